Source: an optimization exercise on an open RTL-to-GDS flow (aim: small area). Production flows keep margins and buffers that such runs may drop. RTL that was checked went through simulation tests only; none was proved equivalent to the original. Runs are listed by start time; runs that overlapped did not see each other's results, and the first one shown may already differ from the original design. The series may have gaps, and a smaller design here may also do less where the tests do not look. The RTL of runs 8 and 9 was laid out without a check of its function. No driver is modelled on the clock port, so clocking that relies on it looks cheaper here than on a real chip.

`design.v`:
```
module sinc_dec_channel (
    input  wire        clk,
    input  wire        rst,         
    input  wire        restart,     
    input  wire        sinc4,       
    input  wire [10:0] osr,         
    input  wire [15:0] ofs,         
    input  wire [15:0] gain,        
    input  wire        md_valid,    
    input  wire        md_bit,      
    output reg         out_valid,
    output reg  [15:0] out_value,
    output reg         out_ok,      
    output reg  [3:0]  out_settle,
    output reg         out_clip,
    output reg  [3:0]  out_seq
);
    localparam W = 42;   
    wire [10:0] osr_clamped = (osr < 11'd16)   ? 11'd16 :
                              (osr > 11'd1024) ? 11'd1024 : osr;
    reg        active;
    reg        k4;
    reg [10:0] r_val;
    reg [40:0] divisor;      
    reg [1:0]  pow_cnt;      
    always @(posedge clk) begin
        if (rst) begin
            active  <= 1'b0;
            k4      <= 1'b0;
            r_val   <= 11'd16;
            divisor <= 41'd0;
            pow_cnt <= 2'd0;
        end else if (restart) begin
            active  <= 1'b1;
            k4      <= sinc4;
            r_val   <= osr_clamped;
            divisor <= {30'd0, osr_clamped};
            pow_cnt <= sinc4 ? 2'd3 : 2'd2;
        end else if (pow_cnt != 2'd0) begin
            divisor <= divisor * r_val;
            pow_cnt <= pow_cnt - 2'd1;
        end
    end
    reg  [W-1:0] int1, int2, int3, int4;
    reg  [W-1:0] dly1, dly2, dly3, dly4;
    reg  [10:0]  phase;      
    reg  [3:0]   int_pipe;   
    reg  [3:0]   cap_pipe;   
    wire [W-1:0] x = md_bit ? {{(W-1){1'b0}}, 1'b1} : {W{1'b1}};
    wire bit_in  = active && md_valid && !restart;
    wire capture = bit_in && (phase == 11'd0);
    reg          comb_busy;
    reg  [2:0]   comb_step;
    reg  [W-1:0] comb_val;
    reg          comb_done;
    wire [W-1:0] comb_dly  = (comb_step == 3'd0) ? dly1 :
                             (comb_step == 3'd1) ? dly2 :
                             (comb_step == 3'd2) ? dly3 : dly4;
    wire [W-1:0] comb_next = comb_val - comb_dly;
    wire [2:0]   k_last    = k4 ? 3'd3 : 3'd2;
    always @(posedge clk) begin
        if (rst || restart) begin
            int1 <= {W{1'b0}}; int2 <= {W{1'b0}};
            int3 <= {W{1'b0}}; int4 <= {W{1'b0}};
            dly1 <= {W{1'b0}}; dly2 <= {W{1'b0}};
            dly3 <= {W{1'b0}}; dly4 <= {W{1'b0}};
            phase     <= 11'd0;
            int_pipe  <= 4'd0;
            cap_pipe  <= 4'd0;
            comb_busy <= 1'b0;
            comb_step <= 3'd0;
            comb_val  <= {W{1'b0}};
            comb_done <= 1'b0;
        end else begin
            int_pipe  <= {int_pipe[2:0], bit_in};
            cap_pipe  <= {cap_pipe[2:0], capture};
            comb_done <= 1'b0;
            if (bit_in) begin
                int1  <= int1 + x;
                phase <= (phase == r_val - 11'd1) ? 11'd0 : phase + 11'd1;
            end
            if (int_pipe[0]) int2 <= int2 + int1;
            if (int_pipe[1]) int3 <= int3 + int2;
            if (int_pipe[2]) int4 <= int4 + int3;
            if ((k4 && cap_pipe[3]) || (!k4 && cap_pipe[2])) begin
                comb_busy <= 1'b1;
                comb_step <= 3'd0;
                comb_val  <= k4 ? int4 : int3;
            end else if (comb_busy) begin
                case (comb_step)
                    3'd0: dly1 <= comb_val;
                    3'd1: dly2 <= comb_val;
                    3'd2: dly3 <= comb_val;
                    default: dly4 <= comb_val;
                endcase
                comb_val  <= comb_next;
                comb_step <= comb_step + 3'd1;
                if (comb_step == k_last) begin
                    comb_busy <= 1'b0;
                    comb_done <= 1'b1;
                end
            end
        end
    end
    wire [W-1:0] sum_s = comb_val;
    reg [2:0]  settle_left;
    reg [3:0]  cap_settle;
    reg [15:0] cap_ofs, cap_gain;
    always @(posedge clk) begin
        if (rst) begin
            settle_left <= 3'd0;
            cap_settle  <= 4'd0;
            cap_ofs     <= 16'd0;
            cap_gain    <= 16'd0;
        end else if (restart) begin
            settle_left <= sinc4 ? 3'd4 : 3'd3;
        end else if (capture) begin
            cap_settle <= {1'b0, settle_left};
            cap_ofs    <= ofs;
            cap_gain   <= gain;
            if (settle_left != 3'd0)
                settle_left <= settle_left - 3'd1;
        end
    end
    localparam ST_IDLE = 3'd0, ST_DIV = 3'd1, ST_ROUND = 3'd2, ST_MUL = 3'd3,
               ST_CAL = 3'd4;
    reg [2:0]  state;
    reg [4:0]  step;
    reg        neg;
    reg [41:0] rem;
    reg [23:0] quo;
    reg [23:0] y;            
    reg        stage_clip;
    wire [W-1:0] s_abs   = sum_s[W-1] ? (~sum_s + 1'b1) : sum_s;
    wire [42:0]  trial   = (step == 5'd0) ? {1'b0, rem} : {rem, 1'b0};
    wire         ge      = trial >= {2'b0, divisor};
    wire [42:0]  trial_s = ge ? trial - {2'b0, divisor} : trial;
    wire [42:0]  rem2    = {rem, 1'b0};
    wire         rnd_up  = (rem2 > {2'b0, divisor}) ||
                           ((rem2 == {2'b0, divisor}) && quo[0]);
    wire [24:0]  q_rnd   = {1'b0, quo} + {24'd0, rnd_up};
    wire signed [24:0] cal_sum  = $signed({y[23], y}) +
                                  $signed({{4{cap_ofs[15]}}, cap_ofs, 5'd0});
    reg  signed [41:0] cal_prod;
    wire signed [18:0] cal_q    = cal_prod[41:23];
    wire [22:0]        cal_r    = cal_prod[22:0];
    wire               cal_up   = (cal_r > 23'h400000) ||
                                  ((cal_r == 23'h400000) && cal_q[0]);
    wire signed [18:0] cal_rnd  = cal_q + $signed({18'd0, cal_up});
    wire               cal_hi   = cal_rnd > 19'sd32767;
    wire               cal_lo   = cal_rnd < -19'sd32768;
    reg [3:0] seq;
    always @(posedge clk) begin
        if (rst) begin
            state      <= ST_IDLE;
            step       <= 5'd0;
            neg        <= 1'b0;
            rem        <= 42'd0;
            quo        <= 24'd0;
            y          <= 24'd0;
            stage_clip <= 1'b0;
            cal_prod   <= 42'sd0;
            seq        <= 4'd0;
            out_valid  <= 1'b0;
            out_value  <= 16'd0;
            out_ok     <= 1'b0;
            out_settle <= 4'd0;
            out_clip   <= 1'b0;
            out_seq    <= 4'd0;
        end else begin
            out_valid <= 1'b0;
            case (state)
                ST_IDLE: begin
                    if (comb_done) begin
                        neg   <= sum_s[W-1];
                        rem   <= s_abs;
                        quo   <= 24'd0;
                        step  <= 5'd0;
                        state <= ST_DIV;
                    end
                end
                ST_DIV: begin
                    rem  <= trial_s[41:0];
                    quo  <= {quo[22:0], ge};
                    step <= step + 5'd1;
                    if (step == 5'd23)
                        state <= ST_ROUND;
                end
                ST_ROUND: begin
                    if (!neg && q_rnd > 25'h7FFFFF) begin
                        y          <= 24'h7FFFFF;
                        stage_clip <= 1'b1;
                    end else begin
                        y          <= neg ? (~q_rnd[23:0] + 24'd1) : q_rnd[23:0];
                        stage_clip <= 1'b0;
                    end
                    state <= ST_MUL;
                end
                ST_MUL: begin
                    cal_prod <= cal_sum * $signed({1'b0, cap_gain});
                    state    <= ST_CAL;
                end
                ST_CAL: begin
                    out_valid  <= 1'b1;
                    out_value  <= cal_hi ? 16'h7FFF :
                                  cal_lo ? 16'h8000 : cal_rnd[15:0];
                    out_clip   <= stage_clip | cal_hi | cal_lo;
                    out_settle <= cap_settle;
                    out_ok     <= (cap_settle == 4'd0);
                    out_seq    <= seq + 4'd1;
                    seq        <= seq + 4'd1;
                    state      <= ST_IDLE;
                end
            endcase
        end
    end
endmodule
```
`run.sh`:
```
#!/bin/bash
# synth_recipe.tcl (not shown) runs the flow's synth.tcl, then flattens the netlist and writes it again
# the make line also repeats each setting of config.mk as NAME=value (left out here)
make -C /OpenROAD-flow-scripts/flow DESIGN_CONFIG=/design/flow/config.mk WORK_HOME=/design/flow/orfs CLKGATE_MAP_FILE= SYNTH_SCRIPT=/design/flow/synth_recipe.tcl finish
```
`config.mk`:
```
export PLATFORM = sky130hd
export DESIGN_NAME = sinc_dec_channel
export DESIGN_NICKNAME = sinc_dec_channel
export VERILOG_FILES = /design/flow/design.v
export SDC_FILE = /design/flow/constraint.sdc
export NUM_CORES = 4
export LEC_CHECK = 0
export CAP_MARGIN = 20
export CORE_MARGIN = 2
export CORE_UTILIZATION = 40
export SLEW_MARGIN = 20
```
`constraint.sdc`:
```
create_clock -name core_clock -period 10.0 [get_ports {clk}]
set_input_delay 2.0000 -clock core_clock [delete_from_list [all_inputs] [get_ports {clk}]]
set_output_delay 2.0000 -clock core_clock [all_outputs]
set_load 0.01 [all_outputs]
```
==> metrics.yaml, run 1 <==
synth-seq-cells: 663
portBuffers: 74
grt_max_degree: 199
final_cell_mix: "nand2_1, inv_1, fa_1"
die_area_sq_um: 176900
max_slew_margin_pct: 28.01
cts_tree: "done"
initial_core_util_pct: 40.34
diodes: 0
ios: 76
via_per_inst: 5.494
arrival_ps: 9850
cts_sinks: 663
status: "finished clean"
die_x_um: 420.6
max_stage_delay_ps: 720
synth_ff_type: "dfxtp_1"
num_rows: 152
start_kind: "flip-flop"
drtIter0Drc: 4073
syn_area_sq_um: 69430
path_clk_slew_ps: 60
synth_cells: 8636
path_max_fanout: 10
rsz0062_at_grt: "no"
tightest_slew_ps: 1080
fin_worst_skew_ps: 41.75
path_class: "reg2reg"
hold_violations: 0
firstDrtPassIters: 8
hpwl_um: 149900
root_buffer: "clkbuf_16"
slew_violations: 0
post-route-min-period_ps: 9242
slowest_stage: "xnor2_1"
cap_violations: 0
layout.nets: 9618
clkLatencyLatePin_ps: 730
fin_crit_sh_pct: 92.42
yosysSeqAreaShare_pct: 19.12
synth_nets: 9861
ys_top_cells_by_area: "fa_1, dfxtp_1, ha_1"
setup_viol: 0
ys_warn_count: 1
syn2layout_area_growth_pct: 7.879
clk_path_buf_depth: 3
async_reset_ff_share_pct: 0
netlist.area_leader.share_pct: 19.95
chipHeight_um: 420.6
post_drt_wl_per_cell_um: 18.80
mostFrequentLayoutCell: "nand2_1"
drcViolationCount: 0
grt_use_total_pct: 22.86
vias: 59160
cts_max_level: 3
drive_gt1_share_pct: 4.575
drt_wl_total_um: 202400
gp_congestion: 0.9141
grt_pass1_wl_um: 326600
synth_edf_count: 0
syn_avg_cell_area_sq_um: 8.040
required_ps: 10610
worstSetupEndpointType: "flip-flop"
cts_buffers: 85
core_sq_um: 172100
yosysTopAreaCell: "fa_1"
ys_types: 89
hold_path_class: "reg2reg"
fmax_mhz: 108.2
fin_tns_setup_ps: 0
grt_pass1_vias: 59250
antenna_found_initial: 2
ant_nets: 0
overflow: 0
-- final timing paths --
path / from / endpoint / slack (ps) / cells past startpoint
max: y[6]$_SDFFE_PP0P_ / cal_prod[41]$_SDFFE_PP0P_ / 760 / 31
min: cap_pipe[0]$_SDFF_PP0_ / cap_pipe[1]$_SDFF_PP0_ / 430 / 1
max reg2reg: y[6]$_SDFFE_PP0P_ / cal_prod[41]$_SDFFE_PP0P_ / 760 / 31
min reg2reg: cap_pipe[0]$_SDFF_PP0_ / cap_pipe[1]$_SDFF_PP0_ / 430 / 1
-- state kept, by name, indices dropped and copies added, names as in the netlist, 24 cells and up --
name and flops:
cal_prod 42, comb_val 42, dly1 42, dly2 42, dly3 42, dly4 42, int1 42, int2 42
int3 42, int4 42, rem 42, divisor 41, quo 24, y 24
-- logic make-up (layout without fill, tap and decap cells) --
logic type               Yosys count  count (layout)  synth area share [%]
AND/OR/NAND/NOR                 2930            2930                 19.20
AO/OA/AOI/OAI                   1826            1826                 16.72
buffers and inverters           1392            1215                 7.585
adder cells (fa/ha/maj)         1182            1182                 28.76
flip-flops                       663             663                 19.12
XOR/XNOR                         417             417                 5.260
multiplexers                     225             225                 3.350
other                              1               1              0.005401
-- Yosys cell counts (156+ instances only) --
cell and number:
a21oi_1 641, nor2_1 658, xnor2_1 264, and2_1 300
o21ai_0 271, a21o_1 156, clkbuf_1 459, dfxtp_1 663
mux2i_1 166, inv_1 878, fa_1 692, ha_1 484
nand2_1 1290
-- metrics by stage --
step           hold WS, ps  instance area, sq um  cells  setup WS [ps]  util, %
6_report             428.3                 74900  10770          758.1    43.52
2_1_floorplan        405.7                 69430   8636           1155        -
3_3_place_gp         414.2                 72040  10620          700.7    41.85
5_1_grt              454.4                 74900  10770          24.51    43.52
4_1_cts              437.6                 74860  10770          603.5    43.49
3_5_place_dp         429.3                 72040  10620          634.7    41.85
-- metal layers --
layer | global-route usage, % | vias to the layer above | share of wire (%)
li1 | - | 28360 | -
met1 | 29.89 | 28990 | 44
met2 | 39.18 | 1483 | 48
met3 | 2.612 | 328 | 4.7
met4 | 7.381 | 0 | 3.3
met5 | 0 | - | 0
-- worst max-delay path, delay by kind of cell, from the launching register on --
| family | cells | cell delay, ps |
|---|---|---|
| AO/OA/AOI/OAI | 16 | 3750 |
| adder cells (fa/ha/maj) | 7 | 3400 |
| XOR/XNOR | 3 | 1000 |
| AND/OR/NAND/NOR | 3 | 560 |
| flip-flops | 1 | 330 |
| buffers and inverters | 2 | 80 |
-- layout make-up --
| cell class | instances | area (sq um) |
|---|---|---|
| clock inverter | 34 | 337.8 |
| clock buffer | 119 | 2485 |
| tap | 2310 | 2890 |
| fill | 17100 | 97210 |
| multi-input combinational | 6581 | 51010 |
| inverter | 882 | 3311 |
| timing repair buffer | 180 | 1585 |
| sequential | 663 | 13290 |
-- what timing repair did --
action | CTS | global route
setup buffers | 0 | 0
resized for setup | 0 | 3
hold buffers | 0 | 0
endpoints found under the setup margin | 0 | 3
Power of run 1 is not shown: the default activity estimate is doubtful for this run.
==> run 2: changes to the inputs <==
==> design.v (replaced) <==
module sinc_dec_channel (
    input  wire        clk,
    input  wire        rst,         
    input  wire        restart,     
    input  wire        sinc4,       
    input  wire [10:0] osr,         
    input  wire [15:0] ofs,         
    input  wire [15:0] gain,        
    input  wire        md_valid,    
    input  wire        md_bit,      
    output reg         out_valid,
    output wire [15:0] out_value,
    output wire        out_ok,      
    output wire [3:0]  out_settle,
    output wire        out_clip,
    output wire [3:0]  out_seq
);
    wire [10:0] osr_m1 = osr - 11'd1;
    wire [9:0]  rm1_in = (osr < 11'd16)   ? 10'd15 :
                         (osr > 11'd1024) ? 10'd1023 : osr_m1[9:0];
    reg        active;
    reg        k4;
    reg [9:0]  rm1;          
    reg [2:0]  rc;           
    reg        clr;          
    reg [9:0]  phase;        
    reg        pend, pbit;   
    reg        busy, cbit, ccap;
    reg [2:0]  settle;
    reg [3:0]  seq;
    wire rc0  = (rc == 3'd0);
    wire rc6  = (rc == 3'd6);
    wire ph0  = (phase == 10'd0);
    wire pick = rc0 & pend;
    wire go   = pick | (busy & ~rc0);
    wire b    = rc0 ? pbit : cbit;
    wire cap  = rc0 ? ph0 : ccap;
    wire gcap = go & cap;
    always @(posedge clk) begin
        rc <= (restart | rc6) ? 3'd0 : rc + 3'd1;
        if (rst)
            active <= 1'b0;
        else if (restart)
            active <= 1'b1;
        if (restart) begin
            k4  <= sinc4;
            rm1 <= rm1_in;
        end
        clr <= restart | (clr & ~rc6);
        if (rst | restart) begin
            pend <= 1'b0;
            busy <= 1'b0;
        end else begin
            if (md_valid & active)
                pend <= 1'b1;
            else if (pick)
                pend <= 1'b0;
            if (pick)
                busy <= 1'b1;
            else if (rc6)
                busy <= 1'b0;
        end
        if (md_valid)
            pbit <= md_bit;
        if (pick) begin
            cbit <= pbit;
            ccap <= ph0;
        end
        if (restart)
            phase <= 10'd0;
        else if (pick)
            phase <= ph0 ? rm1 : phase - 10'd1;
    end
    reg [15:0] cofs, cgain;
    always @(posedge clk)
        if (md_valid & ph0) begin
            cofs  <= ofs;
            cgain <= gain;
        end
    reg [41:0] i1, i2, i3, i4, z2, z3, z4, s;
    reg [6:0]  cy;
    wire [5:0] xg = ~go ? 6'd0 : b ? {5'd0, rc0} : 6'h3F;
    wire [6:0] a1 = i1[5:0] + xg + {5'd0, ~rc0 & cy[0]};
    wire [5:0] g1 = go ? a1[5:0] : 6'd0;
    wire [6:0] a2 = i2[5:0] + g1 + {5'd0, ~rc0 & cy[1]};
    wire [5:0] g2 = go ? a2[5:0] : 6'd0;
    wire [6:0] a3 = i3[5:0] + g2 + {5'd0, ~rc0 & cy[2]};
    wire [5:0] g3 = go ? a3[5:0] : 6'd0;
    wire [6:0] a4 = i4[5:0] + g3 + {5'd0, ~rc0 & cy[3]};
    wire [5:0] d  = k4 ? a4[5:0] : a3[5:0];
    wire [6:0] c2 = d     + {1'b0, ~z2[5:0]} + {5'd0, rc0 | cy[4]};
    wire [6:0] c3 = c2[5:0] + {1'b0, ~z3[5:0]} + {5'd0, rc0 | cy[5]};
    wire [6:0] c4 = c3[5:0] + {1'b0, ~z4[5:0]} + {5'd0, rc0 | cy[6]};
    wire [5:0] sw = gcap ? (k4 ? c4[5:0] : c3[5:0]) : s[5:0];
    always @(posedge clk) begin
        cy <= {c4[6], c3[6], c2[6], a4[6], a3[6], a2[6], a1[6]};
        i1 <= {clr ? 6'd0 : a1[5:0], i1[41:6]};
        i2 <= {clr ? 6'd0 : a2[5:0], i2[41:6]};
        i3 <= {(clr | (gcap & ~k4)) ? 6'd0 : a3[5:0], i3[41:6]};
        i4 <= {(clr | (gcap & k4)) ? 6'd0 : a4[5:0], i4[41:6]};
        z2 <= {clr ? 6'd0 : gcap ? d       : z2[5:0], z2[41:6]};
        z3 <= {clr ? 6'd0 : gcap ? c2[5:0] : z3[5:0], z3[41:6]};
        z4 <= {clr ? 6'd0 : gcap ? c3[5:0] : z4[5:0], z4[41:6]};
        s  <= {sw, s[41:6]};
    end
    reg  [6:0] pc;           
    reg  [5:0] dbuf;         
    reg  [9:0] r1, r2, r3, r4;
    wire start = go & ccap & rc6 & active;
    wire ld    = (pc == 7'd6) | (pc == 7'd12) | (pc == 7'd18) | (pc == 7'd24) |
                 (pc == 7'd30) | (pc == 7'd36);
    wire [10:0] nrm = ~{1'b0, rm1};
    wire [10:0] t1 = {r1, dbuf[5]};
    wire [11:0] e1 = {1'b0, t1} + {1'b0, nrm};
    wire        q1 = e1[11];
    wire [10:0] t2 = {r2, q1};
    wire [11:0] e2 = {1'b0, t2} + {1'b0, nrm};
    wire        q2 = e2[11];
    wire [10:0] t3 = {r3, q2};
    wire [11:0] e3 = {1'b0, t3} + {1'b0, nrm};
    wire        q3 = e3[11];
    wire [10:0] t4 = {r4, q3};
    wire [11:0] e4 = {1'b0, t4} + {1'b0, nrm};
    wire        q4 = e4[11];
    wire        qo = k4 ? q4 : q3;
    wire [9:0]  rinit = sw[5] ? rm1 : 10'd0;
    always @(posedge clk) begin
        dbuf <= (start | ld) ? sw : {dbuf[4:0], 1'b0};
        r1 <= start ? rinit : q1 ? e1[9:0] : t1[9:0];
        r2 <= start ? rinit : q2 ? e2[9:0] : t2[9:0];
        r3 <= start ? rinit : q3 ? e3[9:0] : t3[9:0];
        r4 <= start ? rinit : q4 ? e4[9:0] : t4[9:0];
    end
    reg        qd1, qd2;
    reg        fa, fb;       
    reg [40:0] acc;
    wire sticky = (r1 != 10'd0) | (r2 != 10'd0) | (r3 != 10'd0) |
                  (k4 & (r4 != 10'd0));
    wire hstep  = (pc >= 7'd43);
    wire w24    = (pc == 7'd43);
    wire w20    = (pc == 7'd47);
    wire wofs   = (pc >= 7'd47) & (pc <= 7'd62);
    wire wlast  = (pc == 7'd67);
    wire [6:0] oidx7 = 7'd62 - pc;
    wire obit   = wofs & cofs[oidx7[3:0]];
    wire ysat   = fb | (fa & qd1);
    wire rnd    = qd1 & (sticky | qd2);
    reg signed [2:0] dg;
    always @(*) begin
        if (!hstep)
            dg = 3'sd0;
        else if (w24)
            dg = qd2 ? -3'sd1 : 3'sd0;
        else if (w20)
            dg = $signed({2'b0, qd2}) - $signed({2'b0, obit});
        else if (wlast)
            dg = $signed({2'b0, qd2}) + $signed({2'b0, rnd}) - $signed({2'b0, ysat});
        else
            dg = $signed({2'b0, qd2}) + $signed({2'b0, obit});
    end
    wire [40:0] gext = {25'd0, cgain};
    wire [40:0] addend = (dg == 3'sd1)  ? gext :
                         (dg == 3'sd2)  ? {gext[39:0], 1'b0} :
                         (dg == -3'sd1) ? ~gext : 41'd0;
    wire        acin = (dg == -3'sd1);
    always @(posedge clk) begin
        qd1 <= qo;
        qd2 <= qd1;
        acc <= {acc[39:0], 1'b0} + addend + {40'd0, acin};
        if (w24) begin
            fa <= ~qd2 & ~qd1;
            fb <= ~qd2 & qd1;
        end else if (wlast) begin
            fb <= ysat;
        end else begin
            fa <= fa & qd1;
        end
    end
    always @(posedge clk) begin
        if (rst)
            pc <= 7'd0;
        else if (start)
            pc <= 7'd1;
        else if (wlast)
            pc <= 7'd0;
        else if (pc != 7'd0)
            pc <= pc + 7'd1;
        out_valid <= ~rst & wlast;
        if (rst)
            seq <= 4'd0;
        else if (wlast)
            seq <= seq + 4'd1;
        if (restart)
            settle <= sinc4 ? 3'd4 : 3'd3;
        else if (out_valid && settle != 3'd0)
            settle <= settle - 3'd1;
    end
    wire [17:0] qv   = acc[40:23];
    wire        vup  = acc[22] & ((acc[21:0] != 22'd0) | acc[23]);
    wire [17:0] vf   = qv + {17'd0, vup};
    wire        vhi  = ~vf[17] & (vf[16] | vf[15]);
    wire        vlo  = vf[17] & ~(vf[16] & vf[15]);
    assign out_value  = vhi ? 16'h7FFF : vlo ? 16'h8000 : vf[15:0];
    assign out_clip   = fb | vhi | vlo;
    assign out_settle = {1'b0, settle};
    assign out_ok     = (settle == 3'd0);
    assign out_seq    = seq;
endmodule
==> run 2 against run 1 <==
  * Final area shrank 69%
  * Sequential cell count shrank 151
  * Still clean
  * Final cell count is 75% lower
  * Global-route usage fell by 7.8 points
  * Critical path type unchanged
  * Critical path depth rose by 2
  * Via count fell by 78%
==> metrics.yaml, run 2 <==
status: "finished clean"
hold_violations: 0
rsz0062_at_grt: "no"
synth_ff_type: "dfxtp_1"
hpwl_um: 26910
synth_cells: 1852
ios: 76
initial_core_util_pct: 40.45
layout.nets: 2143
ys_top_cells_by_count: "dfxtp_1, nor2_1, a21oi_1, ha_1, nand2_1"
grt_use_total_pct: 15.09
clkLatencyLatePin_ps: 600
whs_ps: 297.8
fin_worst_skew_ps: 41.77
cts_resized: 0
arrival_ps: 9190
cts_buffers: 51
synth_edf_count: 51
startpoint: "rc[0]$_SDFF_PP0_"
drt_wl_total_um: 37910
start_kind: "flip-flop"
path_clk_slew_ps: 70
fmax_mhz: 114.8
portBuffers: 74
yosysSeqAreaShare_pct: 54.58
crit_cells: 33
synth-seq-cells: 512
syn_area_sq_um: 19720
setup_viol: 0
via_per_inst: 4.877
grt_pass1_wl_um: 62160
worstReg2RegEnd: "r2[5]$_DFF_P_"
final_area_sq_um: 23050
place_area_sq_um: 21150
chipHeight_um: 226.0
fin_tns_setup_ps: 0
synth_nets: 2053
endpoint: "r2[5]$_DFF_P_"
overflow: 0
drive_gt1_share_pct: 7.463
worstSetupEndpointType: "flip-flop"
hold_start: "i4[36]$_SDFF_PP0_"
syn_avg_cell_area_sq_um: 10.65
path_class: "reg2reg"
root_buffer: "clkbuf_16"
ff2ff_path_depth: 33
cpMostUsedCell: "fa_1"
die_x_um: 226.0
hold_path_class: "reg2reg"
grt_max_degree: 36
slew_violations: 0
grt_pass1_vias: 12540
cap_violations: 0
ys_top_cells_by_area: "dfxtp_1, ha_1, edfxtp_1"
num_rows: 81
gp_congestion: 0.8422
reg2reg_slack_ps: 1290
cts_sinks: 512
path_max_fanout: 13
clk_path_buf_depth: 3
ys_warn_count: 1
cts_tree: "done"
max_slew_margin_pct: 35.89
antenna_found_initial: 1
core_sq_um: 48750
firstDrtPassIters: 5
critPathBufInv: 5
vias: 12910
yosysTopAreaCell: "dfxtp_1"
postCtsSetupBuffers: 0
ys_types: 83
hold_buffers: 0
post-route-min-period_ps: 8708
reg2reg_from: "rc[0]$_SDFF_PP0_"
drtIter0Drc: 701
ant_nets: 0
cts_max_level: 2
finish.utilization_pct: 47.28
tightest_slew_ps: 960.6
netlist.area_leader.share_pct: 46.81
fin_crit_sh_pct: 87.08
required_ps: 10480
async_reset_ff_share_pct: 0
drcViolationCount: 0
yosysMostFrequentCell: "dfxtp_1"
post_drt_wl_per_cell_um: 14.32
slowest_stage: "fa_1"
mostFrequentLayoutCell: "dfxtp_1"
final_cell_mix: "dfxtp_1, nor2_1, a21oi_1"
syn2layout_area_growth_pct: 16.89
die_area_sq_um: 51080
path_delay_family: "adder cells"
max_stage_delay_ps: 560
run 2: cell types whose count changed in the layout (fill, tap and decap cells not counted), sizes merged, moves of 109 or more:
cell    delta
a211oi   -132
xnor2    -183
fa       -673
ha       -351
o21ai    -178
dfxtp    -202
nand2   -1166
inv      -763
mux2i    -148
nor2     -501
nand3    -120
xor2     -109
a21oi    -495
and2     -289
run 2: metrics by stage:
| step | worst slack, ps | std cells |
|---|---|---|
| floorplan | 1710 | 1852 |
| global placement | 1461 | 2553 |
| detailed placement | 1334 | 2553 |
| CTS | 1268 | 2647 |
| global route | 638.5 | 2648 |
| finish | 1292 | 2648 |
run 2: layer usage:
layer	vias to the layer above	GRT usage [%]	part of all wire [%]	wire, um
li1	6628	-	-	-
met1	6052	20.30	49	18540
met2	175	24.53	45	17190
met3	59	2.524	3.7	1415
met4	0	5.284	2.0	758
met5	-	0	0	0
run 2: logic make-up after synthesis:
kind of cell    synth area share, %
flops                         54.58
buf+inv                       3.325
fa+ha+maj                     10.37
simple gates                  10.38
xor+xnor                      5.553
compound gates                13.95
mux                           1.828
other cells                 0.01902
run 2: how the worst min path moves through the flow:
stage / endpoint / cells after the start
after CTS: i4[11]$_DFF_P_ / 0
final: i4[30]$_DFF_P_ / 0
after global routing: z3[4]$_DFF_P_ / 0
after detailed placement: i1[22]$_DFF_P_ / 0
after global placement: z2[15]$_DFF_P_ / 0
after floorplan: i1[0]$_DFF_P_ / 0
run 2: cell type report:
| type | instances | area (sq um) |
|---|---|---|
| Sequential cell | 512 | 10760 |
| Timing Repair Buffer | 86 | 830.8 |
| Fill cell | 4481 | 25700 |
| Clock inverter | 23 | 336.6 |
| Antenna cell | 1 | 2.502 |
| Multi-Input combinational cell | 1180 | 8318 |
| Clock buffer | 71 | 1548 |
| Tap cell | 664 | 830.8 |
| Inverter | 111 | 419.2 |
Power of run 2 is not shown: the default activity estimate is doubtful for this run.
==> run 3: changes to the inputs <==
--- a/config.mk
+++ b/config.mk
@@ -5,6 +5,7 @@
 export SDC_FILE = /design/flow/constraint.sdc
 export NUM_CORES = 4
 export LEC_CHECK = 0
+export ABC_AREA = 1
 export CAP_MARGIN = 20
 export CORE_MARGIN = 2
 export CORE_UTILIZATION = 40
==> run 3 against run 2 <==
  * Hold slack better by 11 ps
  * Area after synthesis grew 9.1%
  * Maximum frequency decreased by 0.65%
  * Register-to-register slack got worse by 60 ps
  * First-iteration DRC count grew 71%
  * Via count grew 26%
  * Largest cell class unchanged
  * Still clean
  * Worst setup slack worse by 57 ps
  * Clock skew down 6.1 ps
==> metrics.yaml, run 3 <==
status: "finished clean"
post_drt_wl_per_cell_um: 15.02
synth_nets: 2691
hold_violations: 0
grt_pass1_wl_um: 79780
seqCellArea_sq_um: 10760
num_rows: 84
ant_nets: 0
required_ps: 10520
mostFrequentLayoutCell: "nand2_1"
layout.nets: 2787
yosysTopAreaCell: "dfxtp_1"
cts_max_level: 2
drt_wl_total_um: 49750
synthAdderAreaFrac_pct: 9.507
path_class: "reg2reg"
vias: 16240
multi_input_area_sq_um: 9429
cts_tree: "done"
worstReg2RegEnd: "r2[9]$_DFF_P_"
path_clk_slew_ps: 60
synthMuxAreaShare_pct: 0.04654
chipHeight_um: 235.9
hpwl_um: 37950
fin_tns_setup_ps: 0
ios: 76
drcViolationCount: 0
initial_core_util_pct: 40.68
grt_max_degree: 35
ys_warn_count: 1
yosys.area_share.simple_pct: 20.70
fin_worst_skew_ps: 35.70
ff2ff_path_depth: 44
arrival_ps: 9290
overflow: 0
via_per_inst: 4.901
tightest_slew_ps: 1023
reg2reg_from: "rc[0]$_SDFF_PP0_"
cts_sinks: 512
ys_types: 58
hold_buffers: 0
synth-seq-cells: 512
ys_top_cells_by_count: "nand2_1, dfxtp_1, inv_1, nor2_1, a21oi_1"
yosys.area_share.xor_xnor_pct: 3.828
yosysMostFrequentCell: "nand2_1"
grt_use_total_pct: 17.69
syn_area_sq_um: 21510
core_sq_um: 52870
gp_congestion: 0.9410
syn2layout_area_growth_pct: 14.95
postCtsSetupBuffers: 0
slew_violations: 0
whs_endpoint: "i4[27]$_DFF_P_"
synth_ff_type: "dfxtp_1"
path_max_fanout: 14
drive_gt1_share_pct: 5.867
portBuffers: 74
fin_crit_sh_pct: 87.65
fmax_mhz: 114.1
grt_pass1_vias: 15480
setup_viol: 0
final_area_sq_um: 24720
nFillCells: 5081
cts_buffers: 50
antenna_found_initial: 1
synth-compound-area-share_pct: 9.710
netlist.area_leader.share_pct: 42.91
place_area_sq_um: 22950
cpMostUsedCell: "inv_1"
whs_ps: 308.7
clk_path_buf_depth: 3
rsz0062_at_grt: "no"
diodes: 0
post-route-min-period_ps: 8765
yosysSeqAreaShare_pct: 50.03
firstDrtPassIters: 5
slowest_stage: "fa_1"
cap_violations: 0
die_x_um: 235.9
syn_avg_cell_area_sq_um: 8.637
synth_comb_area_leader: "simple AND/OR/NAND/NOR gates"
async_reset_ff_share_pct: 0
whs_path_depth: 0
start_kind: "flip-flop"
cts_resized: 0
die_area_sq_um: 55630
reg2reg_slack_ps: 1230
synth_edf_count: 51
ys_top_cells_by_area: "dfxtp_1, nand2_1, ha_1"
drtIter0Drc: 1197
hold_path_class: "reg2reg"
max_stage_delay_ps: 490
final_cell_mix: "nand2_1, dfxtp_1, inv_1"
worstSetupEndpointType: "flip-flop"
max_slew_margin_pct: 31.72
synth_cells: 2490
hold_start: "i4[33]$_DFF_P_"
root_buffer: "clkbuf_16"
clkLatencyLatePin_ps: 610
run 3: changes by cell type in the layout (fill, tap and decap cells not counted), sizes merged, moves of 26 or more:
cell / delta
a21o: -49
inv: +182
nand2: +440
nand3: +105
nand4: +36
nor2: +83
o211ai: +26
xnor2: -42
run 3: metal layers:
metal | GRT usage [%] | up-vias | routed length [um]
met1 | 25.53 | 7467 | 24790
met5 | 0 | - | 0
met3 | 2.657 | 80 | 2480
met2 | 27.11 | 366 | 21180
li1 | - | 8324 | -
met4 | 5.694 | 0 | 1299
run 3: how the worst max path moves through the flow:
stage | start | end | slack (ps) | cells past startpoint
finish | rc[0]$_SDFF_PP0_ | r2[9]$_DFF_P_ | 1230 | 44
global route | rc[0]$_SDFF_PP0_ | r2[9]$_DFF_P_ | 490 | 44
CTS | rc[1]$_SDFF_PP0_ | r2[9]$_DFF_P_ | 1230 | 44
detailed placement | rc[0]$_SDFF_PP0_ | r2[9]$_DFF_P_ | 1270 | 44
global placement | rc[0]$_SDFF_PP0_ | r1[9]$_DFF_P_ | 1600 | 44
floorplan | rc[0]$_SDFF_PP0_ | r4[7]$_DFF_P_ | 2730 | 43
run 3: cell families (layout without fill, tap and decap cells):
logic type                 count (synthesis)  after routing
muxes                                      1              1
adders and majority gates                152            152
other                                      1              1
DFF                                      512            512
xor gates and xnor gates                  94             94
and+or+nand+nor                         1038           1038
AOI/OAI and AO/OA                        358            358
buffers and inverters                    334            469
run 3: layout make-up:
| class | count | area share [%] |
|---|---|---|
| clock buffers | 70 | 5.993 |
| inverters | 298 | 4.525 |
| multi-input cells | 1644 | 38.14 |
| flip-flops and latches | 512 | 43.53 |
| repair buffers | 80 | 3.179 |
| clock inverters | 21 | 1.149 |
| well taps | 688 | 3.482 |
run 3: per-stage QoR:
| stage | instances | util (%) | worst slack, ps |
|---|---|---|---|
| after floorplan | 2490 | - | 2734 |
| after global placement | 3222 | 43.42 | 1603 |
| after detailed placement | 3222 | 43.42 | 1272 |
| after CTS | 3313 | 46.76 | 1229 |
| after global routing | 3313 | 46.76 | 494.2 |
| final | 3313 | 46.76 | 1235 |
run 3: critical path: cells and delay by family, from the launching register on:
kind | cells | cell delay (ps)
AO/OA/AOI/OAI | 5 | 990
XOR/XNOR | 3 | 700
adder cells (fa/ha/maj) | 9 | 3480
buffers and inverters | 10 | 1010
flip-flops | 1 | 350
AND/OR/NAND/NOR | 17 | 2190
Power of run 3 is not shown: the default activity estimate is doubtful for this run.
==> run 4: changes to the inputs <==
--- a/config.mk
+++ b/config.mk
@@ -9,4 +9,6 @@
 export CAP_MARGIN = 20
 export CORE_MARGIN = 2
 export CORE_UTILIZATION = 40
+export CTS_BUF_LIST = sky130_fd_sc_hd__clkbuf_4
+export CTS_CLUSTER_SIZE = 30
 export SLEW_MARGIN = 20
==> run 4 against run 3 <==
  * Synthesized cell count unchanged
  * Utilization increased by 0.088 points
  * Critical path depth unchanged
  * Clock skew increased by 4.0 ps
  * Final area increased by 0.19%
  * Maximum frequency decreased by 0.34%
  * Final cell count increased by 4.7%
  * Sequential cell count unchanged
  * Global-route usage increased by 0.64 points
  * Hold slack got worse by 1.8 ps
  * Via count increased by 3.3%
  * Critical endpoint is now r4[9]$_DFF_P_
==> metrics.yaml, run 4 <==
yosysSeqAreaShare_pct: 50.03
path_delay_family: "adder cells"
root_buffer: "clkbuf_4"
grt_pass1_vias: 16280
cts_buffers: 133
cts_sinks: 512
chipHeight_um: 235.9
cts_resized: 0
nFillCells: 5178
cts_tree: "done"
fmax_mhz: 113.7
tightest_slew_ps: 1028
drive_gt1_share_pct: 10.15
core_sq_um: 52870
setup_viol: 0
drt_wl_total_um: 50640
start_kind: "flip-flop"
syn_avg_cell_area_sq_um: 8.637
firstDrtPassIters: 5
cts_max_level: 4
multi_input_area_sq_um: 9429
critPathBufInv: 10
num_rows: 84
fin_crit_sh_pct: 87.95
ys_top_cells_by_area: "dfxtp_1, nand2_1, ha_1"
required_ps: 10820
syn_area_sq_um: 21510
initial_core_util_pct: 40.68
final_area_sq_um: 24770
drtIter0Drc: 1082
ys_types: 58
cap_violations: 0
antenna_found_initial: 3
syn2layout_area_growth_pct: 15.16
ios: 76
hold_violations: 0
slew_violations: 0
postCtsSetupBuffers: 0
async_reset_ff_share_pct: 0
synth_nets: 2691
ant_nets: 0
synth_edf_count: 51
fin_worst_skew_ps: 39.69
grt_use_total_pct: 18.34
max_slew_margin_pct: 31.42
gp_congestion: 0.9410
die_x_um: 235.9
ys_top_cells_by_count: "nand2_1, dfxtp_1, inv_1, nor2_1, a21oi_1"
clkLatencyLatePin_ps: 900
hold_path_class: "reg2reg"
hpwl_um: 37950
synth-seq-cells: 512
finish.utilization_pct: 46.85
rsz0062_at_grt: "no"
via_per_inst: 4.834
layout.nets: 2870
max_stage_delay_ps: 480
synth_ff_type: "dfxtp_1"
worstSetupEndpointType: "flip-flop"
clk_path_buf_depth: 3
yosysMostFrequentCell: "nand2_1"
cpMostUsedCell: "inv_1"
ys_warn_count: 1
seqCellArea_sq_um: 10760
synth_cells: 2490
final_cell_mix: "nand2_1, dfxtp_1, inv_1"
post-route-min-period_ps: 8795
status: "finished clean"
mostFrequentLayoutCell: "nand2_1"
overflow: 0
path_class: "reg2reg"
grt_max_degree: 35
drcViolationCount: 0
vias: 16770
portBuffers: 74
arrival_ps: 9610
path_clk_slew_ps: 70
netlist.area_leader.share_pct: 42.91
fin_tns_setup_ps: 0
place_area_sq_um: 22950
hold_buffers: 0
grt_pass1_wl_um: 81480
yosysTopAreaCell: "dfxtp_1"
path_max_fanout: 14
post_drt_wl_per_cell_um: 14.59
die_area_sq_um: 55630
slowest_stage: "fa_1"
run 4: cell count changes in the layout (fill, tap and decap cells not counted), moves of 2 or more:
cell / change
clkbuf_16: -54
clkinv_2: +3
diode_2: +5
clkbuf_1: -9
clkinv_1: +33
clkbuf_8: -7
clkbuf_4: +188
clkinv_4: -2
run 4: cells by family after synthesis:
kind of cell / after synthesis / share of synthesized area, %
muxes: 1 / 0.04655
AOI/OAI and AO/OA: 358 / 9.710
and+or+nand+nor: 1038 / 20.70
adders and majority gates: 152 / 9.507
xor gates and xnor gates: 94 / 3.828
DFF: 512 / 50.03
buffers and inverters: 334 / 6.155
other: 1 / 0.01744
run 4: metal layers:
metal | global-route usage, % | part of all wire, %
met1 | 25.47 | 50
met2 | 27.08 | 43
met3 | 4.073 | 4.9
met4 | 8.512 | 2.5
met5 | 0 | 0
run 4: final timing paths:
check / slack (ps) / start / end / cells past startpoint
worst max-delay path: 1200 / rc[0]$_SDFF_PP0_ / r4[9]$_DFF_P_ / 44
worst min-delay path: 310 / s[26]$_DFF_P_ / s[20]$_DFF_P_ / 0
worst max register to register: 1200 / rc[0]$_SDFF_PP0_ / r4[9]$_DFF_P_ / 44
worst min register to register: 310 / s[26]$_DFF_P_ / s[20]$_DFF_P_ / 0
run 4: per-stage QoR:
stage               instances  hold slack, ps  setup WS (ps)
CTS                      3465           295.5           1213
global route             3469           299.8          487.3
finish                   3470           306.9           1205
global placement         3222           309.6           1603
detailed placement       3222           312.1           1272
floorplan                2490           309.6           2734
run 4: area by class of cell:
class                           count  share of cell area (%)
Sequential cell                   512                   43.45
Clock buffer                      188                   5.699
Clock inverter                     55                   1.566
Antenna cell                        5                 0.05052
Tap cell                          688                   3.476
Multi-Input combinational cell   1644                   38.07
Inverter                          298                   4.517
Timing Repair Buffer               80                   3.173
Power of run 4 is not shown: the default activity estimate is doubtful for this run.
==> run 5: changes to the inputs <==
==> design.v (replaced) <==
module sinc_dec_channel (
    input  wire        clk,
    input  wire        rst,         
    input  wire        restart,     
    input  wire        sinc4,       
    input  wire [10:0] osr,         
    input  wire [15:0] ofs,         
    input  wire [15:0] gain,        
    input  wire        md_valid,    
    input  wire        md_bit,      
    output reg         out_valid,
    output wire [15:0] out_value,
    output wire        out_ok,      
    output wire [3:0]  out_settle,
    output wire        out_clip,
    output wire [3:0]  out_seq
);
    function [6:0] add6(input [5:0] a, input [5:0] b, input c);
        integer i;
        reg cc;
        begin
            cc = c;
            for (i = 0; i < 6; i = i + 1) begin
                add6[i] = a[i] ^ b[i] ^ cc;
                cc = (a[i] & b[i]) | (cc & (a[i] ^ b[i]));
            end
            add6[6] = cc;
        end
    endfunction
    function [11:0] add11(input [10:0] a, input [10:0] b, input c);
        integer i;
        reg cc;
        begin
            cc = c;
            for (i = 0; i < 11; i = i + 1) begin
                add11[i] = a[i] ^ b[i] ^ cc;
                cc = (a[i] & b[i]) | (cc & (a[i] ^ b[i]));
            end
            add11[11] = cc;
        end
    endfunction
    function [20:0] add21(input [20:0] a, input [20:0] b, input c);
        integer i;
        reg cc;
        begin
            cc = c;
            for (i = 0; i < 21; i = i + 1) begin
                add21[i] = a[i] ^ b[i] ^ cc;
                cc = (a[i] & b[i]) | (cc & (a[i] ^ b[i]));
            end
        end
    endfunction
    function [22:0] inc23(input [22:0] a, input c1, input c0);
        integer i;
        reg cc;
        begin
            inc23[0] = a[0] ^ c0;
            cc = a[0] & c0;
            inc23[1] = a[1] ^ c1 ^ cc;
            cc = (a[1] & c1) | (cc & (a[1] ^ c1));
            for (i = 2; i < 23; i = i + 1) begin
                inc23[i] = a[i] ^ cc;
                cc = a[i] & cc;
            end
        end
    endfunction
    function [9:0] dec10(input [9:0] a);
        integer i;
        reg bb;
        begin
            bb = 1'b1;
            for (i = 0; i < 10; i = i + 1) begin
                dec10[i] = a[i] ^ bb;
                bb = ~a[i] & bb;
            end
        end
    endfunction
    function [6:0] inc7(input [6:0] a);
        integer i;
        reg cc;
        begin
            cc = 1'b1;
            for (i = 0; i < 7; i = i + 1) begin
                inc7[i] = a[i] ^ cc;
                cc = a[i] & cc;
            end
        end
    endfunction
    wire [9:0]  rm1_in = (osr[10] & (osr[9:0] != 10'd0)) ? 10'd1023 :
                         (osr[10:4] == 7'd0)              ? 10'd15 :
                         osr[9:0] - 10'd1;
    reg        active;
    reg        k4;
    reg [9:0]  rm1;          
    reg [2:0]  rc;           
    reg        clr;          
    reg [9:0]  phase;        
    reg        pend, pbit;   
    reg        busy, cbit, ccap;
    reg [2:0]  settle;
    reg [3:0]  seq;
    wire rc0  = (rc == 3'd0);
    wire rc6  = (rc == 3'd6);
    wire ph0  = (phase == 10'd0);
    wire pick = rc0 & pend;
    wire go   = pick | (busy & ~rc0);
    wire b    = rc0 ? pbit : cbit;
    wire cap  = rc0 ? ph0 : ccap;
    wire gcap = go & cap;
    always @(posedge clk) begin
        rc <= (restart | rc6) ? 3'd0 : rc + 3'd1;
        if (rst)
            active <= 1'b0;
        else if (restart)
            active <= 1'b1;
        if (restart) begin
            k4  <= sinc4;
            rm1 <= rm1_in;
        end
        clr <= restart | (clr & ~rc6);
        if (rst | restart) begin
            pend <= 1'b0;
            busy <= 1'b0;
        end else begin
            if (md_valid & active)
                pend <= 1'b1;
            else if (pick)
                pend <= 1'b0;
            if (pick)
                busy <= 1'b1;
            else if (rc6)
                busy <= 1'b0;
        end
        if (md_valid)
            pbit <= md_bit;
        if (pick) begin
            cbit <= pbit;
            ccap <= ph0;
        end
        if (restart)
            phase <= 10'd0;
        else if (pick)
            phase <= ph0 ? rm1 : dec10(phase);
    end
    reg [15:0] cofs, cgain;
    always @(posedge clk)
        if (md_valid & ph0) begin
            cofs  <= ofs;
            cgain <= gain;
        end
    reg [41:0] i1, i2, i3, i4, z2, z3, z4, s;
    reg [6:0]  cy;
    wire [5:0] xg = ~go ? 6'd0 : b ? {5'd0, rc0} : 6'h3F;
    wire [6:0] a1 = add6(i1[5:0], xg, ~rc0 & cy[0]);
    wire [5:0] g1 = go ? a1[5:0] : 6'd0;
    wire [6:0] a2 = add6(i2[5:0], g1, ~rc0 & cy[1]);
    wire [5:0] g2 = go ? a2[5:0] : 6'd0;
    wire [6:0] a3 = add6(i3[5:0], g2, ~rc0 & cy[2]);
    wire [5:0] g3 = go ? a3[5:0] : 6'd0;
    wire [6:0] a4 = add6(i4[5:0], g3, ~rc0 & cy[3]);
    wire [5:0] d  = k4 ? a4[5:0] : a3[5:0];
    wire [6:0] c2 = add6(d,       ~z2[5:0], rc0 | cy[4]);
    wire [6:0] c3 = add6(c2[5:0], ~z3[5:0], rc0 | cy[5]);
    wire [6:0] c4 = add6(c3[5:0], ~z4[5:0], rc0 | cy[6]);
    wire [5:0] sw = gcap ? (k4 ? c4[5:0] : c3[5:0]) : s[5:0];
    always @(posedge clk) begin
        cy <= {c4[6], c3[6], c2[6], a4[6], a3[6], a2[6], a1[6]};
        i1 <= {clr ? 6'd0 : a1[5:0], i1[41:6]};
        i2 <= {clr ? 6'd0 : a2[5:0], i2[41:6]};
        i3 <= {(clr | (gcap & ~k4)) ? 6'd0 : a3[5:0], i3[41:6]};
        i4 <= {(clr | (gcap & k4)) ? 6'd0 : a4[5:0], i4[41:6]};
        z2 <= {clr ? 6'd0 : gcap ? d       : z2[5:0], z2[41:6]};
        z3 <= {clr ? 6'd0 : gcap ? c2[5:0] : z3[5:0], z3[41:6]};
        z4 <= {clr ? 6'd0 : gcap ? c3[5:0] : z4[5:0], z4[41:6]};
        s  <= {sw, s[41:6]};
    end
    reg  [6:0] pc;
    reg  [5:0] dbuf;         
    reg  [9:0] r1, r2, r3, r4;
    reg        qr1, qr2, qr3;
    wire start = go & ccap & rc6 & active;
    wire ld    = (pc == 7'd20) | (pc == 7'd26) | (pc == 7'd32) | (pc == 7'd38) |
                 (pc == 7'd44) | (pc == 7'd50);
    wire [9:0]  rm4 = k4 ? rm1 : 10'd0;
    wire [10:0] t1 = {r1, dbuf[5]};
    wire [11:0] e1 = add11(t1, ~{1'b0, rm1}, 1'b0);
    wire [10:0] t2 = {r2, qr1};
    wire [11:0] e2 = add11(t2, ~{1'b0, rm1}, 1'b0);
    wire [10:0] t3 = {r3, qr2};
    wire [11:0] e3 = add11(t3, ~{1'b0, rm1}, 1'b0);
    wire [10:0] t4 = {r4, qr3};
    wire [11:0] e4 = add11(t4, ~{1'b0, rm4}, 1'b0);
    wire        q1 = e1[11], q2 = e2[11], q3 = e3[11], q4 = e4[11];
    wire        sgn   = sw[5];
    wire [9:0]  rinit = sgn ? rm1 : 10'd0;
    wire [9:0]  rini4 = sgn ? rm4 : 10'd0;
    always @(posedge clk) begin
        dbuf <= (start | ld) ? sw : {dbuf[4:0], 1'b0};
        r1  <= start ? rinit : q1 ? e1[9:0] : t1[9:0];
        r2  <= start ? rinit : q2 ? e2[9:0] : t2[9:0];
        r3  <= start ? rinit : q3 ? e3[9:0] : t3[9:0];
        r4  <= start ? rini4 : q4 ? e4[9:0] : t4[9:0];
        qr1 <= start ? sgn : q1;
        qr2 <= start ? sgn : q2;
        qr3 <= start ? sgn : q3;
    end
    reg        qd1, qd2;     
    reg        fa, fb;       
    reg        sflag;        
    reg        dneg, dcin;
    reg  [1:0] dmag;
    wire nz1 = (r1 != 10'd0), nz2 = (r2 != 10'd0), nz3 = (r3 != 10'd0);
    wire nz4 = (r4 != 10'd0);
    wire sticky = sflag | nz4;
    wire w24   = (pc == 7'd60);
    wire w23   = (pc == 7'd61);
    wire w22   = (pc == 7'd62);
    wire wo15  = (pc >= 7'd61) & (pc <= 7'd63);
    wire wofs  = (pc >= 7'd64) & (pc <= 7'd79);
    wire wlast = (pc == 7'd84);
    wire hdig  = (pc >= 7'd61) & (pc <= 7'd84);
    wire obit  = (wofs & cofs[~pc[3:0]]) | (wo15 & cofs[15]);
    wire ysat2 = fa & qd1;
    wire rnd   = wlast & qd1 & (sticky | qd2) & ~ysat2;
    wire ypart = hdig & (fb ? ~w23 : qd2);
    wire [1:0] dsum = {1'b0, ypart} + {1'b0, obit} + {1'b0, rnd};
    wire [1:0] e24  = {1'b0, qd2} + {1'b0, cofs[15]};
    always @(posedge clk) begin
        qd1 <= q4;
        qd2 <= qd1;
        if (w24) begin
            fa <= ~qd2 & ~qd1;
            fb <= ~qd2 & qd1;
        end else if (wlast) begin
            fb <= fb | ysat2;
        end else begin
            fa <= fa & qd1;
        end
        sflag <= (pc == 7'd80) ? 1'b0 :
                 sflag | ((pc == 7'd81) & nz1) | ((pc == 7'd82) & nz2) |
                 ((pc == 7'd83) & nz3);
        if (w24) begin
            dneg <= (e24 != 2'd0);
            dmag <= e24;
            dcin <= (e24 != 2'd0);
        end else begin
            dneg <= 1'b0;
            dmag <= dsum;
            dcin <= w22;
        end
    end
    reg [17:0] alo;
    reg [22:0] ahi;
    reg [2:0]  cp;
    wire [16:0] gm  = dmag[1] ? {cgain, 1'b0} : dmag[0] ? {1'b0, cgain} : 17'd0;
    wire [20:0] add = dneg ? ~{4'd0, gm} : {4'd0, gm};
    wire [20:0] lsum = add21({2'b0, alo, 1'b0}, add, dcin);
    wire [22:0] thi = cp[2] ? 23'h7FFFFF : inc23(ahi, cp[1], cp[0]);
    always @(posedge clk) begin
        alo <= lsum[17:0];
        cp  <= lsum[20:18];
        ahi <= {thi[21:0], 1'b0};
    end
    always @(posedge clk) begin
        if (rst)
            pc <= 7'd0;
        else if (start)
            pc <= 7'd15;
        else if (pc == 7'd85)
            pc <= 7'd0;
        else if (pc != 7'd0)
            pc <= inc7(pc);
        out_valid <= ~rst & (pc == 7'd85);
        if (rst)
            seq <= 4'd0;
        else if (pc == 7'd85)
            seq <= seq + 4'd1;
        if (restart)
            settle <= sinc4 ? 3'd4 : 3'd3;
        else if (out_valid && settle != 3'd0)
            settle <= settle - 3'd1;
    end
    wire [17:0] qv   = thi[22:5];
    wire        tie  = ({thi[4:0], alo} == 23'd0);
    wire        vhi  = ~qv[17] & (qv[16] | qv[15]);
    wire        vlo  = qv[17] & ~(qv[16] & qv[15]);
    assign out_value  = vhi ? 16'h7FFF : vlo ? 16'h8000 : {qv[15:1], qv[0] & ~tie};
    assign out_clip   = fb | vhi | vlo;
    assign out_settle = {1'b0, settle};
    assign out_ok     = (settle == 3'd0);
    assign out_seq    = seq;
endmodule
==> config.mk (replaced) <==
export PLATFORM = sky130hd
export DESIGN_NAME = sinc_dec_channel
export DESIGN_NICKNAME = sinc_dec_channel
export VERILOG_FILES = /design/flow/design.v
export SDC_FILE = /design/flow/constraint.sdc
export NUM_CORES = 4
export LEC_CHECK = 0
export CAP_MARGIN = 20
export CORE_MARGIN = 2
export CORE_UTILIZATION = 40
export SLEW_MARGIN = 20
==> run 5 against run 4 <==
  * Routed wire length fell by 39%
  * Still clean
  * Utilization increased by 0.61 points
  * Clock-buffer cell count fell by 121
  * Clock skew fell by 20 ps
  * Sequential share of layout area increased by 9.0 points
  * Hold slack improved by 9.3 ps
  * Critical path depth shrank 14
  * Worst setup slack got worse by 500 ps
  * Register-to-register slack got worse by 500 ps
  * First-iteration DRC count down 57%
==> metrics.yaml, run 5 <==
cts_resized: 0
status: "finished clean"
hold_violations: 0
required_ps: 10400
ys_types: 57
cts_tree: "done"
drt_wl_total_um: 30820
drive_gt1_share_pct: 8.290
syn_area_sq_um: 17740
synth_cells: 1431
mostFrequentLayoutCell: "dfxtp_1"
syn_avg_cell_area_sq_um: 12.39
layout.nets: 1716
rsz0062_at_grt: "no"
synth_nets: 1630
tightest_slew_ps: 1046
path_max_fanout: 45
initial_core_util_pct: 40.29
grt_max_degree: 75
gp_congestion: 0.7826
netlist.area_leader.share_pct: 53.16
hold_path_class: "reg2reg"
cts_sinks: 522
start_kind: "flip-flop"
post_drt_wl_per_cell_um: 14.35
reg2reg_from: "rc[0]$_SDFF_PP0_"
drtIter0Drc: 465
chipHeight_um: 214.6
via_per_inst: 4.552
ys_top_cells_by_count: "dfxtp_1, inv_1, nor2_1, fa_1, a21oi_1"
ios: 76
fin_tns_setup_ps: 0
ant_nets: 0
synth_edf_count: 51
fin_worst_skew_ps: 20.02
ys_top_cells_by_area: "dfxtp_1, fa_1, edfxtp_1"
yosysTopAreaCell: "dfxtp_1"
worstReg2RegEnd: "r3[9]$_DFF_P_"
cts_max_level: 2
place_area_sq_um: 19100
max_stage_delay_ps: 570
slowest_stage: "fa_1"
yosysSeqAreaShare_pct: 61.79
cts_buffers: 49
num_rows: 77
synth_ff_type: "dfxtp_1"
ff2ff_path_depth: 30
synth-seq-cells: 522
hold_start: "i4[20]$_DFF_P_"
max_slew_margin_pct: 29.81
fmax_mhz: 107.6
grt_pass1_vias: 9980
grt_use_total_pct: 13.71
final_area_sq_um: 20890
antenna_found_initial: 0
vias: 9777
syn2layout_area_growth_pct: 17.80
grt_pass1_wl_um: 51170
portBuffers: 74
drcViolationCount: 0
path_class: "reg2reg"
setup_viol: 0
overflow: 0
cap_violations: 0
die_x_um: 214.6
async_reset_ff_share_pct: 0
reg2reg_slack_ps: 710
cpMostUsedCell: "fa_1"
slew_violations: 0
post-route-min-period_ps: 9292
clk_path_buf_depth: 3
final_cell_mix: "dfxtp_1, inv_1, nor2_1"
clkLatencyLatePin_ps: 570
whs_path_depth: 0
hold_buffers: 0
worstSetupEndpointType: "flip-flop"
whs_endpoint: "i4[14]$_DFF_P_"
diodes: 0
yosysMostFrequentCell: "dfxtp_1"
fin_crit_sh_pct: 92.92
die_area_sq_um: 46040
ys_warn_count: 1
path_clk_slew_ps: 70
postCtsSetupBuffers: 0
core_sq_um: 44030
hpwl_um: 21010
root_buffer: "clkbuf_16"
firstDrtPassIters: 4
arrival_ps: 9690
[run 5: cell count changes after synthesis, sizes merged, moves of 78 or more]
cell,change
nor2,-137
a21oi,-81
o21ai,-95
nand2,-502
fa,+78
nand3,-112
inv,-144
ha,-80
[run 5: logic make-up (layout without fill, tap and decap cells)]
group / count (synthesis) / after routing / synth area share [%]
AND/OR/NAND/NOR: 297 / 297 / 8.126
other: 1 / 1 / 0.02114
XOR/XNOR: 29 / 29 / 1.432
buffers and inverters: 200 / 325 / 4.402
multiplexers: 46 / 46 / 2.977
AO/OA/AOI/OAI: 186 / 186 / 6.560
adder cells (fa/ha/maj): 150 / 150 / 14.69
flip-flops: 522 / 522 / 61.79
[run 5: critical path: cells and delay by family (launching register included)]
family	cells	cell delay (ps)
AOI/OAI and AO/OA	3	470
adders and majority gates	13	5560
buffers and inverters	6	960
DFF	1	330
muxes	3	750
and+or+nand+nor	5	1020
[run 5: layer usage]
metal / part of all wire [%] / track usage (%) / wire length [um] / vias up
met2: 47 / 22.51 / 14340 / 139
met3: 4.0 / 2.610 / 1244 / 45
met4: 2.4 / 4.259 / 744 / 0
li1: - / - / - / 4869
met5: 0 / 0 / 0 / -
met1: 47 / 18.38 / 14490 / 4724
[run 5: through the flow]
stage | util, % | hold slack, ps | std cells | setup slack [ps]
after global routing | 47.46 | 327.4 | 2148 | 64.18
final | 47.46 | 316.2 | 2148 | 708.2
after global placement | 43.39 | 309.8 | 2058 | 946.6
after detailed placement | 43.39 | 312.1 | 2058 | 706.9
after floorplan | - | 309.6 | 1431 | 1463
after CTS | 47.42 | 315.3 | 2148 | 655.6
[run 5: layout make-up]
| cell class | instances | area (sq um) |
|---|---|---|
| clock buffers | 67 | 1479 |
| clock inverters | 23 | 297.8 |
| fillers | 3918 | 23130 |
| inverters | 151 | 566.8 |
| multi-input cells | 709 | 6033 |
| flip-flops and latches | 522 | 10960 |
| well taps | 592 | 740.7 |
| repair buffers | 84 | 815.8 |
[run 5: worst max-delay path by stage]
stage               cells past startpoint       endpoint             start  slack [ps]
floorplan                              29  r1[2]$_DFF_P_  rc[0]$_SDFF_PP0_        1460
global placement                       30  r2[3]$_DFF_P_  rc[0]$_SDFF_PP0_         950
detailed placement                     30  r3[9]$_DFF_P_  rc[0]$_SDFF_PP0_         710
CTS                                    30  r3[9]$_DFF_P_  rc[0]$_SDFF_PP0_         660
global route                           30  r1[3]$_DFF_P_  rc[0]$_SDFF_PP0_          60
finish                                 30  r3[9]$_DFF_P_  rc[0]$_SDFF_PP0_         710
Power of run 5 is not shown: the default activity estimate is doubtful for this run.
==> run 6: changes to the inputs <==
==> flow/run.sh (new file) <==
#!/bin/bash
# Standard ORFS flow, with single-drive port buffers and a leaner clock tree.
bash standard.sh \
  "BUFFER_PORTS_ARGS=-buffer_cell sky130_fd_sc_hd__buf_1" \
  "CTS_ARGS=-sink_clustering_enable -repair_clock_nets -sink_clustering_size 20 -sink_clustering_max_diameter 150 -buf_list sky130_fd_sc_hd__clkbuf_16 -dont_use_dummy_load" \
  finish > standard_run.log 2>&1
==> standard.sh (new file) <==
#!/bin/bash
# synth_recipe.tcl (not shown) runs the flow's synth.tcl, then flattens the netlist and writes it again
# the make line also repeats each setting of config.mk as NAME=value (left out here)
make -C /OpenROAD-flow-scripts/flow DESIGN_CONFIG=/design/flow/config.mk WORK_HOME=/design/flow/orfs CLKGATE_MAP_FILE= SYNTH_SCRIPT=/design/flow/synth_recipe.tcl "${@:-finish}"
removed: run.sh
==> run 6 against run 5 <==
  * Critical endpoint is now r1[1]$_DFF_P_
  * Utilization shrank 3.4 points
  * Critical path type unchanged
  * Final area shrank 7.2%
  * Still clean on timing, DRC and antenna
  * Global-route usage shrank 0.50 points
==> metrics.yaml, run 6 <==
hold_violations: 0
drtIter0Drc: 546
ys_top_cells_by_area: "dfxtp_1, fa_1, edfxtp_1"
ys_warn_count: 1
fin_crit_sh_pct: 93.09
via_per_inst: 4.597
slew_violations: 0
path_max_fanout: 45
post_drt_wl_per_cell_um: 14.32
fmax_mhz: 107.4
portBuffers: 74
drive_gt1_share_pct: 4.883
syn_avg_cell_area_sq_um: 12.39
grt_use_total_pct: 13.20
syn_area_sq_um: 17740
post-route-min-period_ps: 9309
worstSetupEndpointType: "flip-flop"
path_class: "reg2reg"
drt_wl_total_um: 29880
cts_sinks: 522
yosysTopAreaCell: "dfxtp_1"
synth-seq-cells: 522
ys_types: 57
status: "finished clean"
clkLatencyLatePin_ps: 590
mostFrequentLayoutCell: "dfxtp_1"
cpMostUsedCell: "fa_1"
cts_buffers: 30
cts_resized: 0
path_clk_slew_ps: 90
ys_top_cells_by_count: "dfxtp_1, inv_1, nor2_1, fa_1, a21oi_1"
hpwl_um: 20680
fin_tns_setup_ps: 0
yosysSeqAreaShare_pct: 61.79
synth_cells: 1431
synth_nets: 1630
firstDrtPassIters: 4
grt_pass1_wl_um: 49520
gp_congestion: 0.7911
die_area_sq_um: 46040
grt_pass1_vias: 9720
vias: 9593
synth_ff_type: "dfxtp_1"
drcViolationCount: 0
initial_core_util_pct: 40.29
clk_path_buf_depth: 3
fin_worst_skew_ps: 48.79
layout.nets: 1696
hold_path_class: "reg2reg"
num_rows: 77
tightest_slew_ps: 1029
rsz0062_at_grt: "no"
ios: 76
antenna_found_initial: 0
setup_viol: 0
core_sq_um: 44030
cts_tree: "done"
cts_max_level: 1
slowest_stage: "fa_1"
diodes: 0
netlist.area_leader.share_pct: 53.16
cap_violations: 0
synth_edf_count: 51
start_kind: "flip-flop"
die_x_um: 214.6
required_ps: 10400
ant_nets: 0
overflow: 0
syn2layout_area_growth_pct: 9.368
yosysMostFrequentCell: "dfxtp_1"
grt_max_degree: 75
chipHeight_um: 214.6
max_slew_margin_pct: 30.95
final_cell_mix: "dfxtp_1, inv_1, nor2_1"
root_buffer: "clkbuf_16"
max_stage_delay_ps: 560
nFillCells: 4110
async_reset_ff_share_pct: 0
arrival_ps: 9710
postCtsSetupBuffers: 0
hold_buffers: 0
==> run 6: kinds of logic (layout without fill, tap and decap cells) <==
kind of cell,count (synthesis),after routing,share of synthesized area (%)
flops,522,522,61.79
xor+xnor,29,29,1.432
simple gates,297,297,8.126
fa+ha+maj,150,150,14.69
mux,46,46,2.977
compound gates,186,186,6.560
other cells,1,1,0.02114
buf+inv,200,264,4.402
==> run 6: path summary, 6_finish.rpt <==
check | startpoint | to | slack [ps] | cells past startpoint
worst max register to register | rc[0]$_SDFF_PP0_ | r1[1]$_DFF_P_ | 690 | 30
worst max-delay path | rc[0]$_SDFF_PP0_ | r1[1]$_DFF_P_ | 690 | 30
worst min-delay path | z3[11]$_DFF_P_ | z3[5]$_DFF_P_ | 270 | 0
worst min register to register | z3[11]$_DFF_P_ | z3[5]$_DFF_P_ | 270 | 0
==> run 6: through the flow <==
step	hold WS (ps)	utilization [%]	worst slack, ps	std cells	cell area, sq um
2_1_floorplan	309.6	-	1463	1431	17740
3_3_place_gp	309.6	42.32	934.3	2057	18630
3_5_place_dp	312.1	42.32	692.7	2057	18630
4_1_cts	263.9	44.03	643.6	2087	19380
5_1_grt	274.7	44.06	118.2	2087	19400
6_report	265.8	44.06	691.5	2087	19400
==> run 6: area by class of cell <==
cell class / instances / area [sq um] / share of cell area (%)
clock buffers: 30 / 750.7 / 3.870
inverters: 151 / 566.8 / 2.922
well taps: 592 / 740.7 / 3.818
flip-flops and latches: 522 / 10960 / 56.50
multi-input cells: 709 / 6033 / 31.10
repair buffers: 83 / 346.6 / 1.787
==> run 6: layer usage <==
metal	up-vias	routed length, um	global-route usage, %
li1	4788	-	-
met4	0	631	3.194
met3	43	1048	2.043
met1	4638	14080	18.12
met2	124	14130	21.98
met5	-	0	0
==> run 6: worst max-delay path: cells and delay by family, from the launching register on <==
family	cells	cell delay, ps
compound gates	3	480
fa+ha+maj	13	5570
buf+inv	6	980
flops	1	340
mux	3	760
simple gates	5	1000
Power of run 6 is not shown: the default activity estimate is doubtful for this run.
==> run 7: changes to the inputs <==
==> flow/run.sh (replaced) <==
#!/bin/bash
# Standard ORFS flow, with single-drive port buffers and a leaner clock tree.
bash standard.sh \
  "BUFFER_PORTS_ARGS=-buffer_cell sky130_fd_sc_hd__buf_1" \
  "CTS_ARGS=-sink_clustering_enable -repair_clock_nets -sink_clustering_size 28 -sink_clustering_max_diameter 150 -buf_list sky130_fd_sc_hd__clkbuf_16 -dont_use_dummy_load" \
  finish > standard_run.log 2>&1
==> run 7 against run 6 <==
  * Still clean
  * Critical path depth unchanged
  * Register-to-register slack worse by 60 ps
  * Clock-buffer cell count down 8
  * Final area down 1.0%
  * Routed wire length down 1.1%
  * Critical path type unchanged
  * Largest cell class unchanged
==> metrics.yaml, run 7 <==
status: "finished clean"
worstSetupEndpointType: "flip-flop"
required_ps: 10390
layout.nets: 1688
whs_endpoint: "z3[5]$_DFF_P_"
grt_use_met3_pct: 1.957
ys_warn_count: 1
dpl.cell_count: 2057
reg2reg_from: "rc[0]$_SDFF_PP0_"
gp_congestion: 0.7911
setup_viol: 0
worstReg2RegEnd: "r1[1]$_DFF_P_"
antenna_found_initial: 0
via_per_inst: 4.596
pre_cts_ws_ps: 692.7
synth_nets: 1630
max_stage_delay_ps: 560
hold_violations: 0
fin_ws_ps: 634.7
ys_types: 57
core_sq_um: 44030
synth-seq-cells: 522
syn_area_sq_um: 17740
cts_sinks: 522
grtUsageMet2_pct: 21.29
reg2reg_slack_ps: 630
final_cell_mix: "dfxtp_1, inv_1, nor2_1"
cts_tree: "done"
drtIter0Drc: 601
whs_path_depth: 0
path_clk_slew_ps: 100
cts_max_level: 1
grt_util_met1_pct: 17.92
ys_top_cells_by_count: "dfxtp_1, inv_1, nor2_1, fa_1, a21oi_1"
path_class: "reg2reg"
post_drt_wl_per_cell_um: 14.21
whs_ps: 294.5
path_max_fanout: 45
drive_gt1_share_pct: 4.371
rsz0062_at_grt: "no"
arrival_ps: 9750
ff2ff_path_depth: 30
cts_buffers: 22
grt_pass1_wl_um: 48660
fin_crit_sh_pct: 93.65
max_slew_margin_pct: 31.21
synth_cells: 1431
num_rows: 77
drcViolationCount: 0
hold_path_class: "reg2reg"
hold_buffers: 0
clk_path_buf_depth: 3
slew_violations: 0
grt_max_degree: 75
synth_ff_type: "dfxtp_1"
start_kind: "flip-flop"
async_reset_ff_share_pct: 0
firstDrtPassIters: 5
hpwl_um: 20680
grt_busiest_layer: "met2"
overflow: 0
postCtsSetupBuffers: 0
cts_resized: 0
hold_start: "z3[11]$_DFF_P_"
drt_wl_total_um: 29540
diodes: 0
tightest_slew_ps: 1025
yosysMostFrequentCell: "dfxtp_1"
root_buffer: "clkbuf_16"
die_x_um: 214.6
mostFrequentLayoutCell: "dfxtp_1"
portBuffers: 74
fin_worst_skew_ps: 36.12
initial_core_util_pct: 40.29
die_area_sq_um: 46040
yosysSeqAreaShare_pct: 61.79
fin_tns_setup_ps: 0
yosysTopAreaCell: "dfxtp_1"
clkLatencyLatePin_ps: 560
cap_violations: 0
fmax_mhz: 106.8
finalNonFillerCells: 2079
ant_nets: 0
grt_pass1_vias: 9577
grt_use_total_pct: 12.95
cpMostUsedCell: "fa_1"
vias: 9555
syn2layout_area_growth_pct: 8.239
slowest_stage: "fa_1"
post-route-min-period_ps: 9365
netlist.area_leader.share_pct: 53.16
syn_avg_cell_area_sq_um: 12.39
ys_top_cells_by_area: "dfxtp_1, fa_1, edfxtp_1"
synth_edf_count: 51
chipHeight_um: 214.6
ios: 76
-- run 7: area by class of cell --
class                           instances  area, sq um
Sequential cell                       522        10960
Multi-Input combinational cell        709         6033
Fill cell                            4136        24830
Inverter                              151        566.8
Clock buffer                           22        550.5
Timing Repair Buffer                   83        346.6
Tap cell                              592        740.7
-- run 7: kinds of logic (layout without fill, tap and decap cells) --
family / after synthesis / count (layout) / synth area share, %
compound gates: 186 / 186 / 6.560
xor+xnor: 29 / 29 / 1.432
fa+ha+maj: 150 / 150 / 14.69
buf+inv: 200 / 256 / 4.402
flops: 522 / 522 / 61.79
mux: 46 / 46 / 2.977
other cells: 1 / 1 / 0.02114
simple gates: 297 / 297 / 8.126
-- run 7: critical path: cells and delay by family (launching register included) --
kind,cells,cell delay (ps)
buffers and inverters,6,960
multiplexers,3,760
adder cells (fa/ha/maj),13,5560
flip-flops,1,340
AO/OA/AOI/OAI,3,480
AND/OR/NAND/NOR,5,1030
-- run 7: how the worst max path moves through the flow --
stage / from / end / slack [ps] / cells past startpoint
after CTS: rc[0]$_SDFF_PP0_ / r1[0]$_DFF_P_ / 630 / 30
final: rc[0]$_SDFF_PP0_ / r1[1]$_DFF_P_ / 630 / 30
after global routing: rc[0]$_SDFF_PP0_ / r4[4]$_DFF_P_ / 100 / 30
after detailed placement: rc[0]$_SDFF_PP0_ / r1[1]$_DFF_P_ / 690 / 30
after floorplan: rc[0]$_SDFF_PP0_ / r1[2]$_DFF_P_ / 1460 / 29
after global placement: rc[0]$_SDFF_PP0_ / r2[3]$_DFF_P_ / 930 / 30
-- run 7: per-stage QoR --
stage          util, %  area [sq um]
2_1_floorplan        -         17740
5_1_grt          43.60         19200
3_3_place_gp     42.32         18630
6_report         43.60         19200
3_5_place_dp     42.32         18630
4_1_cts          43.57         19180
-- run 7: layer usage --
metal	wire length (um)	vias up
met5	0	-
met4	705	0
met3	970	40
met2	13650	137
met1	14210	4607
li1	-	4771
Power of run 7 is not shown: the default activity estimate is doubtful for this run.
==> run 8: changes to the inputs <==
--- a/design.v
+++ b/design.v
@@ -39,13 +39,13 @@
             add11[11] = cc;
         end
     endfunction
-    function [20:0] add21(input [20:0] a, input [20:0] b, input c);
+    function [19:0] add20(input [19:0] a, input [19:0] b, input c);
         integer i;
         reg cc;
         begin
             cc = c;
-            for (i = 0; i < 21; i = i + 1) begin
-                add21[i] = a[i] ^ b[i] ^ cc;
+            for (i = 0; i < 20; i = i + 1) begin
+                add20[i] = a[i] ^ b[i] ^ cc;
                 cc = (a[i] & b[i]) | (cc & (a[i] ^ b[i]));
             end
         end
@@ -251,14 +251,14 @@
     end
     reg [17:0] alo;
     reg [22:0] ahi;
-    reg [2:0]  cp;
+    reg [1:0]  cp;
     wire [16:0] gm  = dmag[1] ? {cgain, 1'b0} : dmag[0] ? {1'b0, cgain} : 17'd0;
-    wire [20:0] add = dneg ? ~{4'd0, gm} : {4'd0, gm};
-    wire [20:0] lsum = add21({2'b0, alo, 1'b0}, add, dcin);
-    wire [22:0] thi = cp[2] ? 23'h7FFFFF : inc23(ahi, cp[1], cp[0]);
+    wire [16:0] add = dneg ? ~gm : gm;
+    wire [19:0] lsum = add20({1'b0, alo, 1'b0}, {3'd0, add}, dcin);
+    wire [22:0] thi = inc23(ahi, cp[1], cp[0]);
     always @(posedge clk) begin
         alo <= lsum[17:0];
-        cp  <= lsum[20:18];
+        cp  <= lsum[19:18];
         ahi <= {thi[21:0], 1'b0};
     end
     always @(posedge clk) begin
==> run 8 against run 7 <==
  * Highest routed layer unchanged
  * Sequential cell count shrank 1
  * Synthesized cell count shrank 3.4%
  * Clock-buffer cell count is the same
  * Worst setup slack gained 130 ps
  * Global-route usage grew 0.23 points
==> metrics.yaml, run 8 <==
synth-seq-cells: 521
firstDrtPassIters: 5
path_clk_slew_ps: 110
num_rows: 76
start_kind: "flip-flop"
path_class: "reg2reg"
overflow: 0
portBuffers: 74
whs_path_depth: 0
ys_warn_count: 1
cap_violations: 0
root_buffer: "clkbuf_16"
seqCellArea_sq_um: 10940
final_cell_mix: "dfxtp_1, inv_1, fa_1"
ys_top_cells_by_count: "dfxtp_1, inv_1, fa_1, nor2_1, nand2_1"
fin_crit_sh_pct: 92.37
via_per_inst: 4.620
synth_cells: 1383
hold_violations: 0
hpwl_um: 20860
ys_types: 52
fin_tns_setup_ps: 0
pre_cts_ws_ps: 735.4
grt_pass1_wl_um: 47950
cts_sinks: 521
worstReg2RegEnd: "r4[3]$_DFF_P_"
yosysMostFrequentCell: "dfxtp_1"
grt_use_total_pct: 13.19
reg2reg_from: "rc[0]$_SDFF_PP0_"
worstSetupEndpointType: "flip-flop"
synth_nets: 1581
ios: 76
drive_gt1_share_pct: 4.083
tightest_slew_ps: 1023
netlist.area_leader.share_pct: 53.57
ant_nets: 0
vias: 9378
syn_area_sq_um: 17560
synth_ff_type: "dfxtp_1"
max_slew_margin_pct: 31.56
nFillCells: 4032
drt_wl_total_um: 29370
cts_buffers: 22
rsz0062_at_grt: "no"
cts_tree: "done"
status: "finished clean"
synth_edf_count: 51
initial_core_util_pct: 40.69
layout.nets: 1645
cts_resized: 0
fin_ws_ps: 762.7
antenna_found_initial: 0
required_ps: 10390
drtIter0Drc: 510
arrival_ps: 9630
ys_top_cells_by_area: "dfxtp_1, fa_1, edfxtp_1"
chipHeight_um: 213.6
ff2ff_path_depth: 25
async_reset_ff_share_pct: 0
reg2reg_slack_ps: 760
hold_buffers: 0
post_drt_wl_per_cell_um: 14.47
fin_worst_skew_ps: 45.85
path_max_fanout: 45
hold_path_class: "reg2reg"
clk_path_buf_depth: 3
syn_avg_cell_area_sq_um: 12.70
grt_max_degree: 73
gp_congestion: 0.7941
grt_pass1_vias: 9489
die_area_sq_um: 45600
cts_max_level: 1
drcViolationCount: 0
die_x_um: 213.6
syn2layout_area_growth_pct: 8.277
yosysTopAreaCell: "dfxtp_1"
fmax_mhz: 108.3
post-route-min-period_ps: 9237
whs_endpoint: "i1[1]$_DFF_P_"
setup_viol: 0
diodes: 0
slew_violations: 0
yosysSeqAreaShare_pct: 62.29
postCtsSetupBuffers: 0
mostFrequentLayoutCell: "dfxtp_1"
hold_start: "i1[7]$_DFF_P_"
multi_input_area_sq_um: 5939
clkLatencyLatePin_ps: 550
core_sq_um: 43170
-- run 8: cell count changes after synthesis, sizes merged, moves of 14 or more --
cell   before  now
a21o        3   17
a21oi      74   58
inv       151  128
nor2      104   87
xnor2      25    8
xor2        4   21
-- run 8: metrics by stage --
| step | cells | hold slack [ps] | utilization, % | instance area (sq um) |
|---|---|---|---|---|
| floorplan | 1383 | 309.6 | - | 17560 |
| global placement | 2008 | 309.5 | 42.77 | 18460 |
| finish | 2030 | 289.2 | 44.05 | 19020 |
| global route | 2030 | 288.1 | 44.05 | 19020 |
| detailed placement | 2008 | 312.1 | 42.77 | 18460 |
| CTS | 2030 | 294.7 | 44.04 | 19010 |
-- run 8: worst max-delay path by stage --
| stage | from | end | slack [ps] | cells past startpoint |
|---|---|---|---|---|
| 6_report | rc[0]$_SDFF_PP0_ | r4[3]$_DFF_P_ | 760 | 25 |
| 5_1_grt | rc[0]$_SDFF_PP0_ | r4[3]$_DFF_P_ | 240 | 26 |
| 4_1_cts | rc[0]$_SDFF_PP0_ | r4[7]$_DFF_P_ | 730 | 25 |
| 3_5_place_dp | rc[0]$_SDFF_PP0_ | r4[7]$_DFF_P_ | 740 | 25 |
| 3_3_place_gp | rc[0]$_SDFF_PP0_ | r3[4]$_DFF_P_ | 1000 | 26 |
| 2_1_floorplan | rc[0]$_SDFF_PP0_ | dbuf[5]$_DFF_P_ | 1380 | 26 |
-- run 8: layout make-up --
type | instances | share of cell area [%]
Sequential cell | 521 | 57.53
Multi-Input combinational cell | 687 | 31.23
Tap cell | 585 | 3.849
Clock buffer | 22 | 2.895
Inverter | 128 | 2.526
Timing Repair Buffer | 87 | 1.974
-- run 8: logic make-up after synthesis --
family / count (synthesis) / share of synthesized area, %
flip-flops: 521 / 62.29
AND/OR/NAND/NOR: 275 / 7.665
AO/OA/AOI/OAI: 184 / 6.696
buffers and inverters: 175 / 4.018
adder cells (fa/ha/maj): 149 / 14.67
multiplexers: 49 / 3.191
XOR/XNOR: 29 / 1.446
other: 1 / 0.02135
-- run 8: critical path, cell delays in order, from the launching register on --
cell     delay, ps
dfxtp_1        350
inv_1           90
ha_1           170
nor2b_1        360
nand2_1        440
o21ai_0        310
fa_1           500
nor2b_1        160
fa_1           410
fa_1           390
fa_1           460
nor2b_1        160
fa_1           400
fa_1           380
fa_1           530
nor2b_1        190
fa_1           440
mux2_2         310
fa_1           510
fa_1           440
fa_1           580
fa_1           430
mux2_2         310
mux2i_4        130
buf_4          430
o22ai_1        170
-- run 8: layer usage --
layer | track usage (%) | wire, um
met1 | 18.66 | 14620
met2 | 21.43 | 13260
met3 | 2.373 | 1020
met4 | 2.419 | 474
met5 | 0 | 0
Power of run 8 is not shown: the default activity estimate is doubtful for this run.
==> run 9: changes to the inputs <==
==> flow/run.sh (replaced) <==
#!/bin/bash
# Standard ORFS flow, with single-drive port buffers and a leaner clock tree.
bash standard.sh \
  "BUFFER_PORTS_ARGS=-buffer_cell sky130_fd_sc_hd__buf_1" \
  "CTS_ARGS=-sink_clustering_enable -repair_clock_nets -sink_clustering_size 30 -sink_clustering_max_diameter 150 -buf_list sky130_fd_sc_hd__clkbuf_16 -dont_use_dummy_load" \
  finish > standard_run.log 2>&1
--- a/config.mk
+++ b/config.mk
@@ -7,5 +7,5 @@
 export LEC_CHECK = 0
 export CAP_MARGIN = 20
 export CORE_MARGIN = 2
-export CORE_UTILIZATION = 40
+export CORE_UTILIZATION = 60
 export SLEW_MARGIN = 20
==> run 9 against run 8 <==
  * Final area decreased by 1.6%
  * Critical endpoint is now r1[0]$_DFF_P_
  * Synthesized cell count unchanged
  * Highest routed layer unchanged
  * Critical path type unchanged
  * Clock-buffer cell count decreased by 1
==> metrics.yaml, run 9 <==
status: "finished clean"
fin_worst_skew_ps: 44.07
yosysSeqAreaShare_pct: 62.29
synth_nets: 1581
setup_viol: 0
post-route-min-period_ps: 9276
hold_violations: 0
postCtsSetupBuffers: 0
startpoint: "rc[0]$_SDFF_PP0_"
syn2layout_area_growth_pct: 6.597
finish.utilization_pct: 65.06
via_per_inst: 5.092
slew_violations: 0
max_slew_margin_pct: 23.48
fin_tns_setup_ps: 0
reg2reg_from: "rc[0]$_SDFF_PP0_"
grt_pass1_wl_um: 46640
cts_sinks: 521
initial_core_util_pct: 61.03
core_sq_um: 28780
ys_top_cells_by_area: "dfxtp_1, fa_1, edfxtp_1"
cts_max_level: 1
drive_gt1_share_pct: 3.956
drt_wl_total_um: 28220
path_class: "reg2reg"
syn_area_sq_um: 17560
yosysTopAreaCell: "dfxtp_1"
firstDrtPassIters: 4
ys_top_cells_by_count: "dfxtp_1, inv_1, fa_1, nor2_1, nand2_1"
ys_warn_count: 1
root_buffer: "clkbuf_16"
cts_buffers: 21
rsz0062_at_grt: "no"
overflow: 0
hpwl_um: 20100
final_cell_mix: "dfxtp_1, inv_1, fa_1"
portBuffers: 74
required_ps: 10400
synth_ff_type: "dfxtp_1"
whs_ps: 277.6
mostFrequentLayoutCell: "dfxtp_1"
cts_resized: 0
hold_path_class: "reg2reg"
ios: 76
grt_pass1_vias: 9255
final_area_sq_um: 18720
fin_crit_sh_pct: 92.76
gp_congestion: 0.7870
place_area_sq_um: 18190
grt_max_degree: 73
num_rows: 62
arrival_ps: 9680
synth_cells: 1383
cap_violations: 0
drtIter0Drc: 476
antenna_found_initial: 0
drcViolationCount: 0
synth-seq-cells: 521
worstSetupEndpointType: "flip-flop"
diodes: 0
post_drt_wl_per_cell_um: 15.46
start_kind: "flip-flop"
fmax_mhz: 107.8
nFillCells: 2213
ys_types: 52
vias: 9292
clkLatencyLatePin_ps: 530
syn_avg_cell_area_sq_um: 12.70
tightest_slew_ps: 1144
hold_buffers: 0
path_max_fanout: 45
hold_start: "i1[9]$_DFF_P_"
die_area_sq_um: 30660
clk_path_buf_depth: 3
async_reset_ff_share_pct: 0
ant_nets: 0
chipHeight_um: 175.1
layout.nets: 1641
grt_use_total_pct: 19.02
path_clk_slew_ps: 110
cts_tree: "done"
synth_edf_count: 51
netlist.area_leader.share_pct: 53.57
die_x_um: 175.1
yosysMostFrequentCell: "dfxtp_1"
run 9: cell count changes in the layout (fill, tap and decap cells not counted):
| cell | delta |
|---|---|
| clkbuf_16 | -1 |
| buf_4 | -3 |
| nor2_2 | +1 |
| buf_1 | -1 |
| clkbuf_2 | +1 |
| nor2_1 | -1 |
run 9: path summary, 6_finish.rpt:
| check | endpoint | slack [ps] | cells after the start |
|---|---|---|---|
| min reg2reg | i1[3]$_DFF_P_ | 280 | 0 |
| max | r1[0]$_DFF_P_ | 720 | 25 |
| min | i1[3]$_DFF_P_ | 280 | 0 |
| max reg2reg | r1[0]$_DFF_P_ | 720 | 25 |
run 9: kinds of logic (layout without fill, tap and decap cells):
family | count (synthesis) | in the layout | share of synthesized area (%)
multiplexers | 49 | 49 | 3.191
flip-flops | 521 | 521 | 62.29
XOR/XNOR | 29 | 29 | 1.446
adder cells (fa/ha/maj) | 149 | 149 | 14.67
buffers and inverters | 175 | 233 | 4.018
other | 1 | 1 | 0.02135
AND/OR/NAND/NOR | 275 | 275 | 7.665
AO/OA/AOI/OAI | 184 | 184 | 6.696
run 9: stage by stage:
stage	instances	setup WS [ps]
after floorplan	1383	1377
after global placement	1804	965.2
after detailed placement	1804	726.6
after CTS	1825	705.6
after global routing	1825	169.4
final	1825	724.3
run 9: layout make-up:
| cell class | instances | area (sq um) | area share (%) |
|---|---|---|---|
| Clock buffer | 21 | 525.5 | 2.807 |
| Tap cell | 384 | 480.5 | 2.566 |
| Timing Repair Buffer | 84 | 354.1 | 1.891 |
| Multi-Input combinational cell | 687 | 5942 | 31.74 |
| Inverter | 128 | 480.5 | 2.566 |
| Sequential cell | 521 | 10940 | 58.43 |
run 9: metal layers:
metal | wire length, um | track usage, % | vias up | share of wire [%]
li1 | - | - | 4646 | -
met1 | 13350 | 26.60 | 4517 | 47
met2 | 13560 | 32.03 | 102 | 48
met3 | 800 | 2.480 | 27 | 2.8
met4 | 509 | 4.167 | 0 | 1.8
met5 | 0 | 0 | - | 0
run 9: critical path, stage by stage, from the launching register on:
cell	delay, ps
dfxtp_1	350
inv_1	90
ha_1	160
nor2b_1	400
nand2_1	430
o21ai_0	310
fa_1	490
nor2b_1	160
fa_1	400
fa_1	510
nor2b_1	180
fa_1	470
nor2b_1	170
fa_1	400
fa_1	390
fa_1	390
fa_1	460
mux2_2	310
fa_1	510
fa_1	420
fa_1	580
fa_1	430
mux2_2	320
mux2i_4	140
buf_4	460
o22ai_1	170
Power of run 9 is not shown: the default activity estimate is doubtful for this run.
==> run 10: changes to the inputs <==
--- a/design.v
+++ b/design.v
@@ -162,7 +162,10 @@
     wire [6:0] c2 = add6(d,       ~z2[5:0], rc0 | cy[4]);
     wire [6:0] c3 = add6(c2[5:0], ~z3[5:0], rc0 | cy[5]);
     wire [6:0] c4 = add6(c3[5:0], ~z4[5:0], rc0 | cy[6]);
-    wire [5:0] sw = gcap ? (k4 ? c4[5:0] : c3[5:0]) : s[5:0];
+    wire [5:0] rd = gcap ? (k4 ? c4[5:0] : c3[5:0]) : s[5:0];
+    wire [5:0] sw;           
+    wire [41:0] hnext;       
+    wire        hmode;
     always @(posedge clk) begin
         cy <= {c4[6], c3[6], c2[6], a4[6], a3[6], a2[6], a1[6]};
         i1 <= {clr ? 6'd0 : a1[5:0], i1[41:6]};
@@ -172,7 +175,7 @@
         z2 <= {clr ? 6'd0 : gcap ? d       : z2[5:0], z2[41:6]};
         z3 <= {clr ? 6'd0 : gcap ? c2[5:0] : z3[5:0], z3[41:6]};
         z4 <= {clr ? 6'd0 : gcap ? c3[5:0] : z4[5:0], z4[41:6]};
-        s  <= {sw, s[41:6]};
+        s  <= hmode ? hnext : {sw, s[41:6]};
     end
     reg  [6:0] pc;
     reg  [5:0] dbuf;         
@@ -191,11 +194,13 @@
     wire [10:0] t4 = {r4, qr3};
     wire [11:0] e4 = add11(t4, ~{1'b0, rm4}, 1'b0);
     wire        q1 = e1[11], q2 = e2[11], q3 = e3[11], q4 = e4[11];
-    wire        sgn   = sw[5];
+    wire        zfill = start | ld;
+    assign      sw    = zfill ? 6'd0 : rd;
+    wire        sgn   = rd[5];
     wire [9:0]  rinit = sgn ? rm1 : 10'd0;
     wire [9:0]  rini4 = sgn ? rm4 : 10'd0;
     always @(posedge clk) begin
-        dbuf <= (start | ld) ? sw : {dbuf[4:0], 1'b0};
+        dbuf <= zfill ? rd : {dbuf[4:0], 1'b0};
         r1  <= start ? rinit : q1 ? e1[9:0] : t1[9:0];
         r2  <= start ? rinit : q2 ? e2[9:0] : t2[9:0];
         r3  <= start ? rinit : q3 ? e3[9:0] : t3[9:0];
@@ -249,18 +254,18 @@
             dcin <= w22;
         end
     end
-    reg [17:0] alo;
-    reg [22:0] ahi;
-    reg [1:0]  cp;
+    reg        hx;
+    wire [17:0] alo = s[17:0];
+    wire [22:0] ahi = s[40:18];
+    wire [1:0]  cp  = {hx, s[41]};
+    assign hmode = (pc >= 7'd52);
     wire [16:0] gm  = dmag[1] ? {cgain, 1'b0} : dmag[0] ? {1'b0, cgain} : 17'd0;
     wire [16:0] add = dneg ? ~gm : gm;
     wire [19:0] lsum = add20({1'b0, alo, 1'b0}, {3'd0, add}, dcin);
     wire [22:0] thi = inc23(ahi, cp[1], cp[0]);
-    always @(posedge clk) begin
-        alo <= lsum[17:0];
-        cp  <= lsum[19:18];
-        ahi <= {thi[21:0], 1'b0};
-    end
+    assign hnext = {lsum[18], thi[21:0], 1'b0, lsum[17:0]};
+    always @(posedge clk)
+        hx <= lsum[19];
     always @(posedge clk) begin
         if (rst)
             pc <= 7'd0;
==> run 10 against run 9 <==
  * Still clean
  * Final area fell by 1.7%
  * Synthesized cell count rose by 3.3%
  * Critical path depth rose by 2
  * Clock-buffer cell count fell by 2
  * Sequential cell count fell by 41
  * Sequential share of layout area fell by 3.5 points
  * Area after synthesis fell by 1.2%
  * Clock skew fell by 6.1 ps
  * Non-clock buffer count fell by 1
  * Via count rose by 4.3%
  * Register-to-register slack improved by 120 ps
  * Routed wire length rose by 5.9%
  * Critical endpoint is now r1[2]$_DFF_P_
==> metrics.yaml, run 10 <==
cts_resized: 0
final_cell_mix: "dfxtp_1, inv_1, fa_1"
die_x_um: 174.1
grtUsageMet2_pct: 32.04
async_reset_ff_share_pct: 0
synth-seq-cells: 480
ys_types: 72
hold_buffers: 0
drtIter0Drc: 528
yosysMostFrequentCell: "dfxtp_1"
synth_ff_type: "dfxtp_1"
hold_violations: 0
setup_viol: 0
cts_buffers: 19
slew_violations: 0
start_kind: "flip-flop"
grt_max_degree: 66
core_sq_um: 28630
netlist.area_leader.share_pct: 49.47
cts_max_level: 1
required_ps: 10420
fin_tns_setup_ps: 0
antenna_found_initial: 0
grt_busiest_layer: "met2"
synth_edf_count: 51
vias: 9692
rsz0062_at_grt: "no"
grt_use_met3_pct: 2.209
ys_top_cells_by_area: "dfxtp_1, fa_1, edfxtp_1"
ios: 76
die_area_sq_um: 30310
portBuffers: 74
fmax_mhz: 109.2
fin_worst_skew_ps: 37.94
nFillCells: 2262
chipHeight_um: 174.1
path_clk_slew_ps: 110
firstDrtPassIters: 5
tightest_slew_ps: 1050
mostFrequentLayoutCell: "dfxtp_1"
post-route-min-period_ps: 9159
clkLatencyLatePin_ps: 540
post_drt_wl_per_cell_um: 16.09
synth_nets: 1627
cts_sinks: 480
grt_pass1_wl_um: 49740
fin_crit_sh_pct: 91.59
num_rows: 62
postCtsSetupBuffers: 0
ant_nets: 0
cts_tree: "done"
synth_cells: 1429
syn2layout_area_growth_pct: 6.025
syn_area_sq_um: 17360
drive_gt1_share_pct: 4.752
status: "finished clean"
yosysSeqAreaShare_pct: 58.29
yosysTopAreaCell: "dfxtp_1"
drcViolationCount: 0
path_max_fanout: 21
hold_path_class: "reg2reg"
whs_ps: 309.8
hpwl_um: 21440
ys_top_cells_by_count: "dfxtp_1, inv_1, fa_1, nand2_1, nor2_1"
arrival_ps: 9580
clk_path_buf_depth: 3
via_per_inst: 5.219
grt_util_met1_pct: 30.81
diodes: 0
cap_violations: 0
overflow: 0
max_slew_margin_pct: 29.77
gp_congestion: 0.7920
syn_avg_cell_area_sq_um: 12.15
drt_wl_total_um: 29880
root_buffer: "clkbuf_16"
grt_use_total_pct: 20.36
grt_pass1_vias: 9584
path_class: "reg2reg"
ys_warn_count: 1
worstSetupEndpointType: "flip-flop"
initial_core_util_pct: 60.65
layout.nets: 1673
run 10: changes by cell type after synthesis, moves of 6 or more:
cell	before	now
nand2_1	64	93
buf_2	3	10
a22o_1	1	21
o31ai_1	2	8
o21ai_0	13	31
inv_1	128	114
o22ai_1	40	19
mux2_2	13	21
dfxtp_1	470	429
a21oi_1	58	69
nor3_1	9	22
run 10: final cells by class:
cell class | count | area [sq um] | area share [%]
Clock buffer | 19 | 475.5 | 2.583
Inverter | 115 | 431.7 | 2.345
Multi-Input combinational cell | 776 | 6555 | 35.61
Sequential cell | 480 | 10120 | 54.98
Tap cell | 384 | 480.5 | 2.610
Timing Repair Buffer | 83 | 345.3 | 1.876
run 10: cells by family after synthesis:
group | synth area share [%]
flip-flops | 58.29
AND/OR/NAND/NOR | 9.268
buffers and inverters | 4.050
XOR/XNOR | 1.413
AO/OA/AOI/OAI | 8.432
multiplexers | 3.639
other | 0.02160
adder cells (fa/ha/maj) | 14.89
run 10: stage by stage:
step | utilization, % | setup slack [ps] | cell area, sq um | instances
after detailed placement | 62.64 | 814.9 | 17930 | 1838
after global placement | 62.64 | 1016 | 17930 | 1838
after CTS | 64.30 | 781.6 | 18410 | 1857
after floorplan | - | 1694 | 17360 | 1429
after global routing | 64.31 | 314.0 | 18410 | 1857
final | 64.31 | 841.0 | 18410 | 1857
run 10: path summary, 6_finish.rpt:
check,depth (start not counted),slack (ps),endpoint,start
worst min register to register,0,310,i4[11]$_DFF_P_,i4[17]$_DFF_P_
worst min-delay path,0,310,i4[11]$_DFF_P_,i4[17]$_DFF_P_
worst max register to register,27,840,r1[2]$_DFF_P_,rc[0]$_SDFF_PP0_
worst max-delay path,27,840,r1[2]$_DFF_P_,rc[0]$_SDFF_PP0_
run 10: critical path, cell delays in order, from the launching register on:
cell and delay [ps]:
dfxtp_1 340, inv_1 80, ha_1 180, nor2b_4 210, nand2_1 290, inv_2 380
a21oi_2 60, a21oi_1 240, fa_1 480, nor2b_1 170, fa_1 400, fa_1 390
fa_1 380, fa_1 400, fa_1 460, nor2b_1 160, fa_1 540, nor2b_1 200
fa_1 450, mux2_2 300, fa_1 510, fa_1 420, fa_1 560, fa_1 480
a221oi_4 330, a311oi_2 80, buf_4 270, a22o_2 280
run 10: per-layer routing:
| metal | wire (um) | vias up |
|---|---|---|
| met2 | 13190 | 134 |
| li1 | - | 4831 |
| met5 | 0 | - |
| met3 | 866 | 37 |
| met4 | 592 | 0 |
| met1 | 15230 | 4690 |
Power of run 10 is not shown: the default activity estimate is doubtful for this run.
==> run 11: changes to the inputs <==
==> flow/run.sh (replaced) <==
#!/bin/bash
# Standard ORFS flow, with single-drive port buffers and a leaner clock tree.
bash standard.sh \
  "BUFFER_PORTS_ARGS=-buffer_cell sky130_fd_sc_hd__buf_1" \
  "CTS_ARGS=-sink_clustering_enable -repair_clock_nets -sink_clustering_size 30 -sink_clustering_max_diameter 150 -buf_list sky130_fd_sc_hd__clkbuf_16 -dont_use_dummy_load -root_buf sky130_fd_sc_hd__clkbuf_4" \
  finish > standard_run.log 2>&1
==> run 11 against run 10 <==
  * Die area unchanged
  * Still clean
  * Critical path depth unchanged
  * Sequential cell count unchanged
  * First-iteration DRC count up 0.76%
==> metrics.yaml, run 11 <==
status: "finished clean"
synth_ff_type: "dfxtp_1"
antenna_found_initial: 1
worstReg2RegEnd: "r1[2]$_DFF_P_"
clk_path_buf_depth: 3
overflow: 0
mostFrequentLayoutCell: "dfxtp_1"
drive_gt1_share_pct: 4.752
netlist.area_leader.share_pct: 49.47
core_sq_um: 28630
max_stage_delay_ps: 560
die_x_um: 174.1
yosysSeqAreaShare_pct: 58.29
yosysMostFrequentCell: "dfxtp_1"
ys_top_cells_by_count: "dfxtp_1, inv_1, fa_1, nand2_1, nor2_1"
portBuffers: 74
drcViolationCount: 0
startpoint: "rc[0]$_SDFF_PP0_"
grt_use_total_pct: 20.36
synth_nets: 1627
grt_util_met1_pct: 30.76
slowest_stage: "fa_1"
cpMostUsedCell: "fa_1"
synth_edf_count: 51
gp_congestion: 0.7920
fmax_mhz: 109.3
endpoint: "r1[2]$_DFF_P_"
fin_tns_setup_ps: 0
required_ps: 10610
initial_core_util_pct: 60.65
grtUsageMet2_pct: 31.94
finish.utilization_pct: 64.13
multi_input_area_sq_um: 6555
hold_violations: 0
clkLatencyLatePin_ps: 770
grt_busiest_layer: "met2"
grt_use_met3_pct: 2.275
postCtsSetupBuffers: 0
fin_worst_skew_ps: 74.22
grt_pass1_vias: 9580
via_per_inst: 5.207
cap_violations: 0
grt_max_degree: 66
tightest_slew_ps: 1054
drtIter0Drc: 532
firstDrtPassIters: 5
ys_top_cells_by_area: "dfxtp_1, fa_1, edfxtp_1"
worstSetupEndpointType: "flip-flop"
path_clk_slew_ps: 110
synth-seq-cells: 480
syn2layout_area_growth_pct: 5.736
reg2reg_slack_ps: 850
ys_warn_count: 1
final_cell_mix: "dfxtp_1, inv_1, fa_1"
hpwl_um: 21440
chipHeight_um: 174.1
syn_avg_cell_area_sq_um: 12.15
max_slew_margin_pct: 29.49
synth_cells: 1429
root_buffer: "clkbuf_4"
vias: 9675
fin_crit_sh_pct: 91.46
start_kind: "flip-flop"
cts_buffers: 19
ant_nets: 0
cts_resized: 0
post_drt_wl_per_cell_um: 16.05
async_reset_ff_share_pct: 0
ff2ff_path_depth: 27
slew_violations: 0
drt_wl_total_um: 29820
arrival_ps: 9750
yosysTopAreaCell: "dfxtp_1"
die_area_sq_um: 30310
cts_max_level: 1
reg2reg_from: "rc[0]$_SDFF_PP0_"
cts_tree: "done"
path_max_fanout: 21
syn_area_sq_um: 17360
num_rows: 62
cts_sinks: 480
layout.nets: 1673
seqCellArea_sq_um: 10120
rsz0062_at_grt: "no"
ys_types: 72
hold_buffers: 0
nFillCells: 2275
hold_path_class: "reg2reg"
grt_pass1_wl_um: 49730
ios: 76
path_class: "reg2reg"
post-route-min-period_ps: 9146
setup_viol: 0
[run 11: worst min path at each step]
stage | to | depth (start not counted) | start | slack [ps]
finish | i4[11]$_DFF_P_ | 0 | i4[17]$_DFF_P_ | 270
floorplan | i1[0]$_DFF_P_ | 0 | i1[6]$_DFF_P_ | 310
CTS | i4[11]$_DFF_P_ | 0 | i4[17]$_DFF_P_ | 260
global placement | i2[19]$_DFF_P_ | 0 | i2[25]$_DFF_P_ | 310
detailed placement | i1[32]$_DFF_P_ | 0 | i1[38]$_SDFF_PP0_ | 310
global route | i4[11]$_DFF_P_ | 0 | i4[17]$_DFF_P_ | 280
[run 11: cells by family after synthesis]
| kind of cell | after synthesis | synth area share, % |
|---|---|---|
| XOR/XNOR | 28 | 1.413 |
| multiplexers | 58 | 3.639 |
| AND/OR/NAND/NOR | 319 | 9.268 |
| AO/OA/AOI/OAI | 221 | 8.432 |
| flip-flops | 480 | 58.29 |
| adder cells (fa/ha/maj) | 149 | 14.89 |
| other | 1 | 0.02160 |
| buffers and inverters | 173 | 4.050 |
[run 11: through the flow]
step	cell area, sq um	cells	hold slack (ps)	setup slack (ps)
floorplan	17360	1429	309.6	1694
global placement	17930	1838	309.5	1016
CTS	18350	1857	259.8	784.2
detailed placement	17930	1838	312.1	814.9
global route	18360	1858	278.1	311.8
finish	18360	1858	273.3	853.6
[run 11: routing by layer]
metal	vias to the layer above	part of all wire (%)
met1	4678	51
li1	4828	-
met5	-	0
met4	0	2.1
met3	39	2.9
met2	130	44
[run 11: area by class of cell]
class	instances	area share (%)
sequential	480	55.13
timing repair buffer	83	1.881
antenna	1	0.01363
multi-input combinational	776	35.71
inverter	115	2.351
clock buffer	19	2.304
tap	384	2.617
[run 11: worst max-delay path, delay by kind of cell (launching register included)]
kind / cells / cell delay [ps]
adder cells (fa/ha/maj): 13 / 5650
multiplexers: 1 / 300
AND/OR/NAND/NOR: 5 / 1020
buffers and inverters: 3 / 730
AO/OA/AOI/OAI: 5 / 990
flip-flops: 1 / 340
Power of run 11 is not shown: the default activity estimate is doubtful for this run.
==> run 12: changes to the inputs <==
==> flow/run.sh (replaced) <==
#!/bin/bash
# Standard ORFS flow, with single-drive port buffers and a leaner clock tree.
bash standard.sh \
  "BUFFER_PORTS_ARGS=-buffer_cell sky130_fd_sc_hd__buf_1" \
  "CTS_ARGS=-sink_clustering_enable -repair_clock_nets -sink_clustering_size 30 -sink_clustering_max_diameter 150 -buf_list sky130_fd_sc_hd__clkbuf_16 -dont_use_dummy_load -root_buf sky130_fd_sc_hd__clkbuf_4 -tree_buf sky130_fd_sc_hd__clkbuf_4" \
  finish > standard_run.log 2>&1
==> run 12 against run 11 <==
  * Still clean
  * Critical path depth stayed put
  * Non-clock buffer count stayed put
  * Sequential cell count did not move
  * Maximum frequency did not move
  * Global-route usage did not move
  * Via count unchanged
  * Hold slack did not move
  * Critical endpoint unchanged
  * Highest routed layer unchanged
==> metrics.yaml, run 12 <==
reg2reg_slack_ps: 850
final_cell_mix: "dfxtp_1, inv_1, fa_1"
whs_path_depth: 0
clk_path_buf_depth: 3
pre_cts_ws_ps: 814.9
drcViolationCount: 0
post-route-min-period_ps: 9146
layout.nets: 1673
cts_max_level: 1
status: "finished clean"
fin_tns_setup_ps: 0
synth_cells: 1429
die_x_um: 174.1
overflow: 0
fin_crit_sh_pct: 91.46
max_stage_delay_ps: 560
yosysMostFrequentCell: "dfxtp_1"
grt_util_met1_pct: 30.76
syn2layout_area_growth_pct: 5.736
arrival_ps: 9750
vias: 9675
worstReg2RegEnd: "r1[2]$_DFF_P_"
tightest_slew_ps: 1054
ant_nets: 0
syn_area_sq_um: 17360
ys_warn_count: 1
critPathBufInv: 3
grt_use_total_pct: 20.36
nFillCells: 2275
path_max_fanout: 21
post_drt_wl_per_cell_um: 16.05
cts_sinks: 480
chipHeight_um: 174.1
fmax_mhz: 109.3
hpwl_um: 21440
gp_congestion: 0.7920
path_clk_slew_ps: 110
async_reset_ff_share_pct: 0
hold_start: "i4[17]$_DFF_P_"
initial_core_util_pct: 60.65
via_per_inst: 5.207
hold_violations: 0
grt_max_degree: 66
start_kind: "flip-flop"
antenna_found_initial: 1
drtIter0Drc: 532
hold_buffers: 0
portBuffers: 74
path_delay_family: "adder cells"
netlist.area_leader.share_pct: 49.47
cpMostUsedCell: "fa_1"
synth_nets: 1627
synth-seq-cells: 480
drive_gt1_share_pct: 4.752
core_sq_um: 28630
drt_wl_total_um: 29820
ios: 76
cap_violations: 0
whs_ps: 273.3
crit_cells: 27
num_rows: 62
ys_top_cells_by_area: "dfxtp_1, fa_1, edfxtp_1"
cts_buffers: 19
fin_worst_skew_ps: 74.22
slowest_stage: "fa_1"
syn_avg_cell_area_sq_um: 12.15
reg2reg_from: "rc[0]$_SDFF_PP0_"
synth_edf_count: 51
grt_busiest_layer: "met2"
worstSetupEndpointType: "flip-flop"
grtUsageMet2_pct: 31.94
required_ps: 10610
slew_violations: 0
root_buffer: "clkbuf_4"
fin_ws_ps: 853.6
cts_resized: 0
setup_viol: 0
grt_use_met3_pct: 2.275
startpoint: "rc[0]$_SDFF_PP0_"
ys_types: 72
synth_ff_type: "dfxtp_1"
clkLatencyLatePin_ps: 770
hold_path_class: "reg2reg"
max_slew_margin_pct: 29.49
ff2ff_path_depth: 27
yosysTopAreaCell: "dfxtp_1"
path_class: "reg2reg"
rsz0062_at_grt: "no"
postCtsSetupBuffers: 0
grt_pass1_wl_um: 49730
mostFrequentLayoutCell: "dfxtp_1"
firstDrtPassIters: 5
ys_top_cells_by_count: "dfxtp_1, inv_1, fa_1, nand2_1, nor2_1"
die_area_sq_um: 30310
endpoint: "r1[2]$_DFF_P_"
cts_tree: "done"
grt_pass1_vias: 9580
yosysSeqAreaShare_pct: 58.29
==> run 12: cell counts after synthesis <==
Identical to the previous run, type by type.
==> run 12: how the worst min path moves through the flow <==
| stage | end | slack, ps |
|---|---|---|
| after floorplan | i1[0]$_DFF_P_ | 310 |
| after global placement | i2[19]$_DFF_P_ | 310 |
| after detailed placement | i1[32]$_DFF_P_ | 310 |
| after CTS | i4[11]$_DFF_P_ | 260 |
| after global routing | i4[11]$_DFF_P_ | 280 |
| final | i4[11]$_DFF_P_ | 270 |
==> run 12: cell families (layout without fill, tap and decap cells) <==
kind of cell / count (synthesis) / in the layout / share of synthesized area, %
compound gates: 221 / 221 / 8.432
flops: 480 / 480 / 58.29
other cells: 1 / 2 / 0.02160
fa+ha+maj: 149 / 149 / 14.89
xor+xnor: 28 / 28 / 1.413
simple gates: 319 / 319 / 9.268
mux: 58 / 58 / 3.639
buf+inv: 173 / 217 / 4.050
==> run 12: worst reg2reg max path: cells and delay by family (launching register included) <==
kind | cells | cell delay (ps)
AO/OA/AOI/OAI | 5 | 1000
AND/OR/NAND/NOR | 5 | 1020
buffers and inverters | 3 | 730
multiplexers | 1 | 300
flip-flops | 1 | 340
adder cells (fa/ha/maj) | 13 | 5650
==> run 12: per-stage QoR <==
step           utilization (%)  area (sq um)  cells
4_1_cts                  64.11         18350   1857
6_report                 64.13         18360   1858
3_3_place_gp             62.64         17930   1838
2_1_floorplan                -         17360   1429
5_1_grt                  64.13         18360   1858
3_5_place_dp             62.64         17930   1838
==> run 12: routing by layer <==
metal	wire length, um	up-vias	share of wire (%)
met5	0	-	0
met1	15190	4678	51
met4	612	0	2.1
li1	-	4828	-
met3	871	39	2.9
met2	13150	130	44
==> run 12: cell type report <==
cell class,instances,area (sq um),share of cell area (%)
Antenna cell,1,2.502,0.01363
Multi-Input combinational cell,776,6555,35.71
Sequential cell,480,10120,55.13
Clock buffer,19,422.9,2.304
Inverter,115,431.7,2.351
Timing Repair Buffer,83,345.3,1.881
Tap cell,384,480.5,2.617
Power of run 12 is not shown: the default activity estimate is doubtful for this run.
==> run 13: changes to the inputs <==
==> flow/run.sh (replaced) <==
#!/bin/bash
# Standard ORFS flow, with single-drive port buffers and a leaner clock tree.
bash standard.sh \
  "BUFFER_PORTS_ARGS=-buffer_cell sky130_fd_sc_hd__buf_1" \
  "CTS_ARGS=-sink_clustering_enable -repair_clock_nets -sink_clustering_size 30 -sink_clustering_max_diameter 150 -buf_list sky130_fd_sc_hd__clkbuf_16 -dont_use_dummy_load -root_buf sky130_fd_sc_hd__clkbuf_4" \
  RECOVER_POWER=100 \
  finish > standard_run.log 2>&1
==> run 13 against run 12 <==
  * The layout now fails its checks (max-capacitance violations, max-slew violations)
  * Synthesized cell count unchanged
  * Critical path depth unchanged
  * First-iteration DRC count up 1.1%
  * Worst setup slack worse by 74 ps
  * Critical endpoint unchanged
==> metrics.yaml, run 13 <==
cts_resized: 0
slew_violations: 161
firstDrtPassIters: 4
ys_types: 72
yosysSeqAreaShare_pct: 58.29
hold_buffers: 0
start_kind: "flip-flop"
whs_ps: 271.8
synth_cells: 1429
path_class: "reg2reg"
post_drt_wl_per_cell_um: 16.04
yosysTopAreaCell: "dfxtp_1"
overflow: 0
vias: 9688
path_max_fanout: 21
drtIter0Drc: 538
fin_crit_sh_pct: 92.21
drive_gt1_share_pct: 4.141
cts_sinks: 480
cts_max_level: 1
synth_ff_type: "dfxtp_1"
ys_top_cells_by_area: "dfxtp_1, fa_1, edfxtp_1"
cts_tree: "done"
root_buffer: "clkbuf_4"
critPathBufInv: 3
max_slew_margin_pct: -85.71
clkLatencyLatePin_ps: 770
synth_edf_count: 51
synth_nets: 1627
gp_congestion: 0.7920
async_reset_ff_share_pct: 0
so.violations: "max-capacitance violations, max-slew violations"
drcViolationCount: 0
setup_viol: 0
hold_path_class: "reg2reg"
grt_pass1_wl_um: 49730
fin_worst_skew_ps: 74.89
core_sq_um: 28630
syn_area_sq_um: 17360
portBuffers: 74
grt_max_degree: 66
status: "finished with violations"
fmax_mhz: 108.5
path_delay_family: "adder cells"
post-route-min-period_ps: 9221
hpwl_um: 21440
tightest_slew_ps: 2786
yosysMostFrequentCell: "dfxtp_1"
layout.nets: 1673
grt_pass1_vias: 9580
arrival_ps: 9830
num_rows: 62
path_clk_slew_ps: 110
worstSetupEndpointType: "flip-flop"
synth-seq-cells: 480
ys_warn_count: 1
rsz0062_at_grt: "no"
syn2layout_area_growth_pct: 5.571
final_cell_mix: "dfxtp_1, inv_1, fa_1"
cpMostUsedCell: "fa_1"
slowest_stage: "fa_1"
cts_buffers: 19
die_area_sq_um: 30310
chipHeight_um: 174.1
cap_violations: 4
ios: 76
grt_use_total_pct: 20.36
required_ps: 10610
postCtsSetupBuffers: 0
via_per_inst: 5.214
mostFrequentLayoutCell: "dfxtp_1"
ys_top_cells_by_count: "dfxtp_1, inv_1, fa_1, nand2_1, nor2_1"
antenna_found_initial: 1
syn_avg_cell_area_sq_um: 12.15
drt_wl_total_um: 29800
fin_tns_setup_ps: 0
max_stage_delay_ps: 570
netlist.area_leader.share_pct: 49.47
initial_core_util_pct: 60.65
ant_nets: 0
die_x_um: 174.1
clk_path_buf_depth: 3
hold_violations: 0
run 13: cell counts after synthesis:
No cell type changed its count.
run 13: path summary, 6_finish.rpt:
kind	from	to	slack, ps	cells past startpoint
worst max-delay path	rc[0]$_SDFF_PP0_	r1[2]$_DFF_P_	780	27
worst min-delay path	i4[17]$_DFF_P_	i4[11]$_DFF_P_	270	0
worst max register to register	rc[0]$_SDFF_PP0_	r1[2]$_DFF_P_	780	27
worst min register to register	i4[17]$_DFF_P_	i4[11]$_DFF_P_	270	0
run 13: stage by stage:
step                      area (sq um)  std cells  utilization, %  worst slack [ps]
after floorplan                  17360       1429               -              1694
after global placement           17930       1838           62.64              1016
after detailed placement         17930       1838           62.64             814.9
after CTS                        18350       1857           64.11             784.2
after global routing             18330       1858           64.03             213.4
final                            18330       1858           64.03             779.3
run 13: kinds of logic after synthesis:
| kind of cell | Yosys count | share of synthesized area, % |
|---|---|---|
| multiplexers | 58 | 3.639 |
| AO/OA/AOI/OAI | 221 | 8.432 |
| flip-flops | 480 | 58.29 |
| adder cells (fa/ha/maj) | 149 | 14.89 |
| XOR/XNOR | 28 | 1.413 |
| buffers and inverters | 173 | 4.050 |
| other | 1 | 0.02160 |
| AND/OR/NAND/NOR | 319 | 9.268 |
run 13: cell type report:
| class | instances | area, sq um |
|---|---|---|
| fill | 2283 | 10300 |
| sequential | 480 | 10120 |
| multi-input combinational | 776 | 6545 |
| tap | 384 | 480.5 |
| inverter | 115 | 431.7 |
| clock buffer | 19 | 422.9 |
| timing repair buffer | 83 | 326.6 |
| antenna | 1 | 2.502 |
run 13: worst reg2reg max path, stage by stage, from the launching register on:
cell,delay (ps)
dfxtp_1,340
inv_1,80
ha_1,180
nor2b_4,210
nand2_1,290
inv_2,370
a21oi_1,100
a21oi_1,250
fa_1,470
nor2b_1,160
fa_1,400
fa_1,390
fa_1,380
fa_1,400
fa_1,460
nor2b_1,160
fa_1,540
nor2b_1,200
fa_1,450
mux2_1,350
fa_1,570
fa_1,480
fa_1,430
fa_1,490
a221oi_4,320
a311oi_1,80
buf_4,270
a22o_2,290
run 13: routing by layer:
layer | vias up | wire, um | global-route usage [%]
li1 | 4834 | - | -
met1 | 4700 | 15130 | 30.76
met2 | 120 | 13210 | 31.94
met3 | 34 | 893 | 2.275
met4 | 0 | 566 | 4.447
met5 | - | 0 | 0
Power of run 13 is not shown: the default activity estimate is doubtful for this run.
==> run 14: changes to the inputs <==
--- a/design.v
+++ b/design.v
@@ -184,7 +184,6 @@
     wire start = go & ccap & rc6 & active;
     wire ld    = (pc == 7'd20) | (pc == 7'd26) | (pc == 7'd32) | (pc == 7'd38) |
                  (pc == 7'd44) | (pc == 7'd50);
-    wire [9:0]  rm4 = k4 ? rm1 : 10'd0;
     wire [10:0] t1 = {r1, dbuf[5]};
     wire [11:0] e1 = add11(t1, ~{1'b0, rm1}, 1'b0);
     wire [10:0] t2 = {r2, qr1};
@@ -192,19 +191,19 @@
     wire [10:0] t3 = {r3, qr2};
     wire [11:0] e3 = add11(t3, ~{1'b0, rm1}, 1'b0);
     wire [10:0] t4 = {r4, qr3};
-    wire [11:0] e4 = add11(t4, ~{1'b0, rm4}, 1'b0);
+    wire [11:0] e4 = add11(t4, ~{1'b0, rm1}, 1'b0);
     wire        q1 = e1[11], q2 = e2[11], q3 = e3[11], q4 = e4[11];
+    wire        qo = k4 ? q4 : qr3;
     wire        zfill = start | ld;
     assign      sw    = zfill ? 6'd0 : rd;
     wire        sgn   = rd[5];
     wire [9:0]  rinit = sgn ? rm1 : 10'd0;
-    wire [9:0]  rini4 = sgn ? rm4 : 10'd0;
     always @(posedge clk) begin
         dbuf <= zfill ? rd : {dbuf[4:0], 1'b0};
         r1  <= start ? rinit : q1 ? e1[9:0] : t1[9:0];
         r2  <= start ? rinit : q2 ? e2[9:0] : t2[9:0];
         r3  <= start ? rinit : q3 ? e3[9:0] : t3[9:0];
-        r4  <= start ? rini4 : q4 ? e4[9:0] : t4[9:0];
+        r4  <= start ? rinit : q4 ? e4[9:0] : t4[9:0];
         qr1 <= start ? sgn : q1;
         qr2 <= start ? sgn : q2;
         qr3 <= start ? sgn : q3;
@@ -215,7 +214,7 @@
     reg        dneg, dcin;
     reg  [1:0] dmag;
     wire nz1 = (r1 != 10'd0), nz2 = (r2 != 10'd0), nz3 = (r3 != 10'd0);
-    wire nz4 = (r4 != 10'd0);
+    wire nz4 = k4 & (r4 != 10'd0);
     wire sticky = sflag | nz4;
     wire w24   = (pc == 7'd60);
     wire w23   = (pc == 7'd61);
@@ -231,7 +230,7 @@
     wire [1:0] dsum = {1'b0, ypart} + {1'b0, obit} + {1'b0, rnd};
     wire [1:0] e24  = {1'b0, qd2} + {1'b0, cofs[15]};
     always @(posedge clk) begin
-        qd1 <= q4;
+        qd1 <= qo;
         qd2 <= qd1;
         if (w24) begin
             fa <= ~qd2 & ~qd1;
--- a/flow/run.sh
+++ b/flow/run.sh
@@ -3,5 +3,4 @@
 bash standard.sh \
   "BUFFER_PORTS_ARGS=-buffer_cell sky130_fd_sc_hd__buf_1" \
   "CTS_ARGS=-sink_clustering_enable -repair_clock_nets -sink_clustering_size 30 -sink_clustering_max_diameter 150 -buf_list sky130_fd_sc_hd__clkbuf_16 -dont_use_dummy_load -root_buf sky130_fd_sc_hd__clkbuf_4" \
-  RECOVER_POWER=100 \
   finish > standard_run.log 2>&1
==> run 14 against run 13 <==
  * Now clean on timing, DRC and antenna
  * Critical path depth unchanged
  * Hold slack better by 51 ps
  * Global-route usage up 0.40 points
  * Sequential cell count unchanged
  * Register-to-register slack better by 200 ps
  * Clock-buffer cell count unchanged
  * Area after synthesis down 0.79%
  * Final cell count down 0.16%
  * Sequential share of layout area up 0.43 points
  * Die area down 0.77%
  * Synthesized cell count down 0.14%
==> metrics.yaml, run 14 <==
status: "finished clean"
die_x_um: 173.4
cts_tree: "done"
drtIter0Drc: 581
yosysSeqAreaShare_pct: 58.75
portBuffers: 74
fmax_mhz: 110.8
syn_avg_cell_area_sq_um: 12.07
synth-seq-cells: 480
drt_wl_total_um: 30220
post-route-min-period_ps: 9025
final_cell_mix: "dfxtp_1, nand2_1, inv_1"
grt_pass1_vias: 9529
synth_ff_type: "dfxtp_1"
grt_use_total_pct: 20.76
ys_warn_count: 1
overflow: 0
root_buffer: "clkbuf_4"
grt_max_degree: 65
cts_sinks: 480
hpwl_um: 21600
yosys.area_share.xor_xnor_pct: 1.424
clkLatencyLatePin_ps: 740
ys_types: 71
fin_tns_setup_ps: 0
clk_path_buf_depth: 3
async_reset_ff_share_pct: 0
postCtsSetupBuffers: 0
mostFrequentLayoutCell: "dfxtp_1"
ys_top_cells_by_count: "dfxtp_1, nand2_1, inv_1, nor2_1, fa_1"
drcViolationCount: 0
ios: 76
core_sq_um: 28470
initial_core_util_pct: 60.50
antenna_found_initial: 1
yosysMostFrequentCell: "dfxtp_1"
grt_pass1_wl_um: 49910
yosysTopAreaCell: "dfxtp_1"
required_ps: 10600
ant_nets: 0
arrival_ps: 9620
die_area_sq_um: 30080
synth_edf_count: 51
syn2layout_area_growth_pct: 5.593
synthAdderAreaFrac_pct: 15.01
max_stage_delay_ps: 570
cts_resized: 0
yosys.area_share.simple_pct: 9.486
hold_start: "z3[31]$_DFF_P_"
ys_top_cells_by_area: "dfxtp_1, fa_1, edfxtp_1"
setup_viol: 0
hold_buffers: 0
hold_violations: 0
synth_nets: 1625
synth-compound-area-share_pct: 7.765
firstDrtPassIters: 5
via_per_inst: 5.209
hold_path_class: "reg2reg"
synth_comb_area_leader: "adder cells"
num_rows: 62
drive_gt1_share_pct: 4.218
slowest_stage: "fa_1"
startpoint: "rc[0]$_SDFF_PP0_"
reg2reg_from: "rc[0]$_SDFF_PP0_"
synth_cells: 1427
netlist.area_leader.share_pct: 49.86
worstSetupEndpointType: "flip-flop"
start_kind: "flip-flop"
fin_worst_skew_ps: 25.23
path_class: "reg2reg"
layout.nets: 1670
slew_violations: 0
cts_max_level: 1
path_max_fanout: 45
multi_input_area_sq_um: 6392
rsz0062_at_grt: "no"
max_slew_margin_pct: 35.02
chipHeight_um: 173.4
tightest_slew_ps: 971.6
path_clk_slew_ps: 110
vias: 9662
cap_violations: 0
fin_crit_sh_pct: 90.25
post_drt_wl_per_cell_um: 16.29
seqCellArea_sq_um: 10120
cts_buffers: 19
syn_area_sq_um: 17230
cpMostUsedCell: "fa_1"
gp_congestion: 0.8006
nFillCells: 2344
synthMuxAreaShare_pct: 3.349
[run 14: cells by family (layout without fill, tap and decap cells)]
logic type / after synthesis / after routing
buffers and inverters: 172 / 215
AND/OR/NAND/NOR: 340 / 340
multiplexers: 52 / 52
AO/OA/AOI/OAI: 205 / 205
adder cells (fa/ha/maj): 149 / 149
XOR/XNOR: 28 / 28
other: 1 / 2
flip-flops: 480 / 480
[run 14: final cells by class]
type	instances	share of cell area (%)
multi-input cells	775	35.14
clock buffers	19	2.325
inverters	113	2.332
diodes	1	0.01376
repair buffers	83	1.905
flip-flops and latches	480	55.64
well taps	384	2.642
[run 14: worst max-delay path, delay by kind of cell, from the launching register on]
kind | cells | cell delay [ps]
AND/OR/NAND/NOR | 5 | 930
adder cells (fa/ha/maj) | 13 | 5620
AO/OA/AOI/OAI | 3 | 460
flip-flops | 1 | 340
multiplexers | 3 | 750
buffers and inverters | 3 | 760
[run 14: final timing paths]
path | end | slack (ps) | depth (start not counted)
worst max-delay path | r3[9]$_DFF_P_ | 980 | 27
worst min-delay path | z3[25]$_DFF_P_ | 320 | 0
worst max register to register | r3[9]$_DFF_P_ | 980 | 27
worst min register to register | z3[25]$_DFF_P_ | 320 | 0
[run 14: layer usage]
metal / global-route usage (%) / up-vias / routed length, um
met2: 33.07 / 199 / 13570
met5: 0 / - / 0
met4: 3.990 / 0 / 517
li1: - / 4814 / -
met3: 2.061 / 29 / 1227
met1: 31.35 / 4620 / 14900
[run 14: stage by stage]
step / hold slack, ps / cells / instance area (sq um) / utilization, % / worst slack (ps)
finish: 322.9 / 1855 / 18190 / 63.89 / 975.3
global route: 328.7 / 1855 / 18190 / 63.89 / 401.5
CTS: 324.7 / 1854 / 18180 / 63.85 / 915.0
detailed placement: 312.1 / 1835 / 17760 / 62.37 / 923.7
global placement: 309.6 / 1835 / 17750 / 62.36 / 1130
floorplan: 309.6 / 1427 / 17230 / - / 1562
Power of run 14 is not shown: the default activity estimate is doubtful for this run.
==> run 15: changes to the inputs <==
==> flow/run.sh (replaced) <==
#!/bin/bash
# Standard ORFS flow, with single-drive port buffers and a leaner clock tree.
bash standard.sh \
  "BUFFER_PORTS_ARGS=-buffer_cell sky130_fd_sc_hd__buf_1" \
  "CTS_ARGS=-sink_clustering_enable -repair_clock_nets -sink_clustering_size 32 -sink_clustering_max_diameter 100 -buf_list sky130_fd_sc_hd__clkbuf_16 -dont_use_dummy_load -root_buf sky130_fd_sc_hd__clkbuf_4" \
  finish > standard_run.log 2>&1
==> run 15 against run 14 <==
  * Critical path depth is the same
  * Sequential share of layout area is the same
  * Still clean on timing, DRC and antenna
  * Clock skew is 5.0 ps higher
  * Sequential cell count unchanged
  * Maximum frequency down 0.33%
  * Global-route usage hardly changed
  * Routed wire length shrank 0.18%
==> metrics.yaml, run 15 <==
hold_start: "z3[31]$_DFF_P_"
nFillCells: 2333
worstReg2RegEnd: "r1[8]$_DFF_P_"
cts_max_level: 1
final_cell_mix: "dfxtp_1, nand2_1, inv_1"
drt_wl_total_um: 30170
whs_ps: 325.5
async_reset_ff_share_pct: 0
ys_top_cells_by_count: "dfxtp_1, nand2_1, inv_1, nor2_1, fa_1"
portBuffers: 74
die_area_sq_um: 30080
netlist.area_leader.share_pct: 49.86
via_per_inst: 5.199
path_class: "reg2reg"
multi_input_area_sq_um: 6392
drtIter0Drc: 577
hold_buffers: 0
cts_sinks: 480
worstSetupEndpointType: "flip-flop"
yosysSeqAreaShare_pct: 58.75
cap_violations: 0
synth_edf_count: 51
tightest_slew_ps: 1011
hpwl_um: 21600
grt_use_total_pct: 20.75
path_max_fanout: 45
synth_ff_type: "dfxtp_1"
num_rows: 62
synth-seq-cells: 480
firstDrtPassIters: 5
cts_resized: 0
grt_pass1_wl_um: 49840
arrival_ps: 9630
syn2layout_area_growth_pct: 5.593
syn_area_sq_um: 17230
syn_avg_cell_area_sq_um: 12.07
ff2ff_path_depth: 27
postCtsSetupBuffers: 0
post_drt_wl_per_cell_um: 16.26
die_x_um: 173.4
setup_viol: 0
gp_congestion: 0.8006
fin_tns_setup_ps: 0
fin_worst_skew_ps: 30.24
post-route-min-period_ps: 9054
ys_warn_count: 1
synth_nets: 1625
drcViolationCount: 0
chipHeight_um: 173.4
clkLatencyLatePin_ps: 750
yosysMostFrequentCell: "dfxtp_1"
path_clk_slew_ps: 120
fin_crit_sh_pct: 90.54
grt_max_degree: 65
hold_violations: 0
rsz0062_at_grt: "no"
whs_endpoint: "z3[25]$_DFF_P_"
antenna_found_initial: 1
slew_violations: 0
required_ps: 10580
whs_path_depth: 0
reg2reg_from: "rc[0]$_SDFF_PP0_"
seqCellArea_sq_um: 10120
ys_types: 71
start_kind: "flip-flop"
drive_gt1_share_pct: 4.218
mostFrequentLayoutCell: "dfxtp_1"
vias: 9645
hold_path_class: "reg2reg"
max_slew_margin_pct: 32.33
ys_top_cells_by_area: "dfxtp_1, fa_1, edfxtp_1"
root_buffer: "clkbuf_4"
finalNonFillerCells: 1855
yosysTopAreaCell: "dfxtp_1"
grt_pass1_vias: 9547
dpl.cell_count: 1835
cts_tree: "done"
status: "finished clean"
overflow: 0
pre_cts_ws_ps: 923.7
reg2reg_slack_ps: 950
initial_core_util_pct: 60.50
fmax_mhz: 110.4
synth_cells: 1427
layout.nets: 1670
ios: 76
clk_path_buf_depth: 3
ant_nets: 0
fin_ws_ps: 945.8
core_sq_um: 28470
cts_buffers: 19
## run 15: stage by stage
step                cell area [sq um]  util [%]
floorplan                       17230         -
global placement                17750     62.36
detailed placement              17760     62.37
CTS                             18180     63.85
global route                    18190     63.89
finish                          18190     63.89
## run 15: worst max path at each step
stage               slack (ps)  cells past startpoint              from       endpoint
detailed placement         920                     28  rc[0]$_SDFF_PP0_  r3[4]$_DFF_P_
CTS                        890                     28  rc[0]$_SDFF_PP0_  r3[4]$_DFF_P_
floorplan                 1560                     28  rc[0]$_SDFF_PP0_  r4[6]$_DFF_P_
finish                     950                     27  rc[0]$_SDFF_PP0_  r1[8]$_DFF_P_
global route               390                     28  rc[0]$_SDFF_PP0_  r1[5]$_DFF_P_
global placement          1130                     27  rc[0]$_SDFF_PP0_  r1[8]$_DFF_P_
## run 15: area by class of cell
type                            instances  share of cell area (%)
Timing Repair Buffer                   83                   1.905
Sequential cell                       480                   55.64
Antenna cell                            1                 0.01376
Inverter                              113                   2.332
Tap cell                              384                   2.642
Clock buffer                           19                   2.325
Multi-Input combinational cell        775                   35.14
## run 15: metal layers
layer | vias up | track usage [%] | part of all wire [%]
li1 | 4808 | - | -
met1 | 4634 | 31.29 | 50
met2 | 166 | 32.87 | 45
met3 | 37 | 2.193 | 3.6
met4 | 0 | 4.237 | 1.8
met5 | - | 0 | 0
## run 15: critical path, cell delays in order, from the launching register on
cell	delay, ps
dfxtp_1	340
inv_1	80
ha_1	190
nor2b_4	260
nand2_4	160
inv_2	250
a21oi_4	50
a21oi_1	250
fa_1	470
nor2b_1	160
fa_1	400
fa_1	380
fa_1	460
nor2b_1	160
fa_1	410
fa_1	380
fa_1	530
nor2b_1	190
fa_1	440
mux2_2	310
fa_1	520
fa_1	430
fa_1	570
fa_1	430
mux2_2	310
mux2i_4	130
buf_4	420
o22ai_1	170
## run 15: kinds of logic after synthesis
logic type,count (synthesis),synth area share [%]
fa+ha+maj,149,15.01
mux,52,3.349
other cells,1,0.02177
xor+xnor,28,1.424
flops,480,58.75
simple gates,340,9.486
compound gates,205,7.765
buf+inv,172,4.198
Power of run 15 is not shown: the default activity estimate is doubtful for this run.
==> run 16: changes to the inputs <==
--- a/design.v
+++ b/design.v
@@ -86,14 +86,14 @@
             end
         end
     endfunction
-    wire [9:0]  rm1_in = (osr[10] & (osr[9:0] != 10'd0)) ? 10'd1023 :
-                         (osr[10:4] == 7'd0)              ? 10'd15 :
-                         osr[9:0] - 10'd1;
+    wire [9:0]  r_in = osr[10]            ? 10'd0  :
+                       (osr[9:4] == 6'd0) ? 10'd16 : osr[9:0];
     reg        active;
     reg        k4;
     reg [9:0]  rm1;          
     reg [2:0]  rc;           
     reg        clr;          
+    reg        ld2;          
     reg [9:0]  phase;        
     reg        pend, pbit;   
     reg        busy, cbit, ccap;
@@ -113,10 +113,11 @@
             active <= 1'b0;
         else if (restart)
             active <= 1'b1;
-        if (restart) begin
+        if (restart)
             k4  <= sinc4;
-            rm1 <= rm1_in;
-        end
+        ld2 <= restart;
+        if (ld2)
+            rm1 <= dec10(phase);
         clr <= restart | (clr & ~rc6);
         if (rst | restart) begin
             pend <= 1'b0;
@@ -138,6 +139,8 @@
             ccap <= ph0;
         end
         if (restart)
+            phase <= r_in;
+        else if (ld2)
             phase <= 10'd0;
         else if (pick)
             phase <= ph0 ? rm1 : dec10(phase);
==> flow/run.sh (replaced) <==
#!/bin/bash
# Standard ORFS flow, with single-drive port buffers and a leaner clock tree.
bash standard.sh \
  "BUFFER_PORTS_ARGS=-buffer_cell sky130_fd_sc_hd__buf_1" \
  "CTS_ARGS=-sink_clustering_enable -repair_clock_nets -sink_clustering_size 30 -sink_clustering_max_diameter 150 -buf_list sky130_fd_sc_hd__clkbuf_16 -dont_use_dummy_load -root_buf sky130_fd_sc_hd__clkbuf_4" \
  finish > standard_run.log 2>&1
==> run 16 against run 15 <==
  * Still clean on timing, DRC and antenna
  * Maximum frequency rose by 2.7%
  * Area after synthesis fell by 0.38%
  * Sequential share of layout area up 0.82 points
  * Critical path depth shrank 1
  * Non-clock buffer count shrank 3
  * Routed wire length is 0.72% higher
  * First-iteration DRC count decreased by 4.0%
  * Worst setup slack improved by 240 ps
  * Via count decreased by 2.5%
  * Clock-buffer cell count increased by 1
  * Critical path type unchanged
  * Highest routed layer unchanged
==> metrics.yaml, run 16 <==
path_delay_family: "adder cells"
core_sq_um: 27930
synth_ff_type: "dfxtp_1"
synth_nets: 1622
arrival_ps: 9440
ant_nets: 0
postCtsSetupBuffers: 0
ys_top_cells_by_count: "dfxtp_1, nand2_1, inv_1, fa_1, nor2_1"
finish.utilization_pct: 64.93
cts_resized: 0
rsz0062_at_grt: "no"
netlist.area_leader.share_pct: 49.00
highest-signal-layer: "met4"
dr_wl_met2_um: 13770
cap_violations: 0
synth-seq-cells: 481
nFillCells: 2236
syn_avg_cell_area_sq_um: 12.04
final_cell_mix: "dfxtp_1, nand2_1, inv_1"
worstSetupEndpointType: "flip-flop"
ys_warn_count: 1
hold_violations: 0
post-route-min-period_ps: 8816
async_reset_ff_share_pct: 0
grt_pass1_vias: 9317
path_clk_slew_ps: 110
ys_top_cells_by_area: "dfxtp_1, fa_1, edfxtp_1"
via_per_inst: 5.087
max_slew_margin_pct: 34.72
layout.nets: 1666
critPathBufInv: 2
max_stage_delay_ps: 590
cts_buffers: 20
seqCellArea_sq_um: 10240
whs_ps: 247.8
fin_tns_setup_ps: 0
syn2layout_area_growth_pct: 5.702
drtIter0Drc: 554
hold_path_class: "reg2reg"
hpwl_um: 22400
grt_use_total_pct: 20.65
pre_cts_ws_ps: 1227
syn_area_sq_um: 17160
grt_max_degree: 59
gp_congestion: 0.8494
synth_cells: 1425
fin_worst_skew_ps: 67.15
vias: 9401
grt_pass1_wl_um: 49390
route.met3.wl_um: 1015
antenna_found_initial: 3
portBuffers: 74
hold_buffers: 0
path_max_fanout: 20
clk_path_buf_depth: 3
fin_crit_sh_pct: 88.16
ios: 76
cts_tree: "done"
initial_core_util_pct: 61.43
slew_violations: 0
start_kind: "flip-flop"
firstDrtPassIters: 5
tightest_slew_ps: 976.1
path_class: "reg2reg"
root_buffer: "clkbuf_4"
fin_ws_ps: 1184
multi_input_area_sq_um: 6177
drt_wl_total_um: 30390
yosysSeqAreaShare_pct: 59.68
die_x_um: 173.1
synth_edf_count: 61
ys_types: 66
drt-met1-wl_um: 15110
cts_sinks: 481
cts_max_level: 1
clkLatencyLatePin_ps: 750
overflow: 0
yosysMostFrequentCell: "dfxtp_1"
required_ps: 10620
status: "finished clean"
drcViolationCount: 0
die_area_sq_um: 29970
slowest_stage: "fa_1"
post_drt_wl_per_cell_um: 16.44
mostFrequentLayoutCell: "dfxtp_1"
fmax_mhz: 113.4
drive_gt1_share_pct: 4.226
cpMostUsedCell: "fa_1"
yosysTopAreaCell: "dfxtp_1"
chipHeight_um: 173.1
setup_viol: 0
num_rows: 61
run 16: worst paths after layout:
check | from | to | slack [ps] | cells past startpoint
worst min register to register | i1[29]$_DFF_P_ | i1[23]$_DFF_P_ | 250 | 0
worst max-delay path | rc[0]$_SDFF_PP0_ | r1[3]$_DFF_P_ | 1180 | 26
worst min-delay path | i1[29]$_DFF_P_ | i1[23]$_DFF_P_ | 250 | 0
worst max register to register | rc[0]$_SDFF_PP0_ | r1[3]$_DFF_P_ | 1180 | 26
run 16: kinds of logic after synthesis:
kind of cell,synth area share (%)
xor+xnor,1.225
simple gates,9.669
fa+ha+maj,14.99
buf+inv,4.455
other cells,0.02185
mux,2.428
compound gates,7.533
flops,59.68
run 16: area by class of cell:
type | instances | share of cell area (%)
sequential | 481 | 56.46
multi-input combinational | 761 | 34.06
tap | 378 | 2.608
inverter | 125 | 2.587
clock buffer | 20 | 2.470
timing repair buffer | 80 | 1.780
antenna | 3 | 0.04139
run 16: metrics by stage:
step                cell area [sq um]  cells
global route                    18140   1848
CTS                             18120   1845
floorplan                       17160   1425
global placement                17670   1825
detailed placement              17670   1825
finish                          18140   1848
run 16: routing by layer:
layer / GRT usage (%) / up-vias
li1: - / 4761
met1: 30.98 / 4461
met2: 32.78 / 151
met3: 2.419 / 28
met4: 4.061 / 0
met5: 0 / -
Power of run 16 is not shown: the default activity estimate is doubtful for this run.
==> run 17: changes to the inputs <==
--- a/design.v
+++ b/design.v
@@ -152,7 +152,8 @@
             cgain <= gain;
         end
     reg [41:0] i1, i2, i3, i4, z2, z3, z4, s;
-    reg [6:0]  cy;
+    reg [4:0]  cy;
+    reg        cpb, cpc;     
     wire [5:0] xg = ~go ? 6'd0 : b ? {5'd0, rc0} : 6'h3F;
     wire [6:0] a1 = add6(i1[5:0], xg, ~rc0 & cy[0]);
     wire [5:0] g1 = go ? a1[5:0] : 6'd0;
@@ -162,29 +163,38 @@
     wire [5:0] g3 = go ? a3[5:0] : 6'd0;
     wire [6:0] a4 = add6(i4[5:0], g3, ~rc0 & cy[3]);
     wire [5:0] d  = k4 ? a4[5:0] : a3[5:0];
-    wire [6:0] c2 = add6(d,       ~z2[5:0], rc0 | cy[4]);
-    wire [6:0] c3 = add6(c2[5:0], ~z3[5:0], rc0 | cy[5]);
-    wire [6:0] c4 = add6(c3[5:0], ~z4[5:0], rc0 | cy[6]);
-    wire [5:0] rd = gcap ? (k4 ? c4[5:0] : c3[5:0]) : s[5:0];
+    wire       cpa = gcap;
+    wire       cpx = cpa | cpb | cpc;
+    wire [5:0] cm  = cpa ? d : s[5:0];
+    wire [5:0] cz  = cpa ? z2[5:0] : cpb ? z3[5:0] : z4[5:0];
+    wire [6:0] cd  = add6(cm, ~cz, rc0 | cy[4]);
+    wire [5:0] rd = cpx ? cd[5:0] : s[5:0];
     wire [5:0] sw;           
     wire [41:0] hnext;       
     wire        hmode;
     always @(posedge clk) begin
-        cy <= {c4[6], c3[6], c2[6], a4[6], a3[6], a2[6], a1[6]};
+        cy <= {cd[6], a4[6], a3[6], a2[6], a1[6]};
+        if (restart) begin
+            cpb <= 1'b0;
+            cpc <= 1'b0;
+        end else if (rc6) begin
+            cpb <= cpa;
+            cpc <= cpb & k4;
+        end
         i1 <= {clr ? 6'd0 : a1[5:0], i1[41:6]};
         i2 <= {clr ? 6'd0 : a2[5:0], i2[41:6]};
         i3 <= {(clr | (gcap & ~k4)) ? 6'd0 : a3[5:0], i3[41:6]};
         i4 <= {(clr | (gcap & k4)) ? 6'd0 : a4[5:0], i4[41:6]};
-        z2 <= {clr ? 6'd0 : gcap ? d       : z2[5:0], z2[41:6]};
-        z3 <= {clr ? 6'd0 : gcap ? c2[5:0] : z3[5:0], z3[41:6]};
-        z4 <= {clr ? 6'd0 : gcap ? c3[5:0] : z4[5:0], z4[41:6]};
+        z2 <= {clr ? 6'd0 : cpa ? d      : z2[5:0], z2[41:6]};
+        z3 <= {clr ? 6'd0 : cpb ? s[5:0] : z3[5:0], z3[41:6]};
+        z4 <= {clr ? 6'd0 : cpc ? s[5:0] : z4[5:0], z4[41:6]};
         s  <= hmode ? hnext : {sw, s[41:6]};
     end
     reg  [6:0] pc;
     reg  [5:0] dbuf;         
     reg  [9:0] r1, r2, r3, r4;
     reg        qr1, qr2, qr3;
-    wire start = go & ccap & rc6 & active;
+    wire start = (k4 ? cpc : cpb) & rc6 & active;
     wire ld    = (pc == 7'd20) | (pc == 7'd26) | (pc == 7'd32) | (pc == 7'd38) |
                  (pc == 7'd44) | (pc == 7'd50);
     wire [10:0] t1 = {r1, dbuf[5]};
==> run 17 against run 16 <==
  * Final area is 0.18% lower
  * Non-clock buffer count rose by 3
  * First-iteration DRC count grew 10%
  * Via count grew 2.2%
  * Still clean on timing, DRC and antenna
  * Critical path depth increased by 2
  * Utilization decreased by 0.12 points
  * Register-to-register slack improved by 550 ps
  * Clock skew decreased by 7.5 ps
==> metrics.yaml, run 17 <==
cts_tree: "done"
setup_viol: 0
ios: 76
cts_resized: 0
worstSetupEndpointType: "output pin"
hold_violations: 0
yosysTopAreaCell: "dfxtp_1"
gp_congestion: 0.8089
synth-seq-cells: 481
core_sq_um: 27930
yosysSeqAreaShare_pct: 59.87
chipHeight_um: 172.8
layout.nets: 1661
post_drt_wl_per_cell_um: 16.79
fin_worst_skew_ps: 59.69
mostFrequentLayoutCell: "dfxtp_1"
start_kind: "flip-flop"
reg2reg_slack_ps: 1730
vias: 9611
cap_violations: 0
via_per_inst: 5.187
netlist.area_leader.share_pct: 49.16
initial_core_util_pct: 61.23
final_cell_mix: "dfxtp_1, nand2_1, inv_1"
yosysMostFrequentCell: "dfxtp_1"
hpwl_um: 22390
cpMostUsedCell: "ha_1"
nFillCells: 2234
fin_tns_setup_ps: 0
clk_path_buf_depth: 3
path_max_fanout: 16
drcViolationCount: 0
grt_use_total_pct: 21.18
async_reset_ff_share_pct: 0
syn_avg_cell_area_sq_um: 11.97
firstDrtPassIters: 5
synth_nets: 1614
syn_area_sq_um: 17100
multi_input_area_sq_um: 6161
clkLatencyLatePin_ps: 750
antenna_found_initial: 1
die_x_um: 172.8
slowest_stage: "or3b_2"
rsz0062_at_grt: "no"
synth_ff_type: "dfxtp_1"
status: "finished clean"
grt_max_degree: 59
portBuffers: 74
cts_max_level: 1
ys_top_cells_by_count: "dfxtp_1, nand2_1, inv_1, nor2_1, fa_1"
ant_nets: 0
fmax_mhz: 118.8
synth_edf_count: 61
tightest_slew_ps: 1003
cts_sinks: 481
synth_cells: 1429
hold_path_class: "reg2reg"
path_delay_family: "adder cells"
overflow: 0
cts_buffers: 20
post-route-min-period_ps: 8417
path_class: "reg2out"
postCtsSetupBuffers: 0
critPathBufInv: 3
required_ps: 8000
drt_wl_total_um: 31100
num_rows: 61
ys_types: 67
die_area_sq_um: 29870
path_clk_slew_ps: 110
arrival_ps: 6420
fin_crit_sh_pct: 84.17
root_buffer: "clkbuf_4"
slew_violations: 0
grt_pass1_wl_um: 51180
grt_pass1_vias: 9700
syn2layout_area_growth_pct: 5.852
max_slew_margin_pct: 32.88
drtIter0Drc: 612
ys_warn_count: 1
drive_gt1_share_pct: 4.003
hold_buffers: 0
seqCellArea_sq_um: 10240
max_stage_delay_ps: 490
ys_top_cells_by_area: "dfxtp_1, edfxtp_1, fa_1"
## run 17: cell types whose count changed after synthesis, sizes merged, moves of 9 or more
cell | before | now
a22o | 1 | 29
nor2 | 82 | 92
nand2 | 130 | 151
inv | 125 | 116
nor3 | 23 | 9
a211oi | 15 | 3
a31oi | 3 | 13
fa | 96 | 84
o22ai | 33 | 3
o21ai | 63 | 52
## run 17: final cells by class
type | count | share of cell area, %
sequential | 481 | 56.56
timing repair buffer | 83 | 1.907
antenna | 1 | 0.01382
multi-input combinational | 774 | 34.03
tap | 378 | 2.612
clock buffer | 20 | 2.474
inverter | 116 | 2.405
## run 17: logic make-up after synthesis
family          Yosys count  synth area share, %
compound gates          221                8.493
xor+xnor                 24                1.229
fa+ha+maj               136                13.64
buf+inv                 174                4.192
flops                   481                59.87
mux                      45                3.102
other cells               1              0.02192
simple gates            347                9.459
## run 17: worst register-to-register path: cells and delay by family (launching register included)
family | cells | cell delay [ps]
fa+ha+maj | 19 | 6570
flops | 1 | 700
buf+inv | 5 | 450
simple gates | 3 | 260
xor+xnor | 1 | 120
compound gates | 1 | 70
## run 17: path summary, 6_finish.rpt
check / startpoint / endpoint / depth (start not counted)
min: i2[11]$_DFF_P_ / i2[5]$_DFF_P_ / 0
max: s[18]$_SDFF_PN0_ / out_clip / 28
max reg2reg: dmag[1]$_DFF_P_ / s[41]$_DFF_P_ / 29
min reg2reg: i2[11]$_DFF_P_ / i2[5]$_DFF_P_ / 0
## run 17: metrics by stage
step	worst slack [ps]	hold slack [ps]	instances	instance area (sq um)	utilization (%)
after floorplan	2068	309.6	1429	17100	-
after global placement	1979	309.5	1832	17650	63.19
after detailed placement	1819	312.1	1832	17650	63.19
after CTS	1312	268.0	1852	18100	64.79
after global routing	1167	261.2	1853	18100	64.81
final	1583	265.7	1853	18100	64.81
## run 17: layer usage
layer	global-route usage [%]	wire length [um]	vias up
met5	0	0	-
met4	3.990	457	0
met3	2.419	1096	29
met2	33.90	14130	145
met1	31.65	15420	4644
li1	-	-	4793
Power of run 17 is not shown: the default activity estimate is doubtful for this run.
==> run 18: changes to the inputs <==
==> flow/run.sh (replaced) <==
#!/bin/bash
# Standard ORFS flow, with single-drive port buffers and a leaner clock tree.
bash standard.sh \
  "BUFFER_PORTS_ARGS=-buffer_cell sky130_fd_sc_hd__buf_1" \
  "CTS_ARGS=-sink_clustering_enable -repair_clock_nets -sink_clustering_size 32 -sink_clustering_max_diameter 100 -buf_list sky130_fd_sc_hd__clkbuf_16 -dont_use_dummy_load -root_buf sky130_fd_sc_hd__clkbuf_4" \
  finish > standard_run.log 2>&1
==> run 18 against run 17 <==
  * Final cell count is essentially flat
  * Sequential share of layout area is 0.071 points higher
  * Critical path type unchanged
  * Via count is 0.27% higher
  * Final area decreased by 0.12%
  * Critical endpoint unchanged
  * Still clean on timing, DRC and antenna
  * Hold slack improved by 29 ps
  * Critical path depth is the same
==> metrics.yaml, run 18 <==
fin_crit_sh_pct: 84.23
syn_area_sq_um: 17100
post_drt_wl_per_cell_um: 16.77
synth_nets: 1614
status: "finished clean"
path_max_fanout: 16
ios: 76
max_stage_delay_ps: 490
path_clk_slew_ps: 120
yosysMostFrequentCell: "dfxtp_1"
ys_top_cells_by_area: "dfxtp_1, edfxtp_1, fa_1"
drcViolationCount: 0
whs_path_depth: 0
ys_warn_count: 1
ys_top_cells_by_count: "dfxtp_1, nand2_1, inv_1, nor2_1, fa_1"
ys_types: 67
worstSetupEndpointType: "output pin"
tightest_slew_ps: 903.2
die_x_um: 172.8
slew_violations: 0
root_buffer: "clkbuf_4"
hpwl_um: 22390
cts_sinks: 481
cap_violations: 0
fin_tns_setup_ps: 0
synth_cells: 1429
clkLatencyLatePin_ps: 760
async_reset_ff_share_pct: 0
via_per_inst: 5.204
required_ps: 8000
max_slew_margin_pct: 39.56
postCtsSetupBuffers: 0
synth_edf_count: 61
drt_wl_total_um: 31050
hold_path_class: "reg2reg"
cts_buffers: 19
fin_worst_skew_ps: 55.64
grt_pass1_wl_um: 51150
arrival_ps: 6420
layout.nets: 1660
drive_gt1_share_pct: 4.005
die_area_sq_um: 29870
setup_viol: 0
dpl.cell_count: 1832
syn_avg_cell_area_sq_um: 11.97
initial_core_util_pct: 61.23
portBuffers: 74
hold_violations: 0
cts_resized: 0
pre_cts_ws_ps: 1819
fin_ws_ps: 1577
cts_max_level: 1
grt_use_total_pct: 21.13
rsz0062_at_grt: "no"
place_area_sq_um: 17650
core_sq_um: 27930
post-route-min-period_ps: 8423
ant_nets: 0
yosysTopAreaCell: "dfxtp_1"
firstDrtPassIters: 5
chipHeight_um: 172.8
slowest_stage: "or3b_2"
netlist.area_leader.share_pct: 49.16
start_kind: "flip-flop"
yosysSeqAreaShare_pct: 59.87
num_rows: 61
finalNonFillerCells: 1852
path_class: "reg2out"
synth-seq-cells: 481
cts_tree: "done"
overflow: 0
gp_congestion: 0.8089
mostFrequentLayoutCell: "dfxtp_1"
syn2layout_area_growth_pct: 5.720
grt_max_degree: 59
antenna_found_initial: 2
grt_pass1_vias: 9724
reg2reg_slack_ps: 1750
vias: 9637
fmax_mhz: 118.7
final_area_sq_um: 18080
hold_buffers: 0
clk_path_buf_depth: 3
synth_ff_type: "dfxtp_1"
ff2ff_path_depth: 29
final_cell_mix: "dfxtp_1, nand2_1, inv_1"
cpMostUsedCell: "ha_1"
drtIter0Drc: 581
run 18: path summary, 6_finish.rpt:
check | start | endpoint
hold / removal | i1[21]$_DFF_P_ | i1[15]$_DFF_P_
setup reg to reg | dmag[1]$_DFF_P_ | s[41]$_DFF_P_
setup / recovery | s[18]$_SDFF_PN0_ | out_clip
hold reg to reg | i1[21]$_DFF_P_ | i1[15]$_DFF_P_
run 18: worst max-delay path, delay by kind of cell, from the launching register on:
family | cells | cell delay [ps]
adders and majority gates | 22 | 3990
buffers and inverters | 3 | 270
xor gates and xnor gates | 1 | 200
and+or+nand+nor | 2 | 920
DFF | 1 | 340
run 18: metrics by stage:
| step | util [%] | hold WS (ps) |
|---|---|---|
| after floorplan | - | 309.6 |
| after global placement | 63.19 | 309.5 |
| after detailed placement | 63.19 | 312.1 |
| after CTS | 64.70 | 296.9 |
| after global routing | 64.73 | 302.4 |
| final | 64.73 | 294.9 |
run 18: metal layers:
layer  routed length (um)  up-vias  track usage, %
met3                  998       34           2.748
met5                    0        -               0
met1                15400     4670           31.10
met4                  585        0           4.379
li1                     -     4794               -
met2                14070      139           33.92
run 18: final cells by class:
cell class                 count  area, sq um
tap                          378        473.0
clock buffer                  19        422.9
sequential                   481        10240
antenna                        1        2.502
fill                        2242         9852
inverter                     116        435.4
multi-input combinational    774         6163
timing repair buffer          83        345.3
run 18: cell families after synthesis:
kind of cell    Yosys count  synth area share [%]
flops                   481                 59.87
simple gates            347                 9.459
compound gates          221                 8.493
buf+inv                 174                 4.192
fa+ha+maj               136                 13.64
mux                      45                 3.102
xor+xnor                 24                 1.229
other cells               1               0.02192
Power of run 18 is not shown: the default activity estimate is doubtful for this run.
==> run 19: changes to the inputs <==
--- a/design.v
+++ b/design.v
@@ -166,7 +166,8 @@
     wire       cpa = gcap;
     wire       cpx = cpa | cpb | cpc;
     wire [5:0] cm  = cpa ? d : s[5:0];
-    wire [5:0] cz  = cpa ? z2[5:0] : cpb ? z3[5:0] : z4[5:0];
+    wire       fz  = k4 ? (settle == 3'd4) : (settle == 3'd3);
+    wire [5:0] cz  = fz ? 6'd0 : cpa ? z2[5:0] : cpb ? z3[5:0] : z4[5:0];
     wire [6:0] cd  = add6(cm, ~cz, rc0 | cy[4]);
     wire [5:0] rd = cpx ? cd[5:0] : s[5:0];
     wire [5:0] sw;           
@@ -185,9 +186,9 @@
         i2 <= {clr ? 6'd0 : a2[5:0], i2[41:6]};
         i3 <= {(clr | (gcap & ~k4)) ? 6'd0 : a3[5:0], i3[41:6]};
         i4 <= {(clr | (gcap & k4)) ? 6'd0 : a4[5:0], i4[41:6]};
-        z2 <= {clr ? 6'd0 : cpa ? d      : z2[5:0], z2[41:6]};
-        z3 <= {clr ? 6'd0 : cpb ? s[5:0] : z3[5:0], z3[41:6]};
-        z4 <= {clr ? 6'd0 : cpc ? s[5:0] : z4[5:0], z4[41:6]};
+        z2 <= {cpa ? d      : z2[5:0], z2[41:6]};
+        z3 <= {cpb ? s[5:0] : z3[5:0], z3[41:6]};
+        z4 <= {cpc ? s[5:0] : z4[5:0], z4[41:6]};
         s  <= hmode ? hnext : {sw, s[41:6]};
     end
     reg  [6:0] pc;
==> run 19 against run 18 <==
  * Highest routed layer unchanged
  * Critical path depth unchanged
  * First-iteration DRC count down 11%
  * Routed wire length is 4.3% lower
  * Register-to-register slack worse by 470 ps
==> metrics.yaml, run 19 <==
synth-seq-cells: 481
grt_use_total_pct: 20.88
synth_cells: 1364
finalNonFillerCells: 1787
ys_warn_count: 1
ys_top_cells_by_area: "dfxtp_1, edfxtp_1, fa_1"
gp_congestion: 0.7928
overflow: 0
grt_pass1_vias: 9192
fin_worst_skew_ps: 52.05
cts_buffers: 19
grt_max_degree: 62
num_rows: 61
root_buffer: "clkbuf_4"
max_stage_delay_ps: 790
required_ps: 10610
worstSetupEndpointType: "flip-flop"
core_sq_um: 27780
cts_tree: "done"
fin_crit_sh_pct: 87.21
syn_area_sq_um: 16970
place_area_sq_um: 17530
cts_max_level: 1
post-route-min-period_ps: 8721
chipHeight_um: 172.2
drt_wl_total_um: 29710
synth_ff_type: "dfxtp_1"
via_per_inst: 5.190
synth_edf_count: 61
path_clk_slew_ps: 120
cts_resized: 0
status: "finished clean"
hold_buffers: 0
cap_violations: 0
hold_violations: 0
final_area_sq_um: 17960
yosysSeqAreaShare_pct: 60.35
path_class: "reg2reg"
synth_nets: 1549
ios: 76
clkLatencyLatePin_ps: 760
fin_tns_setup_ps: 0
dpl.cell_count: 1767
whs_ps: 318.1
start_kind: "flip-flop"
rsz0062_at_grt: "no"
vias: 9275
setup_viol: 0
syn_avg_cell_area_sq_um: 12.44
portBuffers: 74
ant_nets: 0
tightest_slew_ps: 992.6
firstDrtPassIters: 5
async_reset_ff_share_pct: 0
drive_gt1_share_pct: 5.824
hpwl_um: 21330
postCtsSetupBuffers: 0
post_drt_wl_per_cell_um: 16.62
ys_top_cells_by_count: "dfxtp_1, inv_1, nor2_1, fa_1, a21oi_1"
cpMostUsedCell: "fa_1"
clk_path_buf_depth: 3
die_area_sq_um: 29640
max_slew_margin_pct: 33.59
hold_path_class: "reg2reg"
reg2reg_slack_ps: 1280
fmax_mhz: 114.7
antenna_found_initial: 1
mostFrequentLayoutCell: "dfxtp_1"
yosysTopAreaCell: "dfxtp_1"
syn2layout_area_growth_pct: 5.833
slowest_stage: "nor2b_1"
layout.nets: 1595
die_x_um: 172.2
ys_types: 58
grt_pass1_wl_um: 48440
slew_violations: 0
arrival_ps: 9330
drcViolationCount: 0
final_cell_mix: "dfxtp_1, inv_1, nor2_1"
path_max_fanout: 18
initial_core_util_pct: 61.08
drtIter0Drc: 516
yosysMostFrequentCell: "dfxtp_1"
netlist.area_leader.share_pct: 49.55
cts_sinks: 481
[run 19: cell types whose count changed in the layout (fill, tap and decap cells not counted), moves of 5 or more]
| cell | before | now |
|---|---|---|
| o21ai_0 | 45 | 36 |
| nor2_1 | 88 | 96 |
| o21ai_1 | 5 | 0 |
| nand2_1 | 151 | 64 |
| a21oi_1 | 63 | 82 |
| mux2_2 | 5 | 34 |
| a31oi_1 | 11 | 1 |
[run 19: kinds of logic after synthesis]
| kind of cell | synth area share [%] |
|---|---|
| DFF | 60.35 |
| and+or+nand+nor | 7.661 |
| muxes | 4.616 |
| adders and majority gates | 13.74 |
| other | 0.02210 |
| buffers and inverters | 3.996 |
| AOI/OAI and AO/OA | 8.325 |
| xor gates and xnor gates | 1.290 |
[run 19: metrics by stage]
stage / util [%] / setup slack [ps]
after CTS: 64.63 / 1327
final: 64.64 / 1279
after global routing: 64.64 / 900.5
after global placement: 63.11 / 1579
after floorplan: - / 2045
after detailed placement: 63.11 / 1430
[run 19: final timing paths]
path | from | endpoint | cells past startpoint
worst min-delay path | i4[29]$_DFF_P_ | i4[23]$_DFF_P_ | 0
worst min register to register | i4[29]$_DFF_P_ | i4[23]$_DFF_P_ | 0
worst max-delay path | dmag[1]$_DFF_P_ | s[41]$_DFF_P_ | 28
worst max register to register | dmag[1]$_DFF_P_ | s[41]$_DFF_P_ | 28
[run 19: routing by layer]
metal  part of all wire (%)  global-route usage (%)  wire [um]
met1                     49                   31.07      14550
met2                     46                   33.32      13550
met3                    3.3                   2.426        995
met4                    2.1                   4.348        614
met5                      0                       0          0
[run 19: critical path, delay by kind of cell (launching register included)]
kind / cells / cell delay (ps)
flops: 1 / 500
buf+inv: 4 / 230
fa+ha+maj: 19 / 6570
simple gates: 3 / 1000
compound gates: 1 / 80
xor+xnor: 1 / 210
[run 19: layout make-up]
type / instances / area (sq um)
multi-input cells: 713 / 6062
repair buffers: 81 / 330.3
fillers: 2240 / 9823
well taps: 378 / 473.0
diodes: 1 / 2.502
clock buffers: 19 / 422.9
inverters: 114 / 427.9
flip-flops and latches: 481 / 10240
Power of run 19 is not shown: the default activity estimate is doubtful for this run.
==> run 20: changes to the inputs <==
--- a/config.mk
+++ b/config.mk
@@ -7,5 +7,6 @@
 export LEC_CHECK = 0
 export CAP_MARGIN = 20
 export CORE_MARGIN = 2
-export CORE_UTILIZATION = 60
+export CORE_UTILIZATION = 75
+export PLACE_DENSITY = 0.85
 export SLEW_MARGIN = 20
==> run 20 against run 19 <==
  * Still clean
  * Hold slack worse by 31 ps
  * Non-clock buffer count down 1
  * Critical path depth unchanged
  * Clock-buffer cell count unchanged
  * Critical path type unchanged
  * Critical endpoint unchanged
  * Largest cell class unchanged
==> metrics.yaml, run 20 <==
status: "finished clean"
cpMostUsedCell: "fa_1"
fmax_mhz: 114.8
ys_types: 58
syn2layout_area_growth_pct: 5.102
slowest_stage: "nor2b_1"
hpwl_um: 21640
worstSetupEndpointType: "flip-flop"
grt_pass1_vias: 9854
num_rows: 55
worstReg2RegEnd: "s[41]$_DFF_P_"
post_drt_wl_per_cell_um: 17.88
cap_violations: 0
path_class: "reg2reg"
clk_path_buf_depth: 3
tightest_slew_ps: 1046
synth_ff_type: "dfxtp_1"
critPathBufInv: 4
post-route-min-period_ps: 8708
final_area_sq_um: 17830
drcViolationCount: 0
setup_viol: 0
yosysMostFrequentCell: "dfxtp_1"
rsz0062_at_grt: "no"
layout.nets: 1594
firstDrtPassIters: 5
finish.utilization_pct: 79.50
syn_avg_cell_area_sq_um: 12.44
final_cell_mix: "dfxtp_1, inv_1, nor2_1"
postCtsSetupBuffers: 0
antenna_found_initial: 1
netlist.area_leader.share_pct: 49.55
vias: 9600
core_sq_um: 22430
slew_violations: 0
drive_gt1_share_pct: 5.757
mostFrequentLayoutCell: "dfxtp_1"
synth_nets: 1549
synth-seq-cells: 481
crit_cells: 28
start_kind: "flip-flop"
fin_crit_sh_pct: 87.08
reg2reg_from: "dmag[1]$_DFF_P_"
cts_sinks: 481
ff2ff_path_depth: 28
overflow: 0
initial_core_util_pct: 75.64
pre_cts_ws_ps: 1365
arrival_ps: 9310
required_ps: 10600
hold_path_class: "reg2reg"
grt_max_degree: 62
fin_tns_setup_ps: 0
root_buffer: "clkbuf_4"
syn_area_sq_um: 16970
path_max_fanout: 18
clkLatencyLatePin_ps: 770
fin_worst_skew_ps: 123.2
yosysTopAreaCell: "dfxtp_1"
place_area_sq_um: 17410
cts_buffers: 19
die_area_sq_um: 23840
synth_edf_count: 61
ios: 76
path_clk_slew_ps: 120
async_reset_ff_share_pct: 0
portBuffers: 74
yosysSeqAreaShare_pct: 60.35
cts_tree: "done"
endpoint: "s[41]$_DFF_P_"
gp_congestion: 0.8363
ys_warn_count: 1
path_delay_family: "adder cells"
hold_violations: 0
synth_cells: 1364
fin_ws_ps: 1292
grt_pass1_wl_um: 49780
startpoint: "dmag[1]$_DFF_P_"
drtIter0Drc: 629
ant_nets: 0
reg2reg_slack_ps: 1290
hold_buffers: 0
grt_use_total_pct: 26.18
drt_wl_total_um: 30270
die_x_um: 154.4
cts_max_level: 1
ys_top_cells_by_count: "dfxtp_1, inv_1, nor2_1, fa_1, a21oi_1"
chipHeight_um: 154.4
via_per_inst: 5.670
ys_top_cells_by_area: "dfxtp_1, edfxtp_1, fa_1"
max_stage_delay_ps: 800
max_slew_margin_pct: 30.26
cts_resized: 0
==> run 20: worst min-delay path by stage <==
stage                    from             end  slack [ps]  cells after the start
3_3_place_gp   z3[38]$_DFF_P_  z3[32]$_DFF_P_         310                      0
6_report       z4[11]$_DFF_P_   z4[5]$_DFF_P_         290                      0
4_1_cts        z4[11]$_DFF_P_   z4[5]$_DFF_P_         290                      0
3_5_place_dp   i1[28]$_DFF_P_  i1[22]$_DFF_P_         310                      0
2_1_floorplan   i1[6]$_DFF_P_   i1[0]$_DFF_P_         310                      0
5_1_grt        i4[28]$_DFF_P_  i4[22]$_DFF_P_         290                      0
==> run 20: cell type report <==
class	instances	area [sq um]
Antenna cell	1	2.502
Clock buffer	19	422.9
Fill cell	1309	4599
Inverter	114	427.9
Multi-Input combinational cell	713	6062
Sequential cell	481	10240
Tap cell	285	356.6
Timing Repair Buffer	80	322.8
==> run 20: kinds of logic (layout without fill, tap and decap cells) <==
family                     Yosys count  count (layout)  share of synthesized area, %
AOI/OAI and AO/OA                  216             216                         8.325
xor gates and xnor gates            25              25                         1.290
adders and majority gates          136             136                         13.74
buffers and inverters              170             213                         3.996
DFF                                481             481                         60.35
muxes                               69              69                         4.616
other                                1               2                       0.02210
and+or+nand+nor                    266             266                         7.661
==> run 20: per-layer routing <==
layer  up-vias  GRT usage [%]  share of wire (%)
met1      4652          37.35                 44
met3        57          2.578                4.2
met2       275          43.92                 49
met4         0          6.790                2.5
met5         -              0                  0
li1       4616              -                  -
==> run 20: metrics by stage <==
step	instances	hold slack, ps
2_1_floorplan	1364	309.6
3_3_place_gp	1673	309.5
3_5_place_dp	1673	312.1
4_1_cts	1692	293.4
5_1_grt	1693	294.5
6_report	1693	286.6
Power of run 20 is not shown: the default activity estimate is doubtful for this run.
==> run 21: changes to the inputs <==
==> flow/run.sh (replaced) <==
#!/bin/bash
# Standard ORFS flow, with single-drive port buffers and a leaner clock tree.
bash standard.sh \
  "BUFFER_PORTS_ARGS=-buffer_cell sky130_fd_sc_hd__buf_1" \
  "CTS_ARGS=-sink_clustering_enable -repair_clock_nets -sink_clustering_size 28 -sink_clustering_max_diameter 100 -buf_list sky130_fd_sc_hd__clkbuf_16 -dont_use_dummy_load -root_buf sky130_fd_sc_hd__clkbuf_4" \
  finish > standard_run.log 2>&1
--- a/config.mk
+++ b/config.mk
@@ -7,6 +7,5 @@
 export LEC_CHECK = 0
 export CAP_MARGIN = 20
 export CORE_MARGIN = 2
-export CORE_UTILIZATION = 75
-export PLACE_DENSITY = 0.85
+export CORE_UTILIZATION = 60
 export SLEW_MARGIN = 20
==> run 21 against run 20 <==
  * Still clean
  * Global-route usage fell by 5.2 points
  * Via count shrank 3.2%
  * Critical path type unchanged
  * Synthesized cell count unchanged
  * Worst setup slack better by 63 ps
  * Critical endpoint unchanged
  * Register-to-register slack gained 60 ps
==> metrics.yaml, run 21 <==
max_slew_margin_pct: 33.25
hold_path_class: "reg2reg"
ff2ff_path_depth: 28
fin_worst_skew_ps: 68.94
grt_use_total_pct: 20.93
arrival_ps: 9280
rsz0062_at_grt: "no"
grt_pass1_wl_um: 48400
post_drt_wl_per_cell_um: 16.71
ys_warn_count: 1
path_max_fanout: 18
clk_path_buf_depth: 3
whs_ps: 304.0
die_area_sq_um: 29640
via_per_inst: 5.192
synth_edf_count: 61
ys_top_cells_by_area: "dfxtp_1, edfxtp_1, fa_1"
num_rows: 61
root_buffer: "clkbuf_4"
cts_tree: "done"
fin_crit_sh_pct: 86.45
hold_start: "z2[10]$_DFF_P_"
yosysSeqAreaShare_pct: 60.35
die_x_um: 172.2
drt_wl_total_um: 29890
finalNonFillerCells: 1789
core_sq_um: 27780
tightest_slew_ps: 1001
cpMostUsedCell: "fa_1"
drive_gt1_share_pct: 5.957
postCtsSetupBuffers: 0
fin_tns_setup_ps: 0
antenna_found_initial: 2
hold_violations: 0
slowest_stage: "nor2b_1"
fmax_mhz: 115.7
layout.nets: 1597
netlist.area_leader.share_pct: 49.55
synth_cells: 1364
async_reset_ff_share_pct: 0
yosysTopAreaCell: "dfxtp_1"
syn_avg_cell_area_sq_um: 12.44
ys_types: 58
reg2reg_from: "dmag[1]$_DFF_P_"
setup_viol: 0
hpwl_um: 21330
start_kind: "flip-flop"
dpl.cell_count: 1767
required_ps: 10640
portBuffers: 74
path_class: "reg2reg"
cts_sinks: 481
grt_max_degree: 62
chipHeight_um: 172.2
worstReg2RegEnd: "s[41]$_DFF_P_"
initial_core_util_pct: 61.08
vias: 9289
syn_area_sq_um: 16970
reg2reg_slack_ps: 1360
worstSetupEndpointType: "flip-flop"
drtIter0Drc: 509
synth-seq-cells: 481
whs_endpoint: "z2[4]$_DFF_P_"
cts_buffers: 21
cts_max_level: 1
firstDrtPassIters: 5
mostFrequentLayoutCell: "dfxtp_1"
yosysMostFrequentCell: "dfxtp_1"
final_cell_mix: "dfxtp_1, inv_1, nor2_1"
cts_resized: 0
ios: 76
hold_buffers: 0
overflow: 0
synth_ff_type: "dfxtp_1"
status: "finished clean"
post-route-min-period_ps: 8645
synth_nets: 1549
grt_pass1_vias: 9164
whs_path_depth: 0
syn2layout_area_growth_pct: 6.127
clkLatencyLatePin_ps: 790
max_stage_delay_ps: 780
path_clk_slew_ps: 110
ys_top_cells_by_count: "dfxtp_1, inv_1, nor2_1, fa_1, a21oi_1"
gp_congestion: 0.7928
cap_violations: 0
ant_nets: 0
slew_violations: 0
drcViolationCount: 0
==> run 21: cell counts after synthesis <==
No cell type changed its count.
==> run 21: cells by family (layout without fill, tap and decap cells) <==
kind of cell | count (synthesis) | in the layout | share of synthesized area, %
flip-flops | 481 | 481 | 60.35
AND/OR/NAND/NOR | 266 | 266 | 7.661
AO/OA/AOI/OAI | 216 | 216 | 8.325
buffers and inverters | 170 | 216 | 3.996
adder cells (fa/ha/maj) | 136 | 136 | 13.74
multiplexers | 69 | 69 | 4.616
XOR/XNOR | 25 | 25 | 1.290
other | 1 | 2 | 0.02210
==> run 21: worst max path at each step <==
stage                               end  cells after the start  slack [ps]             start
after global routing       out_value[0]                     29         940  s[18]$_SDFF_PN0_
final                     s[41]$_DFF_P_                     28        1360   dmag[1]$_DFF_P_
after floorplan           s[17]$_DFF_P_                     26        2050   dneg$_SDFF_PN0_
after CTS                  out_value[0]                     29        1300     s[41]$_DFF_P_
after global placement    s[41]$_DFF_P_                     28        1580   dmag[1]$_DFF_P_
after detailed placement  s[41]$_DFF_P_                     28        1430   dmag[1]$_DFF_P_
==> run 21: worst max-delay path, delay by kind of cell (launching register included) <==
kind	cells	cell delay (ps)
compound gates	1	80
xor+xnor	1	180
buf+inv	4	230
fa+ha+maj	19	6570
flops	1	490
simple gates	3	990
==> run 21: area by class of cell <==
class	instances	area, sq um
fill	2248	9773
antenna	1	2.502
tap	378	473.0
sequential	481	10240
timing repair buffer	81	330.3
clock buffer	21	473.0
inverter	114	427.9
multi-input combinational	713	6062
==> run 21: per-layer routing <==
layer | vias up | part of all wire (%) | track usage (%)
met1 | 4506 | 49 | 31.01
met4 | 2 | 1.9 | 4.750
li1 | 4619 | - | -
met2 | 127 | 45 | 33.33
met3 | 35 | 3.3 | 2.472
met5 | - | 0.043 | 0
==> run 21: per-stage QoR <==
stage / utilization (%) / setup slack (ps) / area, sq um
2_1_floorplan: - / 2045 / 16970
3_3_place_gp: 63.11 / 1579 / 17530
3_5_place_dp: 63.11 / 1430 / 17530
4_1_cts: 64.81 / 1298 / 18010
5_1_grt: 64.82 / 937.8 / 18010
6_report: 64.82 / 1355 / 18010
Power of run 21 is not shown: the default activity estimate is doubtful for this run.

afterwards: timing with drivers on the ports:
In the flow no input, the clock included, has a driving cell. The finished layouts below were timed again as built, in two steps. Step 1 assumes that a clkbuf_16 drives the clock port and a buf_2 every other input. Step 2 adds t to the input delays and takes it off the output delays; t is the mean of the earliest and latest rising clock arrival at the registers after step 1. Input paths then give back, and output paths get back, about the clock's delay inside the block. Three values: no drivers, after step 1, after step 2; two values: the first two.
| run | t (ns) | slack for setup (ns) | hold slack, ns | worst setup path at the end | cell pins on the clock port's net |
|---|---|---|---|---|---|
| run 1 | 0.788 | 0.758 / 0.758 / 0.758 | 0.428 / 0.428 / 0.428 | register to register | 1 |
| run 2 | 0.635 | 1.292 / 1.292 / 1.292 | 0.298 / 0.298 / 0.298 | register to register | 1 |
| run 3 | 0.651 | 1.235 / 1.235 / 1.235 | 0.309 / 0.309 / 0.309 | register to register | 1 |
| run 4 | 0.930 | 1.205 / 1.205 / 1.205 | 0.307 / 0.307 / 0.307 | register to register | 1 |
| run 5 | 0.617 | 0.708 / 0.708 / 0.708 | 0.316 / 0.316 / 0.316 | register to register | 1 |
| run 6 | 0.621 | 0.691 / 0.691 / 0.691 | 0.266 / 0.266 / 0.266 | register to register | 1 |
| run 7 | 0.593 | 0.635 / 0.635 / 0.635 | 0.295 / 0.295 / 0.295 | register to register | 1 |
| run 8 | 0.582 | 0.763 / 0.763 / 0.763 | 0.289 / 0.289 / 0.289 | register to register | 1 |
| run 9 | 0.569 | 0.724 / 0.724 / 0.724 | 0.278 / 0.278 / 0.278 | register to register | 1 |
| run 10 | 0.567 | 0.841 / 0.841 / 0.841 | 0.310 / 0.310 / 0.310 | register to register | 1 |
| run 11 | 0.770 | 0.854 / 0.854 / 0.854 | 0.273 / 0.273 / 0.273 | register to register | 1 |
| run 12 | 0.770 | 0.854 / 0.854 / 0.854 | 0.273 / 0.273 / 0.273 | register to register | 1 |
| run 13 | 0.770 | 0.779 / 0.779 / 0.779 | 0.272 / 0.272 / 0.272 | register to register | 1 |
| run 14 | 0.770 | 0.975 / 0.975 / 0.975 | 0.323 / 0.323 / 0.323 | register to register | 1 |
| run 15 | 0.780 | 0.946 / 0.946 / 0.946 | 0.325 / 0.325 / 0.325 | register to register | 1 |
| run 16 | 0.765 | 1.184 / 1.184 / 1.184 | 0.248 / 0.248 / 0.248 | register to register | 1 |
| run 17 | 0.777 | 1.583 / 1.539 / 1.729 | 0.266 / 0.266 / 0.266 | register to register | 1 |
| run 18 | 0.774 | 1.577 / 1.534 / 1.749 | 0.295 / 0.295 / 0.295 | register to register | 1 |
| run 19 | 0.781 | 1.279 / 1.279 / 1.279 | 0.318 / 0.318 / 0.318 | register to register | 1 |
| run 20 | 0.750 | 1.292 / 1.292 / 1.292 | 0.287 / 0.287 / 0.287 | register to register | 1 |
| run 21 | 0.796 | 1.355 / 1.333 / 1.355 | 0.304 / 0.304 / 0.304 | register to register | 1 |
